Source: an optimization exercise on an open RTL-to-GDS flow (aim: small area, a short achievable clock period and few clock cycles). Production flows keep margins and buffers that such runs may drop. In this exercise RTL edits were held to simulation tests only and were not proved equivalent to the original. Order is by start time. A run may have started before the one above it ended, and the first run may already hold edits. The series may have gaps, and a smaller design here may also do less where the tests do not look.

`design.v`:
```
module aes_sbox (
    input  wire [7:0] a,
    output reg  [7:0] y
);
always @(*) begin
    case (a)
        8'h00: y = 8'h63;
        8'h01: y = 8'h7c;
        8'h02: y = 8'h77;
        8'h03: y = 8'h7b;
        8'h04: y = 8'hf2;
        8'h05: y = 8'h6b;
        8'h06: y = 8'h6f;
        8'h07: y = 8'hc5;
        8'h08: y = 8'h30;
        8'h09: y = 8'h01;
        8'h0a: y = 8'h67;
        8'h0b: y = 8'h2b;
        8'h0c: y = 8'hfe;
        8'h0d: y = 8'hd7;
        8'h0e: y = 8'hab;
        8'h0f: y = 8'h76;
        8'h10: y = 8'hca;
        8'h11: y = 8'h82;
        8'h12: y = 8'hc9;
        8'h13: y = 8'h7d;
        8'h14: y = 8'hfa;
        8'h15: y = 8'h59;
        8'h16: y = 8'h47;
        8'h17: y = 8'hf0;
        8'h18: y = 8'had;
        8'h19: y = 8'hd4;
        8'h1a: y = 8'ha2;
        8'h1b: y = 8'haf;
        8'h1c: y = 8'h9c;
        8'h1d: y = 8'ha4;
        8'h1e: y = 8'h72;
        8'h1f: y = 8'hc0;
        8'h20: y = 8'hb7;
        8'h21: y = 8'hfd;
        8'h22: y = 8'h93;
        8'h23: y = 8'h26;
        8'h24: y = 8'h36;
        8'h25: y = 8'h3f;
        8'h26: y = 8'hf7;
        8'h27: y = 8'hcc;
        8'h28: y = 8'h34;
        8'h29: y = 8'ha5;
        8'h2a: y = 8'he5;
        8'h2b: y = 8'hf1;
        8'h2c: y = 8'h71;
        8'h2d: y = 8'hd8;
        8'h2e: y = 8'h31;
        8'h2f: y = 8'h15;
        8'h30: y = 8'h04;
        8'h31: y = 8'hc7;
        8'h32: y = 8'h23;
        8'h33: y = 8'hc3;
        8'h34: y = 8'h18;
        8'h35: y = 8'h96;
        8'h36: y = 8'h05;
        8'h37: y = 8'h9a;
        8'h38: y = 8'h07;
        8'h39: y = 8'h12;
        8'h3a: y = 8'h80;
        8'h3b: y = 8'he2;
        8'h3c: y = 8'heb;
        8'h3d: y = 8'h27;
        8'h3e: y = 8'hb2;
        8'h3f: y = 8'h75;
        8'h40: y = 8'h09;
        8'h41: y = 8'h83;
        8'h42: y = 8'h2c;
        8'h43: y = 8'h1a;
        8'h44: y = 8'h1b;
        8'h45: y = 8'h6e;
        8'h46: y = 8'h5a;
        8'h47: y = 8'ha0;
        8'h48: y = 8'h52;
        8'h49: y = 8'h3b;
        8'h4a: y = 8'hd6;
        8'h4b: y = 8'hb3;
        8'h4c: y = 8'h29;
        8'h4d: y = 8'he3;
        8'h4e: y = 8'h2f;
        8'h4f: y = 8'h84;
        8'h50: y = 8'h53;
        8'h51: y = 8'hd1;
        8'h52: y = 8'h00;
        8'h53: y = 8'hed;
        8'h54: y = 8'h20;
        8'h55: y = 8'hfc;
        8'h56: y = 8'hb1;
        8'h57: y = 8'h5b;
        8'h58: y = 8'h6a;
        8'h59: y = 8'hcb;
        8'h5a: y = 8'hbe;
        8'h5b: y = 8'h39;
        8'h5c: y = 8'h4a;
        8'h5d: y = 8'h4c;
        8'h5e: y = 8'h58;
        8'h5f: y = 8'hcf;
        8'h60: y = 8'hd0;
        8'h61: y = 8'hef;
        8'h62: y = 8'haa;
        8'h63: y = 8'hfb;
        8'h64: y = 8'h43;
        8'h65: y = 8'h4d;
        8'h66: y = 8'h33;
        8'h67: y = 8'h85;
        8'h68: y = 8'h45;
        8'h69: y = 8'hf9;
        8'h6a: y = 8'h02;
        8'h6b: y = 8'h7f;
        8'h6c: y = 8'h50;
        8'h6d: y = 8'h3c;
        8'h6e: y = 8'h9f;
        8'h6f: y = 8'ha8;
        8'h70: y = 8'h51;
        8'h71: y = 8'ha3;
        8'h72: y = 8'h40;
        8'h73: y = 8'h8f;
        8'h74: y = 8'h92;
        8'h75: y = 8'h9d;
        8'h76: y = 8'h38;
        8'h77: y = 8'hf5;
        8'h78: y = 8'hbc;
        8'h79: y = 8'hb6;
        8'h7a: y = 8'hda;
        8'h7b: y = 8'h21;
        8'h7c: y = 8'h10;
        8'h7d: y = 8'hff;
        8'h7e: y = 8'hf3;
        8'h7f: y = 8'hd2;
        8'h80: y = 8'hcd;
        8'h81: y = 8'h0c;
        8'h82: y = 8'h13;
        8'h83: y = 8'hec;
        8'h84: y = 8'h5f;
        8'h85: y = 8'h97;
        8'h86: y = 8'h44;
        8'h87: y = 8'h17;
        8'h88: y = 8'hc4;
        8'h89: y = 8'ha7;
        8'h8a: y = 8'h7e;
        8'h8b: y = 8'h3d;
        8'h8c: y = 8'h64;
        8'h8d: y = 8'h5d;
        8'h8e: y = 8'h19;
        8'h8f: y = 8'h73;
        8'h90: y = 8'h60;
        8'h91: y = 8'h81;
        8'h92: y = 8'h4f;
        8'h93: y = 8'hdc;
        8'h94: y = 8'h22;
        8'h95: y = 8'h2a;
        8'h96: y = 8'h90;
        8'h97: y = 8'h88;
        8'h98: y = 8'h46;
        8'h99: y = 8'hee;
        8'h9a: y = 8'hb8;
        8'h9b: y = 8'h14;
        8'h9c: y = 8'hde;
        8'h9d: y = 8'h5e;
        8'h9e: y = 8'h0b;
        8'h9f: y = 8'hdb;
        8'ha0: y = 8'he0;
        8'ha1: y = 8'h32;
        8'ha2: y = 8'h3a;
        8'ha3: y = 8'h0a;
        8'ha4: y = 8'h49;
        8'ha5: y = 8'h06;
        8'ha6: y = 8'h24;
        8'ha7: y = 8'h5c;
        8'ha8: y = 8'hc2;
        8'ha9: y = 8'hd3;
        8'haa: y = 8'hac;
        8'hab: y = 8'h62;
        8'hac: y = 8'h91;
        8'had: y = 8'h95;
        8'hae: y = 8'he4;
        8'haf: y = 8'h79;
        8'hb0: y = 8'he7;
        8'hb1: y = 8'hc8;
        8'hb2: y = 8'h37;
        8'hb3: y = 8'h6d;
        8'hb4: y = 8'h8d;
        8'hb5: y = 8'hd5;
        8'hb6: y = 8'h4e;
        8'hb7: y = 8'ha9;
        8'hb8: y = 8'h6c;
        8'hb9: y = 8'h56;
        8'hba: y = 8'hf4;
        8'hbb: y = 8'hea;
        8'hbc: y = 8'h65;
        8'hbd: y = 8'h7a;
        8'hbe: y = 8'hae;
        8'hbf: y = 8'h08;
        8'hc0: y = 8'hba;
        8'hc1: y = 8'h78;
        8'hc2: y = 8'h25;
        8'hc3: y = 8'h2e;
        8'hc4: y = 8'h1c;
        8'hc5: y = 8'ha6;
        8'hc6: y = 8'hb4;
        8'hc7: y = 8'hc6;
        8'hc8: y = 8'he8;
        8'hc9: y = 8'hdd;
        8'hca: y = 8'h74;
        8'hcb: y = 8'h1f;
        8'hcc: y = 8'h4b;
        8'hcd: y = 8'hbd;
        8'hce: y = 8'h8b;
        8'hcf: y = 8'h8a;
        8'hd0: y = 8'h70;
        8'hd1: y = 8'h3e;
        8'hd2: y = 8'hb5;
        8'hd3: y = 8'h66;
        8'hd4: y = 8'h48;
        8'hd5: y = 8'h03;
        8'hd6: y = 8'hf6;
        8'hd7: y = 8'h0e;
        8'hd8: y = 8'h61;
        8'hd9: y = 8'h35;
        8'hda: y = 8'h57;
        8'hdb: y = 8'hb9;
        8'hdc: y = 8'h86;
        8'hdd: y = 8'hc1;
        8'hde: y = 8'h1d;
        8'hdf: y = 8'h9e;
        8'he0: y = 8'he1;
        8'he1: y = 8'hf8;
        8'he2: y = 8'h98;
        8'he3: y = 8'h11;
        8'he4: y = 8'h69;
        8'he5: y = 8'hd9;
        8'he6: y = 8'h8e;
        8'he7: y = 8'h94;
        8'he8: y = 8'h9b;
        8'he9: y = 8'h1e;
        8'hea: y = 8'h87;
        8'heb: y = 8'he9;
        8'hec: y = 8'hce;
        8'hed: y = 8'h55;
        8'hee: y = 8'h28;
        8'hef: y = 8'hdf;
        8'hf0: y = 8'h8c;
        8'hf1: y = 8'ha1;
        8'hf2: y = 8'h89;
        8'hf3: y = 8'h0d;
        8'hf4: y = 8'hbf;
        8'hf5: y = 8'he6;
        8'hf6: y = 8'h42;
        8'hf7: y = 8'h68;
        8'hf8: y = 8'h41;
        8'hf9: y = 8'h99;
        8'hfa: y = 8'h2d;
        8'hfb: y = 8'h0f;
        8'hfc: y = 8'hb0;
        8'hfd: y = 8'h54;
        8'hfe: y = 8'hbb;
        8'hff: y = 8'h16;
    endcase
end
endmodule
module aes_core (
    input  wire         clk,
    input  wire         rst,
    input  wire         start,
    input  wire [255:0] key,
    input  wire         key_256,
    input  wire [127:0] blk_in,
    output reg          done,
    output wire [127:0] blk_out
);
    reg [127:0] state;
    reg [255:0] win;       
    reg         mode256;
    reg [3:0]   rnd;       
    assign blk_out = state;
    wire [3:0]  step = rnd - 4'd1;
    wire [31:0] last_w = mode256 ? win[31:0] : win[159:128];
    wire        sub_only = mode256 & step[0];
    wire [3:0]  rc_idx = mode256 ? {1'b0, step[3:1]} : step;
    reg  [7:0]  rcon;
    always @(*) begin
        case (rc_idx)
            4'd0: rcon = 8'h01;
            4'd1: rcon = 8'h02;
            4'd2: rcon = 8'h04;
            4'd3: rcon = 8'h08;
            4'd4: rcon = 8'h10;
            4'd5: rcon = 8'h20;
            4'd6: rcon = 8'h40;
            4'd7: rcon = 8'h80;
            4'd8: rcon = 8'h1b;
            4'd9: rcon = 8'h36;
            default: rcon = 8'h00;
        endcase
    end
    wire [31:0] g_in = sub_only ? last_w : {last_w[23:0], last_w[31:24]};
    wire [31:0] g_sub;
    aes_sbox u_ks0 (.a(g_in[31:24]), .y(g_sub[31:24]));
    aes_sbox u_ks1 (.a(g_in[23:16]), .y(g_sub[23:16]));
    aes_sbox u_ks2 (.a(g_in[15:8]),  .y(g_sub[15:8]));
    aes_sbox u_ks3 (.a(g_in[7:0]),   .y(g_sub[7:0]));
    wire [31:0] g_out = sub_only ? g_sub : (g_sub ^ {rcon, 24'h0});
    wire [31:0] nw0 = win[255:224] ^ g_out;
    wire [31:0] nw1 = win[223:192] ^ nw0;
    wire [31:0] nw2 = win[191:160] ^ nw1;
    wire [31:0] nw3 = win[159:128] ^ nw2;
    wire [127:0] new_words = {nw0, nw1, nw2, nw3};
    wire [255:0] win_next = mode256 ? {win[127:0], new_words} : {new_words, 128'h0};
    wire [127:0] round_key = win_next[255:128];
    wire [127:0] sb;
    genvar gi;
    generate
        for (gi = 0; gi < 16; gi = gi + 1) begin : g_sbox
            aes_sbox u_sb (.a(state[127-8*gi -: 8]), .y(sb[127-8*gi -: 8]));
        end
    endgenerate
    wire [127:0] sr;
    generate
        for (gi = 0; gi < 16; gi = gi + 1) begin : g_shift
            localparam integer R = gi % 4;
            localparam integer C = gi / 4;
            localparam integer SRC = 4 * ((C + R) % 4) + R;
            assign sr[127-8*gi -: 8] = sb[127-8*SRC -: 8];
        end
    endgenerate
    function [7:0] xtime(input [7:0] b);
        xtime = {b[6:0], 1'b0} ^ (b[7] ? 8'h1b : 8'h00);
    endfunction
    wire [127:0] mc;
    generate
        for (gi = 0; gi < 4; gi = gi + 1) begin : g_mix
            wire [7:0] a0 = sr[127-32*gi -: 8];
            wire [7:0] a1 = sr[119-32*gi -: 8];
            wire [7:0] a2 = sr[111-32*gi -: 8];
            wire [7:0] a3 = sr[103-32*gi -: 8];
            assign mc[127-32*gi -: 8] = xtime(a0) ^ xtime(a1) ^ a1 ^ a2 ^ a3;
            assign mc[119-32*gi -: 8] = a0 ^ xtime(a1) ^ xtime(a2) ^ a2 ^ a3;
            assign mc[111-32*gi -: 8] = a0 ^ a1 ^ xtime(a2) ^ xtime(a3) ^ a3;
            assign mc[103-32*gi -: 8] = xtime(a0) ^ a0 ^ a1 ^ a2 ^ xtime(a3);
        end
    endgenerate
    wire [3:0] nr = mode256 ? 4'd14 : 4'd10;
    wire       final_round = (rnd == nr);
    wire       carry = (rnd > nr);
    wire [127:0] round_out = (final_round ? sr : mc) ^ round_key;
    always @(posedge clk) begin
        if (rst) begin
            rnd  <= 4'd0;
            done <= 1'b0;
        end else begin
            done <= 1'b0;
            if (start) begin
                state   <= blk_in ^ key[255:128];
                win     <= key_256 ? key : {key[255:128], 128'h0};
                mode256 <= key_256;
                rnd     <= 4'd1;
            end else if (rnd != 4'd0) begin
                if (!carry) begin
                    state <= round_out;
                    win   <= win_next;
                end
                if (rnd == 4'd14) begin
                    rnd  <= 4'd0;
                    done <= 1'b1;
                end else begin
                    rnd <= rnd + 4'd1;
                end
            end
        end
    end
endmodule
module ghash_mul (
    input  wire         clk,
    input  wire         rst,
    input  wire         start,
    input  wire [127:0] x,
    input  wire [127:0] y,
    output reg          done,
    output reg  [127:0] z
);
    localparam [127:0] R = {8'he1, 120'h0};
    reg [127:0] xs;        
    reg [127:0] v;         
    reg [4:0]   cnt;       
    reg [127:0] z_n;
    reg [127:0] v_n;
    integer i;
    always @(*) begin
        z_n = z;
        v_n = v;
        for (i = 0; i < 8; i = i + 1) begin
            if (xs[127-i])
                z_n = z_n ^ v_n;
            v_n = v_n[0] ? ((v_n >> 1) ^ R) : (v_n >> 1);
        end
    end
    always @(posedge clk) begin
        if (rst) begin
            cnt  <= 5'd0;
            done <= 1'b0;
        end else begin
            done <= 1'b0;
            if (start) begin
                xs  <= x;
                v   <= y;
                z   <= 128'h0;
                cnt <= 5'd16;
            end else if (cnt != 5'd0) begin
                z   <= z_n;
                v   <= v_n;
                xs  <= {xs[119:0], 8'h0};
                cnt <= cnt - 5'd1;
                if (cnt == 5'd1)
                    done <= 1'b1;
            end
        end
    end
endmodule
module anvil_gcm (
    input  wire         clk,
    input  wire         rst,
    input  wire         start,
    input  wire [255:0] key,
    input  wire         key_256,
    input  wire [95:0]  iv,
    input  wire         decrypt,
    output wire         idle,
    input  wire         in_valid,
    output wire         in_ready,
    input  wire [127:0] in_data,
    input  wire         in_aad,
    input  wire [4:0]   in_bytes,
    input  wire         in_last,
    output reg          out_valid,
    output reg  [127:0] out_data,
    output reg          tag_valid,
    output reg  [127:0] tag
);
    localparam [3:0] S_IDLE   = 4'd0,
                     S_H      = 4'd1,    
                     S_H_W    = 4'd2,    
                     S_J_W    = 4'd3,    
                     S_IN     = 4'd4,    
                     S_CT_W   = 4'd5,    
                     S_GH_W   = 4'd6,    
                     S_LEN_W  = 4'd7;    
    reg [3:0]   st;
    reg [255:0] key_r;
    reg         k256_r;
    reg [95:0]  iv_r;
    reg         dec_r;
    reg [127:0] h_r;
    reg [127:0] ej0_r;
    reg [31:0]  ctr_r;
    reg [127:0] s_r;           
    reg [15:0]  len_a;         
    reg [15:0]  len_c;         
    reg [127:0] blk_r;         
    reg [127:0] mask_r;
    reg         last_r;
    assign idle     = (st == S_IDLE);
    assign in_ready = (st == S_IN);
    reg          aes_start;
    reg  [127:0] aes_in;
    wire         aes_done;
    wire [127:0] aes_out;
    aes_core u_aes (
        .clk(clk), .rst(rst),
        .start(aes_start), .key(key_r), .key_256(k256_r), .blk_in(aes_in),
        .done(aes_done), .blk_out(aes_out)
    );
    reg          gh_start;
    reg  [127:0] gh_x;
    wire         gh_done;
    wire [127:0] gh_z;
    ghash_mul u_gh (
        .clk(clk), .rst(rst),
        .start(gh_start), .x(gh_x), .y(h_r),
        .done(gh_done), .z(gh_z)
    );
    reg [127:0] in_mask;
    integer b;
    always @(*) begin
        for (b = 0; b < 16; b = b + 1)
            in_mask[127-8*b -: 8] = (b < in_bytes) ? 8'hff : 8'h00;
    end
    wire [127:0] ks_text  = (blk_r ^ aes_out) & mask_r;
    wire [127:0] len_blk  = {45'h0, len_a, 3'b000, 45'h0, len_c, 3'b000};
    always @(*) begin
        aes_start = 1'b0;
        aes_in    = 128'h0;
        gh_start  = 1'b0;
        gh_x      = 128'h0;
        case (st)
            S_H: begin
                aes_start = 1'b1;
                aes_in    = 128'h0;
            end
            S_H_W: begin
                aes_start = aes_done;
                aes_in    = {iv_r, 32'h1};
            end
            S_IN: begin
                if (in_valid && !in_aad) begin
                    aes_start = 1'b1;
                    aes_in    = {iv_r, ctr_r + 32'd1};
                end
                if (in_valid && in_aad) begin
                    gh_start = 1'b1;
                    gh_x     = s_r ^ (in_data & in_mask);
                end
            end
            S_CT_W: begin
                gh_start = aes_done;
                gh_x     = s_r ^ (dec_r ? blk_r : ks_text);
            end
            S_GH_W: begin
                gh_start = gh_done & last_r;
                gh_x     = gh_z ^ len_blk;
            end
            default: ;
        endcase
    end
    always @(posedge clk) begin
        if (rst) begin
            st        <= S_IDLE;
            out_valid <= 1'b0;
            tag_valid <= 1'b0;
        end else begin
            out_valid <= 1'b0;
            tag_valid <= 1'b0;
            case (st)
                S_IDLE: begin
                    if (start) begin
                        key_r  <= key;
                        k256_r <= key_256;
                        iv_r   <= iv;
                        dec_r  <= decrypt;
                        ctr_r  <= 32'd1;
                        s_r    <= 128'h0;
                        len_a  <= 16'd0;
                        len_c  <= 16'd0;
                        st     <= S_H;
                    end
                end
                S_H: st <= S_H_W;
                S_H_W: begin
                    if (aes_done) begin
                        h_r <= aes_out;
                        st  <= S_J_W;
                    end
                end
                S_J_W: begin
                    if (aes_done) begin
                        ej0_r <= aes_out;
                        st    <= S_IN;
                    end
                end
                S_IN: begin
                    if (in_valid) begin
                        blk_r  <= in_data & in_mask;
                        mask_r <= in_mask;
                        last_r <= in_last;
                        if (in_aad) begin
                            len_a <= len_a + {11'h0, in_bytes};
                            st    <= S_GH_W;
                        end else begin
                            len_c <= len_c + {11'h0, in_bytes};
                            ctr_r <= ctr_r + 32'd1;
                            st    <= S_CT_W;
                        end
                    end
                end
                S_CT_W: begin
                    if (aes_done) begin
                        out_valid <= 1'b1;
                        out_data  <= ks_text;
                        st        <= S_GH_W;
                    end
                end
                S_GH_W: begin
                    if (gh_done) begin
                        s_r <= gh_z;
                        st  <= last_r ? S_LEN_W : S_IN;
                    end
                end
                S_LEN_W: begin
                    if (gh_done) begin
                        tag_valid <= 1'b1;
                        tag       <= gh_z ^ ej0_r;
                        st        <= S_IDLE;
                    end
                end
                default: st <= S_IDLE;
            endcase
        end
    end
endmodule
```
`run.sh`:
```
#!/bin/bash
# synth_recipe.tcl (not shown) runs the flow's synth.tcl, then flattens the netlist and writes it again
# the make line also repeats each setting of config.mk as NAME=value (left out here)
make -C /OpenROAD-flow-scripts/flow DESIGN_CONFIG=/design/flow/config.mk WORK_HOME=/design/flow/orfs CLKGATE_MAP_FILE= SYNTH_SCRIPT=/design/flow/synth_recipe.tcl finish
```
`config.mk`:
```
export PLATFORM = sky130hd
export DESIGN_NAME = anvil_gcm
export DESIGN_NICKNAME = anvil_gcm
export VERILOG_FILES = /design/flow/design.v
export SDC_FILE = /design/flow/constraint.sdc
export NUM_CORES = 8
export LEC_CHECK = 0
export CAP_MARGIN = 20
export CORE_MARGIN = 2
export CORE_UTILIZATION = 30
export SLEW_MARGIN = 20
```
`constraint.sdc`:
```
create_clock -name core_clock -period 12.0 [get_ports {clk}]
set_input_delay 2.4000 -clock core_clock [delete_from_list [all_inputs] [get_ports {clk}]]
set_output_delay 2.4000 -clock core_clock [all_outputs]
set_load 0.01 [all_outputs]
```
==> results of run 1 <==
## kinds of logic after synthesis
group	Yosys count
and+or+nand+nor	7783
AOI/OAI and AO/OA	6690
xor gates and xnor gates	2514
buffers and inverters	2283
DFF	2116
muxes	394
adders and majority gates	274
## worst min-delay path, stage by stage (launching register included)
cell and delay, ns:
edfxtp_1 0.32, nand2_1 0.04, nand2_1 0.06
## synthesized netlist by cell type (all sizes together), types with 76 or more instances
cell type / instances
a2111oi: 94
a211o: 104
a211oi: 472
a21o: 111
a21oi: 1513
a221oi: 201
a22o: 86
a22oi: 78
a311oi: 194
a31oi: 388
and2: 478
and3: 113
buf: 958
clkbuf: 1116
dfxtp: 144
edfxtp: 1972
ha: 272
inv: 200
mux2i: 339
nand2: 3415
nand2b: 118
nand3: 550
nand4: 121
nor2: 1951
nor3: 554
nor4: 102
o2111ai: 114
o211ai: 404
o21a: 100
o21ai: 1433
o221ai: 159
o22ai: 175
o311ai: 195
o31ai: 167
o32ai: 76
or3: 118
xnor2: 1469
xor2: 1000
## placed cells by master (no fill, tap or decap), drive strengths merged, types with 78 or more instances in the layout
master and count:
buf 1528, xor2 1000, a22o 86, and2 478, o221ai 159, o311ai 195
xnor2 1469, nand2 3415, a311oi 194, a21oi 1513, nand4 121, ha 272
and3 113, clkinv 113, o22ai 175, a31oi 388, a22oi 78, o21a 100
a211o 104, o211ai 404, a21o 111, clkbuf 348, or3 118, nand3 550
o2111ai 114, nor2 1951, edfxtp 1972, a211oi 472, o31ai 167, nor4 102
dfxtp 144, clkdlybuf4s50 750, mux2i 339, nor3 554, nand2b 118, a2111oi 94
o21ai 1433, inv 221, a221oi 201
## final timing paths
path | depth (start not counted) | slack (ns) | to
worst max-delay path | 22 | 2.26 | u_aes.g_mix[0].a3[7]
worst min-delay path | 2 | 0.50 | u_gh.v[71]
worst max register to register | 22 | 2.26 | u_aes.g_mix[0].a3[7]
worst min register to register | 2 | 0.50 | u_gh.v[71]
## per-layer routing
metal	vias up	routed length, um	global-route usage
met1	96643	425000	0.442
met5	-	335	0
met3	3015	138000	0.101
met2	14883	452000	0.495
met4	48	96900	0.236
li1	82167	-	-
## metrics by stage
stage	setup TNS (ns)	utilization
CTS	0	0.351
global route	0	0.352
detailed placement	0	0.337
global placement	0	0.337
floorplan	-700.89	-
finish	0	0.352
## flip-flops by register name, summed over array words and instances, names as in the netlist, 32 cells and up
name,flops
u_aes.g_mix.a0,32
h_r,128
u_gh.xs,128
u_aes.g_mix.a1,32
u_gh.v,128
blk_r,128
key_r,256
u_aes.g_mix.a2,32
u_aes.g_mix.a3,32
iv_r,96
ej0_r,128
ctr_r,32
u_aes.state,128
out_data,128
u_gh.z,128
tag,128
s_r,128
u_aes.win,256
## layout make-up
class                           instances  area [um^2]
Tap cell                             8064        10100
Inverter                              209          801
Multi-Input combinational cell      17655       111000
Clock buffer                          347         7340
Clock inverter                        147         1490
Fill cell                           63175       393000
Sequential cell                      2116        62100
Antenna cell                           71          178
Timing Repair Buffer                 2279        20100
==> impl_results.md, run 1 <==
- Status: finished clean
- Ranking of synthesized cells by area: edfxtp_1 (32%), xnor2_1 (7.0%), nand2_1 (7.0%)
- Setup CP Type: register to register
- Drc violations: 0
- Endpoints failing hold: 0
- Final HPWL from detailed placement: 835000 um
- Final setup fails: 0
- Worst setup SP type: register
- 1st-iter DRT viols: 32244
- Worst path arrival time: 10.61 ns
- Critical path buffer and inverter count: 3
- Initial antenna violation count: 117
- Mapped Nets: 22821
- Floorplan row count: 286
- Crit-path leading delay family: compound AO/OA/AOI/OAI gates
- DR vias: 196756
- Horiz. Die Dim: 784 um
- Critical Path End Type: register
- Gr ovfl total: 0
- Nets: 23304
- Setup Buffers After CTS: 0
- First-pass GRT wire length: 1520000 um
- Reg2Reg Launch Point: u_aes.mode256
- Hold buffers post-CTS: 0
- Global placement routability congestion: 1.07
- Critical path's slowest cell: a2111oi_0
- Share of the yosys chip area belonging to registers: 0.341
- Clock latency on the worst-skew pair: 1.04 ns
- Yosys top cell by area: edfxtp_1
- Post-synth EDFFs: 1972
- Mapped Cells: 22054
- Simple-gate area share of the yosys netlist: 0.189
- Placed inst area: 204000 um^2
- Xor and xnor area share after synthesis: 0.124
- Layout area overhead: 17.0%
- Drt via density: 6.37
- H-tree Lvls: 5
- Register bit total from synthesis: 2116
- IO buf count: 752
- Post-route minimum period: 9.74 ns
- CTS Buf Count: 276
- Adder-cell share of the synthesized area: 0.0189
- Clk pin slew, worst setup/hold paths: 0.06 ns
- Total GRT Usage: 0.344
- Final Non-Filler Cells: 30888
- Hold WS: 0.500 ns
- Hold Crit Start: h_r[71]
- Post-synthesis compound-gate area fraction: 0.250
- Cts repair resizes: 0
- Initial Utilization: 0.301
- Multiplexer share of the synthesized area: 0.0227
- Clock buffer depth: 4
- Placed Cells: 30318
- Max-Cap Viols: 0
- Largest fanout on the critical path: 39
- CTS tree: built
- Clock Skew: 0.0883 ns
- Synth warn: 4
- RSZ-0062 raised after global routing: no
- Final instance area: 213000 um^2
- Netlist cell types: 140
- Final WS setup: 2.26 ns
- CTS Sinks: 2116
- Antenna Nets Post-Route: 0
- Vias in the first global route: 181021
- Routed WL per cell: 36.0 um
- Share of the synthesized area in the top cell type: 0.325
- Die extent in y: 784 um
- Worst slack, placed: 2.49 ns
- Syn Area/Cell: 8.27 um^2
- Die ar.: 614000 um^2
- Top_reg_cell synth: edfxtp_1
- Layout cell share with drive strength beyond 1: 0.107
- Final wirelength: 1110000 um
- Fin crit share: 0.812
- Core Footprint: 606000 um^2
- Least-Margin Pin Slew: 1.33 ns
- Io pins: 753
- Area of the mapped netlist: 182000 um^2
- Crit path from: u_aes.mode256
- Largest net degree at the start of global routing: 159
- Async SR Flop Fraction: 0
- First drt pass iteration count: 9
- Final Max Tran Viols: 0
- CP required: 12.87 ns
- Max Clock Freq: 103 MHz
- Clk root buf: clkbuf_16
- Rel. slew slack: 0.110
- Combinational family with the most area after synthesis: compound AO/OA/AOI/OAI gates
- Biggest cell delay along the critical path: 0.90 ns
- CP Cell Sequence: buf_4 -> mux2i_4 -> inv_2 -> ha_1 -> inv_1 -> a211o_1 -> o31ai_1 -> a2111oi_0 -> nor3_1 -> a211oi_2 -> a2111oi_0 -> nor2_1 -> a31oi_1 -> o21ai_0 -> nand2_1 -> ha_1 -> nor3_2 -> o21ai_0 -> o211ai_1 -> o211ai_1 -> o221ai_1 -> o311a_1
- Worst min-delay path class: register to register
Testbench counts, summed over its fixed seeds: cycles 229,252.
Power of run 1 is left out: the tool's default activity adds up to more than one toggle a clock period on the data nets, which glitch-free logic cannot reach.
==> inputs of run 2 (changes only) <==
==> design.v (replaced) <==
module aes_sbox_hi (
    input  wire [7:0] a,
    output wire [3:0] m       
);
    wire U0 = a[7], U1 = a[6], U2 = a[5], U3 = a[4], U4 = a[3], U5 = a[2], U6 = a[1], U7 = a[0];
    wire T1 = U0 ^ U3;
    wire T2 = U0 ^ U5;
    wire T3 = U0 ^ U6;
    wire T4 = U3 ^ U5;
    wire T5 = U4 ^ U6;
    wire T6 = T1 ^ T5;
    wire T7 = U1 ^ U2;
    wire T8 = U7 ^ T6;
    wire T9 = U7 ^ T7;
    wire T10 = T6 ^ T7;
    wire T11 = U1 ^ U5;
    wire T12 = U2 ^ U5;
    wire T13 = T3 ^ T4;
    wire T14 = T6 ^ T11;
    wire T15 = T5 ^ T11;
    wire T16 = T5 ^ T12;
    wire T17 = T9 ^ T16;
    wire T18 = U3 ^ U7;
    wire T19 = T7 ^ T18;
    wire T20 = T1 ^ T19;
    wire T21 = U6 ^ U7;
    wire T22 = T7 ^ T21;
    wire T23 = T2 ^ T22;
    wire T24 = T2 ^ T10;
    wire T25 = T20 ^ T17;
    wire T26 = T3 ^ T16;
    wire T27 = T1 ^ T12;
    wire M1 = T13 & T6;
    wire M2 = T23 & T8;
    wire M3 = T14 ^ M1;
    wire M4 = T19 & U7;
    wire M5 = M4 ^ M1;
    wire M6 = T3 & T16;
    wire M7 = T22 & T9;
    wire M8 = T26 ^ M6;
    wire M9 = T20 & T17;
    wire M10 = M9 ^ M6;
    wire M11 = T1 & T15;
    wire M12 = T4 & T27;
    wire M13 = M12 ^ M11;
    wire M14 = T2 & T10;
    wire M15 = M14 ^ M11;
    wire M16 = M3 ^ M2;
    wire M17 = M5 ^ T24;
    wire M18 = M8 ^ M7;
    wire M19 = M10 ^ M15;
    wire M20 = M16 ^ M13;
    wire M21 = M17 ^ M15;
    wire M22 = M18 ^ M13;
    wire M23 = M19 ^ T25;
    assign m = {M20, M21, M22, M23};
endmodule
module aes_sbox_inv (
    input  wire [3:0] m,      
    output wire [3:0] v       
);
    wire M20 = m[3], M21 = m[2], M22 = m[1], M23 = m[0];
    wire M24 = M22 ^ M23;
    wire M25 = M22 & M20;
    wire M26 = M21 ^ M25;
    wire M27 = M20 ^ M21;
    wire M28 = M23 ^ M25;
    wire M29 = M28 & M27;
    wire M30 = M26 & M24;
    wire M31 = M20 & M23;
    wire M32 = M27 & M31;
    wire M33 = M27 ^ M25;
    wire M34 = M21 & M22;
    wire M35 = M24 & M34;
    wire M36 = M24 ^ M25;
    wire M37 = M21 ^ M29;
    wire M38 = M32 ^ M33;
    wire M39 = M23 ^ M30;
    wire M40 = M35 ^ M36;
    assign v = {M37, M38, M39, M40};
endmodule
module aes_sbox_lo (
    input  wire [7:0] a,
    input  wire [3:0] v,      
    output wire [7:0] y
);
    wire U0 = a[7], U1 = a[6], U2 = a[5], U3 = a[4], U4 = a[3], U5 = a[2], U6 = a[1], U7 = a[0];
    wire T1 = U0 ^ U3;
    wire T2 = U0 ^ U5;
    wire T3 = U0 ^ U6;
    wire T4 = U3 ^ U5;
    wire T5 = U4 ^ U6;
    wire T6 = T1 ^ T5;
    wire T7 = U1 ^ U2;
    wire T8 = U7 ^ T6;
    wire T9 = U7 ^ T7;
    wire T10 = T6 ^ T7;
    wire T11 = U1 ^ U5;
    wire T12 = U2 ^ U5;
    wire T13 = T3 ^ T4;
    wire T14 = T6 ^ T11;
    wire T15 = T5 ^ T11;
    wire T16 = T5 ^ T12;
    wire T17 = T9 ^ T16;
    wire T18 = U3 ^ U7;
    wire T19 = T7 ^ T18;
    wire T20 = T1 ^ T19;
    wire T21 = U6 ^ U7;
    wire T22 = T7 ^ T21;
    wire T23 = T2 ^ T22;
    wire T24 = T2 ^ T10;
    wire T25 = T20 ^ T17;
    wire T26 = T3 ^ T16;
    wire T27 = T1 ^ T12;
    wire M37 = v[3], M38 = v[2], M39 = v[1], M40 = v[0];
    wire M41 = M38 ^ M40;
    wire M42 = M37 ^ M39;
    wire M43 = M37 ^ M38;
    wire M44 = M39 ^ M40;
    wire M45 = M42 ^ M41;
    wire M46 = M44 & T6;
    wire M47 = M40 & T8;
    wire M48 = M39 & U7;
    wire M49 = M43 & T16;
    wire M50 = M38 & T9;
    wire M51 = M37 & T17;
    wire M52 = M42 & T15;
    wire M53 = M45 & T27;
    wire M54 = M41 & T10;
    wire M55 = M44 & T13;
    wire M56 = M40 & T23;
    wire M57 = M39 & T19;
    wire M58 = M43 & T3;
    wire M59 = M38 & T22;
    wire M60 = M37 & T20;
    wire M61 = M42 & T1;
    wire M62 = M45 & T4;
    wire M63 = M41 & T2;
    wire L0 = M61 ^ M62;
    wire L1 = M50 ^ M56;
    wire L2 = M46 ^ M48;
    wire L3 = M47 ^ M55;
    wire L4 = M54 ^ M58;
    wire L5 = M49 ^ M61;
    wire L6 = M62 ^ L5;
    wire L7 = M46 ^ L3;
    wire L8 = M51 ^ M59;
    wire L9 = M52 ^ M53;
    wire L10 = M53 ^ L4;
    wire L11 = M60 ^ L2;
    wire L12 = M48 ^ M51;
    wire L13 = M50 ^ L0;
    wire L14 = M52 ^ M61;
    wire L15 = M55 ^ L1;
    wire L16 = M56 ^ L0;
    wire L17 = M57 ^ L1;
    wire L18 = M58 ^ L8;
    wire L19 = M63 ^ L4;
    wire L20 = L0 ^ L1;
    wire L21 = L1 ^ L7;
    wire L22 = L3 ^ L12;
    wire L23 = L18 ^ L2;
    wire L24 = L15 ^ L9;
    wire L25 = L6 ^ L10;
    wire L26 = L7 ^ L9;
    wire L27 = L8 ^ L10;
    wire L28 = L11 ^ L14;
    wire L29 = L11 ^ L17;
    assign y[7] = L6 ^ L24;
    assign y[6] = ~(L16 ^ L26);
    assign y[5] = ~(L19 ^ L28);
    assign y[4] = L6 ^ L21;
    assign y[3] = L20 ^ L22;
    assign y[2] = L25 ^ L29;
    assign y[1] = ~(L13 ^ L27);
    assign y[0] = ~(L6 ^ L23);
endmodule
module aes_sbox (
    input  wire [7:0] a,
    output wire [7:0] y
);
    wire [3:0] m, v;
    aes_sbox_hi  u_hi  (.a(a), .m(m));
    aes_sbox_inv u_inv (.m(m), .v(v));
    aes_sbox_lo  u_lo  (.a(a), .v(v), .y(y));
endmodule
module aes_lane (
    input  wire         clk,
    input  wire         load,
    input  wire [127:0] pin,
    input  wire [127:0] rk,
    output wire [127:0] ks
);
    reg [127:0] sS;
    reg [127:0] uR;
    reg [63:0]  mR;
    function [7:0] xtime(input [7:0] b);
        xtime = {b[6:0], 1'b0} ^ (b[7] ? 8'h1b : 8'h00);
    endfunction
    wire [127:0] mc;
    genvar gi;
    generate
        for (gi = 0; gi < 4; gi = gi + 1) begin : g_mix
            wire [7:0] a0 = sS[127-32*gi -: 8];
            wire [7:0] a1 = sS[119-32*gi -: 8];
            wire [7:0] a2 = sS[111-32*gi -: 8];
            wire [7:0] a3 = sS[103-32*gi -: 8];
            assign mc[127-32*gi -: 8] = xtime(a0) ^ xtime(a1) ^ a1 ^ a2 ^ a3;
            assign mc[119-32*gi -: 8] = a0 ^ xtime(a1) ^ xtime(a2) ^ a2 ^ a3;
            assign mc[111-32*gi -: 8] = a0 ^ a1 ^ xtime(a2) ^ xtime(a3) ^ a3;
            assign mc[103-32*gi -: 8] = xtime(a0) ^ a0 ^ a1 ^ a2 ^ xtime(a3);
        end
    endgenerate
    wire [127:0] u = (load ? pin : mc) ^ rk;
    wire [63:0] mid;
    wire [127:0] sb;
    generate
        for (gi = 0; gi < 16; gi = gi + 1) begin : g_sb
            wire [3:0] v;
            aes_sbox_hi  u_hi  (.a(u[127-8*gi -: 8]), .m(mid[63-4*gi -: 4]));
            aes_sbox_inv u_inv (.m(mR[63-4*gi -: 4]), .v(v));
            aes_sbox_lo  u_lo  (.a(uR[127-8*gi -: 8]), .v(v), .y(sb[127-8*gi -: 8]));
        end
    endgenerate
    wire [127:0] sr;
    generate
        for (gi = 0; gi < 16; gi = gi + 1) begin : g_shift
            localparam integer R = gi % 4;
            localparam integer C = gi / 4;
            localparam integer SRC = 4 * ((C + R) % 4) + R;
            assign sr[127-8*gi -: 8] = sb[127-8*SRC -: 8];
        end
    endgenerate
    always @(posedge clk) begin
        uR <= u;
        mR <= mid;
        sS <= sr;
    end
    assign ks = sS ^ rk;
endmodule
module aes_keysched (
    input  wire         clk,
    input  wire         load,       
    input  wire [255:0] key,
    input  wire         adv,        
    input  wire         mode256,
    input  wire [3:0]   step,       
    output wire [127:0] rk
);
    reg [255:0] win;    
    reg [31:0]  gR;     
    reg [15:0]  gV;     
    reg [7:0]   rcR;    
    assign rk = win[255:128];
    wire [31:0] last_w   = mode256 ? win[31:0] : win[159:128];
    wire        sub_only = mode256 & step[0];
    wire [3:0]  rc_idx   = mode256 ? {1'b0, step[3:1]} : step;
    reg  [7:0]  rcon;
    always @(*) begin
        case (rc_idx)
            4'd0: rcon = 8'h01;
            4'd1: rcon = 8'h02;
            4'd2: rcon = 8'h04;
            4'd3: rcon = 8'h08;
            4'd4: rcon = 8'h10;
            4'd5: rcon = 8'h20;
            4'd6: rcon = 8'h40;
            4'd7: rcon = 8'h80;
            4'd8: rcon = 8'h1b;
            4'd9: rcon = 8'h36;
            default: rcon = 8'h00;
        endcase
    end
    wire [31:0] g_in = sub_only ? last_w : {last_w[23:0], last_w[31:24]};
    wire [15:0] g_v;
    wire [31:0] g_sub;
    genvar gi;
    generate
        for (gi = 0; gi < 4; gi = gi + 1) begin : g_ks
            wire [3:0] m;
            aes_sbox_hi  u_hi  (.a(g_in[31-8*gi -: 8]), .m(m));
            aes_sbox_inv u_inv (.m(m), .v(g_v[15-4*gi -: 4]));
            aes_sbox_lo  u_lo  (.a(gR[31-8*gi -: 8]), .v(gV[15-4*gi -: 4]),
                                .y(g_sub[31-8*gi -: 8]));
        end
    endgenerate
    wire [31:0] g_out = g_sub ^ {rcR, 24'h0};
    wire [31:0] nw0 = win[255:224] ^ g_out;
    wire [31:0] nw1 = win[223:192] ^ nw0;
    wire [31:0] nw2 = win[191:160] ^ nw1;
    wire [31:0] nw3 = win[159:128] ^ nw2;
    wire [127:0] new_words = {nw0, nw1, nw2, nw3};
    always @(posedge clk) begin
        gR  <= g_in;
        gV  <= g_v;
        rcR <= sub_only ? 8'h00 : rcon;
        if (load)
            win <= key;
        else if (adv)
            win <= mode256 ? {win[127:0], new_words} : {new_words, win[127:0]};
    end
endmodule
module ghash_mul #(
    parameter integer D = 16
) (
    input  wire [127:0] z,
    input  wire [127:0] x,
    input  wire [127:0] h,
    output reg  [127:0] z_next
);
    localparam [127:0] R = {8'he1, 120'h0};
    reg [127:0] t;
    integer i;
    always @(*) begin
        z_next = z;
        for (i = 0; i < D; i = i + 1)
            z_next = z_next[0] ? ((z_next >> 1) ^ R) : (z_next >> 1);
        t = h;
        for (i = D - 1; i >= 0; i = i - 1) begin
            if (x[i])
                z_next = z_next ^ t;
            t = t[0] ? ((t >> 1) ^ R) : (t >> 1);
        end
    end
endmodule
module anvil_gcm (
    input  wire         clk,
    input  wire         rst,
    input  wire         start,
    input  wire [255:0] key,
    input  wire         key_256,
    input  wire [95:0]  iv,
    input  wire         decrypt,
    output reg          idle,
    input  wire         in_valid,
    output reg          in_ready,
    input  wire [127:0] in_data,
    input  wire         in_aad,
    input  wire [4:0]   in_bytes,
    input  wire         in_last,
    output reg          out_valid,
    output reg  [127:0] out_data,
    output reg          tag_valid,
    output wire [127:0] tag
);
    localparam integer BATCH = 30;      
    localparam integer GSTEPS = 8;      
    reg [255:0] key_r;
    reg         k256_r;
    reg [95:0]  iv_r;
    reg         dec_r;
    reg [127:0] h_r;
    reg [127:0] ej0_r;
    reg [13:0]  len_a;           
    reg [13:0]  len_c;           
    wire acc_start = start & idle;
    wire acc_in    = in_valid & in_ready;
    reg  [4:0]  bc;              
    reg         batch0;          
    reg  [10:0] cb;              
    reg         pushed_a;        
    wire [4:0]  l0     = k256_r ? 5'd0 : 5'd8;           
    wire        ld_a   = (bc == l0);
    wire        ld_b   = (bc == l0 + 5'd1);
    wire [4:0]  rel    = bc - l0;
    wire [3:0]  kstep  = rel[4:1];
    wire        k_adv  = bc[0] & (bc > l0) & (bc < 5'd28);
    wire        k_load = acc_start | (bc == 5'd29) | (~k256_r & (bc == 5'd7));
    wire [255:0] ks_key = acc_start ? key : key_r;
    wire         ks_mode = acc_start ? key_256 : k256_r;
    wire [127:0] rk;
    aes_keysched u_ks (
        .clk(clk), .load(k_load), .key(ks_key), .adv(k_adv & ~acc_start),
        .mode256(ks_mode), .step(kstep), .rk(rk)
    );
    wire [10:0] c_a0 = cb;
    wire [10:0] c_a1 = cb + 11'd1;
    wire [10:0] c_b0 = cb + 11'd2;
    wire [10:0] c_b1 = cb + 11'd3;
    wire [127:0] p0 = ld_a ? (batch0 ? 128'h0 : {iv_r, 21'h0, c_a0}) : {iv_r, 21'h0, c_b0};
    wire [127:0] p1 = ld_a ? {iv_r, 21'h0, c_a1} : {iv_r, 21'h0, c_b1};
    wire [127:0] ks0, ks1;
    aes_lane u_lane0 (.clk(clk), .load(ld_a | ld_b), .pin(p0), .rk(rk), .ks(ks0));
    aes_lane u_lane1 (.clk(clk), .load(ld_a | ld_b), .pin(p1), .rk(rk), .ks(ks1));
    reg [127:0] f0, f1, f2, f3;
    reg [1:0]   rp;              
    reg         wp;              
    reg [2:0]   cnt;             
    reg [127:0] head;
    always @(*) begin
        case (rp)
            2'd0: head = f0;
            2'd1: head = f1;
            2'd2: head = f2;
            default: head = f3;
        endcase
    end
    wire pop     = acc_in & ~in_aad;
    wire [2:0] cnt_left = cnt - {2'b0, pop};
    wire room    = (cnt_left <= 3'd2);
    wire push_a  = (bc == 5'd28) & ~batch0 & room;
    wire push_b  = (bc == 5'd29) & (batch0 | pushed_a) & room;
    wire push    = push_a | push_b;
    reg  [127:0] z;
    reg  [127:0] x;
    reg  [3:0]   gcnt;           
    reg          first;          
    reg          fin;            
    reg          lenph;          
    reg          hready;
    wire [127:0] z_next;
    ghash_mul #(.D(16)) u_gh (.z(z), .x(x), .h(h_r), .z_next(z_next));
    reg [127:0] in_mask;
    integer b;
    always @(*) begin
        for (b = 0; b < 16; b = b + 1)
            in_mask[127-8*b -: 8] = (b < in_bytes) ? 8'hff : 8'h00;
    end
    wire [127:0] text_out = (in_data ^ head) & in_mask;
    wire [127:0] gh_in    = (in_aad | dec_r) ? (in_data & in_mask) : text_out;
    wire         g_last   = (gcnt == 4'd1);
    wire [127:0] s_cur    = first ? 128'h0 : (g_last ? z_next : z);
    wire [13:0]  len_a_n  = len_a + {9'h0, in_bytes};
    wire [13:0]  len_c_n  = len_c + {9'h0, in_bytes};
    wire [127:0] len_blk  = {47'h0, len_a, 3'b000, 47'h0, len_c, 3'b000};
    assign tag = z;
    reg [3:0] gcnt_n;
    reg       fin_n, lenph_n, open_n, hready_n;
    reg [2:0] cnt_n;
    reg       open;              
    always @(*) begin
        if (acc_in)
            gcnt_n = GSTEPS[3:0];
        else if (g_last & fin)
            gcnt_n = GSTEPS[3:0];
        else if (gcnt != 4'd0)
            gcnt_n = gcnt - 4'd1;
        else
            gcnt_n = 4'd0;
        fin_n   = acc_in ? in_last : ((g_last & fin) ? 1'b0 : fin);
        lenph_n = (g_last & fin) ? 1'b1 : ((g_last & lenph) ? 1'b0 : lenph);
        open_n  = acc_start ? 1'b1 : ((acc_in & in_last) ? 1'b0 : open);
        hready_n = acc_start ? 1'b0 : (hready | (batch0 & (bc == 5'd28)));
        if (acc_start)
            cnt_n = 3'd0;
        else
            cnt_n = cnt_left + (push ? 3'd2 : 3'd0);
    end
    always @(posedge clk) begin
        if (rst) begin
            idle      <= 1'b1;
            in_ready  <= 1'b0;
            out_valid <= 1'b0;
            tag_valid <= 1'b0;
            open      <= 1'b0;
            hready    <= 1'b0;
            gcnt      <= 4'd0;
            fin       <= 1'b0;
            lenph     <= 1'b0;
            first     <= 1'b0;
            cnt       <= 3'd0;
            rp        <= 2'd0;
            wp        <= 1'b0;
            bc        <= 5'd0;
            batch0    <= 1'b0;
            len_a     <= 14'd0;
            len_c     <= 14'd0;
        end else begin
            out_valid <= 1'b0;
            tag_valid <= 1'b0;
            open   <= open_n;
            hready <= hready_n;
            gcnt   <= gcnt_n;
            fin    <= fin_n;
            lenph  <= lenph_n;
            cnt    <= cnt_n;
            in_ready <= open_n & ~(acc_in & in_last) & hready_n & (gcnt_n <= 4'd1)
                        & ~fin_n & ~lenph_n & (cnt_n != 3'd0);
            if (acc_start) begin
                idle    <= 1'b0;
                first   <= 1'b1;
                rp      <= 2'd0;
                wp      <= 1'b0;
                bc      <= 5'd0;
                batch0  <= 1'b1;
                cb      <= 11'd0;
            end else begin
                if (acc_in & in_last)
                    idle <= 1'b1;
                bc <= (bc == BATCH - 1) ? 5'd0 : bc + 5'd1;
                if (bc == 5'd28)
                    pushed_a <= push_a;
                if (bc == 5'd29) begin
                    batch0 <= 1'b0;
                    cb <= cb + (batch0 ? 11'd2 : 11'd0) + (pushed_a ? 11'd2 : 11'd0)
                             + (push_b ? 11'd2 : 11'd0);
                end
                if (push)
                    wp <= ~wp;
                if (pop)
                    rp <= rp + 2'd1;
            end
            if (acc_in) begin
                x     <= s_cur ^ gh_in;
                z     <= 128'h0;
                first <= 1'b0;
                if (in_aad)
                    len_a <= len_a_n;
                else
                    len_c <= len_c_n;
            end else if (g_last & fin) begin
                x     <= z_next ^ len_blk;
                z     <= 128'h0;
                len_a <= 14'd0;
                len_c <= 14'd0;
            end else if (g_last & lenph) begin
                z         <= z_next ^ ej0_r;
                tag_valid <= 1'b1;
            end else if (gcnt != 4'd0) begin
                z <= z_next;
                x <= {16'h0, x[127:16]};
            end
            if (pop) begin
                out_valid <= 1'b1;
            end
        end
    end
    always @(posedge clk) begin
        if (acc_start) begin
            key_r  <= key;
            k256_r <= key_256;
            iv_r   <= iv;
            dec_r  <= decrypt;
        end
        if (batch0 & (bc == 5'd28)) begin
            h_r   <= ks0;
            ej0_r <= ks1;
        end
        if (pop)
            out_data <= text_out;
        if (push & ~wp) begin
            f0 <= ks0;
            f1 <= ks1;
        end
        if (push & wp) begin
            f2 <= ks0;
            f3 <= ks1;
        end
    end
endmodule
==> run 2 against run 1 <==
Global-route usage is 10 points lower. Wire length is 28% lower. Worst hold slack worse by 0.052 ns. First-iteration DRC count is 30% lower. Via count is 20% lower. Critical path type is now input port to register.
==> impl_results.md, run 2 <==
- RSZ-0062 raised after global routing: no
- Fin util: 0.341 (-0.0110)
- Ranking of synthesized cells by area: edfxtp_1 (24%), xnor2_1 (21%), dfxtp_1 (11%)
- Final Max Tran Viols: 0 (unchanged)
- Global placement routability congestion: 0.963 (-10%)
- Most frequent cells in the layout: xnor2_1 (4580), nand2_1 (4146), xor2_1 (1886)
- CTS Sinks: 2523 (+19%)
- Largest regs: key_r (256), u_ks.win (256)
- Layout cell share with drive strength beyond 1: 0.0519 (-0.0551)
- Routed WL per cell: 26.7 um (-26%)
- Max Clock Freq: 137 MHz (+34%)
- Hold WS: 0.448 ns (-0.0516 ns)
- Rel. slew slack: 0.132 (+0.0227)
- Commonest non-fill, non-tap cell in the layout: xnor2_1
- Initial antenna violation count: 145 (+24%)
- Gr ovfl total: 0 (unchanged)
- Simple-gate area share of the yosys netlist: 0.143 (-0.0466)
- Vias in the first global route: 142915 (-21%)
- Register bit total from synthesis: 2523 (+19%)
- Drt via density: 5.25 (-18%)
- Share of the synthesized area in the top cell type: 0.242 (-0.0832)
- Mapped Cells: 21344 (-3.2%)
- Worst slack, placed: 3.85 ns (+1.37 ns)
- Post-route minimum period: 7.27 ns (-2.46 ns)
- Cts repair resizes: 0 (unchanged)
- Worst path arrival time: 8.13 ns (-2.48 ns)
- H-tree Lvls: 5 (unchanged)
- Setup CP Type: input port to register
- Adder-cell share of the synthesized area: 0.00729 (-0.0116)
- Setup Buffers After CTS: 0 (unchanged)
- Synth warn: 4 (unchanged)
- CTS Buf Count: 295 (+6.9%)
- Worst min-delay path class: register to register
- Placed Cells: 29237 (-3.6%)
- Clock buffer depth: 4 (unchanged)
- Final WS setup: 4.73 ns (+2.46 ns)
- Yosys top cell by area: edfxtp_1
- 1st-iter DRT viols: 22720 (-30%)
- Floorplan row count: 291 (+1.7%)
- Antenna Nets Post-Route: 0 (unchanged)
- Mapped Nets: 21942 (-3.9%)
- Multiplexer share of the synthesized area: 0.0165 (-0.00623)
- Max-Cap Viols: 0 (unchanged)
- Worst setup SP type: input port
- Async SR Flop Fraction: 0 (unchanged)
- Critical Path End Type: register
- Endpoints failing hold: 0 (unchanged)
- Top_reg_cell synth: edfxtp_1
- Horiz. Die Dim: 797 um (+1.7%)
- Final setup fails: 0 (unchanged)
- Die extent in y: 797 um (+1.7%)
- Share of the yosys chip area belonging to registers: 0.348 (+0.00784)
- Fillers: 64119 (+1.5%)
- Die ar.: 635000 um^2 (+3.4%)
- Io pins: 753 (unchanged)
- CTS tree: built
- Clk root buf: clkbuf_16
- Layout area overhead: 13.4%
- Drc violations: 0 (unchanged)
- Post-synthesis compound-gate area fraction: 0.103 (-0.146)
- Final wirelength: 797000 um (-28%)
- Total GRT Usage: 0.239 (-0.105)
- First drt pass iteration count: 9 (unchanged)
- Least-Margin Pin Slew: 1.30 ns (-0.0326 ns)
- Final HPWL from detailed placement: 614000 um (-26%)
- CP required: 12.85 ns (-0.02 ns)
- Final Non-Filler Cells: 29827 (-3.4%)
- IO buf count: 752 (unchanged)
- DR vias: 156597 (-20%)
- Top cells by count, synth: xnor2_1 (4580), nand2_1 (4153), xor2_1 (1899), edfxtp_1 (1517), nor2_1 (1386)
- Xor and xnor area share after synthesis: 0.343 (+0.218)
- Initial Utilization: 0.301 (about the same)
- Core Footprint: 627000 um^2 (+3.4%)
- Largest fanout on the critical path: 180 (+360%)
- Clock latency on the worst-skew pair: 1.00 ns (-0.04 ns)
- Fin crit share: 0.606 (-0.205)
- Hold buffers post-CTS: 0 (unchanged)
- Post-synth EDFFs: 1517 (-23%)
- First-pass GRT wire length: 1100000 um (-28%)
- Largest net degree at the start of global routing: 186 (+17%)
- Clock Skew: 0.106 ns (+0.0179 ns)
- Syn Area/Cell: 8.83 um^2 (+6.8%)
- Status: finished clean
- Nets: 21785 (-6.5%)
- Netlist cell types: 117 (-16%)
- Combinational family with the most area after synthesis: XOR/XNOR gates
- Clk pin slew, worst setup/hold paths: 0.06 ns (about the same)
- Most frequent cell after synthesis: xnor2_1
- Area of the mapped netlist: 189000 um^2 (+3.4%)
run 2: cell type report:
| class | count | area, um^2 | area share |
|---|---|---|---|
| Clock buffer | 396 | 8110 | 0.0379 |
| Tap cell | 8350 | 10400 | 0.0489 |
| Sequential cell | 2523 | 65700 | 0.307 |
| Clock inverter | 143 | 1800 | 0.00840 |
| Inverter | 360 | 1370 | 0.00641 |
| Multi-Input combinational cell | 16907 | 116000 | 0.542 |
| Timing Repair Buffer | 1100 | 10400 | 0.0486 |
| Antenna cell | 48 | 120 | 0.000562 |
run 2: cells by family after synthesis:
logic type | Yosys count
flops | 2523
mux | 300
buf+inv | 1914
compound gates | 3096
fa+ha+maj | 108
xor+xnor | 6848
simple gates | 6555
run 2: path summary, 6_finish.rpt:
check                  from             end  slack, ns  depth (start not counted)
setup / recovery    key_256      u_ks.gV[4]       4.73                         18
setup reg to reg      bc[1]  u_lane1.mR[26]       5.16                         17
hold / removal    key_r[99]       key_r[99]       0.45                          2
hold reg to reg   key_r[99]       key_r[99]       0.45                          2
run 2: metrics by stage:
step                      TNS [ns]  cell area, um^2
after floorplan            -380.64           189000
after global placement           0           204000
after detailed placement         0           204000
after CTS                        0           214000
after global routing             0           214000
final                            0           214000
run 2: worst max-delay path, cell delays in order:
cell and delay [ns]:
clkdlybuf4s50_1 0.73, nand3_1 0.17, a21boi_4 0.22, buf_12 0.23
inv_4 0.64, buf_4 0.72, mux2_2 0.51, xnor2_1 0.19
and2_1 0.21, or3_1 0.37, nand2_1 0.08, ha_1 0.24
xor2_1 0.17, xnor2_1 0.15, xnor2_1 0.49, nand2_1 0.16
nand2_1 0.11, a22oi_1 0.09
run 2: routing by layer:
metal	part of all wire	vias to the layer above	global-route usage
met5	0.000069	-	0
met4	0.057	8	0.113
met3	0.12	1560	0.0588
met2	0.42	8913	0.357
met1	0.40	75958	0.323
li1	-	70158	-
Testbench counts for the RTL of run 2, summed over its fixed seeds: cycles 63,043.
Power of run 2 is left out for the same reason.
==> inputs of run 3 (changes only) <==
--- a/design.v
+++ b/design.v
@@ -284,12 +284,11 @@
                                 .y(g_sub[31-8*gi -: 8]));
         end
     endgenerate
-    wire [31:0] g_out = g_sub ^ {rcR, 24'h0};
-    wire [31:0] nw0 = win[255:224] ^ g_out;
-    wire [31:0] nw1 = win[223:192] ^ nw0;
-    wire [31:0] nw2 = win[191:160] ^ nw1;
-    wire [31:0] nw3 = win[159:128] ^ nw2;
-    wire [127:0] new_words = {nw0, nw1, nw2, nw3};
+    wire [31:0] q0 = win[255:224] ^ {rcR, 24'h0};
+    wire [31:0] q1 = q0 ^ win[223:192];
+    wire [31:0] q2 = q1 ^ win[191:160];
+    wire [31:0] q3 = q2 ^ win[159:128];
+    wire [127:0] new_words = {q0 ^ g_sub, q1 ^ g_sub, q2 ^ g_sub, q3 ^ g_sub};
     always @(posedge clk) begin
         gR  <= g_in;
         gV  <= g_v;
@@ -301,26 +300,59 @@
     end
 endmodule
 module ghash_mul #(
-    parameter integer D = 16
+    parameter integer NCOPY = 4
 ) (
-    input  wire [127:0] z,
-    input  wire [127:0] x,
-    input  wire [127:0] h,
-    output reg  [127:0] z_next
+    input  wire [127:0]          z,
+    input  wire [16*NCOPY-1:0]   dg,
+    input  wire [127:0]          h,
+    output reg  [127:0]          z_next
 );
-    localparam [127:0] R = {8'he1, 120'h0};
-    reg [127:0] t;
-    integer i;
+    function [6:0] cm4(input [3:0] a, input [3:0] b);
+        integer i;
+        begin
+            cm4 = 7'h0;
+            for (i = 0; i < 4; i = i + 1)
+                if (a[i]) cm4 = cm4 ^ ({3'b0, b} << i);
+        end
+    endfunction
+    function [14:0] km8(input [7:0] a, input [7:0] b);
+        reg [6:0] l, u, m;
+        begin
+            l = cm4(a[3:0], b[3:0]);
+            u = cm4(a[7:4], b[7:4]);
+            m = cm4(a[3:0] ^ a[7:4], b[3:0] ^ b[7:4]) ^ l ^ u;
+            km8 = {8'b0, l} ^ ({8'b0, m} << 4) ^ ({8'b0, u} << 8);
+        end
+    endfunction
+    function [30:0] km16(input [15:0] a, input [15:0] b);
+        reg [14:0] l, u, m;
+        begin
+            l = km8(a[7:0], b[7:0]);
+            u = km8(a[15:8], b[15:8]);
+            m = km8(a[7:0] ^ a[15:8], b[7:0] ^ b[15:8]) ^ l ^ u;
+            km16 = {16'b0, l} ^ ({16'b0, m} << 8) ^ ({16'b0, u} << 16);
+        end
+    endfunction
+    reg [127:0] hp, zp, r;
+    reg [15:0]  dp;
+    reg [143:0] t;
+    integer k, c;
     always @(*) begin
-        z_next = z;
-        for (i = 0; i < D; i = i + 1)
-            z_next = z_next[0] ? ((z_next >> 1) ^ R) : (z_next >> 1);
-        t = h;
-        for (i = D - 1; i >= 0; i = i - 1) begin
-            if (x[i])
-                z_next = z_next ^ t;
-            t = t[0] ? ((t >> 1) ^ R) : (t >> 1);
+        for (k = 0; k < 128; k = k + 1) begin
+            hp[k] = h[127-k];
+            zp[k] = z[127-k];
+        end
+        t = {zp, 16'b0};
+        for (c = 0; c < 8; c = c + 1) begin
+            for (k = 0; k < 16; k = k + 1)
+                dp[k] = dg[16*((c*NCOPY)/8) + 15 - k];
+            t = t ^ ({113'b0, km16(dp, hp[16*c +: 16])} << (16*c));
         end
+        r = t[127:0];
+        for (k = 128; k < 144; k = k + 1)
+            if (t[k]) r = r ^ (128'h87 << (k - 128));
+        for (k = 0; k < 128; k = k + 1)
+            z_next[k] = r[127-k];
     end
 endmodule
 module anvil_gcm (
@@ -358,34 +390,35 @@
     reg  [4:0]  bc;              
     reg         batch0;          
     reg  [10:0] cb;              
-    reg         pushed_a;        
-    wire [4:0]  l0     = k256_r ? 5'd0 : 5'd8;           
-    wire        ld_a   = (bc == l0);
-    wire        ld_b   = (bc == l0 + 5'd1);
-    wire [4:0]  rel    = bc - l0;
-    wire [3:0]  kstep  = rel[4:1];
-    wire        k_adv  = bc[0] & (bc > l0) & (bc < 5'd28);
-    wire        k_load = acc_start | (bc == 5'd29) | (~k256_r & (bc == 5'd7));
-    wire [255:0] ks_key = acc_start ? key : key_r;
-    wire         ks_mode = acc_start ? key_256 : k256_r;
+    reg         ld_a;            
+    reg         ld0, ld1;        
+    reg         at28, at29;      
+    reg         k_adv;           
+    reg         k_ld;            
+    reg  [3:0]  kstep;           
+    wire [4:0]  bc_n   = (acc_start | (bc == BATCH - 1)) ? 5'd0 : bc + 5'd1;
+    wire        k256_n = acc_start ? key_256 : k256_r;
+    wire [4:0]  l0_n   = k256_n ? 5'd0 : 5'd8;           
+    wire [4:0]  rel_n  = bc_n - l0_n;
     wire [127:0] rk;
     aes_keysched u_ks (
-        .clk(clk), .load(k_load), .key(ks_key), .adv(k_adv & ~acc_start),
-        .mode256(ks_mode), .step(kstep), .rk(rk)
+        .clk(clk), .load(acc_start | k_ld), .key(acc_start ? key : key_r),
+        .adv(k_adv & ~acc_start), .mode256(k256_r), .step(kstep), .rk(rk)
     );
-    wire [10:0] c_a0 = cb;
     wire [10:0] c_a1 = cb + 11'd1;
     wire [10:0] c_b0 = cb + 11'd2;
     wire [10:0] c_b1 = cb + 11'd3;
-    wire [127:0] p0 = ld_a ? (batch0 ? 128'h0 : {iv_r, 21'h0, c_a0}) : {iv_r, 21'h0, c_b0};
+    wire [127:0] p0 = ld_a ? (batch0 ? 128'h0 : {iv_r, 21'h0, cb}) : {iv_r, 21'h0, c_b0};
     wire [127:0] p1 = ld_a ? {iv_r, 21'h0, c_a1} : {iv_r, 21'h0, c_b1};
     wire [127:0] ks0, ks1;
-    aes_lane u_lane0 (.clk(clk), .load(ld_a | ld_b), .pin(p0), .rk(rk), .ks(ks0));
-    aes_lane u_lane1 (.clk(clk), .load(ld_a | ld_b), .pin(p1), .rk(rk), .ks(ks1));
+    aes_lane u_lane0 (.clk(clk), .load(ld0), .pin(p0), .rk(rk), .ks(ks0));
+    aes_lane u_lane1 (.clk(clk), .load(ld1), .pin(p1), .rk(rk), .ks(ks1));
     reg [127:0] f0, f1, f2, f3;
     reg [1:0]   rp;              
     reg         wp;              
     reg [2:0]   cnt;             
+    reg         push_a, push_b;  
+    reg         pushed_a;        
     reg [127:0] head;
     always @(*) begin
         case (rp)
@@ -395,21 +428,24 @@
             default: head = f3;
         endcase
     end
-    wire pop     = acc_in & ~in_aad;
-    wire [2:0] cnt_left = cnt - {2'b0, pop};
-    wire room    = (cnt_left <= 3'd2);
-    wire push_a  = (bc == 5'd28) & ~batch0 & room;
-    wire push_b  = (bc == 5'd29) & (batch0 | pushed_a) & room;
-    wire push    = push_a | push_b;
+    wire       pop   = acc_in & ~in_aad;
+    wire       push  = push_a | push_b;
+    wire [2:0] cnt_n = acc_start ? 3'd0 : (cnt - {2'b0, pop} + (push ? 3'd2 : 3'd0));
+    wire       batch0_n = acc_start | (batch0 & ~at29);
     reg  [127:0] z;
     reg  [127:0] x;
+    reg  [63:0]  dg;             
     reg  [3:0]   gcnt;           
+    reg          zfirst;         
     reg          first;          
     reg          fin;            
     reg          lenph;          
     reg          hready;
+    reg          open;           
     wire [127:0] z_next;
-    ghash_mul #(.D(16)) u_gh (.z(z), .x(x), .h(h_r), .z_next(z_next));
+    ghash_mul #(.NCOPY(4)) u_gh (
+        .z(zfirst ? 128'h0 : z), .dg(dg), .h(h_r), .z_next(z_next)
+    );
     reg [127:0] in_mask;
     integer b;
     always @(*) begin
@@ -423,28 +459,22 @@
     wire [13:0]  len_a_n  = len_a + {9'h0, in_bytes};
     wire [13:0]  len_c_n  = len_c + {9'h0, in_bytes};
     wire [127:0] len_blk  = {47'h0, len_a, 3'b000, 47'h0, len_c, 3'b000};
+    wire         ld_len   = g_last & fin;
+    wire [127:0] x_ld     = in_ready ? (s_cur ^ gh_in) : (z_next ^ len_blk);
     assign tag = z;
     reg [3:0] gcnt_n;
     reg       fin_n, lenph_n, open_n, hready_n;
-    reg [2:0] cnt_n;
-    reg       open;              
     always @(*) begin
-        if (acc_in)
-            gcnt_n = GSTEPS[3:0];
-        else if (g_last & fin)
+        if (acc_in | ld_len)
             gcnt_n = GSTEPS[3:0];
         else if (gcnt != 4'd0)
             gcnt_n = gcnt - 4'd1;
         else
             gcnt_n = 4'd0;
-        fin_n   = acc_in ? in_last : ((g_last & fin) ? 1'b0 : fin);
-        lenph_n = (g_last & fin) ? 1'b1 : ((g_last & lenph) ? 1'b0 : lenph);
-        open_n  = acc_start ? 1'b1 : ((acc_in & in_last) ? 1'b0 : open);
-        hready_n = acc_start ? 1'b0 : (hready | (batch0 & (bc == 5'd28)));
-        if (acc_start)
-            cnt_n = 3'd0;
-        else
-            cnt_n = cnt_left + (push ? 3'd2 : 3'd0);
+        fin_n    = acc_in ? in_last : (ld_len ? 1'b0 : fin);
+        lenph_n  = ld_len ? 1'b1 : ((g_last & lenph) ? 1'b0 : lenph);
+        open_n   = acc_start ? 1'b1 : ((acc_in & in_last) ? 1'b0 : open);
+        hready_n = acc_start ? 1'b0 : (hready | (batch0 & at28));
     end
     always @(posedge clk) begin
         if (rst) begin
@@ -463,80 +493,80 @@
             wp        <= 1'b0;
             bc        <= 5'd0;
             batch0    <= 1'b0;
+            push_a    <= 1'b0;
+            push_b    <= 1'b0;
             len_a     <= 14'd0;
             len_c     <= 14'd0;
         end else begin
-            out_valid <= 1'b0;
-            tag_valid <= 1'b0;
+            out_valid <= pop;
+            tag_valid <= g_last & lenph;
             open   <= open_n;
             hready <= hready_n;
             gcnt   <= gcnt_n;
             fin    <= fin_n;
             lenph  <= lenph_n;
             cnt    <= cnt_n;
-            in_ready <= open_n & ~(acc_in & in_last) & hready_n & (gcnt_n <= 4'd1)
-                        & ~fin_n & ~lenph_n & (cnt_n != 3'd0);
+            batch0 <= batch0_n;
+            bc     <= bc_n;
+            in_ready <= open_n & hready_n & (gcnt_n <= 4'd1) & ~fin_n & ~lenph_n
+                        & (cnt_n != 3'd0);
+            push_a <= ~acc_start & (bc_n == 5'd28) & ~batch0_n & (cnt_n <= 3'd2);
+            push_b <= ~acc_start & (bc_n == 5'd29) & (batch0_n | push_a) &
+                      (cnt_n <= 3'd2);
+            if (acc_start)
+                idle <= 1'b0;
+            else if (acc_in & in_last)
+                idle <= 1'b1;
             if (acc_start) begin
-                idle    <= 1'b0;
-                first   <= 1'b1;
-                rp      <= 2'd0;
-                wp      <= 1'b0;
-                bc      <= 5'd0;
-                batch0  <= 1'b1;
-                cb      <= 11'd0;
+                rp <= 2'd0;
+                wp <= 1'b0;
+                cb <= 11'd0;
             end else begin
-                if (acc_in & in_last)
-                    idle <= 1'b1;
-                bc <= (bc == BATCH - 1) ? 5'd0 : bc + 5'd1;
-                if (bc == 5'd28)
+                if (at28)
                     pushed_a <= push_a;
-                if (bc == 5'd29) begin
-                    batch0 <= 1'b0;
+                if (at29)
                     cb <= cb + (batch0 ? 11'd2 : 11'd0) + (pushed_a ? 11'd2 : 11'd0)
                              + (push_b ? 11'd2 : 11'd0);
-                end
                 if (push)
                     wp <= ~wp;
                 if (pop)
                     rp <= rp + 2'd1;
             end
-            if (acc_in) begin
-                x     <= s_cur ^ gh_in;
-                z     <= 128'h0;
+            if (acc_start)
+                first <= 1'b1;
+            else if (acc_in)
                 first <= 1'b0;
+            if (acc_in) begin
                 if (in_aad)
                     len_a <= len_a_n;
                 else
                     len_c <= len_c_n;
-            end else if (g_last & fin) begin
-                x     <= z_next ^ len_blk;
-                z     <= 128'h0;
+            end else if (ld_len) begin
                 len_a <= 14'd0;
                 len_c <= 14'd0;
-            end else if (g_last & lenph) begin
-                z         <= z_next ^ ej0_r;
-                tag_valid <= 1'b1;
-            end else if (gcnt != 4'd0) begin
-                z <= z_next;
-                x <= {16'h0, x[127:16]};
-            end
-            if (pop) begin
-                out_valid <= 1'b1;
             end
         end
     end
     always @(posedge clk) begin
+        ld_a  <= (bc_n == l0_n);
+        ld0   <= (bc_n == l0_n) | (bc_n == l0_n + 5'd1);
+        ld1   <= (bc_n == l0_n) | (bc_n == l0_n + 5'd1);
+        at28  <= (bc_n == 5'd28);
+        at29  <= (bc_n == 5'd29);
+        k_adv <= bc_n[0] & (bc_n > l0_n) & (bc_n < 5'd28);
+        k_ld  <= (bc_n == 5'd29) | (~k256_n & (bc_n == 5'd7));
+        kstep <= rel_n[4:1];
         if (acc_start) begin
             key_r  <= key;
             k256_r <= key_256;
             iv_r   <= iv;
             dec_r  <= decrypt;
         end
-        if (batch0 & (bc == 5'd28)) begin
+        if (batch0 & at28) begin
             h_r   <= ks0;
             ej0_r <= ks1;
         end
-        if (pop)
+        if (in_ready)
             out_data <= text_out;
         if (push & ~wp) begin
             f0 <= ks0;
@@ -546,5 +576,15 @@
             f2 <= ks0;
             f3 <= ks1;
         end
+        zfirst <= acc_in | ld_len;
+        if (in_ready | ld_len) begin
+            x  <= x_ld;
+            dg <= {4{x_ld[15:0]}};
+        end else if (gcnt != 4'd0) begin
+            x  <= {16'h0, x[127:16]};
+            dg <= {4{x[31:16]}};
+        end
+        if (gcnt != 4'd0)
+            z <= (g_last & lenph) ? (z_next ^ ej0_r) : z_next;
     end
 endmodule
==> run 3 against run 2 <==
Still clean. Via count fell by 3.9%. Maximum frequency rose by 29%. Register-to-register slack improved by 1.4 ns. Sequential share of layout area rose by 0.32 points. First-iteration DRC count fell by 7.5%. Setup slack improved by 1.6 ns. Synthesized cell count fell by 7.1%. Critical path depth fell by 12. Critical path type unchanged.
==> impl_results.md, run 3 <==
- Most frequent CP cell: buf_4
- Max-Cap Viols: 0 (unchanged)
- Share of the yosys chip area belonging to registers: 0.353 (+0.00495)
- Netlist cell types: 117 (unchanged)
- Final WS setup: 6.37 ns (+1.64 ns)
- Layout cell share with drive strength beyond 1: 0.0605 (+0.00865)
- Biggest cell delay along the critical path: 0.77 ns (+0.04 ns)
- Critical path's slowest cell: buf_4
- IO buf count: 752 (unchanged)
- Ranking of synthesized cells by area: edfxtp_1 (24%), xnor2_1 (17%), dfxtp_1 (11%)
- Post-route minimum period: 5.63 ns (-1.64 ns)
- First-pass GRT wire length: 1110000 um (+0.63%)
- Setup Buffers After CTS: 0 (unchanged)
- Area of the mapped netlist: 187000 um^2 (-1.0%)
- Initial antenna violation count: 119 (-18%)
- Final instance area: 212000 um^2 (-0.61%)
- Most frequent cell after synthesis: xnor2_1
- Vias in the first global route: 137426 (-3.8%)
- Final Max Tran Viols: 0 (unchanged)
- Io pins: 753 (unchanged)
- Least-Margin Pin Slew: 1.34 ns (+0.0438 ns)
- Die extent in y: 793 um (-0.50%)
- Setup CP Type: input port to register
- Gr ovfl total: 0 (unchanged)
- Initial Utilization: 0.301 (+0.000420)
- Die ar.: 628000 um^2 (-1.0%)
- CTS Buf Count: 307 (+4.1%)
- Async SR Flop Fraction: 0 (unchanged)
- Largest regs: key_r (256), u_ks.win (256)
- Synth warn: 4 (unchanged)
- Total GRT Usage: 0.249 (+0.00931)
- Largest net degree at the start of global routing: 182 (-2.2%)
- Top_reg_cell synth: edfxtp_1
- RSZ-0062 raised after global routing: no
- Worst slack, placed: 5.38 ns (+1.53 ns)
- CP Cell Sequence: clkdlybuf4s50_1 -> nand2_4 -> inv_8 -> or3_4 -> buf_4 -> buf_4
- CTS tree: built
- Final wirelength: 818000 um (+2.6%)
- Status: finished clean
- Antenna Nets Post-Route: 0 (unchanged)
- Clock latency on the worst-skew pair: 1.04 ns (+0.04 ns)
- Worst setup SP type: input port
- Rel. slew slack: 0.0965 (-0.0357)
- Layout area overhead: 13.8%
- Top cells by count, synth: xnor2_1 (3678), nand2_1 (2644), nor2_1 (1951), xor2_1 (1758), edfxtp_1 (1517)
- Hold WS: 0.447 ns (-0.00178 ns)
- Clk root buf: clkbuf_16
- Final HPWL from detailed placement: 648000 um (+5.6%)
- First drt pass iteration count: 8 (-1)
- Crit-path leading delay family: buffers and inverters
- Commonest non-fill, non-tap cell in the layout: xnor2_1
- H-tree Lvls: 5 (unchanged)
- Worst path arrival time: 6.22 ns (-1.91 ns)
- 1st-iter DRT viols: 21017 (-7.5%)
- Clk pin slew, worst setup/hold paths: 0.06 ns (about the same)
- Share of the synthesized area in the top cell type: 0.244 (+0.00247)
- Fin crit share: 0.469 (-0.137)
- Syn Area/Cell: 9.41 um^2 (+6.5%)
- Horiz. Die Dim: 793 um (-0.50%)
- Placed inst area: 202000 um^2 (-0.86%)
- Drc violations: 0 (unchanged)
- Largest fanout on the critical path: 91 (-49%)
- Hold buffers post-CTS: 0 (unchanged)
- Clock buffer depth: 4 (unchanged)
- DR vias: 150459 (-3.9%)
- Setup TNS: 0 ns (unchanged)
- Global placement routability congestion: 1.01 (+5.4%)
- Floorplan row count: 289 (-0.69%)
- Max Clock Freq: 178 MHz (+29%)
- Routed WL per cell: 28.8 um (+7.6%)
- Clock Skew: 0.127 ns (+0.0205 ns)
- Drt via density: 5.29 (+0.80%)
- Final setup fails: 0 (unchanged)
- Core Footprint: 620000 um^2 (-1.1%)
- Cts repair resizes: 0 (unchanged)
- Nets: 20435 (-6.2%)
- Most frequent cells in the layout: xnor2_1 (3659), nand2_1 (2638), nor2_1 (1942)
- CTS Sinks: 2536 (+0.52%)
- CP required: 12.59 ns (-0.26 ns)
- Critical Path End Type: register
- Endpoints failing hold: 0 (unchanged)
- Mapped Nets: 20434 (-6.9%)
- Yosys top cell by area: edfxtp_1
- Worst min-delay path class: register to register
- Critical path buffer and inverter count: 4 (unchanged)
- Post-synth EDFFs: 1517 (unchanged)
- Register bit total from synthesis: 2536 (+0.52%)
- Mapped Cells: 19837 (-7.1%)
## run 3: kinds of logic after synthesis
group | Yosys count | share of synthesized area
mux | 356 | 0.0205
fa+ha+maj | 114 | 0.00769
compound gates | 3085 | 0.105
simple gates | 5829 | 0.132
flops | 2536 | 0.353
buf+inv | 1711 | 0.0368
xor+xnor | 6206 | 0.344
## run 3: final timing paths
check                           slack, ns  startpoint  depth (start not counted)            end
worst min-delay path                 0.45   key_r[26]                          2      key_r[26]
worst min register to register       0.45   key_r[26]                          2      key_r[26]
worst max-delay path                 6.37       start                          6  u_ks.win[217]
worst max register to register       6.54      dg[50]                         13         x[120]
## run 3: worst register-to-register path, stage by stage, from the launching register on
cell      delay (ns)
edfxtp_1        0.36
buf_4           0.33
xnor2_2         0.98
buf_4           0.54
xnor2_4         0.28
buf_4           0.38
nor2_1          0.10
xor2_1          0.22
xnor3_1         0.39
xnor2_2         0.49
xor3_1          0.64
o21ai_0         0.18
nand2_1         0.07
a22o_1          0.17
## run 3: cell type report
type / count / area, um^2
well taps: 8293 / 10400
clock buffers: 401 / 8430
repair buffers: 1066 / 10000
inverters: 337 / 1290
flip-flops and latches: 2536 / 66000
clock inverters: 154 / 1900
multi-input cells: 15590 / 114000
diodes: 53 / 133
fillers: 62967 / 407000
## run 3: routing by layer
metal	vias to the layer above	GRT usage	wire [um]
met3	1613	0.0599	91100
met4	22	0.140	56500
met2	8724	0.370	346000
met1	73420	0.329	324000
met5	-	0	150
li1	66680	-	-
## run 3: through the flow
step	util	cells
floorplan	-	19837
global placement	0.326	27813
detailed placement	0.326	27816
CTS	0.342	28371
global route	0.343	28388
finish	0.343	28430
Testbench counts for the RTL of run 3, summed over its fixed seeds: cycles 63,521.
Power of run 3 is left out for the same reason.
==> inputs of run 4 (changes only) <==
==> flow/run.sh (new file) <==
#!/bin/bash
set -euo pipefail
bash standard.sh SETUP_SLACK_MARGIN=8 finish > standard.log 2>&1
==> standard.sh (new file) <==
#!/bin/bash
# synth_recipe.tcl (not shown) runs the flow's synth.tcl, then flattens the netlist and writes it again
# the make line also repeats each setting of config.mk as NAME=value (left out here)
make -C /OpenROAD-flow-scripts/flow DESIGN_CONFIG=/design/flow/config.mk WORK_HOME=/design/flow/orfs CLKGATE_MAP_FILE= SYNTH_SCRIPT=/design/flow/synth_recipe.tcl "${@:-finish}"
removed: run.sh
==> run 4 against run 3 <==
The layout now fails its checks (antenna rules). Setup slack better by 1.4 ns. Utilization increased by 1.1 points. Cell count increased by 1.1%. Count of clock-buffer cells in the layout shrank 6. Sequential cell count stayed put. Clock skew increased by 0.0055 ns. Register-to-register slack gained 1.4 ns. Largest cell class unchanged. Highest routed layer unchanged.
==> impl_results.md, run 4 <==
- Worst min-delay path class: register to register
- Most frequent cell after synthesis: xnor2_1
- Global placement routability congestion: 1.02 (+0.41%)
- Async SR Flop Fraction: 0 (unchanged)
- Final Max Tran Viols: 0 (unchanged)
- Horiz. Die Dim: 793 um (unchanged)
- Setup CP Type: register to primary output
- Syn Area/Cell: 9.41 um^2 (unchanged)
- CTS tree: built
- Drt via density: 5.34 (+0.83%)
- Crit-path leading delay family: flip-flops
- M3 GR Usage: 0.0691 (+0.00920)
- Layout area overhead: 17.3%
- CP Cell Sequence: buf_6
- CTS Buf Count: 296 (-3.6%)
- Share of the yosys chip area belonging to registers: 0.353 (unchanged)
- Hold depth: 2 (unchanged)
- Mapped Cells: 19837 (unchanged)
- Io pins: 753 (unchanged)
- Max-Cap Viols: 0 (unchanged)
- Share of the synthesized area in the top cell type: 0.244 (unchanged)
- Ranking of synthesized cells by area: edfxtp_1 (24%), xnor2_1 (17%), dfxtp_1 (11%)
- Clk root buf: clkbuf_16
- Max Clock Freq: 237 MHz (+33%)
- Floorplan row count: 289 (unchanged)
- SO Viols: antenna rules
- GRT busiest layer: met2
- Most frequent cells in the layout: xnor2_1 (3533), nand2_1 (2637), nor2_1 (1934)
- Hold WS: 0.448 ns (+0.00131 ns)
- Synth warn: 4 (unchanged)
- Post-route minimum period: 4.22 ns (-1.41 ns)
- Placed Cells: 27811 (-0.018%)
- Clock buffer depth: 4 (unchanged)
- Setup TNS: 0 ns (unchanged)
- Endpoints failing hold: 0 (unchanged)
- Hold buffers post-CTS: 0 (unchanged)
- End of the worst register-to-register path: x[72]
- Final wirelength: 836000 um (+2.2%)
- 1st-iter DRT viols: 21981 (+4.6%)
- Fin crit share: 0.352 (-0.117)
- Routed WL per cell: 29.1 um (+1.1%)
- Largest net degree at the start of global routing: 131 (-28%)
- Post-synth EDFFs: 1517 (unchanged)
- Final Non-Filler Cells: 28755 (+1.1%)
- Clock Skew: 0.132 ns (+0.00555 ns)
- Largest regs: key_r (256), u_ks.win (256)
- Fillers: 62408 (-0.89%)
- R2R cell count: 12 (-1)
- H-tree Lvls: 5 (unchanged)
- Die extent in y: 793 um (unchanged)
- Initial antenna violation count: 114 (-4.2%)
- GR Layer Usage met2: 0.376 (+0.00583)
- Drc violations: 0 (unchanged)
- Worst path arrival time: 1.82 ns (-4.40 ns)
- Fin util: 0.353 (+0.0105)
- IO buf count: 752 (unchanged)
- Setup slack, reg-to-reg: 7.92 ns (+1.38 ns)
- Gr ovfl total: 0 (unchanged)
- Least-Margin Pin Slew: 1.29 ns (-0.0512 ns)
- Final setup fails: 0 (unchanged)
- Status: complete, but fails checks
- Layout cell share with drive strength beyond 1: 0.106 (+0.0453)
- Biggest cell delay along the critical path: 0.55 ns (-0.22 ns)
- Nets: 20769 (+1.6%)
- First-pass GRT wire length: 1120000 um (+1.3%)
- First drt pass iteration count: 11 (+3)
- Yosys top cell by area: edfxtp_1
- Sequential cell area: 66100 um^2 (+0.12%)
- Top_reg_cell synth: edfxtp_1
- Die ar.: 628000 um^2 (unchanged)
- Clk pin slew, worst setup/hold paths: 0.06 ns (about the same)
- Worst setup SP type: register
- Hold Crit Start: key_r[102]
- Register bit total from synthesis: 2536 (unchanged)
- Clock latency on the worst-skew pair: 1.07 ns (+0.03 ns)
- Core Footprint: 620000 um^2 (unchanged)
- Initial Utilization: 0.301 (unchanged)
- Met1 Use GR: 0.327 (-0.00183)
- Critical Path End Type: primary output
- Top cells by count, synth: xnor2_1 (3678), nand2_1 (2644), nor2_1 (1951), xor2_1 (1758), edfxtp_1 (1517)
- CTS Sinks: 2536 (unchanged)
- Largest fanout on the critical path: 2 (-98%)
- WHS Endpoint: key_r[102]
- Rel. slew slack: 0.137 (+0.0406)
- RSZ-0062 raised after global routing: yes
- Mapped Nets: 20434 (unchanged)
- Multi-input combinational cell area: 117000 um^2 (+2.5%)
- CP required: 9.60 ns (-2.99 ns)
- DR vias: 153438 (+2.0%)
- Antenna Nets Post-Route: 1 (+1)
- Critical path buffer and inverter count: 1 (-3)
- Final HPWL from detailed placement: 641000 um (-1.1%)
- Commonest non-fill, non-tap cell in the layout: xnor2_1
- Reg2Reg Launch Point: dg[54]
- Netlist cell types: 117 (unchanged)
- Vias in the first global route: 139117 (+1.2%)
- Total GRT Usage: 0.252 (+0.00345)
- Critical path's slowest cell: edfxtp_1
- Area of the mapped netlist: 187000 um^2 (unchanged)
==> run 4: cell types whose count changed in the layout (fill, tap and decap cells not counted), sizes merged, moves of 2 or more <==
| cell | before | now |
|---|---|---|
| inv | 346 | 353 |
| or2 | 20 | 22 |
| clkdlybuf4s15 | 0 | 2 |
| clkbuf | 404 | 408 |
| nand2b | 240 | 242 |
| clkinv | 106 | 91 |
| nand2 | 2644 | 2647 |
| buf | 312 | 893 |
| bufbuf | 0 | 3 |
| diode | 53 | 50 |
| clkdlybuf4s50 | 751 | 487 |
==> run 4: cell type report <==
| cell class | count | area share |
|---|---|---|
| diodes | 50 | 0.000571 |
| clock buffers | 395 | 0.0372 |
| clock inverters | 143 | 0.00842 |
| inverters | 337 | 0.00601 |
| multi-input cells | 15599 | 0.535 |
| flip-flops and latches | 2536 | 0.302 |
| well taps | 8293 | 0.0474 |
| repair buffers | 1399 | 0.0634 |
| repair inverters | 3 | 0.000120 |
==> run 4: worst max-delay path by stage <==
stage                     startpoint      endpoint  cells past startpoint  slack [ns]
after floorplan                   wp         f2[0]                      1        7.35
after global placement         start  u_ks.win[92]                      7        5.23
after detailed placement       start  u_ks.win[92]                      7        5.21
after CTS                      z[88]       tag[88]                      1        7.74
after global routing          z[105]      tag[105]                      2        7.79
final                          z[88]       tag[88]                      1        7.78
==> run 4: through the flow <==
stage / instance area [um^2] / worst slack (ns)
CTS: 216000 / 7.74
global route: 219000 / 7.79
finish: 219000 / 7.78
detailed placement: 202000 / 5.21
global placement: 202000 / 5.23
floorplan: 187000 / 7.35
==> run 4: kinds of logic after synthesis <==
family          count (synthesis)  synth area share
simple gates                 5829             0.132
mux                           356            0.0205
fa+ha+maj                     114           0.00769
xor+xnor                     6206             0.344
compound gates               3085             0.105
flops                        2536             0.353
buf+inv                      1711            0.0368
==> run 4: repair_timing <==
item	in CTS	in global routing
setup buffers	241	86
setup endpoints to repair	1287	659
pin swaps	27	23
gates resized for setup	1695	311
cloned	15	9
==> run 4: metal layers <==
layer,vias up,routed length [um]
li1,67380,-
met1,74828,321000
met2,9334,353000
met3,1872,102000
met4,24,59600
met5,-,177
==> run 4: worst min-delay path, delay by kind of cell (launching register included) <==
family,cells,cell delay (ns)
DFF,1,0.30
and+or+nand+nor,2,0.11
Power of run 4 is left out for the same reason.
==> inputs of run 5 (changes only) <==
--- a/design.v
+++ b/design.v
@@ -375,7 +375,7 @@
     output reg          tag_valid,
     output wire [127:0] tag
 );
-    localparam integer BATCH = 30;      
+    localparam integer BATCH = 32;      
     localparam integer GSTEPS = 8;      
     reg [255:0] key_r;
     reg         k256_r;
@@ -402,8 +402,8 @@
     wire [4:0]  rel_n  = bc_n - l0_n;
     wire [127:0] rk;
     aes_keysched u_ks (
-        .clk(clk), .load(acc_start | k_ld), .key(acc_start ? key : key_r),
-        .adv(k_adv & ~acc_start), .mode256(k256_r), .step(kstep), .rk(rk)
+        .clk(clk), .load(idle | k_ld), .key(idle ? key : key_r),
+        .adv(k_adv), .mode256(k256_r), .step(kstep), .rk(rk)
     );
     wire [10:0] c_a1 = cb + 11'd1;
     wire [10:0] c_b0 = cb + 11'd2;
@@ -554,9 +554,9 @@
         at28  <= (bc_n == 5'd28);
         at29  <= (bc_n == 5'd29);
         k_adv <= bc_n[0] & (bc_n > l0_n) & (bc_n < 5'd28);
-        k_ld  <= (bc_n == 5'd29) | (~k256_n & (bc_n == 5'd7));
+        k_ld  <= (bc_n == BATCH - 1) | (~k256_n & (bc_n == 5'd7));
         kstep <= rel_n[4:1];
-        if (acc_start) begin
+        if (idle) begin
             key_r  <= key;
             k256_r <= key_256;
             iv_r   <= iv;
==> flow/run.sh (replaced) <==
#!/bin/bash
set -euo pipefail
bash standard.sh SETUP_SLACK_MARGIN=8 MAX_REPAIR_ANTENNAS_ITER_DRT=10 finish > standard.log 2>&1
--- a/config.mk
+++ b/config.mk
@@ -7,5 +7,5 @@
 export LEC_CHECK = 0
 export CAP_MARGIN = 20
 export CORE_MARGIN = 2
-export CORE_UTILIZATION = 30
+export CORE_UTILIZATION = 45
 export SLEW_MARGIN = 20
==> run 5 against run 4 <==
Now clean on timing, DRC and antenna. Maximum frequency rose by 0.48%. Synthesized area decreased by 0.80%. Wire length fell by 11%. Critical endpoint is now tag[52]. Clock skew decreased by 0.048 ns. Synthesized cell count shrank 3.9%. Via count fell by 4.9%. Global-route usage grew 8.8 points. Non-clock buffer count down 31. Sequential share of layout area is 0.86 points higher.
==> impl_results.md, run 5 <==
- Least-Margin Pin Slew: 1.34 ns (+0.0478 ns)
- CP required: 9.60 ns (about the same)
- Critical Path End Type: primary output
- CP Cell Sequence: buf_2
- Setup TNS: 0 ns (unchanged)
- Netlist cell types: 111 (-5.1%)
- Top cells by count, synth: xnor2_1 (3615), nand2_1 (1890), nor2_1 (1877), xor2_1 (1806), edfxtp_1 (1518)
- Share of the synthesized area in the top cell type: 0.246 (+0.00212)
- Clock latency on the worst-skew pair: 0.97 ns (-0.10 ns)
- DR vias: 145846 (-4.9%)
- Multiplexer share of the synthesized area: 0.0322 (+0.0117)
- Mapped Cells: 19058 (-3.9%)
- Core Footprint: 410000 um^2 (-34%)
- Post-route minimum period: 4.20 ns (-0.0202 ns)
- IO buf count: 752 (unchanged)
- 1st-iter DRT viols: 19478 (-11%)
- RSZ-0062 raised after global routing: yes
- Area of the mapped netlist: 185000 um^2 (-0.80%)
- Fillers: 36895 (-41%)
- Initial Utilization: 0.452 (+0.151)
- Nets: 19976 (-3.8%)
- First drt pass iteration count: 10 (-1)
- Final Max Tran Viols: 0 (unchanged)
- Global placement routability congestion: 1.01 (-0.94%)
- Die ar.: 417000 um^2 (-34%)
- Vias in the first global route: 133225 (-4.2%)
- Combinational family with the most area after synthesis: XOR/XNOR gates
- Hold buffers post-CTS: 0 (unchanged)
- Final HPWL from detailed placement: 564000 um (-12%)
- Clk pin slew, worst setup/hold paths: 0.06 ns (about the same)
- Placed inst area: 197000 um^2 (-2.4%)
- Fin crit share: 0.350 (-0.00168)
- Total GRT Usage: 0.340 (+0.0879)
- Drt via density: 5.81 (+8.8%)
- Max-Cap Viols: 0 (unchanged)
- Critical path's slowest cell: edfxtp_1
- Hold Crit Start: key_r[124]
- Max Clock Freq: 238 MHz (+0.48%)
- Simple-gate area share of the yosys netlist: 0.114 (-0.0180)
- Largest net degree at the start of global routing: 153 (+17%)
- CTS tree: built
- Xor and xnor area share after synthesis: 0.347 (+0.00285)
- Crit-path leading delay family: flip-flops
- Syn Area/Cell: 9.72 um^2 (+3.3%)
- Clock Skew: 0.0844 ns (-0.0478 ns)
- Final wirelength: 740000 um (-11%)
- Top_reg_cell synth: edfxtp_1
- Routed WL per cell: 29.5 um (+1.3%)
- Worst path arrival time: 1.80 ns (-0.02 ns)
- Clk root buf: clkbuf_16
- Worst min-delay path class: register to register
- Rel. slew slack: 0.102 (-0.0354)
- Drc violations: 0 (unchanged)
- H-tree Lvls: 5 (unchanged)
- Biggest cell delay along the critical path: 0.61 ns (+0.06 ns)
- Largest regs: key_r (256), u_ks.win (256)
- Die extent in y: 645 um (-19%)
- Gr ovfl total: 0 (unchanged)
- Most frequent cell after synthesis: xnor2_1
- Post-synth EDFFs: 1518 (+0.066%)
- Reg2Reg Launch Point: in_ready
- Io pins: 753 (unchanged)
- Mapped Nets: 19655 (-3.8%)
- Horiz. Die Dim: 645 um (-19%)
- Initial antenna violation count: 68 (-40%)
- Critical path buffer and inverter count: 1 (unchanged)
- Setup CP Type: register to primary output
- Worst setup SP type: register
- Final setup fails: 0 (unchanged)
- Ranking of synthesized cells by area: edfxtp_1 (25%), xnor2_1 (17%), dfxtp_1 (11%)
- Adder-cell share of the synthesized area: 0.00758 (-0.000107)
- Async SR Flop Fraction: 0 (unchanged)
- Most frequent cells in the layout: xnor2_1 (3471), nand2_1 (1886), nor2_1 (1865)
- Endpoints failing hold: 0 (unchanged)
- Final instance area: 213000 um^2 (-2.8%)
- First-pass GRT wire length: 1010000 um (-9.6%)
- CTS Buf Count: 294 (-0.68%)
- Clock buffer depth: 4 (unchanged)
- Floorplan row count: 235 (-19%)
- Crit path from: z[52]
- Synth warn: 4 (unchanged)
- Final WS setup: 7.80 ns (+0.0202 ns)
- Commonest non-fill, non-tap cell in the layout: xnor2_1
- Largest fanout on the critical path: 3 (+1)
- CTS Sinks: 2536 (unchanged)
- Worst slack, placed: 6.26 ns (+1.05 ns)
- Yosys top cell by area: edfxtp_1
- Post-synthesis compound-gate area fraction: 0.107 (+0.00171)
- Status: finished clean
- Share of the yosys chip area belonging to registers: 0.356 (+0.00289)
- Register bit total from synthesis: 2536 (unchanged)
- Antenna Nets Post-Route: 0 (-1)
- Layout cell share with drive strength beyond 1: 0.114 (+0.00797)
- Layout area overhead: 15.0%
## run 5: final timing paths
check	cells past startpoint	endpoint	slack, ns
worst max register to register	10	x[112]	7.96
worst min register to register	2	key_r[124]	0.46
worst min-delay path	2	key_r[124]	0.46
worst max-delay path	1	tag[52]	7.80
## run 5: area by class of cell
type                            instances  area, um^2  share of cell area
Multi-Input combinational cell      14842      116000               0.544
Sequential cell                      2536       66000               0.310
Timing Repair Buffer                 1368       13000              0.0612
Clock buffer                          383        8170              0.0384
Tap cell                             5451        6820              0.0320
Clock inverter                        149        1660             0.00780
Inverter                              337        1300             0.00612
Antenna cell                           56         140            0.000658
## run 5: what timing repair did
action,CTS,global route
pin swaps,13,30
endpoints found under the setup margin,871,373
gates cloned,6,9
setup buffers,223,73
gates resized for setup,1304,304
## run 5: cell families after synthesis
family / Yosys count
muxes: 552
DFF: 2536
adders and majority gates: 111
buffers and inverters: 1683
and+or+nand+nor: 4921
AOI/OAI and AO/OA: 3066
xor gates and xnor gates: 6189
## run 5: metrics by stage
stage                util  hold WS (ns)  std cells
floorplan               -         0.430      19058
global placement    0.481         0.439      24218
detailed placement  0.481         0.446      24218
CTS                 0.513         0.458      24979
global route        0.520         0.486      25090
finish              0.520         0.463      25122
## run 5: layer usage
metal  share of wire  track usage  vias to the layer above  routed length (um)
met3            0.11       0.0800                     1711               82200
met2            0.42        0.503                     8310              312000
met4           0.080        0.220                       28               59200
li1                -            -                    65218                   -
met5         0.00023            0                        -                 172
met1            0.39        0.444                    70579              287000
## run 5: worst register-to-register path, delay by kind of cell, from the launching register on
| kind | cells | cell delay, ns |
|---|---|---|
| compound gates | 2 | 0.33 |
| buf+inv | 6 | 2.83 |
| flops | 1 | 0.37 |
| simple gates | 2 | 0.23 |
Testbench counts for the RTL of run 5, summed over its fixed seeds: cycles 62,200.
Power of run 5 is left out for the same reason.
==> inputs of run 6 (changes only) <==
--- a/design.v
+++ b/design.v
@@ -300,13 +300,15 @@
     end
 endmodule
 module ghash_mul #(
+    parameter integer D     = 16,       
     parameter integer NCOPY = 4
 ) (
     input  wire [127:0]          z,
-    input  wire [16*NCOPY-1:0]   dg,
+    input  wire [D*NCOPY-1:0]    dg,
     input  wire [127:0]          h,
     output reg  [127:0]          z_next
 );
+    localparam integer NCH = 128 / D;
     function [6:0] cm4(input [3:0] a, input [3:0] b);
         integer i;
         begin
@@ -333,23 +335,37 @@
             km16 = {16'b0, l} ^ ({16'b0, m} << 8) ^ ({16'b0, u} << 16);
         end
     endfunction
-    reg [127:0] hp, zp, r;
-    reg [15:0]  dp;
-    reg [143:0] t;
+    function [62:0] km32(input [31:0] a, input [31:0] b);
+        reg [30:0] l, u, m;
+        begin
+            l = km16(a[15:0], b[15:0]);
+            u = km16(a[31:16], b[31:16]);
+            m = km16(a[15:0] ^ a[31:16], b[15:0] ^ b[31:16]) ^ l ^ u;
+            km32 = {32'b0, l} ^ ({32'b0, m} << 16) ^ ({32'b0, u} << 32);
+        end
+    endfunction
+    reg [127:0]     hp, zp, r;
+    reg [D-1:0]     dp;
+    reg [127+D:0]   t;
+    reg [2*D-2:0]   pr;
     integer k, c;
     always @(*) begin
         for (k = 0; k < 128; k = k + 1) begin
             hp[k] = h[127-k];
             zp[k] = z[127-k];
         end
-        t = {zp, 16'b0};
-        for (c = 0; c < 8; c = c + 1) begin
-            for (k = 0; k < 16; k = k + 1)
-                dp[k] = dg[16*((c*NCOPY)/8) + 15 - k];
-            t = t ^ ({113'b0, km16(dp, hp[16*c +: 16])} << (16*c));
+        t = {zp, {D{1'b0}}};
+        for (c = 0; c < NCH; c = c + 1) begin
+            for (k = 0; k < D; k = k + 1)
+                dp[k] = dg[D*((c*NCOPY)/NCH) + D - 1 - k];
+            if (D == 32)
+                pr = km32(dp, hp[D*c +: D]);
+            else
+                pr = km16(dp, hp[D*c +: D]);
+            t = t ^ ({{(129-D){1'b0}}, pr} << (D*c));
         end
         r = t[127:0];
-        for (k = 128; k < 144; k = k + 1)
+        for (k = 128; k < 128 + D; k = k + 1)
             if (t[k]) r = r ^ (128'h87 << (k - 128));
         for (k = 0; k < 128; k = k + 1)
             z_next[k] = r[127-k];
@@ -373,10 +389,15 @@
     output reg          out_valid,
     output reg  [127:0] out_data,
     output reg          tag_valid,
-    output wire [127:0] tag
+    output reg  [127:0] tag
 );
-    localparam integer BATCH = 32;      
-    localparam integer GSTEPS = 8;      
+    localparam integer LANES  = 2;            
+    localparam integer D      = 16;           
+    localparam integer BATCH  = 32;           
+    localparam integer GSTEPS = 128 / D;      
+    localparam integer NG     = 2;            
+    localparam integer NE     = NG * LANES;   
+    localparam integer EW     = (NE > 8) ? 4 : (NE > 4) ? 3 : 2;    
     reg [255:0] key_r;
     reg         k256_r;
     reg [95:0]  iv_r;
@@ -391,7 +412,7 @@
     reg         batch0;          
     reg  [10:0] cb;              
     reg         ld_a;            
-    reg         ld0, ld1;        
+    reg  [LANES-1:0] ld;         
     reg         at28, at29;      
     reg         k_adv;           
     reg         k_ld;            
@@ -405,36 +426,34 @@
         .clk(clk), .load(idle | k_ld), .key(idle ? key : key_r),
         .adv(k_adv), .mode256(k256_r), .step(kstep), .rk(rk)
     );
-    wire [10:0] c_a1 = cb + 11'd1;
-    wire [10:0] c_b0 = cb + 11'd2;
-    wire [10:0] c_b1 = cb + 11'd3;
-    wire [127:0] p0 = ld_a ? (batch0 ? 128'h0 : {iv_r, 21'h0, cb}) : {iv_r, 21'h0, c_b0};
-    wire [127:0] p1 = ld_a ? {iv_r, 21'h0, c_a1} : {iv_r, 21'h0, c_b1};
-    wire [127:0] ks0, ks1;
-    aes_lane u_lane0 (.clk(clk), .load(ld0), .pin(p0), .rk(rk), .ks(ks0));
-    aes_lane u_lane1 (.clk(clk), .load(ld1), .pin(p1), .rk(rk), .ks(ks1));
-    reg [127:0] f0, f1, f2, f3;
-    reg [1:0]   rp;              
-    reg         wp;              
-    reg [2:0]   cnt;             
-    reg         push_a, push_b;  
-    reg         pushed_a;        
-    reg [127:0] head;
-    always @(*) begin
-        case (rp)
-            2'd0: head = f0;
-            2'd1: head = f1;
-            2'd2: head = f2;
-            default: head = f3;
-        endcase
-    end
-    wire       pop   = acc_in & ~in_aad;
-    wire       push  = push_a | push_b;
-    wire [2:0] cnt_n = acc_start ? 3'd0 : (cnt - {2'b0, pop} + (push ? 3'd2 : 3'd0));
-    wire       batch0_n = acc_start | (batch0 & ~at29);
+    wire [128*LANES-1:0] ks;
+    genvar gl;
+    generate
+        for (gl = 0; gl < LANES; gl = gl + 1) begin : g_lane
+            wire [10:0] c_a = cb + gl;
+            wire [10:0] c_b = cb + LANES + gl;
+            wire [127:0] p = ld_a ? ((batch0 && gl == 0) ? 128'h0 : {iv_r, 21'h0, c_a})
+                                  : {iv_r, 21'h0, c_b};
+            aes_lane u_lane (.clk(clk), .load(ld[gl]), .pin(p), .rk(rk),
+                             .ks(ks[128*gl +: 128]));
+        end
+    endgenerate
+    reg [127:0] fe [0:NE-1];
+    reg [EW-1:0] rp;             
+    reg  [1:0]   wp;             
+    reg [EW:0]   cnt;            
+    reg          push_a, push_b; 
+    reg          pushed_a;       
+    wire [127:0] head = fe[rp];
+    wire        pop   = acc_in & ~in_aad;
+    wire        push  = push_a | push_b;
+    wire [EW:0] cnt_n = acc_start ? {(EW+1){1'b0}}
+                                  : (cnt - {{EW{1'b0}}, pop} + (push ? LANES : 0)
+                                     - ((push_a & batch0) ? 2 : 0));
+    wire        batch0_n = acc_start | (batch0 & ~at29);
     reg  [127:0] z;
     reg  [127:0] x;
-    reg  [63:0]  dg;             
+    reg  [4*D-1:0] dg;           
     reg  [3:0]   gcnt;           
     reg          zfirst;         
     reg          first;          
@@ -443,7 +462,7 @@
     reg          hready;
     reg          open;           
     wire [127:0] z_next;
-    ghash_mul #(.NCOPY(4)) u_gh (
+    ghash_mul #(.D(D), .NCOPY(4)) u_gh (
         .z(zfirst ? 128'h0 : z), .dg(dg), .h(h_r), .z_next(z_next)
     );
     reg [127:0] in_mask;
@@ -461,12 +480,11 @@
     wire [127:0] len_blk  = {47'h0, len_a, 3'b000, 47'h0, len_c, 3'b000};
     wire         ld_len   = g_last & fin;
     wire [127:0] x_ld     = in_ready ? (s_cur ^ gh_in) : (z_next ^ len_blk);
-    assign tag = z;
     reg [3:0] gcnt_n;
     reg       fin_n, lenph_n, open_n, hready_n;
     always @(*) begin
         if (acc_in | ld_len)
-            gcnt_n = GSTEPS[3:0];
+            gcnt_n = GSTEPS;
         else if (gcnt != 4'd0)
             gcnt_n = gcnt - 4'd1;
         else
@@ -488,9 +506,9 @@
             fin       <= 1'b0;
             lenph     <= 1'b0;
             first     <= 1'b0;
-            cnt       <= 3'd0;
-            rp        <= 2'd0;
-            wp        <= 1'b0;
+            cnt       <= {(EW+1){1'b0}};
+            rp        <= {EW{1'b0}};
+            wp        <= 2'd0;
             bc        <= 5'd0;
             batch0    <= 1'b0;
             push_a    <= 1'b0;
@@ -509,28 +527,27 @@
             batch0 <= batch0_n;
             bc     <= bc_n;
             in_ready <= open_n & hready_n & (gcnt_n <= 4'd1) & ~fin_n & ~lenph_n
-                        & (cnt_n != 3'd0);
-            push_a <= ~acc_start & (bc_n == 5'd28) & ~batch0_n & (cnt_n <= 3'd2);
-            push_b <= ~acc_start & (bc_n == 5'd29) & (batch0_n | push_a) &
-                      (cnt_n <= 3'd2);
+                        & (cnt_n != 0);
+            push_a <= ~acc_start & (bc_n == 5'd28) & (cnt_n <= NE - LANES);
+            push_b <= ~acc_start & (bc_n == 5'd29) & push_a &
+                      (cnt_n <= NE - LANES);
             if (acc_start)
                 idle <= 1'b0;
             else if (acc_in & in_last)
                 idle <= 1'b1;
             if (acc_start) begin
-                rp <= 2'd0;
-                wp <= 1'b0;
+                rp <= 2;
+                wp <= 2'd0;
                 cb <= 11'd0;
             end else begin
                 if (at28)
                     pushed_a <= push_a;
                 if (at29)
-                    cb <= cb + (batch0 ? 11'd2 : 11'd0) + (pushed_a ? 11'd2 : 11'd0)
-                             + (push_b ? 11'd2 : 11'd0);
+                    cb <= cb + (pushed_a ? LANES : 0) + (push_b ? LANES : 0);
                 if (push)
-                    wp <= ~wp;
+                    wp <= (wp == NG - 1) ? 2'd0 : wp + 2'd1;
                 if (pop)
-                    rp <= rp + 2'd1;
+                    rp <= (rp == NE - 1) ? {EW{1'b0}} : rp + 1'b1;
             end
             if (acc_start)
                 first <= 1'b1;
@@ -547,10 +564,10 @@
             end
         end
     end
+    integer e;
     always @(posedge clk) begin
         ld_a  <= (bc_n == l0_n);
-        ld0   <= (bc_n == l0_n) | (bc_n == l0_n + 5'd1);
-        ld1   <= (bc_n == l0_n) | (bc_n == l0_n + 5'd1);
+        ld    <= {LANES{(bc_n == l0_n) | (bc_n == l0_n + 5'd1)}};
         at28  <= (bc_n == 5'd28);
         at29  <= (bc_n == 5'd29);
         k_adv <= bc_n[0] & (bc_n > l0_n) & (bc_n < 5'd28);
@@ -563,28 +580,23 @@
             dec_r  <= decrypt;
         end
         if (batch0 & at28) begin
-            h_r   <= ks0;
-            ej0_r <= ks1;
-        end
-        if (in_ready)
-            out_data <= text_out;
-        if (push & ~wp) begin
-            f0 <= ks0;
-            f1 <= ks1;
-        end
-        if (push & wp) begin
-            f2 <= ks0;
-            f3 <= ks1;
+            h_r   <= ks[127:0];
+            ej0_r <= ks[255:128];
         end
+        out_data <= text_out;
+        tag      <= z_next ^ ej0_r;
+        for (e = 0; e < NE; e = e + 1)
+            if (push & (wp == (e / LANES)))
+                fe[e] <= ks[128*(e % LANES) +: 128];
         zfirst <= acc_in | ld_len;
         if (in_ready | ld_len) begin
             x  <= x_ld;
-            dg <= {4{x_ld[15:0]}};
-        end else if (gcnt != 4'd0) begin
-            x  <= {16'h0, x[127:16]};
-            dg <= {4{x[31:16]}};
+            dg <= {4{x_ld[D-1:0]}};
+        end else begin
+            x  <= {{D{1'b0}}, x[127:D]};
+            dg <= {4{x[2*D-1:D]}};
         end
         if (gcnt != 4'd0)
-            z <= (g_last & lenph) ? (z_next ^ ej0_r) : z_next;
+            z <= z_next;
     end
 endmodule
==> flow/run.sh (replaced) <==
#!/bin/bash
set -euo pipefail
bash standard.sh SETUP_SLACK_MARGIN=8.2 MAX_REPAIR_ANTENNAS_ITER_DRT=10 finish > standard.log 2>&1
--- a/config.mk
+++ b/config.mk
@@ -7,5 +7,5 @@
 export LEC_CHECK = 0
 export CAP_MARGIN = 20
 export CORE_MARGIN = 2
-export CORE_UTILIZATION = 45
+export CORE_UTILIZATION = 55
 export SLEW_MARGIN = 20
==> run 6 against run 5 <==
Synthesized area down 0.53%. Global-route usage grew 7.5 points. Synthesized cell count grew 0.67%. Clock skew hardly changed. Maximum frequency increased by 4.2%. Final area increased by 0.55%. Wire length decreased by 0.51%. Via count rose by 0.33%. Sequential share of layout area is essentially flat. Largest cell class unchanged. Highest routed layer unchanged.
==> impl_results.md, run 6 <==
- Syn Area/Cell: 9.60 um^2 (-1.2%)
- 1st-iter DRT viols: 19745 (+1.4%)
- Most frequent cells in the layout: xnor2_1 (3434), nor2_1 (1937), nand2_1 (1737)
- Ranking of synthesized cells by area: edfxtp_1 (21%), xnor2_1 (18%), dfxtp_1 (15%)
- Post-synthesis compound-gate area fraction: 0.104 (-0.00274)
- DR vias: 146329 (+0.33%)
- Yosys top cell by area: edfxtp_1
- Top_reg_cell synth: dfxtp_1
- Xor and xnor area share after synthesis: 0.344 (-0.00268)
- Final wirelength: 736000 um (-0.51%)
- Layout area overhead: 16.2%
- Die extent in y: 583 um (-9.7%)
- Reg2Reg Launch Point: zfirst
- Post-synth EDFFs: 1261 (-17%)
- Hold Crit Start: ej0_r[0]
- CTS tree: built
- Final setup fails: 0 (unchanged)
- Status: finished clean
- Die ar.: 340000 um^2 (-19%)
- Setup CP Type: register to primary output
- Initial Utilization: 0.552 (+0.100)
- Synth warn: 5 (+1)
- Nets: 20153 (+0.89%)
- Horiz. Die Dim: 583 um (-9.7%)
- R2R cell count: 11 (+1)
- RSZ-0062 raised after global routing: yes
- Hold buffers post-CTS: 0 (unchanged)
- H-tree Lvls: 5 (unchanged)
- Floorplan row count: 212 (-9.8%)
- Post-route minimum period: 4.03 ns (-0.169 ns)
- Worst path arrival time: 1.63 ns (-0.17 ns)
- Routed WL per cell: 30.3 um (+2.9%)
- Fillers: 27458 (-26%)
- Largest net degree at the start of global routing: 151 (-1.3%)
- CP required: 9.60 ns (about the same)
- Max Clock Freq: 248 MHz (+4.2%)
- Combinational family with the most area after synthesis: XOR/XNOR gates
- Area of the mapped netlist: 184000 um^2 (-0.53%)
- Critical Path End Type: primary output
- Simple-gate area share of the yosys netlist: 0.115 (+0.000593)
- Worst min-delay path class: register to register
- Crit path from: idle
- Async SR Flop Fraction: 0 (unchanged)
- Final Max Tran Viols: 0 (unchanged)
- Endpoints failing hold: 0 (unchanged)
- Global placement routability congestion: 1.04 (+3.4%)
- Worst setup SP type: register
- Fin crit share: 0.336 (-0.0141)
- CTS Sinks: 2664 (+5.0%)
- Vias in the first global route: 131883 (-1.0%)
- Commonest non-fill, non-tap cell in the layout: xnor2_1
- Top cells by count, synth: xnor2_1 (3708), nor2_1 (1954), xor2_1 (1793), nand2_1 (1742), dfxtp_1 (1403)
- Max-Cap Viols: 0 (unchanged)
- Number of flip-flops in the largest register: 512
- IO buf count: 752 (unchanged)
- Least-Margin Pin Slew: 1.34 ns (+0.00577 ns)
- Mapped Cells: 19185 (+0.67%)
- Rel. slew slack: 0.104 (+0.00256)
- Largest register by flop count: fe
- Adder-cell share of the synthesized area: 0.00760 (+0.0000135)
- Netlist cell types: 113 (+1.8%)
- Clock latency on the worst-skew pair: 0.98 ns (about the same)
- Setup TNS: 0 ns (unchanged)
- First drt pass iteration count: 8 (-2)
- Gr ovfl total: 0 (unchanged)
- Initial antenna violation count: 75 (+10%)
- Multiplexer share of the synthesized area: 0.0352 (+0.00304)
- Drc violations: 0 (unchanged)
- End of the worst register-to-register path: x[31]
- Largest fanout on the critical path: 2 (-1)
- Fin util: 0.642 (+0.122)
- Io pins: 753 (unchanged)
- Mapped Nets: 19777 (+0.62%)
- First-pass GRT wire length: 1000000 um (-1.0%)
- Register bit total from synthesis: 2664 (+5.0%)
- WHS Endpoint: tag[0]
- Clock Skew: 0.0846 ns (+0.000194 ns)
- Drt via density: 6.02 (+3.8%)
- Total GRT Usage: 0.414 (+0.0745)
- Share of the synthesized area in the top cell type: 0.206 (-0.0406)
- Antenna Nets Post-Route: 0 (unchanged)
- Share of the yosys chip area belonging to registers: 0.358 (+0.00186)
- Final HPWL from detailed placement: 563000 um (-0.11%)
- Setup slack, reg-to-reg: 8.16 ns (+0.20 ns)
- Clock buffer depth: 4 (unchanged)
- Most frequent cell after synthesis: xnor2_1
- Clk pin slew, worst setup/hold paths: 0.06 ns (about the same)
- Hold depth: 1 (-1)
- Clk root buf: clkbuf_16
- Core Footprint: 333000 um^2 (-19%)
- CTS Buf Count: 305 (+3.7%)
- Layout cell share with drive strength beyond 1: 0.139 (+0.0251)
==> run 6: cell count changes after synthesis, sizes merged, moves of 59 or more <==
| cell | previous run | this run |
|---|---|---|
| edfxtp | 1518 | 1261 |
| nor2 | 1877 | 1955 |
| xnor2 | 3671 | 3765 |
| inv | 324 | 383 |
| a21oi | 829 | 923 |
| nand2 | 1891 | 1742 |
| dfxtp | 1018 | 1403 |
==> run 6: worst max-delay path by stage <==
| stage | to | slack (ns) |
|---|---|---|
| floorplan | fe[2][0] | 4.69 |
| global placement | x[89] | 6.31 |
| detailed placement | x[89] | 6.34 |
| CTS | idle | 7.91 |
| global route | idle | 7.96 |
| finish | idle | 7.97 |
==> run 6: cell type report <==
| cell class | instances | area (um^2) | share of cell area |
|---|---|---|---|
| antenna | 88 | 220 | 0.00103 |
| sequential | 2664 | 66400 | 0.310 |
| timing repair buffer | 1350 | 13100 | 0.0613 |
| multi-input combinational | 14846 | 117000 | 0.546 |
| inverter | 394 | 1540 | 0.00718 |
| clock buffer | 434 | 8980 | 0.0419 |
| tap | 4387 | 5490 | 0.0256 |
| clock inverter | 125 | 1350 | 0.00630 |
==> run 6: routing by layer <==
layer / vias to the layer above / part of all wire / track usage
met2: 8589 / 0.41 / 0.589
met4: 18 / 0.084 / 0.290
li1: 65337 / - / -
met3: 1653 / 0.11 / 0.0953
met1: 70732 / 0.39 / 0.557
met5: - / 0.00017 / 0
==> run 6: timing repair <==
item / CTS / global route
pin swaps: 22 / 64
setup buffers: 87 / 190
setup endpoints to repair: 873 / 454
gates cloned: 8 / 16
gates resized for setup: 1978 / 456
==> run 6: cell families (layout without fill, tap and decap cells) <==
group | count (synthesis) | count (layout)
multiplexers | 604 | 604
AO/OA/AOI/OAI | 3027 | 3027
AND/OR/NAND/NOR | 4895 | 4900
adder cells (fa/ha/maj) | 112 | 112
XOR/XNOR | 6203 | 6203
flip-flops | 2664 | 2664
other | 0 | 88
buffers and inverters | 1680 | 2303
==> run 6: stage by stage <==
step / hold WS (ns) / instance area (um^2) / std cells / worst slack [ns]
floorplan: 0.428 / 184000 / 19185 / 4.69
global route: 0.445 / 214000 / 24262 / 7.96
CTS: 0.433 / 209000 / 23990 / 7.91
detailed placement: 0.439 / 195000 / 23336 / 6.34
finish: 0.431 / 214000 / 24288 / 7.97
global placement: 0.432 / 195000 / 23336 / 6.31
==> run 6: worst max-delay path, stage by stage, from the launching register on <==
cell	delay (ns)
dfxtp_4	0.37
buf_12	0.16
buf_8	0.12
Testbench counts for the RTL of run 6, summed over its fixed seeds: cycles 62,200.
Power of run 6 is left out for the same reason.
==> inputs of run 7 (changes only) <==
==> flow/run.sh (replaced) <==
#!/bin/bash
set -euo pipefail
here=$(pwd)
rm -rf "$here/scripts"
cp -r "$FLOW_HOME/scripts" "$here/scripts"
cp "$here/flow/abc_map.script" "$here/scripts/abc_speed.script"
bash standard.sh SCRIPTS_DIR="$here/scripts" SETUP_SLACK_MARGIN=8.2 \
    MAX_REPAIR_ANTENNAS_ITER_DRT=10 finish > standard.log 2>&1
==> flow/abc_map.script (new file) <==
strash
ifraig
scorr
dc2
strash
&get -n
&dch -f
&nf
&put
==> run 7 against run 6 <==
Die area fell by 11%. Maximum frequency is 3.6% lower. Final area is 8.2% lower. Critical path type unchanged. Global-route usage down 0.68 points. Still clean. Highest routed layer unchanged.
==> impl_results.md, run 7 <==
- Status: finished clean
- CTS tree: built
- Initial antenna violation count: 57 (-24%)
- Max Clock Freq: 239 MHz (-3.6%)
- Hold buffers post-CTS: 0 (unchanged)
- Total GRT Usage: 0.408 (-0.00676)
- Reg2Reg Launch Point: dg[53]
- Layout area overhead: 19.9%
- Clk pin slew, worst setup/hold paths: 0.06 ns (about the same)
- Final WS setup: 7.81 ns (-0.153 ns)
- Routed WL per cell: 29.3 um (-3.4%)
- Fillers: 24116 (-12%)
- Initial Utilization: 0.552 (about the same)
- Final wirelength: 640000 um (-13%)
- H-tree Lvls: 5 (unchanged)
- Ranking of synthesized cells by area: edfxtp_1 (23%), xnor2_1 (23%), dfxtp_1 (17%)
- Clk root buf: clkbuf_16
- Floorplan row count: 200 (-5.7%)
- Clock latency on the worst-skew pair: 0.96 ns (-0.02 ns)
- Mapped Nets: 16738 (-15%)
- 1st-iter DRT viols: 16592 (-16%)
- Clock Skew: 0.0645 ns (-0.0201 ns)
- Largest net degree at the start of global routing: 136 (-9.9%)
- Worst min-delay path class: register to register
- CTS Sinks: 2664 (unchanged)
- Yosys top cell by area: edfxtp_1
- Max-Cap Viols: 0 (unchanged)
- Most frequent cell after synthesis: xnor2_1
- Syn Area/Cell: 10.1 um^2 (+5.7%)
- Hold Crit Start: ej0_r[90]
- Gr ovfl total: 0 (unchanged)
- Drt via density: 5.82 (-3.5%)
- Final Max Tran Viols: 0 (unchanged)
- Global placement routability congestion: 1.01 (-3.1%)
- Share of the synthesized area in the top cell type: 0.231 (+0.0256)
- Drc violations: 0 (unchanged)
- Layout cell share with drive strength beyond 1: 0.112 (-0.0269)
- RSZ-0062 raised after global routing: yes
- Die ar.: 302000 um^2 (-11%)
- Top_reg_cell synth: dfxtp_1
- Die extent in y: 550 um (-5.7%)
- First-pass GRT wire length: 876000 um (-13%)
- Top cells by count, synth: xnor2_1 (4254), xor2_1 (2375), nand2_1 (1586), dfxtp_1 (1403), nor2_1 (1351)
- Fin crit share: 0.349 (+0.0127)
- Async SR Flop Fraction: 0 (unchanged)
- Worst slack, placed: 6.10 ns (-0.242 ns)
- DR vias: 127201 (-13%)
- Final setup fails: 0 (unchanged)
- Least-Margin Pin Slew: 1.29 ns (-0.0550 ns)
- Largest register by flop count: fe
- Core Footprint: 297000 um^2 (-11%)
- Largest fanout on the critical path: 3 (+1)
- Share of the yosys chip area belonging to registers: 0.403 (+0.0446)
- Setup CP Type: register to primary output
- Post-route minimum period: 4.19 ns (+0.153 ns)
- Post-synth EDFFs: 1261 (unchanged)
- Most frequent cells in the layout: xnor2_1 (3992), xor2_1 (2178), nand2_1 (1575)
- Horiz. Die Dim: 550 um (-5.7%)
- Netlist cell types: 66 (-42%)
- Worst setup SP type: register
- CTS Buf Count: 302 (-0.98%)
- Endpoints failing hold: 0 (unchanged)
- Final HPWL from detailed placement: 488000 um (-13%)
- Worst path arrival time: 1.79 ns (+0.16 ns)
- Number of flip-flops in the largest register: 512 (unchanged)
- IO buf count: 752 (unchanged)
- Clock buffer depth: 4 (unchanged)
- Io pins: 753 (unchanged)
- CP required: 9.60 ns (about the same)
- CP Cell Sequence: buf_16 -> buf_6
- Commonest non-fill, non-tap cell in the layout: xnor2_1
- Critical Path End Type: primary output
- Mapped Cells: 16146 (-16%)
- Biggest cell delay along the critical path: 0.49 ns (+0.12 ns)
- Final instance area: 196000 um^2 (-8.2%)
- Vias in the first global route: 119736 (-9.2%)
- Area of the mapped netlist: 164000 um^2 (-11%)
- Critical path's slowest cell: dfxtp_4
- Synth warn: 5 (unchanged)
- Antenna Nets Post-Route: 0 (unchanged)
- Rel. slew slack: 0.138 (+0.0338)
- Register bit total from synthesis: 2664 (unchanged)
- Placed inst area: 178000 um^2 (-8.6%)
- Crit path from: idle
- Setup TNS: 0 ns (unchanged)
- Nets: 18215 (-9.6%)
- First drt pass iteration count: 9 (+1)
run 7: changes by cell type in the layout (fill, tap and decap cells not counted), moves of 267 or more:
cell      previous run  this run
a21oi_1            878       444
nor2_1            1937      1333
xor2_1            1638      2178
mux2_2             317         0
inv_1              374         0
mux2_1               0       267
xnor3_1            478       149
xnor2_1           3434      3992
clkinv_1            24       407
run 7: worst max-delay path, delay by kind of cell (launching register included):
kind / cells / cell delay [ns]
buffers and inverters: 2 / 0.31
DFF: 1 / 0.49
run 7: cell type report:
type                    instances  area [um^2]  area share
diodes                         62          155    0.000790
multi-input cells           13081       101000       0.517
flip-flops and latches       2664        66300       0.338
inverters                     404         1560     0.00794
clock inverters               141         1890     0.00962
clock buffers                 412         8540      0.0435
well taps                    3939         4930      0.0251
repair buffers               1170        11600      0.0588
run 7: cells by family (layout without fill, tap and decap cells):
kind of cell / count (synthesis) / in the layout / share of synthesized area
flops: 2664 / 2664 / 0.403
compound gates: 2166 / 2166 / 0.0827
mux: 344 / 344 / 0.0231
xor+xnor: 6819 / 6819 / 0.381
buf+inv: 404 / 2127 / 0.00926
fa+ha+maj: 99 / 99 / 0.00775
other cells: 0 / 62 / 0
simple gates: 3650 / 3653 / 0.0938
run 7: per-layer routing:
metal / track usage / vias up / routed length, um
li1: - / 57106 / -
met1: 0.534 / 61335 / 246000
met2: 0.608 / 7295 / 274000
met3: 0.0801 / 1459 / 68300
met4: 0.278 / 6 / 52200
met5: 0 / - / 38
run 7: worst paths after layout:
path / to / slack [ns] / cells past startpoint
worst min-delay path: tag[90] / 0.44 / 1
worst max-delay path: idle / 7.81 / 2
worst max register to register: x[64] / 8.20 / 16
worst min register to register: tag[90] / 0.44 / 1
run 7: through the flow:
stage               hold slack, ns  instances   util
detailed placement           0.426      21026  0.601
global route                 0.451      21852  0.662
global placement             0.419      21025  0.601
finish                       0.438      21873  0.662
floorplan                    0.401      16146      -
CTS                          0.438      21689  0.648
run 7: repair_timing:
| action | 4_1_cts | 5_1_grt |
|---|---|---|
| resized for setup | 1810 | 490 |
| pin swaps | 44 | 82 |
| cloned | 11 | 7 |
| endpoints found under the setup margin | 1134 | 512 |
| setup buffers | 99 | 114 |
Power of run 7 is left out for the same reason.
==> inputs of run 8 (changes only) <==
--- a/design.v
+++ b/design.v
@@ -407,6 +407,7 @@
     reg [13:0]  len_a;           
     reg [13:0]  len_c;           
     wire acc_start = start & idle;
+    reg  open;                   
     wire acc_in    = in_valid & in_ready;
     reg  [4:0]  bc;              
     reg         batch0;          
@@ -423,7 +424,7 @@
     wire [4:0]  rel_n  = bc_n - l0_n;
     wire [127:0] rk;
     aes_keysched u_ks (
-        .clk(clk), .load(idle | k_ld), .key(idle ? key : key_r),
+        .clk(clk), .load(~open | k_ld), .key(open ? key_r : key),
         .adv(k_adv), .mode256(k256_r), .step(kstep), .rk(rk)
     );
     wire [128*LANES-1:0] ks;
@@ -460,7 +461,6 @@
     reg          fin;            
     reg          lenph;          
     reg          hready;
-    reg          open;           
     wire [127:0] z_next;
     ghash_mul #(.D(D), .NCOPY(4)) u_gh (
         .z(zfirst ? 128'h0 : z), .dg(dg), .h(h_r), .z_next(z_next)
@@ -573,7 +573,7 @@
         k_adv <= bc_n[0] & (bc_n > l0_n) & (bc_n < 5'd28);
         k_ld  <= (bc_n == BATCH - 1) | (~k256_n & (bc_n == 5'd7));
         kstep <= rel_n[4:1];
-        if (idle) begin
+        if (~open) begin
             key_r  <= key;
             k256_r <= key_256;
             iv_r   <= iv;
==> run 8 against run 7 <==
Sequential share of layout area hardly changed. Cell count is essentially flat. Worst hold slack lost 0.0092 ns. Synthesized cell count increased by 0.28%. Non-clock buffer count decreased by 20.
==> impl_results.md, run 8 <==
- Status: finished clean
- Final Max Tran Viols: 0 (unchanged)
- Final HPWL from detailed placement: 490000 um (+0.52%)
- Horiz. Die Dim: 550 um (about the same)
- Final setup fails: 0 (unchanged)
- Fin util: 0.661 (-0.00147)
- Initial Utilization: 0.552 (about the same)
- CTS tree: built
- Die ar.: 302000 um^2 (+0.11%)
- Io pins: 753 (unchanged)
- Routed WL per cell: 29.2 um (-0.42%)
- Largest register by flop count: fe
- Most frequent cell after synthesis: xnor2_1
- CP required: 9.60 ns (about the same)
- Endpoints failing hold: 0 (unchanged)
- Post-synth EDFFs: 1261 (unchanged)
- IO buf count: 752 (unchanged)
- Commonest non-fill, non-tap cell in the layout: xnor2_1
- Layout cell share with drive strength beyond 1: 0.111 (-0.000827)
- First-pass GRT wire length: 870000 um (-0.62%)
- Critical path buffer and inverter count: 1 (-1)
- Top cells by count, synth: xnor2_1 (4334), xor2_1 (2350), nand2_1 (1559), nor2_1 (1408), dfxtp_1 (1403)
- Largest net degree at the start of global routing: 183 (+35%)
- Top_reg_cell synth: dfxtp_1
- CTS Buf Count: 297 (-1.7%)
- Setup slack, reg-to-reg: 8.11 ns (-0.09 ns)
- Max Clock Freq: 255 MHz (+6.9%)
- Synth warn: 5 (unchanged)
- Share of the synthesized area in the top cell type: 0.232 (+0.000307)
- Worst path arrival time: 1.52 ns (-0.27 ns)
- CTS Sinks: 2664 (unchanged)
- Clock latency on the worst-skew pair: 0.98 ns (+0.02 ns)
- DR vias: 127113 (-0.069%)
- Hold buffers post-CTS: 0 (unchanged)
- Nets: 18236 (+0.12%)
- Critical Path End Type: primary output
- Area of the mapped netlist: 164000 um^2 (+0.11%)
- Async SR Flop Fraction: 0 (unchanged)
- Fin crit share: 0.326 (-0.0225)
- Drc violations: 0 (unchanged)
- Gr ovfl total: 0 (unchanged)
- Number of flip-flops in the largest register: 512 (unchanged)
- First drt pass iteration count: 9 (unchanged)
- Total GRT Usage: 0.404 (-0.00370)
- Fillers: 24217 (+0.42%)
- Antenna Nets Post-Route: 0 (unchanged)
- RSZ-0062 raised after global routing: yes
- Clk root buf: clkbuf_16
- Setup CP Type: register to primary output
- Final wirelength: 638000 um (-0.44%)
- Initial antenna violation count: 41 (-28%)
- Largest fanout on the critical path: 2 (-1)
- Layout area overhead: 19.6%
- Ranking of synthesized cells by area: xnor2_1 (23%), edfxtp_1 (23%), dfxtp_1 (17%)
- Vias in the first global route: 118492 (-1.0%)
- Multi-input combinational cell area: 102000 um^2 (+0.19%)
- Rel. slew slack: 0.0827 (-0.0555)
- Share of the yosys chip area belonging to registers: 0.402 (-0.000449)
- Critical path's slowest cell: dfxtp_4
- Register bit total from synthesis: 2664 (unchanged)
- Sequential cell area: 66300 um^2 (about the same)
- Crit-path leading delay family: flip-flops
- Worst min-delay path class: register to register
- Netlist cell types: 60 (-9.1%)
- Drt via density: 5.81 (about the same)
- Core Footprint: 297000 um^2 (about the same)
- CP Cell Sequence: buf_6
- Yosys top cell by area: xnor2_1
- Floorplan row count: 200 (unchanged)
- H-tree Lvls: 5 (unchanged)
- Mapped Nets: 16784 (+0.27%)
- Clk pin slew, worst setup/hold paths: 0.07 ns (about the same)
- Global placement routability congestion: 1.02 (+1.0%)
- Clock buffer depth: 4 (unchanged)
- Biggest cell delay along the critical path: 0.43 ns (-0.06 ns)
- Syn Area/Cell: 10.1 um^2 (-0.17%)
- Most frequent cells in the layout: xnor2_1 (4039), xor2_1 (2160), nand2_1 (1548)
- Clock Skew: 0.0694 ns (+0.00493 ns)
- Worst setup SP type: register
- Least-Margin Pin Slew: 1.37 ns (+0.0829 ns)
- 1st-iter DRT viols: 16125 (-2.8%)
- Mapped Cells: 16192 (+0.28%)
- Max-Cap Viols: 0 (unchanged)
- Post-route minimum period: 3.92 ns (-0.270 ns)
- Die extent in y: 550 um (about the same)
run 8: cell count changes after synthesis, moves of 15 or more:
cell	delta
o221ai_1	-32
xor2_1	-25
o21ai_0	-18
a22o_1	+15
a221o_1	+47
nor2_1	+57
a21o_1	-18
nand2_1	-27
xnor3_1	-16
xnor2_1	+80
run 8: cell type report:
class | instances | share of cell area
diodes | 31 | 0.000395
clock buffers | 423 | 0.0435
clock inverters | 129 | 0.00867
inverters | 405 | 0.00785
multi-input cells | 13126 | 0.518
flip-flops and latches | 2664 | 0.338
well taps | 3939 | 0.0251
repair buffers | 1150 | 0.0580
run 8: repair_timing:
action | in CTS | in global routing
setup buffers | 93 | 109
gates cloned | 7 | 10
pin swaps | 61 | 74
setup endpoints to repair | 1153 | 620
resized for setup | 1888 | 475
run 8: path summary, 6_finish.rpt:
path | start | endpoint | cells past startpoint
min reg2reg | ej0_r[59] | tag[59] | 1
min | ej0_r[59] | tag[59] | 1
max reg2reg | dg[50] | dg[61] | 13
max | out_data[21] | out_data[21] | 1
run 8: kinds of logic (layout without fill, tap and decap cells):
| group | after synthesis | after routing | synth area share |
|---|---|---|---|
| xor gates and xnor gates | 6857 | 6857 | 0.381 |
| other | 0 | 31 | 0 |
| buffers and inverters | 405 | 2107 | 0.00927 |
| and+or+nand+nor | 3681 | 3684 | 0.0942 |
| muxes | 346 | 346 | 0.0232 |
| AOI/OAI and AO/OA | 2140 | 2140 | 0.0824 |
| adders and majority gates | 99 | 99 | 0.00774 |
| DFF | 2664 | 2664 | 0.402 |
run 8: worst register-to-register path, delay by kind of cell (launching register included):
family,cells,cell delay [ns]
AND/OR/NAND/NOR,2,0.18
flip-flops,1,0.35
AO/OA/AOI/OAI,2,0.41
XOR/XNOR,7,2.19
buffers and inverters,2,0.65
run 8: routing by layer:
| layer | track usage | routed length [um] | share of wire | vias up |
|---|---|---|---|---|
| met4 | 0.269 | 52300 | 0.082 | 14 |
| met5 | 0 | 83 | 0.00013 | - |
| li1 | - | - | - | 57155 |
| met1 | 0.530 | 248000 | 0.39 | 61180 |
| met3 | 0.0928 | 69700 | 0.11 | 1606 |
| met2 | 0.596 | 268000 | 0.42 | 7158 |
run 8: metrics by stage:
stage / instance area, um^2 / setup TNS, ns / setup slack [ns] / hold WS [ns] / std cells
5_1_grt: 196000 / 0 / 8.09 / 0.446 / 21845
4_1_cts: 192000 / 0 / 8.09 / 0.428 / 21717
6_report: 196000 / 0 / 8.08 / 0.429 / 21867
2_1_floorplan: 164000 / -298.29 / -2.30 / 0.401 / 16192
3_3_place_gp: 178000 / 0 / 5.92 / 0.429 / 21064
3_5_place_dp: 178000 / 0 / 5.89 / 0.437 / 21065
Testbench counts for the RTL of run 8, summed over its fixed seeds: cycles 62,200.
Power of run 8 is left out for the same reason.
==> inputs of run 9 (changes only) <==
--- a/design.v
+++ b/design.v
@@ -391,10 +391,11 @@
     output reg          tag_valid,
     output reg  [127:0] tag
 );
-    localparam integer LANES  = 2;            
-    localparam integer D      = 16;           
-    localparam integer BATCH  = 32;           
+    localparam integer LANES  = 3;            
+    localparam integer D      = 32;           
+    localparam integer BATCH  = 30;           
     localparam integer GSTEPS = 128 / D;      
+    localparam integer GLOAD  = (LANES >= 3) ? 1 : 0;
     localparam integer NG     = 2;            
     localparam integer NE     = NG * LANES;   
     localparam integer EW     = (NE > 8) ? 4 : (NE > 4) ? 3 : 2;    
@@ -474,12 +475,13 @@
     wire [127:0] text_out = (in_data ^ head) & in_mask;
     wire [127:0] gh_in    = (in_aad | dec_r) ? (in_data & in_mask) : text_out;
     wire         g_last   = (gcnt == 4'd1);
-    wire [127:0] s_cur    = first ? 128'h0 : (g_last ? z_next : z);
+    wire [127:0] s_cur    = first ? 128'h0 : ((GLOAD == 0 && g_last) ? z_next : z);
     wire [13:0]  len_a_n  = len_a + {9'h0, in_bytes};
     wire [13:0]  len_c_n  = len_c + {9'h0, in_bytes};
     wire [127:0] len_blk  = {47'h0, len_a, 3'b000, 47'h0, len_c, 3'b000};
-    wire         ld_len   = g_last & fin;
-    wire [127:0] x_ld     = in_ready ? (s_cur ^ gh_in) : (z_next ^ len_blk);
+    wire         ld_len   = fin & ((GLOAD == 0) ? g_last : (gcnt == 4'd0));
+    wire [127:0] x_ld     = in_ready ? (s_cur ^ gh_in)
+                                     : (((GLOAD == 0) ? z_next : z) ^ len_blk);
     reg [3:0] gcnt_n;
     reg       fin_n, lenph_n, open_n, hready_n;
     always @(*) begin
@@ -526,7 +528,7 @@
             cnt    <= cnt_n;
             batch0 <= batch0_n;
             bc     <= bc_n;
-            in_ready <= open_n & hready_n & (gcnt_n <= 4'd1) & ~fin_n & ~lenph_n
+            in_ready <= open_n & hready_n & (gcnt_n <= 1 - GLOAD) & ~fin_n & ~lenph_n
                         & (cnt_n != 0);
             push_a <= ~acc_start & (bc_n == 5'd28) & (cnt_n <= NE - LANES);
             push_b <= ~acc_start & (bc_n == 5'd29) & push_a &
==> flow/run.sh (replaced) <==
#!/bin/bash
set -euo pipefail
here=$(pwd)
rm -rf "$here/scripts"
cp -r "$FLOW_HOME/scripts" "$here/scripts"
cp "$here/flow/abc_map.script" "$here/scripts/abc_speed.script"
bash standard.sh SCRIPTS_DIR="$here/scripts" SETUP_SLACK_MARGIN=8.1 \
    MAX_REPAIR_ANTENNAS_ITER_DRT=10 finish > standard.log 2>&1
==> run 9 against run 8 <==
Now fails the layout checks on capacitance limit, slew limit. First-iteration DRC count increased by 70%. Wire length increased by 67%. Count of clock-buffer cells in the layout is 34 higher. Die area up 32%. Critical path type is now register to register. Clock skew is 0.062 ns higher. Sequential cell count rose by 579. Register-to-register slack lost 0.46 ns. Maximum frequency down 10%. Non-clock buffer count up 961. Global-route usage increased by 11 points. Setup slack got worse by 0.43 ns.
==> impl_results.md, run 9 <==
- Status: complete, but fails checks
- SO Viols: capacitance limit, slew limit
- Clock Skew: 0.132 ns (+0.0621 ns)
- Area of the mapped netlist: 217000 um^2 (+32%)
- H-tree Lvls: 5 (unchanged)
- CTS Buf Count: 352 (+19%)
- End of the worst register-to-register path: tag[22]
- Setup TNS: 0 ns (unchanged)
- Endpoints failing hold: 0 (unchanged)
- Post-synth EDFFs: 1518 (+20%)
- Largest net degree at the start of global routing: 161 (-12%)
- Share of the yosys chip area belonging to registers: 0.369 (-0.0333)
- Routed WL per cell: 35.3 um (+21%)
- CP required: 12.92 ns (+3.32 ns)
- Setup CP Type: register to register
- Horiz. Die Dim: 632 um (+15%)
- Top_reg_cell synth: dfxtp_1
- Hold Crit Start: ej0_r[110]
- Drt via density: 6.15 (+5.8%)
- Layout cell share with drive strength beyond 1: 0.164 (+0.0532)
- Io pins: 753 (unchanged)
- R2R cell count: 7 (-6)
- Ranking of synthesized cells by area: xnor2_1 (26%), edfxtp_1 (21%), dfxtp_1 (16%)
- Post-route minimum period: 4.35 ns (+0.434 ns)
- Core Footprint: 393000 um^2 (+32%)
- Layout area overhead: 25.1%
- Clk root buf: clkbuf_16
- Worst path arrival time: 5.28 ns (+3.76 ns)
- Synth warn: 5 (unchanged)
- Die extent in y: 632 um (+15%)
- Fin crit share: 0.363 (+0.0361)
- Final setup fails: 0 (unchanged)
- 1st-iter DRT viols: 27333 (+70%)
- Setup slack, reg-to-reg: 7.65 ns (-0.46 ns)
- Clock buffer depth: 4 (unchanged)
- Max Clock Freq: 230 MHz (-10%)
- First-pass GRT wire length: 1390000 um (+60%)
- Met2 WL post-DR: 425000 um (+59%)
- DR vias: 185230 (+46%)
- Top cells by count, synth: xnor2_1 (6527), xor2_1 (3400), nor2_1 (2132), nand2_1 (1833), dfxtp_1 (1725)
- Most frequent cell after synthesis: xnor2_1
- Final Max Tran Viols: 23 (+23)
- Number of flip-flops in the largest register: 768 (+50%)
- Final wirelength: 1060000 um (+67%)
- Worst min-delay path class: register to register
- Hold depth: 1 (unchanged)
- Most frequent cells in the layout: xnor2_1 (5669), xor2_1 (3067), nor2_1 (2080)
- Clock latency on the worst-skew pair: 1.07 ns (+0.09 ns)
- Async SR Flop Fraction: 0 (unchanged)
- Global placement routability congestion: 1.15 (+13%)
- Die ar.: 400000 um^2 (+32%)
- RSZ-0062 raised after global routing: yes
- Met3 wire length: 149000 um (+110%)
- IO buf count: 752 (unchanged)
- Initial antenna violation count: 173 (+320%)
- Least-Margin Pin Slew: 1.85 ns (+0.477 ns)
- Vias in the first global route: 167269 (+41%)
- Netlist cell types: 65 (+8.3%)
- Mapped Nets: 22481 (+34%)
- Rel. slew slack: -0.234 (-0.316)
- Largest register by flop count: fe
- WHS Endpoint: tag[110]
- Drc violations: 0 (unchanged)
- Reg2Reg Launch Point: zfirst
- Share of the synthesized area in the top cell type: 0.263 (+0.0317)
- Fillers: 29904 (+23%)
- Worst setup SP type: register
- DRT met1 WL: 356000 um (+44%)
- Initial Utilization: 0.553 (about the same)
- Final HPWL from detailed placement: 796000 um (+62%)
- Floorplan row count: 230 (+15%)
- CTS tree: built
- Gr ovfl total: 0 (unchanged)
- Nets: 24957 (+37%)
- First drt pass iteration count: 13 (+4)
- Register bit total from synthesis: 3243 (+22%)
- Syn Area/Cell: 9.94 um^2 (-1.9%)
- Critical Path End Type: register
- Highest routed layer: met5
- Commonest non-fill, non-tap cell in the layout: xnor2_1
- Largest regs: fe (768), g_lane.u_lane.sS (384), g_lane.u_lane.uR (384)
- CTS Sinks: 3243 (+22%)
- Antenna Nets Post-Route: 0 (unchanged)
- Max-Cap Viols: 5 (+5)
- Yosys top cell by area: xnor2_1
- Largest fanout on the critical path: 34 (+32)
- Mapped Cells: 21852 (+35%)
- Total GRT Usage: 0.510 (+0.106)
- Clk pin slew, worst setup/hold paths: 0.06 ns (about the same)
==> run 9: cell types whose count changed after synthesis, moves of 52 or more <==
cell / delta
xnor2_1: +2193
xnor3_1: +88
o21ai_0: -54
nor2_1: +724
xor2_1: +1050
edfxtp_1: +257
a22oi_1: +108
a21oi_1: +229
nand2_1: +274
nand2b_1: +61
o22ai_1: +69
nor2b_1: +52
a31oi_1: +77
dfxtp_1: +322
==> run 9: metrics by stage <==
step	utilization	instances	worst slack [ns]	instance area, um^2	hold slack (ns)
2_1_floorplan	-	21852	0.929	217000	0.392
3_5_place_dp	0.599	28227	5.70	235000	0.436
5_1_grt	0.691	30022	7.74	271000	0.451
6_report	0.692	30130	7.65	272000	0.431
4_1_cts	0.661	29351	7.86	259000	0.436
3_3_place_gp	0.598	28221	5.75	235000	0.428
==> run 9: repair_timing <==
item                        CTS  global route
gates resized for setup    2620          1027
hold buffers                  0             0
setup endpoints to repair  1151           781
cloned                       29            15
pin swaps                   187           357
setup buffers               439           457
==> run 9: cell families after synthesis <==
family,after synthesis,synth area share
xor+xnor,10197,0.429
mux,361,0.0182
fa+ha+maj,136,0.00811
buf+inv,414,0.00716
simple gates,4949,0.0959
compound gates,2552,0.0732
flops,3243,0.369
==> run 9: final cells by class <==
type | count | area (um^2) | share of cell area
Timing Repair Buffer | 2111 | 21500 | 0.0792
Clock inverter | 199 | 2100 | 0.00773
Antenna cell | 280 | 701 | 0.00258
Inverter | 414 | 1610 | 0.00594
Clock buffer | 457 | 9970 | 0.0367
Sequential cell | 3243 | 80600 | 0.297
Tap cell | 5220 | 6530 | 0.0240
Multi-Input combinational cell | 18206 | 149000 | 0.547
==> run 9: worst max-delay path by stage <==
stage               cells after the start  slack [ns]                      to  startpoint
floorplan                               3        0.93             u_ks.win[0]        open
global placement                       14        5.75                in_ready    in_valid
detailed placement                     14        5.70                in_ready    in_valid
CTS                                     2        7.86                in_ready    in_ready
global route                           18        7.74  g_lane[1].u_lane.mR[4]       cb[0]
finish                                  7        7.65                 tag[22]      zfirst
==> run 9: critical path: stages (launching register included) <==
cell,delay (ns)
dfxtp_4,0.57
buf_8,0.37
nand2b_1,1.07
xnor2_4,0.39
xnor2_2,0.44
xnor2_1,0.30
xnor2_4,0.62
xor2_1,0.17
==> run 9: per-layer routing <==
metal  up-vias  GRT usage
li1      77695          -
met1     88879      0.578
met2     14294      0.705
met3      4298      0.219
met4        64      0.505
met5         -    0.00483
Testbench counts for the RTL of run 9, summed over its fixed seeds: cycles 42,390.
Power of run 9 is left out for the same reason.
==> inputs of run 10 (changes only) <==
--- a/design.v
+++ b/design.v
@@ -391,11 +391,10 @@
     output reg          tag_valid,
     output reg  [127:0] tag
 );
-    localparam integer LANES  = 3;            
-    localparam integer D      = 32;           
-    localparam integer BATCH  = 30;           
+    localparam integer LANES  = 2;            
+    localparam integer D      = 16;           
+    localparam integer BATCH  = 32;           
     localparam integer GSTEPS = 128 / D;      
-    localparam integer GLOAD  = (LANES >= 3) ? 1 : 0;
     localparam integer NG     = 2;            
     localparam integer NE     = NG * LANES;   
     localparam integer EW     = (NE > 8) ? 4 : (NE > 4) ? 3 : 2;    
@@ -475,13 +474,12 @@
     wire [127:0] text_out = (in_data ^ head) & in_mask;
     wire [127:0] gh_in    = (in_aad | dec_r) ? (in_data & in_mask) : text_out;
     wire         g_last   = (gcnt == 4'd1);
-    wire [127:0] s_cur    = first ? 128'h0 : ((GLOAD == 0 && g_last) ? z_next : z);
+    wire [127:0] s_cur    = first ? 128'h0 : (g_last ? z_next : z);
     wire [13:0]  len_a_n  = len_a + {9'h0, in_bytes};
     wire [13:0]  len_c_n  = len_c + {9'h0, in_bytes};
     wire [127:0] len_blk  = {47'h0, len_a, 3'b000, 47'h0, len_c, 3'b000};
-    wire         ld_len   = fin & ((GLOAD == 0) ? g_last : (gcnt == 4'd0));
-    wire [127:0] x_ld     = in_ready ? (s_cur ^ gh_in)
-                                     : (((GLOAD == 0) ? z_next : z) ^ len_blk);
+    wire         ld_len   = g_last & fin;
+    wire [127:0] x_ld     = in_ready ? (s_cur ^ gh_in) : (z_next ^ len_blk);
     reg [3:0] gcnt_n;
     reg       fin_n, lenph_n, open_n, hready_n;
     always @(*) begin
@@ -528,7 +526,7 @@
             cnt    <= cnt_n;
             batch0 <= batch0_n;
             bc     <= bc_n;
-            in_ready <= open_n & hready_n & (gcnt_n <= 1 - GLOAD) & ~fin_n & ~lenph_n
+            in_ready <= open_n & hready_n & (gcnt_n <= 4'd1) & ~fin_n & ~lenph_n
                         & (cnt_n != 0);
             push_a <= ~acc_start & (bc_n == 5'd28) & (cnt_n <= NE - LANES);
             push_b <= ~acc_start & (bc_n == 5'd29) & push_a &
==> flow/run.sh (replaced) <==
#!/bin/bash
set -euo pipefail
here=$(pwd)
rm -rf "$here/scripts"
cp -r "$FLOW_HOME/scripts" "$here/scripts"
cp "$here/flow/abc_map.script" "$here/scripts/abc_speed.script"
bash standard.sh SCRIPTS_DIR="$here/scripts" SETUP_SLACK_MARGIN=8.2 \
    MAX_REPAIR_ANTENNAS_ITER_DRT=10 finish > standard.log 2>&1
--- a/config.mk
+++ b/config.mk
@@ -7,5 +7,5 @@
 export LEC_CHECK = 0
 export CAP_MARGIN = 20
 export CORE_MARGIN = 2
-export CORE_UTILIZATION = 55
+export CORE_UTILIZATION = 65
 export SLEW_MARGIN = 20
==> run 10 against run 9 <==
Now clean on timing, DRC and antenna. Final area down 28%. Setup slack improved by 0.30 ns. Largest cell class unchanged. Count of clock-buffer cells in the layout is 51 lower. Synthesized cell count shrank 26%.
==> impl_results.md, run 10 <==
- Largest fanout on the critical path: 40 (+18%)
- Reg2Reg Launch Point: in_ready
- CTS tree: built
- Initial Utilization: 0.653 (+0.100)
- Least-Margin Pin Slew: 1.38 ns (-0.463 ns)
- Setup TNS: 0 ns (unchanged)
- Final HPWL from detailed placement: 472000 um (-41%)
- Number of flip-flops in the largest register: 512 (-33%)
- Final wirelength: 638000 um (-40%)
- Max-Cap Viols: 0 (-5)
- DR vias: 132287 (-29%)
- Crit path from: in_ready
- Clock Skew: 0.0914 ns (-0.0402 ns)
- Hold WS: 0.429 ns (-0.00260 ns)
- Share of the synthesized area in the top cell type: 0.232 (-0.0317)
- Top cells by count, synth: xnor2_1 (4334), xor2_1 (2350), nand2_1 (1559), nor2_1 (1408), dfxtp_1 (1403)
- Clk root buf: clkbuf_16
- Clock latency on the worst-skew pair: 0.99 ns (-0.08 ns)
- H-tree Lvls: 5 (unchanged)
- Mapped Cells: 16192 (-26%)
- Io pins: 753 (unchanged)
- Yosys top cell by area: xnor2_1
- Share of the yosys chip area belonging to registers: 0.402 (+0.0333)
- Met3 wire length: 89800 um (-40%)
- Most frequent cells in the layout: xnor2_1 (4066), xor2_1 (2163), nand2_1 (1548)
- RSZ-0062 raised after global routing: yes
- Endpoints failing hold: 0 (unchanged)
- Worst path arrival time: 4.91 ns (-0.37 ns)
- CTS Buf Count: 303 (-14%)
- Rel. slew slack: 0.0736 (+0.307)
- Met2 WL post-DR: 263000 um (-38%)
- Routed WL per cell: 30.0 um (-15%)
- Drc violations: 0 (unchanged)
- Status: finished clean
- Worst min-delay path class: register to register
- Final setup fails: 0 (unchanged)
- CP required: 12.85 ns (-0.07 ns)
- Hold buffers post-CTS: 0 (unchanged)
- Largest net degree at the start of global routing: 139 (-14%)
- Top_reg_cell synth: dfxtp_1
- Antenna Nets Post-Route: 0 (unchanged)
- Die extent in y: 506 um (-20%)
- Area of the mapped netlist: 164000 um^2 (-24%)
- Nets: 18191 (-27%)
- Commonest non-fill, non-tap cell in the layout: xnor2_1
- Drt via density: 6.23 (+1.3%)
- Largest register by flop count: fe
- Worst slack, placed: 5.75 ns (+0.0430 ns)
- Total GRT Usage: 0.473 (-0.0371)
- Gr ovfl total: 0 (unchanged)
- Syn Area/Cell: 10.1 um^2 (+1.9%)
- Vias in the first global route: 125011 (-25%)
- 1st-iter DRT viols: 21175 (-23%)
- Horiz. Die Dim: 506 um (-20%)
- Netlist cell types: 60 (-7.7%)
- Fillers: 16708 (-44%)
- Worst setup SP type: register
- Hold Crit Start: ej0_r[56]
- DRT met1 WL: 217000 um (-39%)
- Clock buffer depth: 4 (unchanged)
- Synth warn: 5 (unchanged)
- Mapped Nets: 16784 (-25%)
- Core Footprint: 251000 um^2 (-36%)
- Floorplan row count: 184 (-20%)
- Final Max Tran Viols: 0 (-100%)
- Fin crit share: 0.338 (-0.0248)
- Layout area overhead: 18.8%
- CTS Sinks: 2664 (-18%)
- First drt pass iteration count: 11 (-2)
- Setup CP Type: register to register
- Fin util: 0.775 (+0.0837)
- Most frequent cell after synthesis: xnor2_1
- Ranking of synthesized cells by area: xnor2_1 (23%), edfxtp_1 (23%), dfxtp_1 (17%)
- Initial antenna violation count: 74 (-57%)
- Layout cell share with drive strength beyond 1: 0.110 (-0.0547)
- Max Clock Freq: 247 MHz (+7.3%)
- Critical Path End Type: register
- IO buf count: 752 (unchanged)
- Die ar.: 256000 um^2 (-36%)
- Post-synth EDFFs: 1261 (-17%)
- Global placement routability congestion: 1.04 (-9.5%)
- Highest routed layer: met5
- Async SR Flop Fraction: 0 (unchanged)
- Register bit total from synthesis: 2664 (-18%)
- First-pass GRT wire length: 875000 um (-37%)
- Clk pin slew, worst setup/hold paths: 0.07 ns (about the same)
- Final WS setup: 7.95 ns (+0.298 ns)
- Post-route minimum period: 4.05 ns (-0.298 ns)
## run 10: cell types whose count changed after synthesis, moves of 257 or more
cell | before | now
nand2_1 | 1833 | 1559
xor2_1 | 3400 | 2350
nor2_1 | 2132 | 1408
edfxtp_1 | 1518 | 1261
xnor2_1 | 6527 | 4334
dfxtp_1 | 1725 | 1403
## run 10: final cells by class
cell class	instances	area, um^2	area share
Antenna cell	62	155	0.000797
Clock buffer	406	8660	0.0444
Clock inverter	130	1260	0.00648
Inverter	405	1540	0.00788
Multi-Input combinational cell	13128	102000	0.521
Sequential cell	2664	66300	0.341
Tap cell	3348	4190	0.0215
Timing Repair Buffer	1097	11100	0.0571
## run 10: final timing paths
kind,depth (start not counted),to,slack [ns]
setup reg to reg,6,x[18],7.95
setup / recovery,6,x[18],7.95
hold reg to reg,1,tag[56],0.43
hold / removal,1,tag[56],0.43
## run 10: routing by layer
metal  track usage  up-vias
li1              -    57064
met5             0        -
met3         0.141     2434
met1         0.583    62578
met4         0.394       14
met2         0.681    10197
## run 10: stage by stage
| stage | cells | instance area, um^2 |
|---|---|---|
| floorplan | 16192 | 164000 |
| global placement | 20463 | 177000 |
| detailed placement | 20463 | 177000 |
| CTS | 21084 | 191000 |
| global route | 21201 | 195000 |
| finish | 21240 | 195000 |
## run 10: repair_timing
| item | 4_1_cts | 5_1_grt |
|---|---|---|
| cloned | 11 | 8 |
| endpoints found under the setup margin | 1052 | 501 |
| gates resized for setup | 1839 | 509 |
| setup buffers | 74 | 84 |
| pin swaps | 49 | 78 |
## run 10: logic make-up after synthesis
family	after synthesis	share of synthesized area
AOI/OAI and AO/OA	2140	0.0824
buffers and inverters	405	0.00927
DFF	2664	0.402
muxes	346	0.0232
and+or+nand+nor	3681	0.0942
adders and majority gates	99	0.00774
xor gates and xnor gates	6857	0.381
## run 10: worst max-delay path: stages (launching register included)
cell and delay (ns):
dfxtp_4 0.42, buf_4 0.41, clkinv_1 0.97, nand2_4 0.77, buf_4 0.73, nor2_1 0.25
a221o_1 0.32
Testbench counts for the RTL of run 10, summed over its fixed seeds: cycles 62,200.
Power of run 10 is left out for the same reason.
==> inputs of run 11 (changes only) <==
--- a/design.v
+++ b/design.v
@@ -391,10 +391,11 @@
     output reg          tag_valid,
     output reg  [127:0] tag
 );
-    localparam integer LANES  = 2;            
-    localparam integer D      = 16;           
-    localparam integer BATCH  = 32;           
+    localparam integer LANES  = 3;            
+    localparam integer D      = 32;           
+    localparam integer BATCH  = 30;           
     localparam integer GSTEPS = 128 / D;      
+    localparam integer GLOAD  = (LANES >= 3) ? 1 : 0;
     localparam integer NG     = 2;            
     localparam integer NE     = NG * LANES;   
     localparam integer EW     = (NE > 8) ? 4 : (NE > 4) ? 3 : 2;    
@@ -474,12 +475,14 @@
     wire [127:0] text_out = (in_data ^ head) & in_mask;
     wire [127:0] gh_in    = (in_aad | dec_r) ? (in_data & in_mask) : text_out;
     wire         g_last   = (gcnt == 4'd1);
-    wire [127:0] s_cur    = first ? 128'h0 : (g_last ? z_next : z);
+    wire [127:0] s_cur    = first ? 128'h0 : ((GLOAD == 0 && g_last) ? z_next : z);
     wire [13:0]  len_a_n  = len_a + {9'h0, in_bytes};
     wire [13:0]  len_c_n  = len_c + {9'h0, in_bytes};
     wire [127:0] len_blk  = {47'h0, len_a, 3'b000, 47'h0, len_c, 3'b000};
-    wire         ld_len   = g_last & fin;
-    wire [127:0] x_ld     = in_ready ? (s_cur ^ gh_in) : (z_next ^ len_blk);
+    wire         ld_len   = fin & ((GLOAD == 0) ? g_last : (gcnt == 4'd0));
+    reg          x_free;         
+    wire [127:0] x_ld     = ~ld_len ? (s_cur ^ gh_in)
+                                     : (((GLOAD == 0) ? z_next : z) ^ len_blk);
     reg [3:0] gcnt_n;
     reg       fin_n, lenph_n, open_n, hready_n;
     always @(*) begin
@@ -526,7 +529,8 @@
             cnt    <= cnt_n;
             batch0 <= batch0_n;
             bc     <= bc_n;
-            in_ready <= open_n & hready_n & (gcnt_n <= 4'd1) & ~fin_n & ~lenph_n
+            x_free   <= (gcnt_n <= 1 - GLOAD);
+            in_ready <= open_n & hready_n & (gcnt_n <= 1 - GLOAD) & ~fin_n & ~lenph_n
                         & (cnt_n != 0);
             push_a <= ~acc_start & (bc_n == 5'd28) & (cnt_n <= NE - LANES);
             push_b <= ~acc_start & (bc_n == 5'd29) & push_a &
@@ -589,7 +593,7 @@
             if (push & (wp == (e / LANES)))
                 fe[e] <= ks[128*(e % LANES) +: 128];
         zfirst <= acc_in | ld_len;
-        if (in_ready | ld_len) begin
+        if (x_free | ld_len) begin
             x  <= x_ld;
             dg <= {4{x_ld[D-1:0]}};
         end else begin
==> flow/run.sh (replaced) <==
#!/bin/bash
set -euo pipefail
here=$(pwd)
rm -rf "$here/scripts"
cp -r "$FLOW_HOME/scripts" "$here/scripts"
cp "$here/flow/abc_map.script" "$here/scripts/abc_speed.script"
bash standard.sh SCRIPTS_DIR="$here/scripts" SETUP_SLACK_MARGIN=8.0 \
    MAX_REPAIR_ANTENNAS_ITER_DRT=10 finish > standard.log 2>&1
--- a/config.mk
+++ b/config.mk
@@ -7,5 +7,5 @@
 export LEC_CHECK = 0
 export CAP_MARGIN = 20
 export CORE_MARGIN = 2
-export CORE_UTILIZATION = 65
+export CORE_UTILIZATION = 60
 export SLEW_MARGIN = 20
==> run 11 against run 10 <==
The layout now fails its checks (capacitance limit, slew limit). Setup slack got worse by 0.85 ns. Utilization decreased by 4.5 points. Synthesized area increased by 32%. Wire length grew 71%. Maximum frequency fell by 17%. Die area grew 42%. Synthesized cell count up 35%. Clock skew rose by 0.012 ns. Via count is 44% higher. Largest cell class unchanged. Highest routed layer unchanged.
==> impl_results.md, run 11 <==
- Status: complete, but fails checks
- SO Viols: capacitance limit, slew limit
- CP required: 12.70 ns (-0.15 ns)
- Largest register by flop count: fe
- Die extent in y: 604 um (+19%)
- Total GRT Usage: 0.560 (+0.0871)
- Worst slack, placed: 5.69 ns (-0.0530 ns)
- Yosys top cell by area: xnor2_1
- Reg2Reg Launch Point: u_ks.gR[1]
- Gr ovfl total: 0 (unchanged)
- Clock latency on the worst-skew pair: 1.06 ns (+0.07 ns)
- Most frequent cell after synthesis: xnor2_1
- Max Clock Freq: 204 MHz (-17%)
- Share of the synthesized area in the top cell type: 0.264 (+0.0323)
- Async SR Flop Fraction: 0 (unchanged)
- Drc violations: 0 (unchanged)
- Commonest non-fill, non-tap cell in the layout: xnor2_1
- Rel. slew slack: -0.212 (-0.285)
- Hold Crit Start: ej0_r[111]
- Share of the yosys chip area belonging to registers: 0.371 (-0.0315)
- Clk pin slew, worst setup/hold paths: 0.06 ns (about the same)
- Initial antenna violation count: 121 (+64%)
- Nets: 24625 (+35%)
- Mapped Nets: 22509 (+34%)
- Clk root buf: clkbuf_16
- First-pass GRT wire length: 1410000 um (+61%)
- Worst min-delay path class: register to register
- Netlist cell types: 65 (+8.3%)
- Clock Skew: 0.103 ns (+0.0119 ns)
- Layout area overhead: 21.4%
- Least-Margin Pin Slew: 1.82 ns (+0.433 ns)
- Area of the mapped netlist: 216000 um^2 (+32%)
- Die ar.: 365000 um^2 (+42%)
- Max-Cap Viols: 7 (+7)
- Final Max Tran Viols: 27 (+27)
- WHS Endpoint: tag[111]
- Final HPWL from detailed placement: 802000 um (+70%)
- Largest fanout on the critical path: 4 (-90%)
- Top cells by count, synth: xnor2_1 (6512), xor2_1 (3459), nor2_1 (2223), nand2_1 (1901), dfxtp_1 (1725)
- Most frequent cells in the layout: xnor2_1 (5834), xor2_1 (3216), nor2_1 (2192)
- First drt pass iteration count: 17 (+6)
- End of the worst register-to-register path: u_ks.win[131]
- H-tree Lvls: 5 (unchanged)
- Hold WS: 0.433 ns (+0.00405 ns)
- R2R cell count: 11 (+5)
- Hold depth: 1 (unchanged)
- Fin crit share: 0.409 (+0.0709)
- Horiz. Die Dim: 604 um (+19%)
- RSZ-0062 raised after global routing: yes
- Final wirelength: 1090000 um (+71%)
- Setup slack, reg-to-reg: 7.10 ns (-0.85 ns)
- Core Footprint: 359000 um^2 (+43%)
- CTS Sinks: 3244 (+22%)
- Post-route minimum period: 4.90 ns (+0.851 ns)
- Post-synth EDFFs: 1519 (+20%)
- Syn Area/Cell: 9.88 um^2 (-2.4%)
- CTS Buf Count: 346 (+14%)
- Mapped Cells: 21880 (+35%)
- Top_reg_cell synth: dfxtp_1
- Io pins: 753 (unchanged)
- Antenna Nets Post-Route: 0 (unchanged)
- Critical Path End Type: register
- Global placement routability congestion: 1.17 (+12%)
- Worst setup SP type: register
- Setup CP Type: register to register
- CTS tree: built
- Drt via density: 6.51 (+4.5%)
- 1st-iter DRT viols: 33422 (+58%)
- Number of flip-flops in the largest register: 768 (+50%)
- Ranking of synthesized cells by area: xnor2_1 (26%), edfxtp_1 (21%), dfxtp_1 (16%)
- Register bit total from synthesis: 3244 (+22%)
- Initial Utilization: 0.602 (-0.0505)
- Endpoints failing hold: 0 (unchanged)
- Largest regs: fe (768), g_lane.u_lane.sS (384), g_lane.u_lane.uR (384)
- Setup TNS: 0 ns (unchanged)
- Final WS setup: 7.10 ns (-0.851 ns)
- Synth warn: 5 (unchanged)
- Routed WL per cell: 37.3 um (+24%)
- Floorplan row count: 220 (+20%)
- Worst path arrival time: 5.61 ns (+0.70 ns)
- Clock buffer depth: 4 (unchanged)
- DR vias: 189860 (+44%)
- Final setup fails: 0 (unchanged)
- Vias in the first global route: 174277 (+39%)
- IO buf count: 752 (unchanged)
- Largest net degree at the start of global routing: 137 (-1.4%)
- Hold buffers post-CTS: 0 (unchanged)
- Layout cell share with drive strength beyond 1: 0.131 (+0.0216)
## run 11: changes by cell type after synthesis, sizes merged, moves of 53 or more
cell    delta
nand2b    +53
nor2b     +69
a31oi    +119
nor2     +815
a22oi     +63
dfxtp    +322
nand2    +342
a21oi    +266
xnor2   +2178
xor2    +1109
edfxtp   +258
a211oi    -55
## run 11: timing repair
item,4_1_cts,5_1_grt
pin swaps,90,201
cloned,8,12
setup buffers,246,323
hold endpoints to repair,0,0
setup endpoints to repair,1344,819
gates resized for setup,1901,788
## run 11: per-layer routing
metal	vias to the layer above	GRT usage	part of all wire
li1	76610	-	-
met1	89784	0.619	0.31
met2	17695	0.771	0.39
met3	5715	0.263	0.16
met4	56	0.566	0.14
met5	-	0.00608	0.0011
## run 11: cell families after synthesis
kind of cell    Yosys count  synth area share
simple gates           5028            0.0969
buf+inv                 399           0.00693
flops                  3244             0.371
fa+ha+maj               136           0.00815
xor+xnor              10200             0.428
mux                     366            0.0185
compound gates         2507            0.0708
## run 11: worst max path at each step
stage                            start                      end  slack (ns)  cells after the start
6_report                    u_ks.gR[1]            u_ks.win[131]        7.10                     11
5_1_grt                     u_ks.gR[1]            u_ks.win[131]        7.28                     11
4_1_cts        g_lane[2].u_lane.sS[84]  g_lane[2].u_lane.mR[40]        7.82                     12
3_5_place_dp                    in_aad                 in_ready        5.69                     14
3_3_place_gp                  in_valid                 in_ready        5.71                     15
2_1_floorplan                     open              u_ks.win[0]        0.91                      3
## run 11: stage by stage
stage,cell area (um^2),std cells,util
3_3_place_gp,234000,27811,0.651
6_report,262000,29184,0.731
4_1_cts,254000,28717,0.707
2_1_floorplan,216000,21880,-
5_1_grt,262000,29095,0.730
3_5_place_dp,234000,27816,0.651
## run 11: cell type report
type | instances | area [um^2]
Tap cell | 4773 | 5970
Sequential cell | 3244 | 80600
Clock buffer | 460 | 9620
Multi-Input combinational cell | 18243 | 145000
Timing Repair Buffer | 1762 | 17100
Fill cell | 24746 | 96600
Inverter | 399 | 1550
Antenna cell | 116 | 290
Clock inverter | 187 | 2180
## run 11: worst max-delay path: stages (launching register included)
cell and delay (ns):
dfxtp_1 0.51, xor2_4 0.27, xor2_2 0.28, o21ai_0 0.18, a21oi_1 0.28, xnor2_1 0.24, xnor2_1 0.18, xnor2_1 0.16
xor2_1 1.22, xnor2_2 0.62, xnor2_1 0.46, o221ai_1 0.19
Testbench counts for the RTL of run 11, summed over its fixed seeds: cycles 42,390.
Power of run 11 is left out for the same reason.
==> inputs of run 12 (changes only) <==
--- a/design.v
+++ b/design.v
@@ -413,6 +413,8 @@
     reg  [4:0]  bc;              
     reg         batch0;          
     reg  [10:0] cb;              
+    reg         push_a, push_b;  
+    reg         pushed_a;        
     reg         ld_a;            
     reg  [LANES-1:0] ld;         
     reg         at28, at29;      
@@ -429,11 +431,21 @@
         .adv(k_adv), .mode256(k256_r), .step(kstep), .rk(rk)
     );
     wire [128*LANES-1:0] ks;
+    wire        cb_we  = acc_start | at29;
+    wire [10:0] cb_new = acc_start ? 11'd0
+                                   : cb + (pushed_a ? LANES : 0) + (push_b ? LANES : 0);
+    always @(posedge clk)
+        if (cb_we)
+            cb <= cb_new;
     genvar gl;
     generate
         for (gl = 0; gl < LANES; gl = gl + 1) begin : g_lane
-            wire [10:0] c_a = cb + gl;
-            wire [10:0] c_b = cb + LANES + gl;
+            reg [10:0] c_a, c_b;
+            always @(posedge clk)
+                if (cb_we) begin
+                    c_a <= cb_new + gl;
+                    c_b <= cb_new + LANES + gl;
+                end
             wire [127:0] p = ld_a ? ((batch0 && gl == 0) ? 128'h0 : {iv_r, 21'h0, c_a})
                                   : {iv_r, 21'h0, c_b};
             aes_lane u_lane (.clk(clk), .load(ld[gl]), .pin(p), .rk(rk),
@@ -444,8 +456,6 @@
     reg [EW-1:0] rp;             
     reg  [1:0]   wp;             
     reg [EW:0]   cnt;            
-    reg          push_a, push_b; 
-    reg          pushed_a;       
     wire [127:0] head = fe[rp];
     wire        pop   = acc_in & ~in_aad;
     wire        push  = push_a | push_b;
@@ -542,12 +552,9 @@
             if (acc_start) begin
                 rp <= 2;
                 wp <= 2'd0;
-                cb <= 11'd0;
             end else begin
                 if (at28)
                     pushed_a <= push_a;
-                if (at29)
-                    cb <= cb + (pushed_a ? LANES : 0) + (push_b ? LANES : 0);
                 if (push)
                     wp <= (wp == NG - 1) ? 2'd0 : wp + 2'd1;
                 if (pop)
==> flow/run.sh (replaced) <==
#!/bin/bash
set -euo pipefail
here=$(pwd)
rm -rf "$here/scripts"
cp -r "$FLOW_HOME/scripts" "$here/scripts"
cp "$here/flow/abc_map.script" "$here/scripts/abc_speed.script"
bash standard.sh SCRIPTS_DIR="$here/scripts" SETUP_SLACK_MARGIN=8.0 finish \
    > standard.log 2>&1
--- a/config.mk
+++ b/config.mk
@@ -5,7 +5,7 @@
 export SDC_FILE = /design/flow/constraint.sdc
 export NUM_CORES = 8
 export LEC_CHECK = 0
-export CAP_MARGIN = 20
+export CAP_MARGIN = 40
 export CORE_MARGIN = 2
-export CORE_UTILIZATION = 60
-export SLEW_MARGIN = 20
+export CORE_UTILIZATION = 55
+export SLEW_MARGIN = 40
==> run 12 against run 11 <==
Now clean on timing, DRC and antenna. Die area rose by 9.8%. Synthesized area up 0.73%. Synthesized cell count is 0.17% lower. Wire length is 7.3% lower. Maximum frequency is 13% higher. Worst hold slack got worse by 0.0025 ns. Sequential cell count rose by 50.
==> impl_results.md, run 12 <==
- Top cells by count, synth: xnor2_1 (6648), xor2_1 (3411), nor2_1 (2107), nand2_1 (1932), dfxtp_1 (1725)
- Vias in the first global route: 164489 (-5.6%)
- Final HPWL from detailed placement: 780000 um (-2.7%)
- Clk root buf: clkbuf_16
- Crit-path leading delay family: XOR/XNOR gates
- First drt pass iteration count: 13 (-4)
- Routed WL per cell: 34.0 um (-8.8%)
- Core Footprint: 395000 um^2 (+10%)
- Critical path's slowest cell: xnor2_1
- Setup slack, reg-to-reg: 7.68 ns (+0.58 ns)
- Syn Area/Cell: 9.97 um^2 (+0.90%)
- Drt via density: 6.04 (-7.1%)
- DR vias: 179182 (-5.6%)
- Biggest cell delay along the critical path: 0.66 ns (-0.56 ns)
- Hold Crit Start: ej0_r[113]
- Largest register by flop count: fe
- Global placement routability congestion: 1.13 (-3.8%)
- Rel. slew slack: 0.0166 (+0.228)
- Most frequent CP cell: xnor2_1
- Total GRT Usage: 0.483 (-0.0769)
- Hold depth: 1 (unchanged)
- First-pass GRT wire length: 1330000 um (-5.7%)
- Worst min-delay path class: register to register
- 1st-iter DRT viols: 27621 (-17%)
- Die ar.: 401000 um^2 (+9.8%)
- Ranking of synthesized cells by area: xnor2_1 (27%), edfxtp_1 (22%), dfxtp_1 (16%)
- Fillers: 31685 (+28%)
- Most frequent cells in the layout: xnor2_1 (6024), xor2_1 (3108), nor2_1 (2067)
- R2R cell count: 13 (+2)
- Multi-input combinational cell area: 144000 um^2 (-0.58%)
- Max Clock Freq: 231 MHz (+13%)
- Initial Utilization: 0.551 (-0.0511)
- Initial antenna violation count: 127 (+5.0%)
- Critical path buffer and inverter count: 2 (+2)
- Worst setup SP type: register
- Io pins: 753 (unchanged)
- Layout area overhead: 21.6%
- End of the worst register-to-register path: tag[101]
- Layout cell share with drive strength beyond 1: 0.130 (-0.00154)
- Async SR Flop Fraction: 0 (unchanged)
- Antenna Nets Post-Route: 0 (unchanged)
- WHS Endpoint: tag[113]
- Register bit total from synthesis: 3294 (+1.5%)
- Die extent in y: 633 um (+4.8%)
- Yosys top cell by area: xnor2_1
- Max-Cap Viols: 0 (-7)
- RSZ-0062 raised after global routing: yes
- Gr ovfl total: 0 (unchanged)
- Synth warn: 5 (unchanged)
- Share of the yosys chip area belonging to registers: 0.375 (+0.00422)
- Setup TNS: 0 ns (unchanged)
- H-tree Lvls: 5 (unchanged)
- Worst slack, placed: 5.45 ns (-0.245 ns)
- Post-synth EDFFs: 1569 (+3.3%)
- Horiz. Die Dim: 633 um (+4.8%)
- Clock Skew: 0.0616 ns (-0.0417 ns)
- Top_reg_cell synth: dfxtp_1
- Status: finished clean
- Critical Path End Type: register
- CTS tree: built
- Netlist cell types: 59 (-9.2%)
- Sequential cell area: 81900 um^2 (+1.6%)
- Area of the mapped netlist: 218000 um^2 (+0.73%)
- Hold WS: 0.430 ns (-0.00253 ns)
- Largest regs: fe (768), g_lane.u_lane.sS (384), g_lane.u_lane.uR (384)
- Share of the synthesized area in the top cell type: 0.267 (+0.00357)
- Floorplan row count: 231 (+5.0%)
- CP required: 12.82 ns (+0.12 ns)
- Worst path arrival time: 5.14 ns (-0.47 ns)
- Fin crit share: 0.360 (-0.0484)
- Final WS setup: 7.68 ns (+0.581 ns)
- Largest net degree at the start of global routing: 145 (+5.8%)
- Final setup fails: 0 (unchanged)
- Reg2Reg Launch Point: h_r[106]
- Nets: 24625 (unchanged)
- Mapped Nets: 22474 (-0.16%)
- Setup CP Type: register to register
- CTS Sinks: 3294 (+1.5%)
- Least-Margin Pin Slew: 1.47 ns (-0.344 ns)
- Post-route minimum period: 4.32 ns (-0.581 ns)
- Clk pin slew, worst setup/hold paths: 0.07 ns (about the same)
- Largest fanout on the critical path: 5 (+1)
- Number of flip-flops in the largest register: 768 (unchanged)
- Final Max Tran Viols: 0 (-100%)
- Clock buffer depth: 4 (unchanged)
- Most frequent cell after synthesis: xnor2_1
- Drc violations: 0 (unchanged)
- Clock latency on the worst-skew pair: 1.06 ns (about the same)
- Mapped Cells: 21842 (-0.17%)
- Endpoints failing hold: 0 (unchanged)
- CP Cell Sequence: buf_4 -> nand2_1 -> xnor2_1 -> xnor2_1 -> xnor2_1 -> xnor2_1 -> xnor2_1 -> buf_4 -> xnor2_1 -> xnor2_1 -> xnor2_1 -> xnor2_1 -> xor2_1
- Fin util: 0.670 (-0.0609)
- Hold buffers post-CTS: 0 (unchanged)
- IO buf count: 752 (unchanged)
- Commonest non-fill, non-tap cell in the layout: xnor2_1
- Final wirelength: 1010000 um (-7.3%)
- CTS Buf Count: 357 (+3.2%)
[run 12: cell types whose count changed after synthesis, moves of 96 or more]
cell,change
o21ai_0,-96
a222oi_1,+148
xnor2_1,+136
a31oi_1,-113
nor2_1,-116
a21oi_1,-136
[run 12: worst max path at each step]
stage / cells after the start / end / startpoint
global route: 14 / tag[119] / h_r[20]
detailed placement: 12 / g_lane[2].c_b[10] / start
floorplan: 3 / u_ks.win[173] / open
finish: 13 / tag[101] / h_r[106]
global placement: 12 / g_lane[1].c_b[10] / start
CTS: 13 / tag[124] / dg[124]
[run 12: metrics by stage]
stage	cells	instance area, um^2
detailed placement	28263	238000
global placement	28214	236000
CTS	29210	257000
floorplan	21842	218000
finish	29659	265000
global route	29597	265000
[run 12: layout make-up]
class / count / area share
Multi-Input combinational cell: 18075 / 0.545
Sequential cell: 3294 / 0.309
Timing Repair Buffer: 1789 / 0.0679
Clock buffer: 473 / 0.0373
Tap cell: 5242 / 0.0248
Clock inverter: 191 / 0.00789
Inverter: 476 / 0.00694
Antenna cell: 119 / 0.00113
[run 12: cell families after synthesis]
kind of cell,after synthesis,share of synthesized area
AOI/OAI and AO/OA,2305,0.0680
xor gates and xnor gates,10261,0.426
adders and majority gates,139,0.00826
buffers and inverters,476,0.00821
DFF,3294,0.375
muxes,385,0.0193
and+or+nand+nor,4982,0.0956
[run 12: what timing repair did]
| item | 4_1_cts | 5_1_grt |
|---|---|---|
| setup buffers | 274 | 293 |
| setup endpoints to repair | 981 | 575 |
| resized for setup | 1624 | 709 |
| endpoints found under the hold margin | 0 | 0 |
| cloned | 9 | 20 |
| pin swaps | 78 | 148 |
[run 12: worst register-to-register path, stage by stage (launching register included)]
cell	delay, ns
edfxtp_1	0.65
buf_4	0.29
nand2_1	0.09
xnor2_1	0.18
xnor2_1	0.13
xnor2_1	0.50
xnor2_1	0.16
xnor2_1	0.30
buf_4	0.28
xnor2_1	0.10
xnor2_1	0.35
xnor2_1	0.16
xnor2_1	0.66
xor2_1	0.27
[run 12: per-layer routing]
metal  track usage  vias to the layer above  wire, um
met5        0.0139                        -      1440
met3         0.193                     3386    139000
met4         0.425                       78    112000
met1         0.572                    86482    353000
li1              -                    76618         -
met2         0.673                    12618    404000
Testbench counts for the RTL of run 12, summed over its fixed seeds: cycles 42,390.
Power of run 12 is left out for the same reason.
==> inputs of run 13 (changes only) <==
--- a/design.v
+++ b/design.v
@@ -472,6 +472,7 @@
     reg          fin;            
     reg          lenph;          
     reg          hready;
+    reg          tag_done;       
     wire [127:0] z_next;
     ghash_mul #(.D(D), .NCOPY(4)) u_gh (
         .z(zfirst ? 128'h0 : z), .dg(dg), .h(h_r), .z_next(z_next)
@@ -513,6 +514,7 @@
             in_ready  <= 1'b0;
             out_valid <= 1'b0;
             tag_valid <= 1'b0;
+            tag_done  <= 1'b0;
             open      <= 1'b0;
             hready    <= 1'b0;
             gcnt      <= 4'd0;
@@ -530,7 +532,8 @@
             len_c     <= 14'd0;
         end else begin
             out_valid <= pop;
-            tag_valid <= g_last & lenph;
+            tag_done  <= g_last & lenph;
+            tag_valid <= tag_done;
             open   <= open_n;
             hready <= hready_n;
             gcnt   <= gcnt_n;
@@ -595,7 +598,7 @@
             ej0_r <= ks[255:128];
         end
         out_data <= text_out;
-        tag      <= z_next ^ ej0_r;
+        tag      <= z ^ ej0_r;
         for (e = 0; e < NE; e = e + 1)
             if (push & (wp == (e / LANES)))
                 fe[e] <= ks[128*(e % LANES) +: 128];
==> run 13 against run 12 <==
Global-route usage is 0.80 points lower. First-iteration DRC count is 7.5% lower. Critical path depth is 2 lower. Via count is 1.6% lower. Critical path type unchanged. Critical endpoint is now g_lane[1].u_lane.mR[16]. Highest routed layer unchanged.
==> impl_results.md, run 13 <==
- Nets: 24142 (-2.0%)
- Mapped Nets: 22177 (-1.3%)
- Biggest cell delay along the critical path: 1.00 ns (+0.34 ns)
- Reg2Reg Launch Point: g_lane[1].u_lane.sS[46]
- Largest register by flop count: fe
- Endpoints failing hold: 0 (unchanged)
- Global placement routability congestion: 1.09 (-3.3%)
- Floorplan row count: 233 (+0.87%)
- Most frequent cell after synthesis: xnor2_1
- Die ar.: 408000 um^2 (+1.8%)
- Final instance area: 265000 um^2 (+0.19%)
- Setup slack, reg-to-reg: 7.80 ns (+0.12 ns)
- Antenna Nets Post-Route: 0 (unchanged)
- Max-Cap Viols: 0 (unchanged)
- Most frequent CP cell: xor2_1
- Final Max Tran Viols: 0 (unchanged)
- Share of the yosys chip area belonging to registers: 0.368 (-0.00657)
- Final wirelength: 1000000 um (-0.60%)
- Largest fanout on the critical path: 5 (unchanged)
- Largest net degree at the start of global routing: 145 (unchanged)
- Fin crit share: 0.350 (-0.0102)
- DR vias: 176256 (-1.6%)
- Number of flip-flops in the largest register: 768 (unchanged)
- Critical Path End Type: register
- Syn Area/Cell: 10.3 um^2 (+3.2%)
- Worst slack, placed: 5.60 ns (+0.148 ns)
- Yosys top cell by area: xnor2_1
- Synth warn: 5 (unchanged)
- First-pass GRT wire length: 1330000 um (+0.30%)
- End of the worst register-to-register path: g_lane[1].u_lane.mR[16]
- Placed inst area: 242000 um^2 (+1.6%)
- CTS Buf Count: 359 (+0.56%)
- Ranking of synthesized cells by area: xnor2_1 (24%), edfxtp_1 (21%), dfxtp_1 (16%)
- Layout area overhead: 19.6%
- Rel. slew slack: 0.0343 (+0.0177)
- Setup CP Type: register to register
- Most frequent cells in the layout: xnor2_1 (5569), xor2_1 (3026), nor2_1 (2106)
- Drt via density: 6.02 (-0.28%)
- Drc violations: 0 (unchanged)
- CTS Sinks: 3295 (+0.030%)
- Hold WS: 0.434 ns (+0.00408 ns)
- Top cells by count, synth: xnor2_1 (6026), xor2_1 (3300), nor2_1 (2130), nand2_1 (1916), dfxtp_1 (1726)
- Die extent in y: 639 um (+0.89%)
- Worst path arrival time: 5.12 ns (-0.02 ns)
- Hold Crit Start: ej0_r[42]
- Area of the mapped netlist: 222000 um^2 (+1.8%)
- Post-synth EDFFs: 1569 (unchanged)
- Horiz. Die Dim: 639 um (+0.89%)
- Critical path's slowest cell: dfxtp_1
- Final WS setup: 7.80 ns (+0.122 ns)
- Netlist cell types: 66 (+12%)
- Post-route minimum period: 4.20 ns (-0.122 ns)
- CP required: 12.92 ns (+0.10 ns)
- Final HPWL from detailed placement: 797000 um (+2.2%)
- RSZ-0062 raised after global routing: yes
- Commonest non-fill, non-tap cell in the layout: xnor2_1
- IO buf count: 752 (unchanged)
- Io pins: 753 (unchanged)
- Fillers: 31973 (+0.91%)
- First drt pass iteration count: 13 (unchanged)
- CP Cell Sequence: xnor2_1 -> xor3_2 -> o21ai_0 -> xor2_1 -> xor2_1 -> xnor2_2 -> xor2_1 -> ha_1 -> xor2_1 -> xnor2_1 -> xnor2_1
- Clk pin slew, worst setup/hold paths: 0.06 ns (about the same)
- Hold depth: 1 (unchanged)
- WHS Endpoint: tag[42]
- Top_reg_cell synth: dfxtp_1
- Status: finished clean
- R2R cell count: 11 (-2)
- Max Clock Freq: 238 MHz (+2.9%)
- Initial Utilization: 0.551 (about the same)
- Initial antenna violation count: 132 (+3.9%)
- Largest regs: fe (768), g_lane.u_lane.sS (384), g_lane.u_lane.uR (384)
- Total GRT Usage: 0.475 (-0.00804)
- Vias in the first global route: 164939 (+0.27%)
- Share of the synthesized area in the top cell type: 0.238 (-0.0293)
- Final setup fails: 0 (unchanged)
- Worst setup SP type: register
- Clk root buf: clkbuf_16
- Mapped Cells: 21545 (-1.4%)
- Register bit total from synthesis: 3295 (+0.030%)
- Async SR Flop Fraction: 0 (unchanged)
- Layout cell share with drive strength beyond 1: 0.119 (-0.0112)
- Least-Margin Pin Slew: 1.45 ns (-0.0246 ns)
- Multi-input combinational cell area: 146000 um^2 (+1.2%)
- Clock latency on the worst-skew pair: 1.08 ns (+0.02 ns)
- Gr ovfl total: 0 (unchanged)
- Clock Skew: 0.122 ns (+0.0599 ns)
- 1st-iter DRT viols: 25556 (-7.5%)
- H-tree Lvls: 5 (unchanged)
- Worst min-delay path class: register to register
- CTS tree: built
- Sequential cell area: 82100 um^2 (+0.21%)
- Clock buffer depth: 4 (unchanged)
- Routed WL per cell: 34.3 um (+0.76%)
- Core Footprint: 402000 um^2 (+1.8%)
==> run 13: per-layer routing <==
metal | vias to the layer above | routed length [um] | share of wire | global-route usage
li1 | 75940 | - | - | -
met1 | 85194 | 350000 | 0.35 | 0.568
met2 | 12104 | 411000 | 0.41 | 0.678
met3 | 2984 | 127000 | 0.13 | 0.150
met4 | 34 | 115000 | 0.11 | 0.440
met5 | - | 264 | 0.00026 | 0
==> run 13: worst max path at each step <==
stage,startpoint,endpoint,depth (start not counted)
3_5_place_dp,in_aad,in_ready,13
6_report,g_lane[1].u_lane.sS[46],g_lane[1].u_lane.mR[16],11
5_1_grt,g_lane[1].u_lane.sS[46],g_lane[1].u_lane.mR[16],11
2_1_floorplan,rp[0],dg[95],11
4_1_cts,in_bytes[1],len_a[12],12
3_3_place_gp,in_aad,in_ready,13
==> run 13: final cells by class <==
cell class | count | share of cell area
Timing Repair Buffer | 1601 | 0.0603
Antenna cell | 148 | 0.00140
Inverter | 458 | 0.00668
Clock buffer | 481 | 0.0379
Sequential cell | 3295 | 0.310
Multi-Input combinational cell | 17795 | 0.550
Tap cell | 5287 | 0.0249
Clock inverter | 193 | 0.00893
==> run 13: critical path, delay by kind of cell, from the launching register on <==
family,cells,cell delay [ns]
flops,1,1.00
compound gates,1,0.42
fa+ha+maj,1,0.32
xor+xnor,9,2.41
==> run 13: logic make-up after synthesis <==
logic type | count (synthesis) | share of synthesized area
AOI/OAI and AO/OA | 2244 | 0.0662
muxes | 385 | 0.0189
adders and majority gates | 139 | 0.00812
DFF | 3295 | 0.368
buffers and inverters | 458 | 0.00776
xor gates and xnor gates | 9974 | 0.435
and+or+nand+nor | 5050 | 0.0959
==> run 13: stage by stage <==
stage,TNS [ns],cells,utilization
after CTS,0,28917,0.646
after detailed placement,0,28013,0.602
after floorplan,-2726.69,21545,-
after global placement,0,27970,0.596
final,0,29258,0.660
after global routing,0,29201,0.659
==> run 13: timing repair <==
action	4_1_cts	5_1_grt
endpoints found under the setup margin	977	328
hold endpoints to repair	0	0
gates resized for setup	1688	529
hold buffers	0	0
cloned	5	5
setup buffers	225	163
pin swaps	56	69
Testbench counts for the RTL of run 13, summed over its fixed seeds: cycles 42,398.
Power of run 13 is left out for the same reason.
==> inputs of run 14 (changes only) <==
--- a/design.v
+++ b/design.v
@@ -391,9 +391,9 @@
     output reg          tag_valid,
     output reg  [127:0] tag
 );
-    localparam integer LANES  = 3;            
-    localparam integer D      = 32;           
-    localparam integer BATCH  = 30;           
+    localparam integer LANES  = 2;            
+    localparam integer D      = 16;           
+    localparam integer BATCH  = 32;           
     localparam integer GSTEPS = 128 / D;      
     localparam integer GLOAD  = (LANES >= 3) ? 1 : 0;
     localparam integer NG     = 2;            
@@ -472,7 +472,6 @@
     reg          fin;            
     reg          lenph;          
     reg          hready;
-    reg          tag_done;       
     wire [127:0] z_next;
     ghash_mul #(.D(D), .NCOPY(4)) u_gh (
         .z(zfirst ? 128'h0 : z), .dg(dg), .h(h_r), .z_next(z_next)
@@ -514,7 +513,6 @@
             in_ready  <= 1'b0;
             out_valid <= 1'b0;
             tag_valid <= 1'b0;
-            tag_done  <= 1'b0;
             open      <= 1'b0;
             hready    <= 1'b0;
             gcnt      <= 4'd0;
@@ -532,8 +530,7 @@
             len_c     <= 14'd0;
         end else begin
             out_valid <= pop;
-            tag_done  <= g_last & lenph;
-            tag_valid <= tag_done;
+            tag_valid <= g_last & lenph;
             open   <= open_n;
             hready <= hready_n;
             gcnt   <= gcnt_n;
@@ -598,7 +595,7 @@
             ej0_r <= ks[255:128];
         end
         out_data <= text_out;
-        tag      <= z ^ ej0_r;
+        tag      <= z_next ^ ej0_r;
         for (e = 0; e < NE; e = e + 1)
             if (push & (wp == (e / LANES)))
                 fe[e] <= ks[128*(e % LANES) +: 128];
==> run 14 against run 13 <==
Final area decreased by 26%. Wire length decreased by 38%. Cell count decreased by 25%. Via count decreased by 28%. Largest cell class unchanged. First-iteration DRC count decreased by 35%. Synthesized area decreased by 25%. Worst hold slack improved by 0.0054 ns. Synthesized cell count decreased by 25%. Critical path depth increased by 5. Utilization decreased by 0.76 points. Die area decreased by 25%. Sequential cell count decreased by 598. Still clean on timing, DRC and antenna.
==> impl_results.md, run 14 <==
- Largest register by flop count: fe
- DR vias: 126744 (-28%)
- Hold buffers post-CTS: 0 (unchanged)
- H-tree Lvls: 5 (unchanged)
- Netlist cell types: 63 (-4.5%)
- Clk root buf: clkbuf_16
- Nets: 18202 (-25%)
- Worst setup SP type: register
- Commonest non-fill, non-tap cell in the layout: xnor2_1
- Core Footprint: 299000 um^2 (-26%)
- Io pins: 753 (unchanged)
- Hold WS: 0.440 ns (+0.00539 ns)
- Largest net degree at the start of global routing: 154 (+6.2%)
- Synth warn: 5 (unchanged)
- Clk pin slew, worst setup/hold paths: 0.06 ns (about the same)
- Ranking of synthesized cells by area: edfxtp_1 (24%), xnor2_1 (23%), dfxtp_1 (17%)
- First drt pass iteration count: 8 (-5)
- First-pass GRT wire length: 858000 um (-36%)
- Clock latency on the worst-skew pair: 0.97 ns (-0.11 ns)
- Mapped Cells: 16225 (-25%)
- Most frequent cell after synthesis: xnor2_1
- Routed WL per cell: 28.5 um (-17%)
- Number of flip-flops in the largest register: 512 (-33%)
- Layout cell share with drive strength beyond 1: 0.0744 (-0.0441)
- Area of the mapped netlist: 165000 um^2 (-25%)
- Top cells by count, synth: xnor2_1 (4282), xor2_1 (2380), nand2_1 (1628), dfxtp_1 (1403), nor2_1 (1303)
- Die ar.: 305000 um^2 (-25%)
- Gr ovfl total: 0 (unchanged)
- Horiz. Die Dim: 552 um (-14%)
- IO buf count: 752 (unchanged)
- Antenna Nets Post-Route: 0 (unchanged)
- Worst path arrival time: 4.87 ns (-0.25 ns)
- Fin util: 0.652 (-0.00759)
- Most frequent cells in the layout: xnor2_1 (4088), xor2_1 (2255), nand2_1 (1615)
- Endpoints failing hold: 0 (unchanged)
- Final Max Tran Viols: 0 (unchanged)
- CTS tree: built
- Max-Cap Viols: 0 (unchanged)
- CTS Buf Count: 295 (-18%)
- Rel. slew slack: 0.301 (+0.266)
- Initial antenna violation count: 47 (-64%)
- Mapped Nets: 16820 (-24%)
- Max Clock Freq: 243 MHz (+2.2%)
- Floorplan row count: 201 (-14%)
- Multi-input combinational cell area: 100000 um^2 (-31%)
- Top_reg_cell synth: dfxtp_1
- Post-synth EDFFs: 1294 (-18%)
- Die extent in y: 552 um (-14%)
- RSZ-0062 raised after global routing: yes
- Total GRT Usage: 0.390 (-0.0849)
- Fillers: 24660 (-23%)
- Clock Skew: 0.0670 ns (-0.0545 ns)
- CTS Sinks: 2697 (-18%)
- Syn Area/Cell: 10.2 um^2 (-1.0%)
- Setup CP Type: register to register
- Layout area overhead: 18.1%
- Initial Utilization: 0.552 (+0.000735)
- Largest fanout on the critical path: 18 (+13)
- Drt via density: 5.80 (-3.8%)
- Share of the synthesized area in the top cell type: 0.235 (-0.00293)
- Yosys top cell by area: edfxtp_1
- Sequential cell area: 67100 um^2 (-18%)
- 1st-iter DRT viols: 16533 (-35%)
- Async SR Flop Fraction: 0 (unchanged)
- Register bit total from synthesis: 2697 (-18%)
- Least-Margin Pin Slew: 1.05 ns (-0.403 ns)
- Worst min-delay path class: register to register
- Final HPWL from detailed placement: 484000 um (-39%)
- Global placement routability congestion: 1.04 (-4.7%)
- Drc violations: 0 (unchanged)
- Fin crit share: 0.343 (-0.00738)
- Clock buffer depth: 4 (unchanged)
- Vias in the first global route: 118607 (-28%)
- Final wirelength: 623000 um (-38%)
- Final setup fails: 0 (unchanged)
- CP required: 12.76 ns (-0.16 ns)
- Status: finished clean
- Post-route minimum period: 4.11 ns (-0.0886 ns)
- Share of the yosys chip area belonging to registers: 0.405 (+0.0367)
- Critical Path End Type: register
## run 14: layer usage
layer / global-route usage / vias to the layer above / share of wire / routed length (um)
li1: - / 57257 / - / -
met1: 0.539 / 61220 / 0.40 / 252000
met2: 0.557 / 7000 / 0.41 / 257000
met3: 0.0823 / 1259 / 0.11 / 66800
met4: 0.242 / 8 / 0.075 / 46900
met5: 0 / - / 0.000084 / 52
## run 14: per-stage QoR
step / cells / setup slack (ns) / setup TNS (ns) / instance area, um^2
after floorplan: 16225 / -2.03 / -249.06 / 165000
after global routing: 21848 / 7.91 / 0 / 195000
final: 21864 / 7.89 / 0 / 195000
after global placement: 21118 / 5.18 / 0 / 180000
after CTS: 21710 / 7.79 / 0 / 192000
after detailed placement: 21129 / 5.96 / 0 / 181000
## run 14: cell type report
| cell class | instances | area share |
|---|---|---|
| Inverter | 410 | 0.00798 |
| Multi-Input combinational cell | 13120 | 0.515 |
| Clock inverter | 145 | 0.00851 |
| Sequential cell | 2697 | 0.344 |
| Tap cell | 3958 | 0.0254 |
| Clock buffer | 400 | 0.0418 |
| Timing Repair Buffer | 1083 | 0.0575 |
| Antenna cell | 51 | 0.000654 |
## run 14: worst max-delay path, cell delays in order, from the launching register on
cell and delay [ns]:
dfxtp_1 0.36, buf_12 0.19, buf_16 0.21, xnor2_4 0.10
clkbuf_16 0.20, xnor2_4 0.23, buf_12 0.21, nor2_1 0.08
xor2_1 0.16, xnor2_1 0.25, xnor3_2 0.67, xnor2_4 0.24
buf_4 0.17, xor2_4 0.17, a211oi_2 0.27, xor2_1 0.18
o22ai_1 0.11
## run 14: kinds of logic (layout without fill, tap and decap cells)
group / count (synthesis) / count (layout) / synth area share
other: 0 / 51 / 0
XOR/XNOR: 6853 / 6853 / 0.379
adder cells (fa/ha/maj): 102 / 102 / 0.00791
buffers and inverters: 410 / 2038 / 0.00931
flip-flops: 2697 / 2697 / 0.405
AND/OR/NAND/NOR: 3675 / 3677 / 0.0938
AO/OA/AOI/OAI: 2143 / 2143 / 0.0816
multiplexers: 345 / 345 / 0.0229
## run 14: final timing paths
path | end | cells past startpoint | slack (ns) | start
worst min register to register | tag[37] | 1 | 0.44 | ej0_r[37]
worst min-delay path | tag[37] | 1 | 0.44 | ej0_r[37]
worst max register to register | x[125] | 16 | 7.89 | dg[57]
worst max-delay path | x[125] | 16 | 7.89 | dg[57]
## run 14: timing repair
item | 4_1_cts | 5_1_grt
endpoints found under the setup margin | 703 | 247
gates resized for setup | 657 | 266
setup buffers | 31 | 82
pin swaps | 14 | 44
gates cloned | 5 | 14
Testbench counts for the RTL of run 14, summed over its fixed seeds: cycles 62,200.
Power of run 14 is left out for the same reason.
==> inputs of run 15 (changes only) <==
--- a/design.v
+++ b/design.v
@@ -472,6 +472,7 @@
     reg          fin;            
     reg          lenph;          
     reg          hready;
+    reg          tag_done;       
     wire [127:0] z_next;
     ghash_mul #(.D(D), .NCOPY(4)) u_gh (
         .z(zfirst ? 128'h0 : z), .dg(dg), .h(h_r), .z_next(z_next)
@@ -485,14 +486,13 @@
     wire [127:0] text_out = (in_data ^ head) & in_mask;
     wire [127:0] gh_in    = (in_aad | dec_r) ? (in_data & in_mask) : text_out;
     wire         g_last   = (gcnt == 4'd1);
-    wire [127:0] s_cur    = first ? 128'h0 : ((GLOAD == 0 && g_last) ? z_next : z);
-    wire [13:0]  len_a_n  = len_a + {9'h0, in_bytes};
-    wire [13:0]  len_c_n  = len_c + {9'h0, in_bytes};
+    reg  [4:0]   len_b;          
+    reg          len_av, len_cv; 
     wire [127:0] len_blk  = {47'h0, len_a, 3'b000, 47'h0, len_c, 3'b000};
     wire         ld_len   = fin & ((GLOAD == 0) ? g_last : (gcnt == 4'd0));
+    wire [127:0] s_cur    = (first & ~ld_len) ? 128'h0 : ((GLOAD == 0 && g_last) ? z_next : z);
     reg          x_free;         
-    wire [127:0] x_ld     = ~ld_len ? (s_cur ^ gh_in)
-                                     : (((GLOAD == 0) ? z_next : z) ^ len_blk);
+    wire [127:0] x_ld     = s_cur ^ (ld_len ? len_blk : gh_in);
     reg [3:0] gcnt_n;
     reg       fin_n, lenph_n, open_n, hready_n;
     always @(*) begin
@@ -513,6 +513,7 @@
             in_ready  <= 1'b0;
             out_valid <= 1'b0;
             tag_valid <= 1'b0;
+            tag_done  <= 1'b0;
             open      <= 1'b0;
             hready    <= 1'b0;
             gcnt      <= 4'd0;
@@ -528,9 +529,12 @@
             push_b    <= 1'b0;
             len_a     <= 14'd0;
             len_c     <= 14'd0;
+            len_av    <= 1'b0;
+            len_cv    <= 1'b0;
         end else begin
             out_valid <= pop;
-            tag_valid <= g_last & lenph;
+            tag_done  <= g_last & lenph;
+            tag_valid <= tag_done;
             open   <= open_n;
             hready <= hready_n;
             gcnt   <= gcnt_n;
@@ -564,12 +568,13 @@
                 first <= 1'b1;
             else if (acc_in)
                 first <= 1'b0;
-            if (acc_in) begin
-                if (in_aad)
-                    len_a <= len_a_n;
-                else
-                    len_c <= len_c_n;
-            end else if (ld_len) begin
+            len_av <= acc_in & in_aad;
+            len_cv <= acc_in & ~in_aad;
+            if (len_av)
+                len_a <= len_a + {9'h0, len_b};
+            else if (len_cv)
+                len_c <= len_c + {9'h0, len_b};
+            else if (ld_len) begin
                 len_a <= 14'd0;
                 len_c <= 14'd0;
             end
@@ -595,7 +600,8 @@
             ej0_r <= ks[255:128];
         end
         out_data <= text_out;
-        tag      <= z_next ^ ej0_r;
+        len_b    <= in_bytes;
+        tag      <= z ^ ej0_r;
         for (e = 0; e < NE; e = e + 1)
             if (push & (wp == (e / LANES)))
                 fe[e] <= ks[128*(e % LANES) +: 128];
==> run 15 against run 14 <==
Non-clock buffer count is 86 lower. Via count is 1.4% lower. Count of clock-buffer cells in the layout is 9 higher. Clock skew is 0.0082 ns higher. Synthesized area is 0.58% lower. Synthesized cell count is 0.23% higher. Setup slack better by 0.10 ns. Final area is 1.6% lower. Critical path depth is 8 lower. Cell count is 0.23% lower. Global-route usage is 0.13 points higher. Sequential cell count is 7 higher.
==> impl_results.md, run 15 <==
- Number of flip-flops in the largest register: 512 (unchanged)
- Multi-input combinational cell area: 98600 um^2 (-1.8%)
- Top cells by count, synth: xnor2_1 (4310), xor2_1 (2384), nor2_1 (1617), nand2_1 (1521), dfxtp_1 (1410)
- CTS Sinks: 2704 (+0.26%)
- Final WS setup: 7.99 ns (+0.103 ns)
- Gr ovfl total: 0 (unchanged)
- Hold Crit Start: ej0_r[112]
- End of the worst register-to-register path: x[16]
- Floorplan row count: 200 (-0.50%)
- Hold depth: 1 (unchanged)
- Endpoints failing hold: 0 (unchanged)
- Sequential cell area: 67200 um^2 (+0.25%)
- Least-Margin Pin Slew: 1.05 ns (+0.00104 ns)
- Ranking of synthesized cells by area: edfxtp_1 (24%), xnor2_1 (23%), dfxtp_1 (17%)
- DR vias: 124934 (-1.4%)
- Netlist cell types: 62 (-1.6%)
- RSZ-0062 raised after global routing: yes
- Worst path arrival time: 4.90 ns (+0.03 ns)
- Hold WS: 0.422 ns (-0.0175 ns)
- Critical Path End Type: register
- First-pass GRT wire length: 847000 um (-1.3%)
- Initial antenna violation count: 56 (+19%)
- Layout area overhead: 16.9%
- 1st-iter DRT viols: 15805 (-4.4%)
- Global placement routability congestion: 1.01 (-3.1%)
- Nets: 18157 (-0.25%)
- Worst slack, placed: 6.05 ns (+0.0853 ns)
- Layout cell share with drive strength beyond 1: 0.0667 (-0.00774)
- Final setup fails: 0 (unchanged)
- Synth warn: 5 (unchanged)
- Drt via density: 5.73 (-1.2%)
- Rel. slew slack: 0.295 (-0.00571)
- Share of the synthesized area in the top cell type: 0.237 (+0.00137)
- Area of the mapped netlist: 164000 um^2 (-0.58%)
- Setup CP Type: register to register
- Async SR Flop Fraction: 0 (unchanged)
- Share of the yosys chip area belonging to registers: 0.408 (+0.00321)
- Final HPWL from detailed placement: 480000 um (-0.79%)
- Yosys top cell by area: edfxtp_1
- Status: finished clean
- Hold buffers post-CTS: 0 (unchanged)
- CTS tree: built
- Mapped Cells: 16262 (+0.23%)
- Largest register by flop count: fe
- Reg2Reg Launch Point: gcnt[0]
- Clock Skew: 0.0753 ns (+0.00821 ns)
- Antenna Nets Post-Route: 0 (unchanged)
- CP required: 12.90 ns (+0.14 ns)
- Clk pin slew, worst setup/hold paths: 0.07 ns (about the same)
- Worst min-delay path class: register to register
- Worst setup SP type: register
- Clk root buf: clkbuf_16
- Max Clock Freq: 249 MHz (+2.6%)
- Vias in the first global route: 117517 (-0.92%)
- First drt pass iteration count: 10 (+2)
- Final Max Tran Viols: 0 (unchanged)
- Mapped Nets: 16857 (+0.22%)
- Final instance area: 192000 um^2 (-1.6%)
- Largest fanout on the critical path: 124 (+106)
- Register bit total from synthesis: 2704 (+0.26%)
- Post-route minimum period: 4.01 ns (-0.103 ns)
- Clock latency on the worst-skew pair: 0.97 ns (about the same)
- Core Footprint: 297000 um^2 (-0.75%)
- Top_reg_cell synth: dfxtp_1
- Final wirelength: 612000 um (-1.8%)
- Drc violations: 0 (unchanged)
- Routed WL per cell: 28.0 um (-1.6%)
- Clock buffer depth: 4 (unchanged)
- Io pins: 753 (unchanged)
- Commonest non-fill, non-tap cell in the layout: xnor2_1
- H-tree Lvls: 5 (unchanged)
- Largest net degree at the start of global routing: 131 (-15%)
- Placed inst area: 179000 um^2 (-0.75%)
- Fin crit share: 0.334 (-0.00857)
- Post-synth EDFFs: 1294 (unchanged)
- CTS Buf Count: 298 (+1.0%)
- Die ar.: 303000 um^2 (-0.58%)
- R2R cell count: 8 (-8)
- Setup slack, reg-to-reg: 7.99 ns (+0.10 ns)
- Max-Cap Viols: 0 (unchanged)
- Die extent in y: 551 um (-0.29%)
- Fillers: 24542 (-0.48%)
- WHS Endpoint: tag[112]
- Most frequent cell after synthesis: xnor2_1
- IO buf count: 752 (unchanged)
- Initial Utilization: 0.553 (+0.000945)
- Horiz. Die Dim: 551 um (-0.29%)
- Syn Area/Cell: 10.1 um^2 (-0.80%)
- Total GRT Usage: 0.391 (+0.00131)
- Most frequent cells in the layout: xnor2_1 (4181), xor2_1 (2260), nor2_1 (1603)
==> run 15: changes by cell type in the layout (fill, tap and decap cells not counted), moves of 73 or more <==
| cell | before | now |
|---|---|---|
| a211oi_1 | 126 | 46 |
| a21oi_1 | 404 | 484 |
| a22oi_1 | 209 | 130 |
| clkinv_1 | 435 | 336 |
| nand2_1 | 1615 | 1511 |
| nor2_1 | 1288 | 1603 |
| o21ai_0 | 689 | 762 |
| o21ai_1 | 141 | 44 |
| xnor2_1 | 4088 | 4181 |
==> run 15: how the worst max path moves through the flow <==
stage	end	slack [ns]	startpoint
after floorplan	u_ks.win[128]	-2.13	open
after global placement	x[27]	6.07	in_bytes[4]
after detailed placement	g_lane[1].c_b[10]	6.05	start
after CTS	x[125]	7.92	dg[62]
after global routing	u_ks.win[24]	7.94	u_ks.gV[12]
final	x[16]	7.99	gcnt[0]
==> run 15: repair_timing <==
action | 4_1_cts | 5_1_grt
gates cloned | 2 | 1
setup endpoints to repair | 609 | 232
pin swaps | 15 | 20
resized for setup | 623 | 177
hold endpoints to repair | 0 | 0
setup buffers | 21 | 28
==> run 15: critical path, stage by stage, from the launching register on <==
cell,delay (ns)
dfxtp_1,0.46
nor4b_4,0.35
nand2_2,0.37
buf_4,0.45
nand2b_4,0.43
buf_6,0.46
buf_12,0.37
nor2_1,0.39
a21oi_1,0.20
==> run 15: area by class of cell <==
class	count	area share
diodes	61	0.000795
clock buffers	409	0.0439
clock inverters	143	0.00838
inverters	325	0.00641
multi-input cells	13236	0.513
flip-flops and latches	2704	0.350
well taps	3939	0.0257
repair buffers	997	0.0514
==> run 15: per-stage QoR <==
| stage | util | setup TNS [ns] | cells |
|---|---|---|---|
| 2_1_floorplan | - | -268.15 | 16262 |
| 3_3_place_gp | 0.601 | 0 | 21133 |
| 3_5_place_dp | 0.604 | 0 | 21140 |
| 4_1_cts | 0.641 | 0 | 21715 |
| 5_1_grt | 0.646 | 0 | 21795 |
| 6_report | 0.646 | 0 | 21814 |
==> run 15: cells by family after synthesis <==
| logic type | synth area share |
|---|---|
| simple gates | 0.0988 |
| xor+xnor | 0.376 |
| mux | 0.0230 |
| flops | 0.408 |
| fa+ha+maj | 0.00795 |
| compound gates | 0.0784 |
| buf+inv | 0.00743 |
==> run 15: metal layers <==
metal | part of all wire | track usage
met4 | 0.067 | 0.235
met1 | 0.40 | 0.527
met2 | 0.43 | 0.582
met3 | 0.10 | 0.0792
met5 | 0.000062 | 0
Testbench counts for the RTL of run 15, summed over its fixed seeds: cycles 62,208.
Power of run 15 is left out for the same reason.
==> inputs of run 16 (changes only) <==
--- a/design.v
+++ b/design.v
@@ -391,9 +391,9 @@
     output reg          tag_valid,
     output reg  [127:0] tag
 );
-    localparam integer LANES  = 2;            
-    localparam integer D      = 16;           
-    localparam integer BATCH  = 32;           
+    localparam integer LANES  = 3;            
+    localparam integer D      = 32;           
+    localparam integer BATCH  = 30;           
     localparam integer GSTEPS = 128 / D;      
     localparam integer GLOAD  = (LANES >= 3) ? 1 : 0;
     localparam integer NG     = 2;            
==> flow/run.sh (replaced) <==
#!/bin/bash
set -euo pipefail
here=$(pwd)
rm -rf "$here/scripts"
cp -r "$FLOW_HOME/scripts" "$here/scripts"
cp "$here/flow/abc_map.script" "$here/scripts/abc_speed.script"
bash standard.sh SCRIPTS_DIR="$here/scripts" SETUP_SLACK_MARGIN=7.8 finish \
    > standard.log 2>&1
==> run 16 against run 15 <==
Via count rose by 39%. Sequential share of layout area is 3.3 points lower. Die area grew 35%. Critical endpoint is now z[82]. Count of clock-buffer cells in the layout is 78 higher. Still clean on timing, DRC and antenna. Sequential cell count grew 597. Synthesized area grew 35%. Maximum frequency shrank 9.4%.
==> impl_results.md, run 16 <==
- Layout cell share with drive strength beyond 1: 0.0807 (+0.0140)
- Floorplan row count: 233 (+17%)
- Post-route minimum period: 4.42 ns (+0.415 ns)
- Post-synth EDFFs: 1569 (+21%)
- CP required: 12.77 ns (-0.13 ns)
- Largest fanout on the critical path: 23 (-81%)
- Share of the yosys chip area belonging to registers: 0.369 (-0.0396)
- Adder-cell share of the synthesized area: 0.00805 (+0.000103)
- Combinational family with the most area after synthesis: XOR/XNOR gates
- IO buf count: 752 (unchanged)
- Antenna Nets Post-Route: 0 (unchanged)
- Largest regs: fe (768), g_lane.u_lane.sS (384), g_lane.u_lane.uR (384)
- Largest register by flop count: fe
- Syn Area/Cell: 10.2 um^2 (+1.3%)
- Max Clock Freq: 226 MHz (-9.4%)
- Final Max Tran Viols: 0 (unchanged)
- Rel. slew slack: 0.295 (about the same)
- Area of the mapped netlist: 222000 um^2 (+35%)
- First drt pass iteration count: 10 (unchanged)
- Multiplexer share of the synthesized area: 0.0192 (-0.00385)
- Clock Skew: 0.111 ns (+0.0354 ns)
- Mapped Cells: 21675 (+33%)
- Drt via density: 5.98 (+4.4%)
- Horiz. Die Dim: 639 um (+16%)
- Worst setup SP type: register
- Most frequent CP cell: xnor2_1
- Setup CP Type: register to register
- Setup TNS: 0 ns (unchanged)
- Initial Utilization: 0.552 (-0.00128)
- Core Footprint: 402000 um^2 (+35%)
- Worst slack, placed: 5.70 ns (-0.346 ns)
- Die ar.: 408000 um^2 (+35%)
- Final wirelength: 971000 um (+59%)
- CTS tree: built
- Xor and xnor area share after synthesis: 0.434 (+0.0576)
- Most frequent cell after synthesis: xnor2_1
- Nets: 23987 (+32%)
- Worst min-delay path class: register to register
- Layout area overhead: 16.8% (about the same)
- Final setup fails: 0 (unchanged)
- Total GRT Usage: 0.462 (+0.0706)
- Final WS setup: 7.58 ns (-0.415 ns)
- Endpoints failing hold: 0 (unchanged)
- Share of the synthesized area in the top cell type: 0.237 (+0.000447)
- Async SR Flop Fraction: 0 (unchanged)
- Placed inst area: 242000 um^2 (+35%)
- Critical path's slowest cell: xnor2_1
- Vias in the first global route: 163011 (+39%)
- DR vias: 173780 (+39%)
- Initial antenna violation count: 139 (+150%)
- Simple-gate area share of the yosys netlist: 0.0948 (-0.00405)
- Biggest cell delay along the critical path: 0.70 ns (+0.24 ns)
- Least-Margin Pin Slew: 1.05 ns (+0.00772 ns)
- Clk root buf: clkbuf_16
- Largest net degree at the start of global routing: 135 (+3.1%)
- Io pins: 753 (unchanged)
- Die extent in y: 639 um (+16%)
- Worst path arrival time: 5.20 ns (+0.30 ns)
- Clock latency on the worst-skew pair: 1.10 ns (+0.13 ns)
- Clock buffer depth: 4 (unchanged)
- Number of flip-flops in the largest register: 768 (+50%)
- Ranking of synthesized cells by area: xnor2_1 (24%), edfxtp_1 (21%), dfxtp_1 (16%)
- Critical Path End Type: register
- H-tree Lvls: 5 (unchanged)
- Fin crit share: 0.369 (+0.0345)
- Most frequent cells in the layout: xnor2_1 (5729), xor2_1 (3159), nor2_1 (2086)
- CTS Sinks: 3301 (+22%)
- RSZ-0062 raised after global routing: yes
- Post-synthesis compound-gate area fraction: 0.0680 (-0.0104)
- Final HPWL from detailed placement: 781000 um (+63%)
- Global placement routability congestion: 1.14 (+13%)
- Hold buffers post-CTS: 0 (unchanged)
- Commonest non-fill, non-tap cell in the layout: xnor2_1
- Final instance area: 259000 um^2 (+35%)
- Routed WL per cell: 33.4 um (+19%)
- Drc violations: 0 (unchanged)
- Mapped Nets: 22306 (+32%)
- Gr ovfl total: 0 (unchanged)
- Yosys top cell by area: xnor2_1
- CTS Buf Count: 365 (+22%)
- CP Cell Sequence: clkbuf_8 -> xnor2_4 -> buf_4 -> nor2_1 -> xnor2_1 -> xnor2_1 -> xnor2_1 -> xnor2_1 -> xnor2_1 -> xnor2_1 -> xnor2_2
- 1st-iter DRT viols: 24827 (+57%)
- Netlist cell types: 67 (+8.1%)
- Register bit total from synthesis: 3301 (+22%)
- Top_reg_cell synth: dfxtp_1
- First-pass GRT wire length: 1300000 um (+54%)
- Top cells by count, synth: xnor2_1 (6002), xor2_1 (3350), nor2_1 (2110), nand2_1 (1955), dfxtp_1 (1732)
- Synth warn: 5 (unchanged)
- Clk pin slew, worst setup/hold paths: 0.06 ns (about the same)
- Max-Cap Viols: 0 (unchanged)
- Status: finished clean
==> run 16: path summary, 6_finish.rpt <==
| path | start | to | slack [ns] | cells past startpoint |
|---|---|---|---|---|
| min | ej0_r[90] | tag[90] | 0.44 | 1 |
| max reg2reg | dg[107] | z[82] | 7.58 | 11 |
| max | dg[107] | z[82] | 7.58 | 11 |
| min reg2reg | ej0_r[90] | tag[90] | 0.44 | 1 |
==> run 16: cells by family (layout without fill, tap and decap cells) <==
kind of cell / Yosys count / after routing
muxes: 391 / 391
AOI/OAI and AO/OA: 2390 / 2390
xor gates and xnor gates: 9983 / 9983
adders and majority gates: 138 / 138
other: 0 / 115
buffers and inverters: 453 / 2446
DFF: 3301 / 3301
and+or+nand+nor: 5019 / 5021
==> run 16: per-layer routing <==
metal / GRT usage / wire length [um] / vias up
li1: - / - / 75554
met1: 0.559 / 343000 / 84057
met2: 0.651 / 393000 / 11493
met3: 0.157 / 128000 / 2642
met4: 0.413 / 106000 / 34
met5: 0 / 228 / -
==> run 16: area by class of cell <==
cell class / instances / area (um^2)
diodes: 115 / 288
clock buffers: 487 / 10200
clock inverters: 194 / 2130
fillers: 33397 / 143000
inverters: 453 / 1730
multi-input cells: 17923 / 143000
flip-flops and latches: 3301 / 82100
well taps: 5287 / 6620
repair buffers: 1312 / 12800
==> run 16: repair_timing <==
item,4_1_cts,5_1_grt
setup buffers,40,59
pin swaps,15,22
setup endpoints to repair,660,250
resized for setup,682,312
cloned,1,1
==> run 16: worst max-delay path, delay by kind of cell, from the launching register on <==
family        cells  cell delay, ns
xor+xnor          8            3.16
buf+inv           2            0.55
flops             1            0.31
simple gates      1            0.08
==> run 16: per-stage QoR <==
step                       util  instances  hold slack [ns]
after floorplan               -      21675            0.414
after global placement    0.596      28111            0.426
after detailed placement  0.601      28153            0.432
after CTS                 0.636      28875            0.431
after global routing      0.644      29024            0.456
final                     0.644      29072            0.439
Testbench counts for the RTL of run 16, summed over its fixed seeds: cycles 42,398.
Power of run 16 is left out for the same reason.
==> inputs of run 17 (changes only) <==
==> flow/run.sh (replaced) <==
#!/bin/bash
set -euo pipefail
here=$(pwd)
rm -rf "$here/scripts"
cp -r "$FLOW_HOME/scripts" "$here/scripts"
cp "$here/flow/abc_map.script" "$here/scripts/abc_speed.script"
bash standard.sh SCRIPTS_DIR="$here/scripts" SETUP_SLACK_MARGIN=8.0 finish \
    > standard.log 2>&1
--- a/config.mk
+++ b/config.mk
@@ -7,5 +7,5 @@
 export LEC_CHECK = 0
 export CAP_MARGIN = 40
 export CORE_MARGIN = 2
-export CORE_UTILIZATION = 55
+export CORE_UTILIZATION = 62
 export SLEW_MARGIN = 40
==> run 17 against run 16 <==
Still clean. Cell count fell by 1.1%. Final area is 1.6% higher. Clock skew decreased by 0.030 ns. Setup slack better by 0.24 ns. Register-to-register slack better by 0.24 ns. Die area shrank 11%. First-iteration DRC count up 18%.
==> impl_results.md, run 17 <==
- Status: finished clean
- Commonest non-fill, non-tap cell in the layout: xnor2_1
- Largest regs: fe (768), g_lane.u_lane.sS (384), g_lane.u_lane.uR (384)
- Least-Margin Pin Slew: 1.09 ns (+0.0337 ns)
- Share of the yosys chip area belonging to registers: 0.369 (unchanged)
- First-pass GRT wire length: 1330000 um (+2.4%)
- CTS Buf Count: 354 (-3.0%)
- Final HPWL from detailed placement: 773000 um (-1.0%)
- Netlist cell types: 67 (unchanged)
- Clk root buf: clkbuf_16
- RSZ-0062 raised after global routing: yes
- Setup CP Type: register to register
- Placed Cells: 27584 (-2.0%)
- Endpoints failing hold: 0 (unchanged)
- Mapped Nets: 22306 (unchanged)
- WHS Endpoint: tag[58]
- Drt via density: 6.33 (+5.9%)
- Hold depth: 1 (unchanged)
- Setup slack, reg-to-reg: 7.82 ns (+0.24 ns)
- First drt pass iteration count: 14 (+4)
- Reg2Reg Launch Point: dg[95]
- Clock buffer depth: 4 (unchanged)
- Total GRT Usage: 0.530 (+0.0682)
- Worst slack, placed: 5.61 ns (-0.0931 ns)
- Die ar.: 363000 um^2 (-11%)
- Synth warn: 5 (unchanged)
- Largest net degree at the start of global routing: 117 (-13%)
- Final setup fails: 0 (unchanged)
- Syn Area/Cell: 10.2 um^2 (unchanged)
- Clock Skew: 0.0802 ns (-0.0305 ns)
- Simple-gate area share of the yosys netlist: 0.0948 (unchanged)
- Worst path arrival time: 4.91 ns (-0.29 ns)
- Area of the mapped netlist: 222000 um^2 (unchanged)
- Io pins: 753 (unchanged)
- Final Non-Filler Cells: 28741 (-1.1%)
- Multiplexer share of the synthesized area: 0.0192 (unchanged)
- Final WS setup: 7.82 ns (+0.243 ns)
- Largest register by flop count: fe
- Gr ovfl total: 0 (unchanged)
- Xor and xnor area share after synthesis: 0.434 (unchanged)
- Most frequent cells in the layout: xnor2_1 (5575), xor2_1 (3061), nor2_1 (2089)
- DR vias: 181939 (+4.7%)
- Vias in the first global route: 170243 (+4.4%)
- 1st-iter DRT viols: 29206 (+18%)
- Hold buffers post-CTS: 0 (unchanged)
- Core Footprint: 356000 um^2 (-11%)
- Layout cell share with drive strength beyond 1: 0.111 (+0.0305)
- Worst setup SP type: register
- CTS tree: built
- Combinational family with the most area after synthesis: XOR/XNOR gates
- Post-synth EDFFs: 1569 (unchanged)
- Initial antenna violation count: 123 (-12%)
- Die extent in y: 602 um (-5.8%)
- Share of the synthesized area in the top cell type: 0.237 (unchanged)
- Worst min-delay path class: register to register
- CP required: 12.73 ns (-0.04 ns)
- Clk pin slew, worst setup/hold paths: 0.06 ns (about the same)
- Horiz. Die Dim: 602 um (-5.8%)
- Global placement routability congestion: 1.16 (+1.9%)
- Critical Path End Type: register
- Antenna Nets Post-Route: 0 (unchanged)
- Top cells by count, synth: xnor2_1 (6002), xor2_1 (3350), nor2_1 (2110), nand2_1 (1955), dfxtp_1 (1732)
- Ranking of synthesized cells by area: xnor2_1 (24%), edfxtp_1 (21%), dfxtp_1 (16%)
- Register bit total from synthesis: 3301 (unchanged)
- Routed WL per cell: 34.7 um (+3.9%)
- Final wirelength: 998000 um (+2.7%)
- Final instance area: 263000 um^2 (+1.6%)
- Post-route minimum period: 4.18 ns (-0.243 ns)
- Max Clock Freq: 239 MHz (+5.8%)
- CTS Sinks: 3301 (unchanged)
- End of the worst register-to-register path: z[0]
- Placed inst area: 241000 um^2 (-0.51%)
- Rel. slew slack: 0.272 (-0.0225)
- Hold Crit Start: ej0_r[58]
- Final Max Tran Viols: 0 (unchanged)
- Fin crit share: 0.348 (-0.0203)
- Number of flip-flops in the largest register: 768 (unchanged)
- Mapped Cells: 21675 (unchanged)
- Post-synthesis compound-gate area fraction: 0.0680 (unchanged)
- Layout area overhead: 18.6%
- Yosys top cell by area: xnor2_1
- Floorplan row count: 219 (-6.0%)
- IO buf count: 752 (unchanged)
- H-tree Lvls: 5 (unchanged)
- Most frequent cell after synthesis: xnor2_1
- Largest fanout on the critical path: 21 (-8.7%)
- R2R cell count: 10 (-1)
- Max-Cap Viols: 0 (unchanged)
- Clock latency on the worst-skew pair: 1.05 ns (-0.05 ns)
- Async SR Flop Fraction: 0 (unchanged)
- Drc violations: 0 (unchanged)
- Initial Utilization: 0.623 (+0.0714)
- Nets: 24216 (+0.95%)
- Adder-cell share of the synthesized area: 0.00805 (unchanged)
- Top_reg_cell synth: dfxtp_1
-- run 17: metrics by stage --
step | setup TNS [ns] | util | hold slack [ns]
CTS | 0 | 0.723 | 0.442
finish | 0 | 0.739 | 0.439
detailed placement | 0 | 0.676 | 0.430
global placement | 0 | 0.671 | 0.428
global route | 0 | 0.739 | 0.452
floorplan | -534.18 | - | 0.414
-- run 17: worst max-delay path by stage --
stage / from / end / slack (ns) / cells after the start
2_1_floorplan: open / u_ks.win[143] / -2.53 / 3
3_3_place_gp: start / g_lane[1].c_b[10] / 5.73 / 11
3_5_place_dp: start / g_lane[1].c_b[10] / 5.61 / 11
4_1_cts: g_lane[0].c_a[1] / g_lane[1].c_b[10] / 7.93 / 16
5_1_grt: pushed_a / g_lane[1].c_b[9] / 7.75 / 16
6_report: dg[95] / z[0] / 7.82 / 10
-- run 17: worst max-delay path, cell delays in order, from the launching register on --
cell	delay [ns]
dfxtp_2	0.43
buf_8	0.24
xnor2_4	0.67
nor2_1	0.12
xnor2_1	0.18
xnor2_1	0.54
xor2_4	0.43
xnor2_1	0.17
xnor2_2	0.47
xnor2_1	0.18
xnor3_1	0.42
-- run 17: cells by family (layout without fill, tap and decap cells) --
| family | after synthesis | in the layout |
|---|---|---|
| AOI/OAI and AO/OA | 2390 | 2390 |
| xor gates and xnor gates | 9983 | 9984 |
| muxes | 391 | 391 |
| other | 0 | 97 |
| adders and majority gates | 138 | 138 |
| buffers and inverters | 453 | 2665 |
| and+or+nand+nor | 5019 | 5024 |
| DFF | 3301 | 3301 |
-- run 17: metal layers --
metal,share of wire,GRT usage,routed length [um],vias to the layer above
met4,0.13,0.530,129000,56
met2,0.40,0.736,395000,15057
met5,0.00090,0.00225,897,-
li1,-,-,-,75903
met1,0.32,0.598,320000,86686
met3,0.15,0.228,153000,4237
-- run 17: layout make-up --
type                       count  area [um^2]
multi-input combinational  17927       146000
fill                       24536        92800
sequential                  3301        82300
timing repair buffer        1548        15000
clock buffer                 469         9980
tap                         4751         5940
clock inverter               195         2170
inverter                     453         1730
antenna                       97          243
-- run 17: timing repair --
action	in CTS	in global routing
cloned	9	3
gates resized for setup	1444	543
setup endpoints to repair	843	327
pin swaps	49	80
setup buffers	152	203
Power of run 17 is left out for the same reason.
==> inputs of run 18 (changes only) <==
==> flow/run.sh (replaced) <==
#!/bin/bash
set -euo pipefail
here=$(pwd)
rm -rf "$here/scripts"
cp -r "$FLOW_HOME/scripts" "$here/scripts"
cp "$here/flow/abc_map.script" "$here/scripts/abc_speed.script"
bash standard.sh SCRIPTS_DIR="$here/scripts" SETUP_SLACK_MARGIN=8.2 finish \
    > standard.log 2>&1
--- a/config.mk
+++ b/config.mk
@@ -7,5 +7,5 @@
 export LEC_CHECK = 0
 export CAP_MARGIN = 40
 export CORE_MARGIN = 2
-export CORE_UTILIZATION = 62
+export CORE_UTILIZATION = 55
 export SLEW_MARGIN = 40
==> run 18 against run 17 <==
Still clean. Sequential cell count unchanged. Cell count up 2.7%. Non-clock buffer count up 223. Maximum frequency up 1.5%.
==> impl_results.md, run 18 <==
- Horiz. Die Dim: 639 um (+6.1%)
- Area of the mapped netlist: 222000 um^2 (unchanged)
- Antenna Nets Post-Route: 0 (unchanged)
- Number of flip-flops in the largest register: 768 (unchanged)
- H-tree Lvls: 5 (unchanged)
- Die ar.: 408000 um^2 (+13%)
- Post-synth EDFFs: 1569 (unchanged)
- Ranking of synthesized cells by area: xnor2_1 (24%), edfxtp_1 (21%), dfxtp_1 (16%)
- Placed inst area: 242000 um^2 (+0.51%)
- CP Cell Sequence: buf_6
- Worst setup SP type: register
- Clock latency on the worst-skew pair: 1.08 ns (+0.03 ns)
- Hold WS: 0.433 ns (-0.00601 ns)
- Final instance area: 270000 um^2 (+2.4%)
- Largest fanout on the critical path: 1 (-95%)
- Fillers: 32098 (+31%)
- Setup slack, reg-to-reg: 7.90 ns (+0.08 ns)
- IO buf count: 752 (unchanged)
- Final setup fails: 0 (unchanged)
- Critical Path End Type: primary output
- Initial Utilization: 0.552 (-0.0714)
- Core Footprint: 402000 um^2 (+13%)
- Fin crit share: 0.343 (-0.00513)
- Layout cell share with drive strength beyond 1: 0.144 (+0.0332)
- Syn Area/Cell: 10.2 um^2 (unchanged)
- Async SR Flop Fraction: 0 (unchanged)
- Clock buffer depth: 4 (unchanged)
- Biggest cell delay along the critical path: 0.49 ns (-0.18 ns)
- Setup CP Type: register to primary output
- Critical path buffer and inverter count: 1 (unchanged)
- Multi-input combinational cell area: 148000 um^2 (+1.7%)
- Multiplexer share of the synthesized area: 0.0192 (unchanged)
- Clk pin slew, worst setup/hold paths: 0.06 ns (about the same)
- Vias in the first global route: 165256 (-2.9%)
- Share of the synthesized area in the top cell type: 0.237 (unchanged)
- Synth warn: 5 (unchanged)
- Simple-gate area share of the yosys netlist: 0.0948 (unchanged)
- Crit-path leading delay family: flip-flops
- Routed WL per cell: 33.6 um (-3.4%)
- Initial antenna violation count: 123 (unchanged)
- Netlist cell types: 67 (unchanged)
- CTS tree: built
- Final wirelength: 990000 um (-0.76%)
- Share of the yosys chip area belonging to registers: 0.369 (unchanged)
- Floorplan row count: 233 (+6.4%)
- Status: finished clean
- Commonest non-fill, non-tap cell in the layout: xnor2_1
- Mapped Nets: 22306 (unchanged)
- Layout area overhead: 21.5%
- Final HPWL from detailed placement: 781000 um (+1.1%)
- Endpoints failing hold: 0 (unchanged)
- Sequential cell area: 82600 um^2 (+0.43%)
- First-pass GRT wire length: 1320000 um (-1.1%)
- Global placement routability congestion: 1.14 (-1.9%)
- Adder-cell share of the synthesized area: 0.00805 (unchanged)
- Die extent in y: 639 um (+6.1%)
- Fin util: 0.670 (-0.0687)
- Least-Margin Pin Slew: 1.10 ns (+0.00983 ns)
- Hold depth: 1 (unchanged)
- First drt pass iteration count: 10 (-4)
- Largest regs: fe (768), g_lane.u_lane.sS (384), g_lane.u_lane.uR (384)
- Xor and xnor area share after synthesis: 0.434 (unchanged)
- Mapped Cells: 21675 (unchanged)
- Setup TNS: 0 ns (unchanged)
- Crit. path cell count: 1 (-9)
- CP required: 9.60 ns (-3.13 ns)
- 1st-iter DRT viols: 24995 (-14%)
- Largest register by flop count: fe
- Max-Cap Viols: 0 (unchanged)
- Clock Skew: 0.0961 ns (+0.0159 ns)
- Gr ovfl total: 0 (unchanged)
- CTS Buf Count: 365 (+3.1%)
- Most frequent cells in the layout: xnor2_1 (5438), xor2_1 (2968), nor2_1 (2081)
- CTS Sinks: 3301 (unchanged)
- Post-route minimum period: 4.12 ns (-0.0616 ns)
- RSZ-0062 raised after global routing: yes
- Worst path arrival time: 1.72 ns (-3.19 ns)
- Max Clock Freq: 243 MHz (+1.5%)
- Io pins: 753 (unchanged)
- Register bit total from synthesis: 3301 (unchanged)
- Yosys top cell by area: xnor2_1
- Clk root buf: clkbuf_16
- Final Max Tran Viols: 0 (unchanged)
- Nets: 24445 (+0.95%)
- Most frequent cell after synthesis: xnor2_1
- Largest net degree at the start of global routing: 135 (+15%)
- Critical path's slowest cell: dfxtp_4
- Total GRT Usage: 0.469 (-0.0616)
- Top cells by count, synth: xnor2_1 (6002), xor2_1 (3350), nor2_1 (2110), nand2_1 (1955), dfxtp_1 (1732)
- Drc violations: 0 (unchanged)
- R2R cell count: 9 (-1)
- Top_reg_cell synth: dfxtp_1
- DR vias: 176812 (-2.8%)
- Post-synthesis compound-gate area fraction: 0.0680 (unchanged)
- Combinational family with the most area after synthesis: XOR/XNOR gates
- Drt via density: 5.99 (-5.4%)
- Rel. slew slack: 0.266 (-0.00658)
- Worst min-delay path class: register to register
-- run 18: cell count changes in the layout (fill, tap and decap cells not counted), moves of 93 or more --
cell,previous run,this run
xnor2_1,5575,5438
xnor2_2,362,464
buf_4,575,737
dfxtp_1,1503,1324
dfxtp_2,159,286
xor2_1,3061,2968
buf_6,93,278
-- run 18: cell families after synthesis --
kind of cell    count (synthesis)
simple gates                 5019
xor+xnor                     9983
flops                        3301
compound gates               2390
fa+ha+maj                     138
buf+inv                       453
mux                           391
-- run 18: area by class of cell --
class                   instances  share of cell area
clock inverters               194             0.00791
diodes                         98            0.000910
well taps                    5287              0.0245
clock buffers                 487              0.0377
repair buffers               1771              0.0661
flip-flops and latches       3301               0.306
multi-input cells           17922               0.550
inverters                     453             0.00648
-- run 18: worst paths after layout --
| path | startpoint | to |
|---|---|---|
| min reg2reg | ej0_r[90] | tag[90] |
| min | ej0_r[90] | tag[90] |
| max reg2reg | h_r[41] | z[38] |
| max | out_data[13] | out_data[13] |
-- run 18: per-stage QoR --
step           setup WS (ns)  instances
2_1_floorplan          -2.53      21675
3_3_place_gp            5.25      28111
3_5_place_dp            5.70      28153
4_1_cts                 7.90      29128
5_1_grt                 7.93      29460
6_report                7.88      29513
-- run 18: routing by layer --
| layer | share of wire | track usage | up-vias |
|---|---|---|---|
| li1 | - | - | 76350 |
| met1 | 0.35 | 0.560 | 85579 |
| met2 | 0.40 | 0.661 | 11878 |
| met3 | 0.14 | 0.169 | 2973 |
| met4 | 0.11 | 0.418 | 32 |
| met5 | 0.00022 | 0.000354 | - |
-- run 18: repair_timing --
item / 4_1_cts / 5_1_grt
endpoints found under the setup margin: 1025 / 719
gates cloned: 7 / 6
pin swaps: 102 / 147
hold buffers: 0 / 0
setup buffers: 287 / 254
resized for setup: 2503 / 735
Power of run 18 is left out for the same reason.
==> inputs of run 19 (changes only) <==
--- a/design.v
+++ b/design.v
@@ -412,7 +412,6 @@
     wire acc_in    = in_valid & in_ready;
     reg  [4:0]  bc;              
     reg         batch0;          
-    reg  [10:0] cb;              
     reg         push_a, push_b;  
     reg         pushed_a;        
     reg         ld_a;            
@@ -432,19 +431,15 @@
     );
     wire [128*LANES-1:0] ks;
     wire        cb_we  = acc_start | at29;
-    wire [10:0] cb_new = acc_start ? 11'd0
-                                   : cb + (pushed_a ? LANES : 0) + (push_b ? LANES : 0);
-    always @(posedge clk)
-        if (cb_we)
-            cb <= cb_new;
+    wire [10:0] cb_inc = (pushed_a ? LANES : 0) + (push_b ? LANES : 0);
     genvar gl;
     generate
         for (gl = 0; gl < LANES; gl = gl + 1) begin : g_lane
             reg [10:0] c_a, c_b;
             always @(posedge clk)
                 if (cb_we) begin
-                    c_a <= cb_new + gl;
-                    c_b <= cb_new + LANES + gl;
+                    c_a <= acc_start ? gl : c_a + cb_inc;
+                    c_b <= acc_start ? LANES + gl : c_b + cb_inc;
                 end
             wire [127:0] p = ld_a ? ((batch0 && gl == 0) ? 128'h0 : {iv_r, 21'h0, c_a})
                                   : {iv_r, 21'h0, c_b};
==> flow/run.sh (replaced) <==
#!/bin/bash
set -euo pipefail
here=$(pwd)
rm -rf "$here/scripts"
cp -r "$FLOW_HOME/scripts" "$here/scripts"
cp "$here/flow/abc_map.script" "$here/scripts/abc_speed.script"
bash standard.sh SCRIPTS_DIR="$here/scripts" SETUP_SLACK_MARGIN=8.0 finish \
    > standard.log 2>&1
--- a/config.mk
+++ b/config.mk
@@ -7,5 +7,5 @@
 export LEC_CHECK = 0
 export CAP_MARGIN = 40
 export CORE_MARGIN = 2
-export CORE_UTILIZATION = 55
+export CORE_UTILIZATION = 62
 export SLEW_MARGIN = 40
==> run 19 against run 18 <==
Now fails the layout checks on capacitance limit, slew limit. Die area is 11% lower. Global-route usage rose by 5.8 points. Clock skew up 0.028 ns. Final area decreased by 2.2%. Setup slack lost 0.54 ns. Utilization is 6.6 points higher. Register-to-register slack lost 0.56 ns. Critical path depth rose by 8. Via count is 2.3% higher. Largest cell class unchanged. Highest routed layer unchanged.
==> impl_results.md, run 19 <==
- Final HPWL from detailed placement: 766000 um (-1.9%)
- Rel. slew slack: -0.145 (-0.411)
- Hold WS: 0.437 ns (+0.00363 ns)
- H-tree Lvls: 5 (unchanged)
- Worst setup SP type: register
- Crit-path leading delay family: simple AND/OR/NAND/NOR gates
- Largest net degree at the start of global routing: 154 (+14%)
- Most frequent cells in the layout: xnor2_1 (5532), xor2_1 (3058), nor2_1 (2073)
- Final instance area: 264000 um^2 (-2.2%)
- Post-synth EDFFs: 1574 (+0.32%)
- Ranking of synthesized cells by area: xnor2_1 (23%), edfxtp_1 (21%), dfxtp_1 (16%)
- Worst min-delay path class: register to register
- Critical Path End Type: register
- Biggest cell delay along the critical path: 1.35 ns (+0.86 ns)
- Max Clock Freq: 215 MHz (-12%)
- Layout cell share with drive strength beyond 1: 0.108 (-0.0360)
- Max-Cap Viols: 1 (+1)
- Routed WL per cell: 34.3 um (+2.3%)
- Commonest non-fill, non-tap cell in the layout: xnor2_1
- Reg2Reg Launch Point: gcnt[0]
- Placed inst area: 242000 um^2 (about the same)
- Syn Area/Cell: 10.2 um^2 (about the same)
- Drc violations: 0 (unchanged)
- Top_reg_cell synth: dfxtp_1
- Die extent in y: 603 um (-5.6%)
- Share of the yosys chip area belonging to registers: 0.368 (-0.000590)
- Global placement routability congestion: 1.15 (+0.77%)
- Mapped Nets: 22375 (+0.31%)
- RSZ-0062 raised after global routing: yes
- Endpoints failing hold: 0 (unchanged)
- Yosys top cell by area: xnor2_1
- CTS Buf Count: 354 (-3.0%)
- First drt pass iteration count: 13 (+3)
- Fin crit share: 0.388 (+0.0447)
- Post-route minimum period: 4.66 ns (+0.537 ns)
- Netlist cell types: 66 (-1.5%)
- Vias in the first global route: 170092 (+2.9%)
- Die ar.: 364000 um^2 (-11%)
- Total GRT Usage: 0.526 (+0.0578)
- CP Cell Sequence: nor4_4 -> nand2_2 -> buf_4 -> nand2b_4 -> buf_6 -> buf_12 -> buf_16 -> nor2_2 -> a21oi_1
- SO Viols: capacitance limit, slew limit
- Async SR Flop Fraction: 0 (unchanged)
- Share of the synthesized area in the top cell type: 0.233 (-0.00412)
- Drt via density: 6.28 (+4.9%)
- CTS Sinks: 3306 (+0.15%)
- Setup CP Type: register to register
- Floorplan row count: 220 (-5.6%)
- First-pass GRT wire length: 1330000 um (+0.52%)
- Horiz. Die Dim: 603 um (-5.6%)
- Clock Skew: 0.124 ns (+0.0278 ns)
- Status: complete, but fails checks
- CTS tree: built
- Gr ovfl total: 0 (unchanged)
- Clock buffer depth: 4 (unchanged)
- Number of flip-flops in the largest register: 768 (unchanged)
- IO buf count: 752 (unchanged)
- Initial Utilization: 0.622 (+0.0698)
- DR vias: 180917 (+2.3%)
- Crit path from: gcnt[0]
- Antenna Nets Post-Route: 0 (unchanged)
- Final Max Tran Viols: 2 (+2)
- Critical path's slowest cell: nor2_2
- Hold Crit Start: ej0_r[33]
- Io pins: 753 (unchanged)
- Clk pin slew, worst setup/hold paths: 0.07 ns (about the same)
- Register bit total from synthesis: 3306 (+0.15%)
- Largest fanout on the critical path: 118 (+117)
- Clk root buf: clkbuf_16
- Fillers: 25279 (-21%)
- Least-Margin Pin Slew: 1.72 ns (+0.620 ns)
- Final wirelength: 988000 um (-0.20%)
- Synth warn: 5 (unchanged)
- Top cells by count, synth: xnor2_1 (5918), xor2_1 (3371), nor2_1 (2107), nand2_1 (1908), dfxtp_1 (1732)
- Initial antenna violation count: 116 (-5.7%)
- Worst path arrival time: 5.47 ns (+3.75 ns)
- Final setup fails: 0 (unchanged)
- Critical path buffer and inverter count: 4 (+3)
- Area of the mapped netlist: 223000 um^2 (+0.34%)
- Mapped Cells: 21728 (+0.24%)
- CP required: 12.81 ns (+3.21 ns)
- Clock latency on the worst-skew pair: 1.08 ns (about the same)
- Most frequent cell after synthesis: xnor2_1
- Core Footprint: 358000 um^2 (-11%)
- Layout area overhead: 18.4%
- Nets: 24233 (-0.87%)
- Largest regs: fe (768), g_lane.u_lane.sS (384), g_lane.u_lane.uR (384)
- Largest register by flop count: fe
- 1st-iter DRT viols: 28388 (+14%)
## run 19: final timing paths
kind                   to  slack [ns]  cells past startpoint
setup / recovery  dg[123]        7.34                      9
hold / removal    tag[33]        0.44                      1
setup reg to reg  dg[123]        7.34                      9
hold reg to reg   tag[33]        0.44                      1
## run 19: cell type report
class | instances | area (um^2) | share of cell area
Sequential cell | 3306 | 82400 | 0.313
Multi-Input combinational cell | 18005 | 146000 | 0.555
Timing Repair Buffer | 1498 | 14600 | 0.0555
Inverter | 421 | 1630 | 0.00618
Tap cell | 4773 | 5970 | 0.0227
Antenna cell | 127 | 318 | 0.00121
Clock inverter | 197 | 2590 | 0.00982
Clock buffer | 467 | 9890 | 0.0375
## run 19: timing repair
item / CTS / global route
gates resized for setup: 1403 / 576
hold buffers: 0 / 0
endpoints found under the setup margin: 879 / 508
setup buffers: 120 / 163
gates cloned: 6 / 0
pin swaps: 38 / 75
## run 19: worst register-to-register path, stage by stage (launching register included)
cell      delay [ns]
dfxtp_1         0.48
nor4_4          0.14
nand2_2         0.09
buf_4           0.61
nand2b_4        0.48
buf_6           0.38
buf_12          0.26
buf_16          0.33
nor2_2          1.51
a21oi_1         0.16
## run 19: kinds of logic after synthesis
group                    count (synthesis)  share of synthesized area
AO/OA/AOI/OAI                         2446                     0.0694
flip-flops                            3306                      0.368
AND/OR/NAND/NOR                       5093                     0.0969
XOR/XNOR                              9934                      0.431
buffers and inverters                  421                    0.00710
multiplexers                           374                     0.0183
adder cells (fa/ha/maj)                154                    0.00903
## run 19: per-stage QoR
stage | setup TNS, ns | utilization | setup WS (ns) | instances
2_1_floorplan | -527.98 | - | -2.42 | 21728
3_3_place_gp | 0 | 0.670 | 5.95 | 27654
3_5_place_dp | 0 | 0.675 | 5.91 | 27679
4_1_cts | 0 | 0.720 | 7.86 | 28469
5_1_grt | 0 | 0.736 | 7.61 | 28716
6_report | 0 | 0.736 | 7.34 | 28794
## run 19: per-layer routing
metal | global-route usage | part of all wire | up-vias
met3 | 0.233 | 0.15 | 3970
met1 | 0.590 | 0.32 | 86337
met2 | 0.733 | 0.40 | 14378
met4 | 0.519 | 0.13 | 30
li1 | - | - | 76202
met5 | 0.00793 | 0.00035 | -
Testbench counts for the RTL of run 19, summed over its fixed seeds: cycles 42,398.
Power of run 19 is left out for the same reason.

what the ideal ports hide:
The flow's constraints put no driver on any port. The routed layouts listed below were extracted and timed again, unchanged, in two steps. Step 1 (the two cells are an assumption about what drives the block):
set clk [get_ports {clk}]
set_driving_cell -lib_cell sky130_fd_sc_hd__clkbuf_16 $clk
set_driving_cell -lib_cell sky130_fd_sc_hd__buf_2 [delete_from_list [all_inputs] $clk]
Step 2, shift: input delay + t, output delay - t, t = (earliest + latest rising clock arrival at the registers) / 2. This alone moves slack from input paths to output paths. Slacks: no drivers / after step 1 / after step 2; pairs: no drivers / after step 1.
run | shift t [ns] | setup WS [ns] | clock arrival spread, ns
run 1 | 1.119 | 2.262 / 2.262 / 2.211 | 0.091 / 0.090
run 2 | 1.088 | 4.727 / 4.834 / 3.746 | 0.118 / 0.118
run 3 | 1.117 | 6.368 / 6.468 / 5.350 | 0.148 / 0.149
run 4 | 1.134 | 7.776 / 7.641 / 6.917 | 0.133 / 0.132
run 5 | 1.047 | 7.796 / 7.673 / 7.033 | 0.096 / 0.096
run 6 | 1.052 | 7.965 / 7.850 / 7.213 | 0.098 / 0.097
run 7 | 1.040 | 7.813 / 7.703 / 7.248 | 0.065 / 0.065
run 8 | 1.051 | 8.083 / 7.970 / 7.258 | 0.082 / 0.082
run 9 | 1.139 | 7.649 / 7.649 / 6.916 | 0.152 / 0.152
run 10 | 1.058 | 7.947 / 7.947 / 7.125 | 0.095 / 0.095
run 11 | 1.139 | 7.096 / 7.096 / 6.741 | 0.106 / 0.105
run 12 | 1.159 | 7.677 / 7.677 / 6.753 | 0.070 / 0.070
run 13 | 1.147 | 7.799 / 7.799 / 6.891 | 0.129 / 0.129
run 14 | 1.052 | 7.887 / 7.885 / 7.083 | 0.068 / 0.067
run 15 | 1.050 | 7.990 / 7.897 / 7.065 | 0.080 / 0.080
run 16 | 1.141 | 7.576 / 7.576 / 6.687 | 0.120 / 0.120
run 17 | 1.137 | 7.819 / 7.816 / 6.905 | 0.082 / 0.082
run 18 | 1.135 | 7.880 / 7.784 / 7.150 | 0.105 / 0.105
run 19 | 1.143 | 7.344 / 7.344 / 6.904 | 0.124 / 0.125
For run 3, which loses most, drivers alone change the setup slack by +0.100 ns; drivers and shift together by -1.018 ns.
